Context: an optimization exercise on an open-source flow, tuned for small area, a short achievable clock period and few clock cycles per item. The choices shown serve that exercise and are no tape-out recipe.
RTL that was checked went through simulation tests only; none was proved equivalent to the original.
Order is by start time. A run may have started before the one above it ended, and the first run may already hold edits.
The series may have gaps, and a smaller design here may also do less where the tests do not look.
Function not checked in run 1: the RTL went through the layout flow alone.

==> flow/design.v <==
module mx_block_mac (
    input  wire         clk,
    input  wire         rst,         
    input  wire         in_valid,
    input  wire [127:0] a_elems,     
    input  wire [127:0] b_elems,
    input  wire [7:0]   a_scale,
    input  wire [7:0]   b_scale,
    input  wire [31:0]  acc_in,
    output reg          out_valid,
    output reg  [31:0]  acc_out
);
    reg         v_q;
    reg [127:0] a_q, b_q;
    reg [7:0]   sa_q, sb_q;
    reg [31:0]  acc_q;
    always @(posedge clk) begin
        if (rst) v_q <= 1'b0;
        else     v_q <= in_valid;
        a_q   <= a_elems;
        b_q   <= b_elems;
        sa_q  <= a_scale;
        sb_q  <= b_scale;
        acc_q <= acc_in;
    end
    function [3:0] e2m1_x2;
        input [2:0] m;
        case (m)
            3'd0: e2m1_x2 = 4'd0;
            3'd1: e2m1_x2 = 4'd1;
            3'd2: e2m1_x2 = 4'd2;
            3'd3: e2m1_x2 = 4'd3;
            3'd4: e2m1_x2 = 4'd4;
            3'd5: e2m1_x2 = 4'd6;
            3'd6: e2m1_x2 = 4'd8;
            default: e2m1_x2 = 4'd12;
        endcase
    endfunction
    reg signed [15:0] bsum;
    reg               all_neg_zero;    
    integer i;
    always @* begin
        bsum = 16'sd0;
        all_neg_zero = 1'b1;
        for (i = 0; i < 32; i = i + 1) begin : prod
            reg [7:0] p;
            reg       ps;
            p  = e2m1_x2(a_q[4*i +: 3]) * e2m1_x2(b_q[4*i +: 3]);
            ps = a_q[4*i+3] ^ b_q[4*i+3];
            if (ps) bsum = bsum - $signed({8'd0, p});
            else    bsum = bsum + $signed({8'd0, p});
            if (p != 8'd0 || !ps) all_neg_zero = 1'b0;
        end
    end
    wire        s_nan  = (sa_q == 8'hFF) || (sb_q == 8'hFF);
    wire        s_sign = (bsum == 16'sd0) ? all_neg_zero : bsum[15];
    wire [12:0] s_mag  = bsum[15] ? (~bsum[12:0] + 13'd1) : bsum[12:0];
    wire signed [10:0] s_e = $signed({3'd0, sa_q}) + $signed({3'd0, sb_q}) - 11'sd256;
    reg [3:0]          msb;           
    reg signed [11:0]  s_ef;          
    reg signed [11:0]  s_t;           
    reg [30:0]         s_abs;         
    reg [4:0]          sh;
    reg [12:0]         q_int;
    reg [12:0]         rem;
    reg                g, st, up;
    integer j;
    always @* begin
        msb = 4'd0;
        for (j = 0; j < 13; j = j + 1)
            if (s_mag[j]) msb = j[3:0];
        s_ef  = $signed({8'd0, msb}) + s_e + 12'sd127;
        s_t   = s_e + 12'sd149;
        s_abs = 31'd0;
        sh    = 5'd0;
        q_int = 13'd0;
        rem   = 13'd0;
        g = 1'b0; st = 1'b0; up = 1'b0;
        if (s_mag == 13'd0) begin
            s_abs = 31'd0;
        end else if (s_ef >= 12'sd255) begin
            s_abs = {8'hFF, 23'd0};                        
        end else if (s_ef >= 12'sd1) begin
            s_abs = {s_ef[7:0], 23'd0} | (({18'd0, s_mag} << (5'd23 - {1'b0, msb})) & 31'h007F_FFFF);
        end else if (s_t >= 12'sd0) begin
            s_abs = {18'd0, s_mag} << s_t[4:0];            
        end else if (s_t <= -12'sd14) begin
            s_abs = 31'd0;                                 
        end else begin
            sh    = -s_t[4:0];
            q_int = s_mag >> sh;
            rem   = s_mag & ((13'd1 << sh) - 13'd1);
            g     = rem[sh - 5'd1];
            st    = (rem & ((13'd1 << (sh - 5'd1)) - 13'd1)) != 13'd0;
            up    = g && (st || q_int[0]);
            s_abs = {18'd0, q_int} + {30'd0, up};
        end
    end
    wire [31:0] s_bits = s_nan ? 32'h7FC0_0000 : {s_sign, s_abs};
    wire        xs = acc_q[31];
    wire [7:0]  xe = acc_q[30:23];
    wire [22:0] xf = acc_q[22:0];
    wire        ys = s_bits[31];
    wire [7:0]  ye = s_bits[30:23];
    wire [22:0] yf = s_bits[22:0];
    wire x_nan = (xe == 8'hFF) && (xf != 23'd0);
    wire y_nan = (ye == 8'hFF) && (yf != 23'd0);
    wire x_inf = (xe == 8'hFF) && (xf == 23'd0);
    wire y_inf = (ye == 8'hFF) && (yf == 23'd0);
    wire        swap = {ye, yf} > {xe, xf};
    wire        bs   = swap ? ys : xs;
    wire [7:0]  be   = swap ? ye : xe;
    wire [22:0] bf   = swap ? yf : xf;
    wire        ss   = swap ? xs : ys;
    wire [7:0]  se   = swap ? xe : ye;
    wire [22:0] sf   = swap ? xf : yf;
    wire [7:0]  bex  = (be == 8'd0) ? 8'd1 : be;      
    wire [7:0]  sex  = (se == 8'd0) ? 8'd1 : se;
    wire [26:0] bm   = {(be != 8'd0), bf, 3'b000};    
    wire [26:0] sm   = {(se != 8'd0), sf, 3'b000};
    wire [7:0]  d    = bex - sex;
    reg [26:0] sm_al;
    reg        sticky_al;
    always @* begin
        if (d >= 8'd27) begin
            sm_al     = 27'd0;
            sticky_al = (sm != 27'd0);
        end else begin
            sm_al     = sm >> d;
            sticky_al = (sm & ((27'd1 << d) - 27'd1)) != 27'd0;
        end
    end
    wire [26:0] sm_s = {sm_al[26:1], sm_al[0] | sticky_al};
    wire        sub = bs ^ ss;
    wire [27:0] sum = sub ? ({1'b0, bm} - {1'b0, sm_s}) : ({1'b0, bm} + {1'b0, sm_s});
    reg [26:0] nm;         
    reg [8:0]  ne;         
    reg [4:0]  lz;
    reg [7:0]  lsh;
    reg        lz_found;
    integer k;
    always @* begin
        lz = 5'd27;
        lz_found = 1'b0;
        for (k = 26; k >= 0; k = k - 1)
            if (!lz_found && sum[k]) begin
                lz = 5'd26 - k[4:0];
                lz_found = 1'b1;
            end
        lsh = 8'd0;
        if (sum[27]) begin
            nm = {sum[27:2], sum[1] | sum[0]};
            ne = {1'b0, bex} + 9'd1;
        end else begin
            lsh = ({3'd0, lz} < bex) ? {3'd0, lz} : (bex - 8'd1);
            nm  = sum[26:0] << lsh;
            ne  = nm[26] ? ({1'b0, bex} - {1'b0, lsh}) : 9'd0;
        end
    end
    wire        r_up  = nm[2] && (nm[1] || nm[0] || nm[3]);
    wire [31:0] r_mag = {1'b0, ne[7:0], nm[25:3]} + {31'd0, r_up};
    reg [31:0] res;
    always @* begin
        if (x_nan || y_nan)
            res = 32'h7FC0_0000;
        else if (x_inf && y_inf)
            res = (xs == ys) ? {xs, 8'hFF, 23'd0} : 32'h7FC0_0000;
        else if (x_inf)
            res = {xs, 8'hFF, 23'd0};
        else if (y_inf)
            res = {ys, 8'hFF, 23'd0};
        else if (sum == 28'd0)
            res = {(xs & ys), 31'd0};                   
        else if (ne >= 9'd255)
            res = {bs, 8'hFF, 23'd0};
        else
            res = {bs, r_mag[30:0]};
    end
    always @(posedge clk) begin
        if (rst) out_valid <= 1'b0;
        else     out_valid <= v_q;
        acc_out <= res;
    end
endmodule
==> flow/run.sh <==
#!/bin/bash
# synth_recipe.tcl (not shown) runs the flow's synth.tcl, then flattens the netlist and writes it again
# the make line also repeats each setting of config.mk as NAME=value (left out here)
make -C /OpenROAD-flow-scripts/flow DESIGN_CONFIG=/design/flow/config.mk WORK_HOME=/design/flow/orfs CLKGATE_MAP_FILE= SYNTH_SCRIPT=/design/flow/synth_recipe.tcl finish
==> flow/config.mk <==
export PLATFORM = sky130hd
export DESIGN_NAME = mx_block_mac
export DESIGN_NICKNAME = mx_block_mac
export VERILOG_FILES = /design/flow/design.v
export SDC_FILE = /design/flow/constraint.sdc
export NUM_CORES = 4
export LEC_CHECK = 0
export CAP_MARGIN = 20
export CORE_MARGIN = 2
export CORE_UTILIZATION = 40
export SLEW_MARGIN = 20
==> flow/constraint.sdc <==
create_clock -name core_clock -period 50.0 [get_ports {clk}]
set_input_delay 10.0000 -clock core_clock [delete_from_list [all_inputs] [get_ports {clk}]]
set_output_delay 10.0000 -clock core_clock [all_outputs]
set_load 0.01 [all_outputs]
==> results.cfg, run 1 <==
[run_status]
status = complete, no violations

[critical_path]
reg2reg_depth = 221
endpoint_kind = register
r2r_start = b_q[1]
r2r_slack_ns = 2.86
cp.required_ns = 50.59
cpPeakStageDelay_ns = 0.61
cp_slowest_cell = or4_4
worstSetupStartpoint = b_q[1]
crit_end = acc_out[22]
crit_path_max_fanout = 17
worstPathArrival_ns = 47.73
rr_endpoint = acc_out[22]
cpMostUsedCell = ha_1
crit_type = reg -> reg
worst_setup_path_start_kind = register

[synth]
yosys_warnings = 1
syn_area_um2 = 67650
yosysSeqAreaShare_pct = 10.00
yosys.cell_types.count = 126
syn_inst = 9058
synth_fa_ha_area_share_pct = 24.23
synth_compound_area_share_pct = 22.77
synth_comb_area_leader = adder cells
synth_edf_count = 0
ys_ff_latch = 338
syn_area_per_cell_um2 = 7.468
synthArstFlopShare_pct = 0
synth-xor-area-share_pct = 12.24
synthSimpleGateAreaFrac_pct = 21.17
synth.area.mux_share_pct = 3.958
synth_ff_type = dfxtp_1

[clock_tree]
cts_sinks = 338
cts_tree = done
clock_path_buffers = 3
clock_latency_ns = 0.70
root_buffer = clkbuf_16
cts_max_level = 2
cts_made_buffers = 44
cts.clk_slew.worst_paths_ns = 0.06

[cells_and_area]
layout-drive-gt1-share_pct = 7.125
final-seq-area_um2 = 6768
n_fill_cell = 16830
utilization_pct = 45.78
multiInputGateArea_um2 = 57620
area_growth_syn_to_layout_pct = 13.41
stdcell_area_um2 = 76720
final_common_cell = ha_1
final_nets = 10970
layout_common_cells = 1042 x ha_1, 928 x nor2_1, 765 x inv_1

[timing]
setup_viol = 0
skew_ns = 0.04333
relSlewSlack_pct = 21.22
hold_viol = 0
min_period_ns = 47.14
maxSlewViolCount = 0
clock.fmax_mhz = 21.21
worstMarginPinSlew_ns = 1.171
timing.final.crit_share_pct = 94.28

[route]
viasPerCell = 5.691
drt-total-wl_um = 232200
vias = 66560
wire_per_inst_um = 19.86
first_pass_iters = 9
drc = 0
drt-initial-drc-count = 5199
ant_nets = 0

[floorplan]
die_h_um = 415.2
core_area_um2 = 167600
rows = 150
ios = 340
die_w_um = 415.2
dieArea_um2 = 172400
start_util_pct = 40.36

[place]
gp_congestion = 1.029
port-buffer-count = 339
hpwl_um = 195000
placed_area_um2 = 74620

[worst_hold_path]
worstHoldPathType = reg -> reg
worstHoldStart = v_q

[run]
maxCapViolCount = 0

[global_routing]
grt_max_degree = 65
grt_antenna_before_repair = 2
grt.overflow.total = 0
grt.total_usage_pct = 25.96
grt_pass1_wl_um = 360200
first_global_vias = 64730
## cells by family after synthesis
kind of cell    count (synthesis)
buf+inv                       994
mux                           253
flops                         338
fa+ha+maj                    1211
other cells                     1
simple gates                 3008
xor+xnor                      918
compound gates               2335
## metal layers
| layer | wire length, µm | part of all wire, % | vias up | track usage [%] |
|---|---|---|---|---|
| li1 | - | - | 32770 | - |
| met1 | 102100 | 44 | 31240 | 33.37 |
| met2 | 104200 | 45 | 2081 | 42.77 |
| met3 | 13890 | 6.0 | 464 | 3.670 |
| met4 | 12020 | 5.2 | 2 | 11.96 |
| met5 | 8 | 0.0034 | - | 0 |
## timing repair
action                     in CTS  in global routing
resized for setup               0                100
setup buffers                   0                 19
setup endpoints to repair       0                 31
hold buffers                    0                  0
## critical path, delay by kind of cell (launching register included)
family          cells  cell delay [ns]
mux                 4             1.44
simple gates       46             8.66
buf+inv            14             1.81
xor+xnor           37             6.76
fa+ha+maj          40            13.84
flops               1             0.34
compound gates     80            14.09
## worst min path at each step
stage | end | depth (start not counted)
after floorplan | out_valid | 1
after global placement | out_valid | 1
after detailed placement | out_valid | 1
after CTS | out_valid | 1
after global routing | out_valid | 1
final | out_valid | 1
## state kept, by name, indices dropped and copies added (netlist names)
register and count:
v_q 1, out_valid 1, acc_out 32, a_q 128
acc_q 32, b_q 128, sb_q 8, sa_q 8
## cells in the mapped netlist, drive strengths merged (182+ instances only)
library cell	n	area, µm²
dfxtp	338	6766
nor3	236	1191
nand2	760	2858
a21oi	678	3397
inv	772	2900
ha	1046	13090
a21o	342	2567
o21ai	406	2036
nand2b	247	1545
xnor2	600	5281
nor2	936	3526
o21bai	182	1366
nand3	254	1271
xor2	309	2796
## through the flow
step,setup TNS (ns),hold WS [ns],instances,worst slack [ns]
6_report,0,0.4485,11700,2.859
2_1_floorplan,0,0.4138,9059,5.583
3_3_place_gp,0,0.4226,11590,1.534
4_1_cts,0,0.4555,11670,0.5452
3_5_place_dp,0,0.4349,11590,0.8640
5_1_grt,-0.2917,0.4789,11690,-0.1142
## area by class of cell
class,count,share of cell area [%]
Sequential cell,338,8.821
Multi-Input combinational cell,7728,75.11
Tap cell,2204,3.594
Clock inverter,24,0.3832
Antenna cell,4,0.01305
Clock buffer,56,1.572
Inverter,776,3.800
Timing Repair Buffer,566,6.709
Power of run 1 is not shown: default switching activity piles up to over one toggle a cycle in this logic, so the estimate is an artifact.
==> inputs of run 2 (changes only) <==
==> flow/design.v (replaced) <==
module mx_block_mac (
    input  wire         clk,
    input  wire         rst,         
    input  wire         in_valid,
    input  wire [127:0] a_elems,     
    input  wire [127:0] b_elems,
    input  wire [7:0]   a_scale,
    input  wire [7:0]   b_scale,
    input  wire [31:0]  acc_in,
    output reg          out_valid,
    output reg  [31:0]  acc_out
);
    function [8:0] tval;
        input [6:0] k;
        case (k)
            7'd0: tval = 9'h000;
            7'd1: tval = 9'h000;
            7'd2: tval = 9'h000;
            7'd3: tval = 9'h000;
            7'd4: tval = 9'h000;
            7'd5: tval = 9'h000;
            7'd6: tval = 9'h000;
            7'd7: tval = 9'h000;
            7'd8: tval = 9'h000;
            7'd9: tval = 9'h001;
            7'd10: tval = 9'h002;
            7'd11: tval = 9'h003;
            7'd12: tval = 9'h004;
            7'd13: tval = 9'h006;
            7'd14: tval = 9'h008;
            7'd15: tval = 9'h00c;
            7'd16: tval = 9'h000;
            7'd17: tval = 9'h002;
            7'd18: tval = 9'h004;
            7'd19: tval = 9'h006;
            7'd20: tval = 9'h008;
            7'd21: tval = 9'h00c;
            7'd22: tval = 9'h010;
            7'd23: tval = 9'h018;
            7'd24: tval = 9'h000;
            7'd25: tval = 9'h003;
            7'd26: tval = 9'h006;
            7'd27: tval = 9'h009;
            7'd28: tval = 9'h00c;
            7'd29: tval = 9'h012;
            7'd30: tval = 9'h018;
            7'd31: tval = 9'h024;
            7'd32: tval = 9'h000;
            7'd33: tval = 9'h004;
            7'd34: tval = 9'h008;
            7'd35: tval = 9'h00c;
            7'd36: tval = 9'h010;
            7'd37: tval = 9'h018;
            7'd38: tval = 9'h020;
            7'd39: tval = 9'h030;
            7'd40: tval = 9'h000;
            7'd41: tval = 9'h006;
            7'd42: tval = 9'h00c;
            7'd43: tval = 9'h012;
            7'd44: tval = 9'h018;
            7'd45: tval = 9'h024;
            7'd46: tval = 9'h030;
            7'd47: tval = 9'h048;
            7'd48: tval = 9'h000;
            7'd49: tval = 9'h008;
            7'd50: tval = 9'h010;
            7'd51: tval = 9'h018;
            7'd52: tval = 9'h020;
            7'd53: tval = 9'h030;
            7'd54: tval = 9'h040;
            7'd55: tval = 9'h060;
            7'd56: tval = 9'h000;
            7'd57: tval = 9'h00c;
            7'd58: tval = 9'h018;
            7'd59: tval = 9'h024;
            7'd60: tval = 9'h030;
            7'd61: tval = 9'h048;
            7'd62: tval = 9'h060;
            7'd63: tval = 9'h090;
            7'd64: tval = 9'h000;
            7'd65: tval = 9'h000;
            7'd66: tval = 9'h000;
            7'd67: tval = 9'h000;
            7'd68: tval = 9'h000;
            7'd69: tval = 9'h000;
            7'd70: tval = 9'h000;
            7'd71: tval = 9'h000;
            7'd72: tval = 9'h000;
            7'd73: tval = 9'h1ff;
            7'd74: tval = 9'h1fe;
            7'd75: tval = 9'h1fd;
            7'd76: tval = 9'h1fc;
            7'd77: tval = 9'h1fa;
            7'd78: tval = 9'h1f8;
            7'd79: tval = 9'h1f4;
            7'd80: tval = 9'h000;
            7'd81: tval = 9'h1fe;
            7'd82: tval = 9'h1fc;
            7'd83: tval = 9'h1fa;
            7'd84: tval = 9'h1f8;
            7'd85: tval = 9'h1f4;
            7'd86: tval = 9'h1f0;
            7'd87: tval = 9'h1e8;
            7'd88: tval = 9'h000;
            7'd89: tval = 9'h1fd;
            7'd90: tval = 9'h1fa;
            7'd91: tval = 9'h1f7;
            7'd92: tval = 9'h1f4;
            7'd93: tval = 9'h1ee;
            7'd94: tval = 9'h1e8;
            7'd95: tval = 9'h1dc;
            7'd96: tval = 9'h000;
            7'd97: tval = 9'h1fc;
            7'd98: tval = 9'h1f8;
            7'd99: tval = 9'h1f4;
            7'd100: tval = 9'h1f0;
            7'd101: tval = 9'h1e8;
            7'd102: tval = 9'h1e0;
            7'd103: tval = 9'h1d0;
            7'd104: tval = 9'h000;
            7'd105: tval = 9'h1fa;
            7'd106: tval = 9'h1f4;
            7'd107: tval = 9'h1ee;
            7'd108: tval = 9'h1e8;
            7'd109: tval = 9'h1dc;
            7'd110: tval = 9'h1d0;
            7'd111: tval = 9'h1b8;
            7'd112: tval = 9'h000;
            7'd113: tval = 9'h1f8;
            7'd114: tval = 9'h1f0;
            7'd115: tval = 9'h1e8;
            7'd116: tval = 9'h1e0;
            7'd117: tval = 9'h1d0;
            7'd118: tval = 9'h1c0;
            7'd119: tval = 9'h1a0;
            7'd120: tval = 9'h000;
            7'd121: tval = 9'h1f4;
            7'd122: tval = 9'h1e8;
            7'd123: tval = 9'h1dc;
            7'd124: tval = 9'h1d0;
            7'd125: tval = 9'h1b8;
            7'd126: tval = 9'h1a0;
            7'd127: tval = 9'h170;
            default: tval = 9'h000;
        endcase
    endfunction
    function [8:0] tshift;
        input       s;
        input [2:0] a, b;
        reg         fa, fb, c9, c3, nz;
        reg [2:0]   e;
        reg [10:0]  cs;
        begin
            nz = (a != 3'd0) && (b != 3'd0);
            fa = a[0] & (a[2:1] != 2'd0);
            fb = b[0] & (b[2:1] != 2'd0);
            c9 = fa & fb;
            c3 = fa ^ fb;
            e  = {1'b0, a[2:1]} + {1'b0, b[2:1]};
            cs = {{7{s}}, s ^ c9, s ? ~c3 : ~c9, c3 | (s & c9), c9};
            cs = cs << e;
            tshift = nz ? cs[10:2] : 9'd0;
            tshift[8] = ~tshift[8];      
        end
    endfunction
    function [7:0] pmag;
        input [2:0] a, b;
        reg [3:0] x, y;
        begin
            case (a)
                3'd0: x = 4'd0;  3'd1: x = 4'd1;  3'd2: x = 4'd2;  3'd3: x = 4'd3;
                3'd4: x = 4'd4;  3'd5: x = 4'd6;  3'd6: x = 4'd8;  default: x = 4'd12;
            endcase
            case (b)
                3'd0: y = 4'd0;  3'd1: y = 4'd1;  3'd2: y = 4'd2;  3'd3: y = 4'd3;
                3'd4: y = 4'd4;  3'd5: y = 4'd6;  3'd6: y = 4'd8;  default: y = 4'd12;
            endcase
            pmag = x * y;
        end
    endfunction
    wire [31:0] sg;       
    wire [31:0] nz;       
    wire [8:0] px0 = tshift(sg[0], a_elems[2:0], b_elems[2:0]);
    wire [8:0] px1 = tshift(sg[1], a_elems[6:4], b_elems[6:4]);
    wire [8:0] px2 = tshift(sg[2], a_elems[10:8], b_elems[10:8]);
    wire [8:0] px3 = tshift(sg[3], a_elems[14:12], b_elems[14:12]);
    wire [8:0] px4 = tshift(sg[4], a_elems[18:16], b_elems[18:16]);
    wire [8:0] px5 = tshift(sg[5], a_elems[22:20], b_elems[22:20]);
    wire [8:0] px6 = tshift(sg[6], a_elems[26:24], b_elems[26:24]);
    wire [8:0] px7 = tshift(sg[7], a_elems[30:28], b_elems[30:28]);
    wire [8:0] px8 = tshift(sg[8], a_elems[34:32], b_elems[34:32]);
    wire [8:0] px9 = tshift(sg[9], a_elems[38:36], b_elems[38:36]);
    wire [8:0] px10 = tshift(sg[10], a_elems[42:40], b_elems[42:40]);
    wire [8:0] px11 = tshift(sg[11], a_elems[46:44], b_elems[46:44]);
    wire [8:0] px12 = tshift(sg[12], a_elems[50:48], b_elems[50:48]);
    wire [8:0] px13 = tshift(sg[13], a_elems[54:52], b_elems[54:52]);
    wire [8:0] px14 = tshift(sg[14], a_elems[58:56], b_elems[58:56]);
    wire [8:0] px15 = tshift(sg[15], a_elems[62:60], b_elems[62:60]);
    wire [8:0] px16 = tshift(sg[16], a_elems[66:64], b_elems[66:64]);
    wire [8:0] px17 = tshift(sg[17], a_elems[70:68], b_elems[70:68]);
    wire [8:0] px18 = tshift(sg[18], a_elems[74:72], b_elems[74:72]);
    wire [8:0] px19 = tshift(sg[19], a_elems[78:76], b_elems[78:76]);
    wire [8:0] px20 = tshift(sg[20], a_elems[82:80], b_elems[82:80]);
    wire [8:0] px21 = tshift(sg[21], a_elems[86:84], b_elems[86:84]);
    wire [8:0] px22 = tshift(sg[22], a_elems[90:88], b_elems[90:88]);
    wire [8:0] px23 = tshift(sg[23], a_elems[94:92], b_elems[94:92]);
    wire [8:0] px24 = tshift(sg[24], a_elems[98:96], b_elems[98:96]);
    wire [8:0] px25 = tshift(sg[25], a_elems[102:100], b_elems[102:100]);
    wire [8:0] px26 = tshift(sg[26], a_elems[106:104], b_elems[106:104]);
    wire [8:0] px27 = tshift(sg[27], a_elems[110:108], b_elems[110:108]);
    wire [8:0] px28 = tshift(sg[28], a_elems[114:112], b_elems[114:112]);
    wire [8:0] px29 = tshift(sg[29], a_elems[118:116], b_elems[118:116]);
    wire [8:0] px30 = tshift(sg[30], a_elems[122:120], b_elems[122:120]);
    wire [8:0] px31 = tshift(sg[31], a_elems[126:124], b_elems[126:124]);
    genvar gi;
    generate for (gi = 0; gi < 32; gi = gi + 1) begin : g_sign
        assign sg[gi] = a_elems[4*gi+3] ^ b_elems[4*gi+3];
        assign nz[gi] = (a_elems[4*gi+2:4*gi] != 3'd0) && (b_elems[4*gi+2:4*gi] != 3'd0);
    end endgenerate
    wire all_neg_zero = &(sg & ~nz);    
    wire h_2, h_1;
    assign {h_2, h_1} = px0[0] + px10[0] + px11[0];
    wire h_4, h_3;
    assign {h_4, h_3} = px12[0] + px13[0] + px14[0];
    wire h_6, h_5;
    assign {h_6, h_5} = px0[1] + px10[1] + px11[1];
    wire h_8, h_7;
    assign {h_8, h_7} = px12[1] + px13[1] + px14[1];
    wire h_10, h_9;
    assign {h_10, h_9} = px15[1] + px16[1] + px17[1];
    wire h_12, h_11;
    assign {h_12, h_11} = px0[2] + px10[2] + px11[2];
    wire h_14, h_13;
    assign {h_14, h_13} = px12[2] + px13[2] + px14[2];
    wire h_16, h_15;
    assign {h_16, h_15} = px15[2] + px16[2] + px17[2];
    wire h_18, h_17;
    assign {h_18, h_17} = px18[2] + px19[2];
    wire h_20, h_19;
    assign {h_20, h_19} = px0[3] + px10[3] + px11[3];
    wire h_22, h_21;
    assign {h_22, h_21} = px12[3] + px13[3] + px14[3];
    wire h_24, h_23;
    assign {h_24, h_23} = px15[3] + px16[3] + px17[3];
    wire h_26, h_25;
    assign {h_26, h_25} = px18[3] + px19[3] + px1[3];
    wire h_28, h_27;
    assign {h_28, h_27} = px0[4] + px10[4] + px11[4];
    wire h_30, h_29;
    assign {h_30, h_29} = px12[4] + px13[4] + px14[4];
    wire h_32, h_31;
    assign {h_32, h_31} = px15[4] + px16[4] + px17[4];
    wire h_34, h_33;
    assign {h_34, h_33} = px18[4] + px19[4] + px1[4];
    wire h_36, h_35;
    assign {h_36, h_35} = px0[5] + px10[5] + px11[5];
    wire h_38, h_37;
    assign {h_38, h_37} = px12[5] + px13[5] + px14[5];
    wire h_40, h_39;
    assign {h_40, h_39} = px15[5] + px16[5] + px17[5];
    wire h_42, h_41;
    assign {h_42, h_41} = px18[5] + px19[5] + px1[5];
    wire h_44, h_43;
    assign {h_44, h_43} = px0[6] + px10[6] + px11[6];
    wire h_46, h_45;
    assign {h_46, h_45} = px12[6] + px13[6] + px14[6];
    wire h_48, h_47;
    assign {h_48, h_47} = px15[6] + px16[6] + px17[6];
    wire h_50, h_49;
    assign {h_50, h_49} = px18[6] + px19[6] + px1[6];
    wire h_52, h_51;
    assign {h_52, h_51} = px0[7] + px10[7] + px11[7];
    wire h_54, h_53;
    assign {h_54, h_53} = px12[7] + px13[7] + px14[7];
    wire h_56, h_55;
    assign {h_56, h_55} = px15[7] + px16[7] + px17[7];
    wire h_58, h_57;
    assign {h_58, h_57} = px18[7] + px19[7] + px1[7];
    wire h_60, h_59;
    assign {h_60, h_59} = px0[8] + px10[8] + px11[8];
    wire h_62, h_61;
    assign {h_62, h_61} = px12[8] + px13[8] + px14[8];
    wire h_64, h_63;
    assign {h_64, h_63} = px15[8] + px16[8] + px17[8];
    wire h_66, h_65;
    assign {h_66, h_65} = px18[8] + px19[8] + px1[8];
    wire h_68, h_67;
    assign {h_68, h_67} = px15[0] + px16[0] + px17[0];
    wire h_70, h_69;
    assign {h_70, h_69} = px18[0] + px19[0] + px1[0];
    wire h_72, h_71;
    assign {h_72, h_71} = px20[0] + px21[0] + px22[0];
    wire h_74, h_73;
    assign {h_74, h_73} = px23[0] + px24[0] + px25[0];
    wire h_76, h_75;
    assign {h_76, h_75} = px26[0] + px27[0];
    wire h_78, h_77;
    assign {h_78, h_77} = px18[1] + px19[1] + px1[1];
    wire h_80, h_79;
    assign {h_80, h_79} = px20[1] + px21[1] + px22[1];
    wire h_82, h_81;
    assign {h_82, h_81} = px23[1] + px24[1] + px25[1];
    wire h_84, h_83;
    assign {h_84, h_83} = px26[1] + px27[1] + px28[1];
    wire h_86, h_85;
    assign {h_86, h_85} = px29[1] + px2[1] + px30[1];
    wire h_88, h_87;
    assign {h_88, h_87} = px31[1] + px3[1] + px4[1];
    wire h_90, h_89;
    assign {h_90, h_89} = px5[1] + px6[1] + px7[1];
    wire h_92, h_91;
    assign {h_92, h_91} = px1[2] + px20[2] + px21[2];
    wire h_94, h_93;
    assign {h_94, h_93} = px22[2] + px23[2] + px24[2];
    wire h_96, h_95;
    assign {h_96, h_95} = px25[2] + px26[2] + px27[2];
    wire h_98, h_97;
    assign {h_98, h_97} = px28[2] + px29[2] + px2[2];
    wire h_100, h_99;
    assign {h_100, h_99} = px30[2] + px31[2] + px3[2];
    wire h_102, h_101;
    assign {h_102, h_101} = px4[2] + px5[2] + px6[2];
    wire h_104, h_103;
    assign {h_104, h_103} = px7[2] + px8[2] + px9[2];
    wire h_106, h_105;
    assign {h_106, h_105} = h_17 + h_10 + h_11;
    wire h_108, h_107;
    assign {h_108, h_107} = px20[3] + px21[3] + px22[3];
    wire h_110, h_109;
    assign {h_110, h_109} = px23[3] + px24[3] + px25[3];
    wire h_112, h_111;
    assign {h_112, h_111} = px26[3] + px27[3] + px28[3];
    wire h_114, h_113;
    assign {h_114, h_113} = px29[3] + px2[3] + px30[3];
    wire h_116, h_115;
    assign {h_116, h_115} = px31[3] + px3[3] + px4[3];
    wire h_118, h_117;
    assign {h_118, h_117} = px5[3] + px6[3] + px7[3];
    wire h_120, h_119;
    assign {h_120, h_119} = px8[3] + px9[3] + h_18;
    wire h_122, h_121;
    assign {h_122, h_121} = h_12 + h_14 + h_16;
    wire h_124, h_123;
    assign {h_124, h_123} = h_19 + h_21;
    wire h_126, h_125;
    assign {h_126, h_125} = px20[4] + px21[4] + px22[4];
    wire h_128, h_127;
    assign {h_128, h_127} = px23[4] + px24[4] + px25[4];
    wire h_130, h_129;
    assign {h_130, h_129} = px26[4] + px27[4] + px28[4];
    wire h_132, h_131;
    assign {h_132, h_131} = px29[4] + px2[4] + px30[4];
    wire h_134, h_133;
    assign {h_134, h_133} = px31[4] + px3[4] + px4[4];
    wire h_136, h_135;
    assign {h_136, h_135} = px5[4] + px6[4] + px7[4];
    wire h_138, h_137;
    assign {h_138, h_137} = px8[4] + px9[4] + h_20;
    wire h_140, h_139;
    assign {h_140, h_139} = h_22 + h_24 + h_26;
    wire h_142, h_141;
    assign {h_142, h_141} = h_27 + h_29 + h_31;
    wire h_144, h_143;
    assign {h_144, h_143} = px20[5] + px21[5] + px22[5];
    wire h_146, h_145;
    assign {h_146, h_145} = px23[5] + px24[5] + px25[5];
    wire h_148, h_147;
    assign {h_148, h_147} = px26[5] + px27[5] + px28[5];
    wire h_150, h_149;
    assign {h_150, h_149} = px29[5] + px2[5] + px30[5];
    wire h_152, h_151;
    assign {h_152, h_151} = px31[5] + px3[5] + px4[5];
    wire h_154, h_153;
    assign {h_154, h_153} = px5[5] + px6[5] + px7[5];
    wire h_156, h_155;
    assign {h_156, h_155} = px8[5] + px9[5] + h_28;
    wire h_158, h_157;
    assign {h_158, h_157} = h_30 + h_32 + h_34;
    wire h_160, h_159;
    assign {h_160, h_159} = h_35 + h_37 + h_39;
    wire h_162, h_161;
    assign {h_162, h_161} = px20[6] + px21[6] + px22[6];
    wire h_164, h_163;
    assign {h_164, h_163} = px23[6] + px24[6] + px25[6];
    wire h_166, h_165;
    assign {h_166, h_165} = px26[6] + px27[6] + px28[6];
    wire h_168, h_167;
    assign {h_168, h_167} = px29[6] + px2[6] + px30[6];
    wire h_170, h_169;
    assign {h_170, h_169} = px31[6] + px3[6] + px4[6];
    wire h_172, h_171;
    assign {h_172, h_171} = px5[6] + px6[6] + px7[6];
    wire h_174, h_173;
    assign {h_174, h_173} = px8[6] + px9[6] + h_36;
    wire h_176, h_175;
    assign {h_176, h_175} = h_38 + h_40 + h_42;
    wire h_178, h_177;
    assign {h_178, h_177} = h_43 + h_45 + h_47;
    wire h_180, h_179;
    assign {h_180, h_179} = px20[7] + px21[7] + px22[7];
    wire h_182, h_181;
    assign {h_182, h_181} = px23[7] + px24[7] + px25[7];
    wire h_184, h_183;
    assign {h_184, h_183} = px26[7] + px27[7] + px28[7];
    wire h_186, h_185;
    assign {h_186, h_185} = px29[7] + px2[7] + px30[7];
    wire h_188, h_187;
    assign {h_188, h_187} = px31[7] + px3[7] + px4[7];
    wire h_190, h_189;
    assign {h_190, h_189} = px5[7] + px6[7] + px7[7];
    wire h_192, h_191;
    assign {h_192, h_191} = px8[7] + px9[7] + h_44;
    wire h_194, h_193;
    assign {h_194, h_193} = h_46 + h_48 + h_50;
    wire h_196, h_195;
    assign {h_196, h_195} = h_51 + h_53 + h_55;
    wire h_198, h_197;
    assign {h_198, h_197} = px20[8] + px21[8] + px22[8];
    wire h_200, h_199;
    assign {h_200, h_199} = px23[8] + px24[8] + px25[8];
    wire h_202, h_201;
    assign {h_202, h_201} = px26[8] + px27[8] + px28[8];
    wire h_204, h_203;
    assign {h_204, h_203} = px29[8] + px2[8] + px30[8];
    wire h_206, h_205;
    assign {h_206, h_205} = px31[8] + px3[8] + px4[8];
    wire h_208, h_207;
    assign {h_208, h_207} = px5[8] + px6[8] + px7[8];
    wire h_210, h_209;
    assign {h_210, h_209} = px8[8] + px9[8] + h_52;
    wire h_212, h_211;
    assign {h_212, h_211} = h_54 + h_56 + h_58;
    wire h_214, h_213;
    assign {h_214, h_213} = h_59 + h_61 + h_63;
    wire h_216, h_215;
    assign {h_216, h_215} = px28[0] + px29[0] + px2[0];
    wire h_218, h_217;
    assign {h_218, h_217} = px30[0] + px31[0] + px3[0];
    wire h_220, h_219;
    assign {h_220, h_219} = px4[0] + px5[0] + px6[0];
    wire h_222, h_221;
    assign {h_222, h_221} = px8[1] + px9[1] + h_76;
    wire h_224, h_223;
    assign {h_224, h_223} = h_2 + h_4 + h_5;
    wire h_226, h_225;
    assign {h_226, h_225} = h_68 + h_7 + h_70;
    wire h_228, h_227;
    assign {h_228, h_227} = h_72 + h_74 + h_77;
    wire h_230, h_229;
    assign {h_230, h_229} = h_79 + h_81;
    wire h_232, h_231;
    assign {h_232, h_231} = h_101 + h_103 + h_13;
    wire h_234, h_233;
    assign {h_234, h_233} = h_15 + h_6 + h_78;
    wire h_236, h_235;
    assign {h_236, h_235} = h_8 + h_80 + h_82;
    wire h_238, h_237;
    assign {h_238, h_237} = h_84 + h_86 + h_88;
    wire h_240, h_239;
    assign {h_240, h_239} = h_90 + h_91 + h_93;
    wire h_242, h_241;
    assign {h_242, h_241} = h_95 + h_97;
    wire h_244, h_243;
    assign {h_244, h_243} = h_100 + h_102 + h_104;
    wire h_246, h_245;
    assign {h_246, h_245} = h_107 + h_109 + h_111;
    wire h_248, h_247;
    assign {h_248, h_247} = h_113 + h_115 + h_117;
    wire h_250, h_249;
    assign {h_250, h_249} = h_23 + h_25 + h_92;
    wire h_252, h_251;
    assign {h_252, h_251} = h_94 + h_96 + h_98;
    wire h_254, h_253;
    assign {h_254, h_253} = h_119 + h_123 + h_106;
    wire h_256, h_255;
    assign {h_256, h_255} = h_108 + h_110 + h_112;
    wire h_258, h_257;
    assign {h_258, h_257} = h_114 + h_116 + h_118;
    wire h_260, h_259;
    assign {h_260, h_259} = h_125 + h_127 + h_129;
    wire h_262, h_261;
    assign {h_262, h_261} = h_131 + h_133 + h_135;
    wire h_264, h_263;
    assign {h_264, h_263} = h_33 + h_120 + h_124;
    wire h_266, h_265;
    assign {h_266, h_265} = h_122 + h_137 + h_139;
    wire h_268, h_267;
    assign {h_268, h_267} = h_126 + h_128 + h_130;
    wire h_270, h_269;
    assign {h_270, h_269} = h_132 + h_134 + h_136;
    wire h_272, h_271;
    assign {h_272, h_271} = h_143 + h_145 + h_147;
    wire h_274, h_273;
    assign {h_274, h_273} = h_149 + h_151 + h_153;
    wire h_276, h_275;
    assign {h_276, h_275} = h_41 + h_138 + h_140;
    wire h_278, h_277;
    assign {h_278, h_277} = h_142 + h_155 + h_157;
    wire h_280, h_279;
    assign {h_280, h_279} = h_144 + h_146 + h_148;
    wire h_282, h_281;
    assign {h_282, h_281} = h_150 + h_152 + h_154;
    wire h_284, h_283;
    assign {h_284, h_283} = h_161 + h_163 + h_165;
    wire h_286, h_285;
    assign {h_286, h_285} = h_167 + h_169 + h_171;
    wire h_288, h_287;
    assign {h_288, h_287} = h_49 + h_156 + h_158;
    wire h_290, h_289;
    assign {h_290, h_289} = h_160 + h_173 + h_175;
    wire h_292, h_291;
    assign {h_292, h_291} = h_162 + h_164 + h_166;
    wire h_294, h_293;
    assign {h_294, h_293} = h_168 + h_170 + h_172;
    wire h_296, h_295;
    assign {h_296, h_295} = h_179 + h_181 + h_183;
    wire h_298, h_297;
    assign {h_298, h_297} = h_185 + h_187 + h_189;
    wire h_300, h_299;
    assign {h_300, h_299} = h_57 + h_174 + h_176;
    wire h_302, h_301;
    assign {h_302, h_301} = h_178 + h_191 + h_193;
    wire h_304, h_303;
    assign {h_304, h_303} = h_180 + h_182 + h_184;
    wire h_306, h_305;
    assign {h_306, h_305} = h_186 + h_188 + h_190;
    wire h_308, h_307;
    assign {h_308, h_307} = h_197 + h_199 + h_201;
    wire h_310, h_309;
    assign {h_310, h_309} = h_203 + h_205 + h_207;
    wire h_312, h_311;
    assign {h_312, h_311} = h_65 + h_192 + h_194;
    wire h_314, h_313;
    assign {h_314, h_313} = h_196 + h_209 + h_211;
    wire h_316, h_315;
    assign {h_316, h_315} = h_198 + h_200 + h_202;
    wire h_318, h_317;
    assign {h_318, h_317} = h_204 + h_206 + h_208;
    wire h_320, h_319;
    assign {h_320, h_319} = h_60 + h_62 + h_64;
    wire h_322, h_321;
    assign {h_322, h_321} = px7[0] + px8[0] + px9[0];
    wire h_324, h_323;
    assign {h_324, h_323} = h_75 + h_1 + h_215;
    wire h_326, h_325;
    assign {h_326, h_325} = h_216 + h_218 + h_220;
    wire h_328, h_327;
    assign {h_328, h_327} = h_83 + h_85 + h_87;
    wire h_330, h_329;
    assign {h_330, h_329} = h_89 + h_9 + h_221;
    wire h_332, h_331;
    assign {h_332, h_331} = h_99 + h_222 + h_230;
    wire h_334, h_333;
    assign {h_334, h_333} = h_241 + h_105 + h_224;
    wire h_336, h_335;
    assign {h_336, h_335} = h_226 + h_228 + h_231;
    wire h_338, h_337;
    assign {h_338, h_337} = h_233 + h_235;
    wire h_340, h_339;
    assign {h_340, h_339} = h_242 + h_121 + h_232;
    wire h_342, h_341;
    assign {h_342, h_341} = h_234 + h_236 + h_238;
    wire h_344, h_343;
    assign {h_344, h_343} = h_240 + h_243 + h_245;
    wire h_346, h_345;
    assign {h_346, h_345} = h_247 + h_249 + h_251;
    wire h_348, h_347;
    assign {h_348, h_347} = h_141 + h_244 + h_246;
    wire h_350, h_349;
    assign {h_350, h_349} = h_248 + h_250 + h_252;
    wire h_352, h_351;
    assign {h_352, h_351} = h_255 + h_257 + h_259;
    wire h_354, h_353;
    assign {h_354, h_353} = h_261 + h_263 + h_254;
    wire h_356, h_355;
    assign {h_356, h_355} = h_159 + h_256 + h_258;
    wire h_358, h_357;
    assign {h_358, h_357} = h_260 + h_262 + h_267;
    wire h_360, h_359;
    assign {h_360, h_359} = h_269 + h_271 + h_273;
    wire h_362, h_361;
    assign {h_362, h_361} = h_264 + h_266 + h_275;
    wire h_364, h_363;
    assign {h_364, h_363} = h_177 + h_268 + h_270;
    wire h_366, h_365;
    assign {h_366, h_365} = h_272 + h_274 + h_279;
    wire h_368, h_367;
    assign {h_368, h_367} = h_281 + h_283 + h_285;
    wire h_370, h_369;
    assign {h_370, h_369} = h_276 + h_278 + h_287;
    wire h_372, h_371;
    assign {h_372, h_371} = h_195 + h_280 + h_282;
    wire h_374, h_373;
    assign {h_374, h_373} = h_284 + h_286 + h_291;
    wire h_376, h_375;
    assign {h_376, h_375} = h_293 + h_295 + h_297;
    wire h_378, h_377;
    assign {h_378, h_377} = h_288 + h_290 + h_299;
    wire h_380, h_379;
    assign {h_380, h_379} = h_213 + h_292 + h_294;
    wire h_382, h_381;
    assign {h_382, h_381} = h_296 + h_298 + h_303;
    wire h_384, h_383;
    assign {h_384, h_383} = h_305 + h_307 + h_309;
    wire h_386, h_385;
    assign {h_386, h_385} = h_300 + h_302 + h_311;
    wire h_388, h_387;
    assign {h_388, h_387} = h_66 + h_210 + h_212;
    wire h_390, h_389;
    assign {h_390, h_389} = h_214 + h_304 + h_306;
    wire h_392, h_391;
    assign {h_392, h_391} = h_308 + h_310 + h_315;
    wire h_394, h_393;
    assign {h_394, h_393} = h_317 + h_319 + h_312;
    wire h_396, h_395;
    assign {h_396, h_395} = h_217 + h_219 + h_3;
    wire h_398, h_397;
    assign {h_398, h_397} = h_321 + h_67;
    wire h_400, h_399;
    assign {h_400, h_399} = h_322 + h_229 + h_223;
    wire h_402, h_401;
    assign {h_402, h_401} = h_225 + h_227 + h_324;
    wire h_404, h_403;
    assign {h_404, h_403} = h_325 + h_327;
    wire h_406, h_405;
    assign {h_406, h_405} = h_237 + h_239 + h_326;
    wire h_408, h_407;
    assign {h_408, h_407} = h_328 + h_330 + h_331;
    wire h_410, h_409;
    assign {h_410, h_409} = h_337 + h_333 + h_335;
    wire h_412, h_411;
    assign {h_412, h_411} = h_332 + h_338 + h_253;
    wire h_414, h_413;
    assign {h_414, h_413} = h_334 + h_336 + h_339;
    wire h_416, h_415;
    assign {h_416, h_415} = h_341 + h_343 + h_345;
    wire h_418, h_417;
    assign {h_418, h_417} = h_265 + h_340 + h_342;
    wire h_420, h_419;
    assign {h_420, h_419} = h_344 + h_346 + h_347;
    wire h_422, h_421;
    assign {h_422, h_421} = h_349 + h_351 + h_353;
    wire h_424, h_423;
    assign {h_424, h_423} = h_277 + h_348 + h_350;
    wire h_426, h_425;
    assign {h_426, h_425} = h_352 + h_355 + h_357;
    wire h_428, h_427;
    assign {h_428, h_427} = h_359 + h_354 + h_361;
    wire h_430, h_429;
    assign {h_430, h_429} = h_289 + h_356 + h_358;
    wire h_432, h_431;
    assign {h_432, h_431} = h_360 + h_363 + h_365;
    wire h_434, h_433;
    assign {h_434, h_433} = h_367 + h_362 + h_369;
    wire h_436, h_435;
    assign {h_436, h_435} = h_301 + h_364 + h_366;
    wire h_438, h_437;
    assign {h_438, h_437} = h_368 + h_371 + h_373;
    wire h_440, h_439;
    assign {h_440, h_439} = h_375 + h_370 + h_377;
    wire h_442, h_441;
    assign {h_442, h_441} = h_313 + h_372 + h_374;
    wire h_444, h_443;
    assign {h_444, h_443} = h_376 + h_379 + h_381;
    wire h_446, h_445;
    assign {h_446, h_445} = h_383 + h_378 + h_385;
    wire h_448, h_447;
    assign {h_448, h_447} = h_314 + h_380 + h_382;
    wire h_450, h_449;
    assign {h_450, h_449} = h_384 + h_387 + h_389;
    wire h_452, h_451;
    assign {h_452, h_451} = h_391 + h_386 + h_393;
    wire h_454, h_453;
    assign {h_454, h_453} = h_316 + h_318 + h_320;
    wire h_456, h_455;
    assign {h_456, h_455} = h_388 + h_390 + h_392;
    wire h_458, h_457;
    assign {h_458, h_457} = h_69 + h_71 + h_73;
    wire h_460, h_459;
    assign {h_460, h_459} = h_398 + h_396 + h_329;
    wire h_462, h_461;
    assign {h_462, h_461} = h_403 + h_399;
    wire h_464, h_463;
    assign {h_464, h_463} = h_404 + h_400 + h_402;
    wire h_466, h_465;
    assign {h_466, h_465} = h_405 + h_407 + h_409;
    wire h_468, h_467;
    assign {h_468, h_467} = h_406 + h_408 + h_410;
    wire h_470, h_469;
    assign {h_470, h_469} = h_411 + h_413 + h_415;
    wire h_472, h_471;
    assign {h_472, h_471} = h_412 + h_414 + h_416;
    wire h_474, h_473;
    assign {h_474, h_473} = h_417 + h_419 + h_421;
    wire h_476, h_475;
    assign {h_476, h_475} = h_418 + h_420 + h_423;
    wire h_478, h_477;
    assign {h_478, h_477} = h_425 + h_422 + h_427;
    wire h_480, h_479;
    assign {h_480, h_479} = h_424 + h_426 + h_429;
    wire h_482, h_481;
    assign {h_482, h_481} = h_431 + h_428 + h_433;
    wire h_484, h_483;
    assign {h_484, h_483} = h_430 + h_432 + h_435;
    wire h_486, h_485;
    assign {h_486, h_485} = h_437 + h_434 + h_439;
    wire h_488, h_487;
    assign {h_488, h_487} = h_436 + h_438 + h_441;
    wire h_490, h_489;
    assign {h_490, h_489} = h_443 + h_440 + h_445;
    wire h_492, h_491;
    assign {h_492, h_491} = h_442 + h_444 + h_447;
    wire h_494, h_493;
    assign {h_494, h_493} = h_449 + h_446 + h_451;
    wire h_496, h_495;
    assign {h_496, h_495} = h_453 + h_394 + h_448;
    wire h_498, h_497;
    assign {h_498, h_497} = h_450 + h_455 + h_452;
    wire h_500, h_499;
    assign {h_500, h_499} = h_397 + h_323;
    wire h_502, h_501;
    assign {h_502, h_501} = h_458 + h_401 + h_459;
    wire h_504, h_503;
    assign {h_504, h_503} = h_460 + h_462 + h_463;
    wire h_506, h_505;
    assign {h_506, h_505} = h_464 + h_466 + h_467;
    wire h_508, h_507;
    assign {h_508, h_507} = h_468 + h_470 + h_471;
    wire h_510, h_509;
    assign {h_510, h_509} = h_472 + h_475 + h_474;
    wire h_512, h_511;
    assign {h_512, h_511} = h_476 + h_479 + h_478;
    wire h_514, h_513;
    assign {h_514, h_513} = h_480 + h_483 + h_482;
    wire h_516, h_515;
    assign {h_516, h_515} = h_484 + h_487 + h_486;
    wire h_518, h_517;
    assign {h_518, h_517} = h_488 + h_491 + h_490;
    wire h_520, h_519;
    assign {h_520, h_519} = h_492 + h_495 + h_494;
    wire h_522, h_521;
    assign {h_522, h_521} = h_454 + h_456 + h_496;
    wire h_524, h_523;
    assign {h_524, h_523} = h_395 + h_457;
    wire h_526, h_525;
    assign {h_526, h_525} = h_500 + h_461 + h_501;
    wire h_528, h_527;
    assign {h_528, h_527} = h_502 + h_465 + h_503;
    wire h_530, h_529;
    assign {h_530, h_529} = h_469 + h_504 + h_505;
    wire h_532, h_531;
    assign {h_532, h_531} = h_473 + h_506 + h_507;
    wire h_534, h_533;
    assign {h_534, h_533} = h_477 + h_508 + h_509;
    wire h_536, h_535;
    assign {h_536, h_535} = h_481 + h_510 + h_511;
    wire h_538, h_537;
    assign {h_538, h_537} = h_485 + h_512 + h_513;
    wire h_540, h_539;
    assign {h_540, h_539} = h_489 + h_514 + h_515;
    wire h_542, h_541;
    assign {h_542, h_541} = h_493 + h_516 + h_517;
    wire h_544, h_543;
    assign {h_544, h_543} = h_497 + h_518 + h_519;
    wire h_546, h_545;
    assign {h_546, h_545} = h_498 + h_521 + h_520;
    wire [13:0] cs0 = {1'b0, h_522, h_545, h_543, h_541, h_539, h_537, h_535, h_533, h_531, h_529, h_527, h_525, h_523};
    wire [13:0] cs1 = {1'b0, h_546, h_544, h_542, h_540, h_538, h_536, h_534, h_532, h_530, h_528, h_526, h_524, h_499};
    wire [8:0]  esum = {1'b0, a_scale} + {1'b0, b_scale};
    wire        snan = (a_scale == 8'hFF) || (b_scale == 8'hFF);
    reg         v1, zn1, nan1;
    reg [8:0]   e1;
    reg [31:0]  acc1;
    reg [13:0]  c0_1, c1_1;
    always @(posedge clk) begin
        if (rst) v1 <= 1'b0;
        else     v1 <= in_valid;
        zn1 <= all_neg_zero; nan1 <= snan; e1 <= esum; acc1 <= acc_in;
        c0_1 <= cs0; c1_1 <= cs1;
    end
    wire [13:0] S = (c0_1 + c1_1) ^ 14'h2000;
    wire        sneg   = S[13];
    wire [12:0] mag    = sneg ? (13'd0 - S[12:0]) : S[12:0];    
    wire        szero  = (S == 14'd0);
    wire        s_sign = szero ? zn1 : sneg;
    reg [3:0] m;                        
    integer j;
    always @* begin
        m = 4'd0;
        for (j = 0; j < 13; j = j + 1)
            if (mag[j]) m = j[3:0];
    end
    wire signed [10:0] eL    = $signed({2'b00, e1}) - 11'sd129;
    wire signed [10:0] es    = eL + $signed({7'd0, m});
    wire               s_inf = !szero && (es >= 11'sd255);
    wire               s_nrm = !szero && (es >= 11'sd1);
    wire signed [10:0] shn   = 11'sd23 - $signed({7'd0, m});
    wire signed [10:0] shs   = eL + 11'sd22;
    wire signed [10:0] sh    = s_nrm ? shn : shs;
    wire [22:0]        yl    = {10'd0, mag} << sh[4:0];
    wire signed [10:0] r     = -shs;
    wire               r_big = (r >= 11'sd14);
    wire [3:0]         rs    = r[3:0];
    wire [12:0]        q     = mag >> rs;
    wire [12:0]        rmask = (13'd1 << rs) - 13'd1;
    wire [12:0]        rem   = mag & rmask;
    wire               g     = |(rem & ~(rmask >> 1));
    wire               st    = |(rem & (rmask >> 1));
    wire [11:0]        qr    = q[11:0] + {11'd0, g & (st | q[0])};
    wire [7:0]         ye0   = s_nrm ? es[7:0] : 8'd0;
    wire [22:0]        yf0   = (sh >= 11'sd0) ? yl : (r_big ? 23'd0 : {11'd0, qr});
    wire        vb = v1, ys = s_sign, y_inf = s_inf, y_nan = nan1;
    wire [7:0]  ye = ye0;
    wire [22:0] yf = yf0;
    wire [31:0] accb = acc1;
    wire        xs = accb[31];
    wire [7:0]  xe = accb[30:23];
    wire [22:0] xf = accb[22:0];
    wire x_nan = (xe == 8'hFF) && (xf != 23'd0);
    wire x_inf = (xe == 8'hFF) && (xf == 23'd0);
    wire        swap = {ye, yf} > {xe, xf};
    wire        bs   = swap ? ys : xs;
    wire [7:0]  be   = swap ? ye : xe;
    wire [22:0] bf   = swap ? yf : xf;
    wire        ss   = swap ? xs : ys;
    wire [7:0]  se   = swap ? xe : ye;
    wire [22:0] sf   = swap ? xf : yf;
    wire [7:0]  bex  = (be == 8'd0) ? 8'd1 : be;      
    wire [7:0]  sex  = (se == 8'd0) ? 8'd1 : se;
    wire [26:0] bm   = {(be != 8'd0), bf, 3'b000};    
    wire [26:0] sm   = {(se != 8'd0), sf, 3'b000};
    wire [7:0]  d    = bex - sex;
    wire        d_big     = (d >= 8'd27);
    wire [26:0] sm_al     = d_big ? 27'd0 : (sm >> d[4:0]);
    wire        sticky_al = d_big ? (sm != 27'd0) : ((sm & ((27'd1 << d[4:0]) - 27'd1)) != 27'd0);
    wire [26:0] sm_s = {sm_al[26:1], sm_al[0] | sticky_al};
    wire        sub = bs ^ ss;
    wire [27:0] sum = sub ? ({1'b0, bm} - {1'b0, sm_s}) : ({1'b0, bm} + {1'b0, sm_s});
    reg [26:0] nm;         
    reg [8:0]  ne;         
    reg [4:0]  lz;
    reg [7:0]  lsh;
    integer k;
    always @* begin
        lz = 5'd27;
        for (k = 0; k <= 26; k = k + 1)
            if (sum[k]) lz = 5'd26 - k[4:0];
        lsh = 8'd0;
        if (sum[27]) begin
            nm = {sum[27:2], sum[1] | sum[0]};
            ne = {1'b0, bex} + 9'd1;
        end else begin
            lsh = ({3'd0, lz} < bex) ? {3'd0, lz} : (bex - 8'd1);
            nm  = sum[26:0] << lsh;
            ne  = nm[26] ? ({1'b0, bex} - {1'b0, lsh}) : 9'd0;
        end
    end
    wire        r_up  = nm[2] && (nm[1] || nm[0] || nm[3]);
    wire [31:0] r_mag = {1'b0, ne[7:0], nm[25:3]} + {31'd0, r_up};
    reg [31:0] res;
    always @* begin
        if (x_nan || y_nan)
            res = 32'h7FC0_0000;
        else if (x_inf && y_inf)
            res = (xs == ys) ? {xs, 8'hFF, 23'd0} : 32'h7FC0_0000;
        else if (x_inf)
            res = {xs, 8'hFF, 23'd0};
        else if (y_inf)
            res = {ys, 8'hFF, 23'd0};
        else if (sum == 28'd0)
            res = {(xs & ys), 31'd0};                   
        else if (ne >= 9'd255)
            res = {bs, 8'hFF, 23'd0};
        else
            res = {bs, r_mag[30:0]};
    end
    always @(posedge clk) begin
        if (rst) out_valid <= 1'b0;
        else     out_valid <= vb;
        acc_out <= res;
    end
endmodule
==> run 2 against run 1 <==
Wire length fell by 29%. Flip-flop and latch count is 235 lower. Worst hold slack worse by 0.0093 ns. Utilization decreased by 0.39 points. First-iteration DRC count decreased by 9.8%. Synthesized area down 44%. Cell count shrank 43%. Setup slack better by 19 ns. Die area shrank 43%.
==> results.cfg, run 2 <==
[floorplan]
die_w_um = 312.5
die_h_um = 312.5
ios = 340
rows = 113
dieArea_um2 = 97650
start_util_pct = 40.25
core_area_um2 = 94590

[global_routing]
grt.overflow.total = 0
grt_max_degree = 75
grt_pass1_wl_um = 246300
grt.total_usage_pct = 32.67
grt_antenna_before_repair = 4
first_global_vias = 39610

[clock_tree]
clock_path_buffers = 2
cts_made_buffers = 9
post_cts_buffers = 0
cts_tree = done
cts_sinks = 103
cts_resized = 0
clock_latency_ns = 0.42
root_buffer = clkbuf_16
ctsHoldBuffers = 0
cts_max_level = 3
cts.clk_slew.worst_paths_ns = 0.09

[place]
port-buffer-count = 339
dpl.cell_count = 6592
gp_congestion = 1.026
hpwl_um = 138300

[cells_and_area]
area_growth_syn_to_layout_pct = 12.77
layout-drive-gt1-share_pct = 6.251
reg_top3 = acc1 (32), acc_out (32)
fin_cells = 6610
final_nets = 6191
n_fill_cell = 9806
final_common_cell = nand2_1
layout_common_cells = 505 x nand2_1, 495 x nor2_1, 422 x a21oi_1

[timing]
rsz0062_at_grt = false
worstMarginPinSlew_ns = 1.213
min_period_ns = 27.94
finalSetupTns_ns = 0
hold_viol = 0
timing.final.crit_share_pct = 55.87
maxSlewViolCount = 0
skew_ns = 0.02146
relSlewSlack_pct = 18.27
clock.fmax_mhz = 35.80
setup_viol = 0

[critical_path]
endpoint_kind = register
cp.required_ns = 50.33
worstSetupStartpoint = c0_1[0]
cpMostUsedCell = o21ai_0
cp_slowest_cell = o31ai_1
rr_endpoint = acc_out[4]
worst_setup_path_start_kind = register
crit_type = reg -> reg
cpPeakStageDelay_ns = 0.86
r2r_slack_ns = 22.06
worstPathArrival_ns = 28.27
reg2reg_depth = 92
crit_path_max_fanout = 36
r2r_start = c0_1[0]
crit_end = acc_out[4]

[run]
maxCapViolCount = 0

[synth]
yosys.cell_types.count = 143
syn_area_um2 = 38070
yosys_warnings = 1
syn_inst = 5180
synth_ff_type = dfxtp_1
ys_ff_latch = 103
synth_edf_count = 0
yosysSeqAreaShare_pct = 5.417
netlist.area_leader.share_pct = 15.78
synthMostInstantiatedCell = nand2_1
synth_common_cells = 505 x nand2_1, 495 x nor2_1, 422 x a21oi_1
ys_top_cells_by_area = fa_1 16%, ha_1 8.1%, a21oi_1 5.5%, dfxtp_1 5.4%, nand2_1 5.0%
synthArstFlopShare_pct = 0
yosysTopAreaCell = fa_1
syn_area_per_cell_um2 = 7.349

[route]
first_pass_iters = 8
vias = 41550
drt-total-wl_um = 165400
wire_per_inst_um = 25.02
drt-initial-drc-count = 4690
ant_nets = 0
drc = 0
viasPerCell = 6.286

[run_status]
status = complete, no violations

[worst_hold_path]
worstHoldPathType = reg -> reg
-- run 2: cell types whose count changed after synthesis, moves of 232 or more --
cell and change:
xnor2_1 -525, nand2_1 -253, a21o_1 -261, dfxtp_1 -235, xor2_1 -232, a21oi_1 -255
inv_1 -455, nor2_1 -438, ha_1 -801
-- run 2: layout make-up --
cell class | instances | area [µm²] | area share [%]
Antenna cell | 2 | 5.005 | 0.01166
Clock inverter | 5 | 106.4 | 0.2477
Tap cell | 1265 | 1583 | 3.687
Multi-Input combinational cell | 4492 | 33780 | 78.69
Timing Repair Buffer | 412 | 3939 | 9.175
Clock buffer | 10 | 239.0 | 0.5567
Sequential cell | 103 | 2062 | 4.803
Inverter | 321 | 1212 | 2.824
-- run 2: through the flow --
stage	cell area [µm²]	util [%]	hold WS (ns)	worst slack (ns)
final	42930	45.39	0.4393	22.06
after global placement	42560	44.99	0.4200	23.54
after floorplan	38070	-	0.4138	26.56
after CTS	42910	45.36	0.4443	22.72
after global routing	42930	45.39	0.4688	19.91
after detailed placement	42560	45.00	0.4239	22.77
-- run 2: worst min-delay path by stage --
stage	startpoint	cells past startpoint	to
5_1_grt	v1	1	out_valid
3_3_place_gp	v1	1	out_valid
6_report	v1	1	out_valid
4_1_cts	v1	1	out_valid
3_5_place_dp	v1	1	out_valid
2_1_floorplan	v1	1	out_valid
-- run 2: logic make-up (layout without fill, tap and decap cells) --
group / Yosys count / after routing / synth area share [%]
DFF: 103 / 103 / 5.417
buffers and inverters: 586 / 748 / 6.090
xor gates and xnor gates: 142 / 142 / 3.362
AOI/OAI and AO/OA: 1715 / 1715 / 31.03
and+or+nand+nor: 1874 / 1874 / 24.15
other: 1 / 4 / 0.009851
muxes: 214 / 214 / 6.104
adders and majority gates: 545 / 545 / 23.83
-- run 2: routing by layer --
metal / up-vias / wire length, µm / GRT usage (%)
met5: - / 0 / 0
met3: 353 / 13090 / 4.824
met2: 1950 / 75400 / 53.66
met1: 19800 / 67330 / 41.72
li1: 19450 / - / -
met4: 0 / 9530 / 16.55
-- run 2: worst max-delay path: cells and delay by family, from the launching register on --
| family | cells | cell delay (ns) |
|---|---|---|
| XOR/XNOR | 3 | 1.04 |
| adder cells (fa/ha/maj) | 9 | 2.80 |
| AO/OA/AOI/OAI | 44 | 13.19 |
| AND/OR/NAND/NOR | 27 | 8.23 |
| flip-flops | 1 | 0.31 |
| multiplexers | 1 | 0.44 |
| buffers and inverters | 8 | 1.77 |
Testbench counts for the RTL of run 2, summed over its fixed seeds: cycles 16,016, items 16,000.
Power of run 2 is left out for the same reason.
==> inputs of run 3 (changes only) <==
--- a/flow/design.v
+++ b/flow/design.v
@@ -178,44 +178,53 @@
             pmag = x * y;
         end
     endfunction
+    reg         v0;
+    reg [127:0] a_q, b_q;
+    reg [7:0]   sa_q, sb_q;
+    reg [31:0]  acc_q;
+    always @(posedge clk) begin
+        if (rst) v0 <= 1'b0;
+        else     v0 <= in_valid;
+        a_q <= a_elems; b_q <= b_elems; sa_q <= a_scale; sb_q <= b_scale; acc_q <= acc_in;
+    end
     wire [31:0] sg;       
     wire [31:0] nz;       
-    wire [8:0] px0 = tshift(sg[0], a_elems[2:0], b_elems[2:0]);
-    wire [8:0] px1 = tshift(sg[1], a_elems[6:4], b_elems[6:4]);
-    wire [8:0] px2 = tshift(sg[2], a_elems[10:8], b_elems[10:8]);
-    wire [8:0] px3 = tshift(sg[3], a_elems[14:12], b_elems[14:12]);
-    wire [8:0] px4 = tshift(sg[4], a_elems[18:16], b_elems[18:16]);
-    wire [8:0] px5 = tshift(sg[5], a_elems[22:20], b_elems[22:20]);
-    wire [8:0] px6 = tshift(sg[6], a_elems[26:24], b_elems[26:24]);
-    wire [8:0] px7 = tshift(sg[7], a_elems[30:28], b_elems[30:28]);
-    wire [8:0] px8 = tshift(sg[8], a_elems[34:32], b_elems[34:32]);
-    wire [8:0] px9 = tshift(sg[9], a_elems[38:36], b_elems[38:36]);
-    wire [8:0] px10 = tshift(sg[10], a_elems[42:40], b_elems[42:40]);
-    wire [8:0] px11 = tshift(sg[11], a_elems[46:44], b_elems[46:44]);
-    wire [8:0] px12 = tshift(sg[12], a_elems[50:48], b_elems[50:48]);
-    wire [8:0] px13 = tshift(sg[13], a_elems[54:52], b_elems[54:52]);
-    wire [8:0] px14 = tshift(sg[14], a_elems[58:56], b_elems[58:56]);
-    wire [8:0] px15 = tshift(sg[15], a_elems[62:60], b_elems[62:60]);
-    wire [8:0] px16 = tshift(sg[16], a_elems[66:64], b_elems[66:64]);
-    wire [8:0] px17 = tshift(sg[17], a_elems[70:68], b_elems[70:68]);
-    wire [8:0] px18 = tshift(sg[18], a_elems[74:72], b_elems[74:72]);
-    wire [8:0] px19 = tshift(sg[19], a_elems[78:76], b_elems[78:76]);
-    wire [8:0] px20 = tshift(sg[20], a_elems[82:80], b_elems[82:80]);
-    wire [8:0] px21 = tshift(sg[21], a_elems[86:84], b_elems[86:84]);
-    wire [8:0] px22 = tshift(sg[22], a_elems[90:88], b_elems[90:88]);
-    wire [8:0] px23 = tshift(sg[23], a_elems[94:92], b_elems[94:92]);
-    wire [8:0] px24 = tshift(sg[24], a_elems[98:96], b_elems[98:96]);
-    wire [8:0] px25 = tshift(sg[25], a_elems[102:100], b_elems[102:100]);
-    wire [8:0] px26 = tshift(sg[26], a_elems[106:104], b_elems[106:104]);
-    wire [8:0] px27 = tshift(sg[27], a_elems[110:108], b_elems[110:108]);
-    wire [8:0] px28 = tshift(sg[28], a_elems[114:112], b_elems[114:112]);
-    wire [8:0] px29 = tshift(sg[29], a_elems[118:116], b_elems[118:116]);
-    wire [8:0] px30 = tshift(sg[30], a_elems[122:120], b_elems[122:120]);
-    wire [8:0] px31 = tshift(sg[31], a_elems[126:124], b_elems[126:124]);
+    wire [8:0] px0 = tshift(sg[0], a_q[2:0], b_q[2:0]);
+    wire [8:0] px1 = tshift(sg[1], a_q[6:4], b_q[6:4]);
+    wire [8:0] px2 = tshift(sg[2], a_q[10:8], b_q[10:8]);
+    wire [8:0] px3 = tshift(sg[3], a_q[14:12], b_q[14:12]);
+    wire [8:0] px4 = tshift(sg[4], a_q[18:16], b_q[18:16]);
+    wire [8:0] px5 = tshift(sg[5], a_q[22:20], b_q[22:20]);
+    wire [8:0] px6 = tshift(sg[6], a_q[26:24], b_q[26:24]);
+    wire [8:0] px7 = tshift(sg[7], a_q[30:28], b_q[30:28]);
+    wire [8:0] px8 = tshift(sg[8], a_q[34:32], b_q[34:32]);
+    wire [8:0] px9 = tshift(sg[9], a_q[38:36], b_q[38:36]);
+    wire [8:0] px10 = tshift(sg[10], a_q[42:40], b_q[42:40]);
+    wire [8:0] px11 = tshift(sg[11], a_q[46:44], b_q[46:44]);
+    wire [8:0] px12 = tshift(sg[12], a_q[50:48], b_q[50:48]);
+    wire [8:0] px13 = tshift(sg[13], a_q[54:52], b_q[54:52]);
+    wire [8:0] px14 = tshift(sg[14], a_q[58:56], b_q[58:56]);
+    wire [8:0] px15 = tshift(sg[15], a_q[62:60], b_q[62:60]);
+    wire [8:0] px16 = tshift(sg[16], a_q[66:64], b_q[66:64]);
+    wire [8:0] px17 = tshift(sg[17], a_q[70:68], b_q[70:68]);
+    wire [8:0] px18 = tshift(sg[18], a_q[74:72], b_q[74:72]);
+    wire [8:0] px19 = tshift(sg[19], a_q[78:76], b_q[78:76]);
+    wire [8:0] px20 = tshift(sg[20], a_q[82:80], b_q[82:80]);
+    wire [8:0] px21 = tshift(sg[21], a_q[86:84], b_q[86:84]);
+    wire [8:0] px22 = tshift(sg[22], a_q[90:88], b_q[90:88]);
+    wire [8:0] px23 = tshift(sg[23], a_q[94:92], b_q[94:92]);
+    wire [8:0] px24 = tshift(sg[24], a_q[98:96], b_q[98:96]);
+    wire [8:0] px25 = tshift(sg[25], a_q[102:100], b_q[102:100]);
+    wire [8:0] px26 = tshift(sg[26], a_q[106:104], b_q[106:104]);
+    wire [8:0] px27 = tshift(sg[27], a_q[110:108], b_q[110:108]);
+    wire [8:0] px28 = tshift(sg[28], a_q[114:112], b_q[114:112]);
+    wire [8:0] px29 = tshift(sg[29], a_q[118:116], b_q[118:116]);
+    wire [8:0] px30 = tshift(sg[30], a_q[122:120], b_q[122:120]);
+    wire [8:0] px31 = tshift(sg[31], a_q[126:124], b_q[126:124]);
     genvar gi;
     generate for (gi = 0; gi < 32; gi = gi + 1) begin : g_sign
-        assign sg[gi] = a_elems[4*gi+3] ^ b_elems[4*gi+3];
-        assign nz[gi] = (a_elems[4*gi+2:4*gi] != 3'd0) && (b_elems[4*gi+2:4*gi] != 3'd0);
+        assign sg[gi] = a_q[4*gi+3] ^ b_q[4*gi+3];
+        assign nz[gi] = (a_q[4*gi+2:4*gi] != 3'd0) && (b_q[4*gi+2:4*gi] != 3'd0);
     end endgenerate
     wire all_neg_zero = &(sg & ~nz);    
     wire h_2, h_1;
@@ -766,117 +775,133 @@
     assign {h_546, h_545} = h_498 + h_521 + h_520;
     wire [13:0] cs0 = {1'b0, h_522, h_545, h_543, h_541, h_539, h_537, h_535, h_533, h_531, h_529, h_527, h_525, h_523};
     wire [13:0] cs1 = {1'b0, h_546, h_544, h_542, h_540, h_538, h_536, h_534, h_532, h_530, h_528, h_526, h_524, h_499};
-    wire [8:0]  esum = {1'b0, a_scale} + {1'b0, b_scale};
-    wire        snan = (a_scale == 8'hFF) || (b_scale == 8'hFF);
-    reg         v1, zn1, nan1;
+    wire [8:0]  esum = {1'b0, sa_q} + {1'b0, sb_q};
+    wire        snan = (sa_q == 8'hFF) || (sb_q == 8'hFF);
+    wire [13:0] S      = (cs0 + cs1) ^ 14'h2000;
+    wire [12:0] mag    = S[13] ? (13'd0 - S[12:0]) : S[12:0];    
+    wire        s_sign = (S == 14'd0) ? all_neg_zero : S[13];
+    reg         v1, ys1, nan1;
+    reg [12:0]  mag1;
     reg [8:0]   e1;
     reg [31:0]  acc1;
-    reg [13:0]  c0_1, c1_1;
     always @(posedge clk) begin
         if (rst) v1 <= 1'b0;
-        else     v1 <= in_valid;
-        zn1 <= all_neg_zero; nan1 <= snan; e1 <= esum; acc1 <= acc_in;
-        c0_1 <= cs0; c1_1 <= cs1;
+        else     v1 <= v0;
+        mag1 <= mag; ys1 <= s_sign; nan1 <= snan; e1 <= esum; acc1 <= acc_q;
     end
-    wire [13:0] S = (c0_1 + c1_1) ^ 14'h2000;
-    wire        sneg   = S[13];
-    wire [12:0] mag    = sneg ? (13'd0 - S[12:0]) : S[12:0];    
-    wire        szero  = (S == 14'd0);
-    wire        s_sign = szero ? zn1 : sneg;
+    wire        ys = ys1, y_nan = nan1;
+    wire [31:0] acc2 = acc1;
     reg [3:0] m;                        
     integer j;
     always @* begin
         m = 4'd0;
         for (j = 0; j < 13; j = j + 1)
-            if (mag[j]) m = j[3:0];
+            if (mag1[j]) m = j[3:0];
+    end
+    wire        szero = (mag1 == 13'd0);
+    wire [12:0] nrm   = mag1 << (4'd12 - m);         
+    wire [9:0]  T     = {1'b0, e1} + {6'd0, m};
+    wire        s_nrm = !szero && (T >= 10'd130);
+    wire        y_inf = !szero && (T >= 10'd384);
+    wire [9:0]  k     = 10'd130 - T;
+    wire        k_big = (k >= 10'd26);
+    wire [4:0]  ks    = k[4:0];
+    reg [3:0] tz;
+    integer jj;
+    always @* begin
+        tz = 4'd12;
+        for (jj = 11; jj >= 0; jj = jj - 1)
+            if (nrm[jj]) tz = jj[3:0];
     end
-    wire signed [10:0] eL    = $signed({2'b00, e1}) - 11'sd129;
-    wire signed [10:0] es    = eL + $signed({7'd0, m});
-    wire               s_inf = !szero && (es >= 11'sd255);
-    wire               s_nrm = !szero && (es >= 11'sd1);
-    wire signed [10:0] shn   = 11'sd23 - $signed({7'd0, m});
-    wire signed [10:0] shs   = eL + 11'sd22;
-    wire signed [10:0] sh    = s_nrm ? shn : shs;
-    wire [22:0]        yl    = {10'd0, mag} << sh[4:0];
-    wire signed [10:0] r     = -shs;
-    wire               r_big = (r >= 11'sd14);
-    wire [3:0]         rs    = r[3:0];
-    wire [12:0]        q     = mag >> rs;
-    wire [12:0]        rmask = (13'd1 << rs) - 13'd1;
-    wire [12:0]        rem   = mag & rmask;
-    wire               g     = |(rem & ~(rmask >> 1));
-    wire               st    = |(rem & (rmask >> 1));
-    wire [11:0]        qr    = q[11:0] + {11'd0, g & (st | q[0])};
-    wire [7:0]         ye0   = s_nrm ? es[7:0] : 8'd0;
-    wire [22:0]        yf0   = (sh >= 11'sd0) ? yl : (r_big ? 23'd0 : {11'd0, qr});
-    wire        vb = v1, ys = s_sign, y_inf = s_inf, y_nan = nan1;
-    wire [7:0]  ye = ye0;
-    wire [22:0] yf = yf0;
-    wire [31:0] accb = acc1;
-    wire        xs = accb[31];
-    wire [7:0]  xe = accb[30:23];
-    wire [22:0] xf = accb[22:0];
+    wire [25:0] ysh   = {nrm, 13'd0} >> ks;
+    wire        ylost = ({1'b0, tz} + 5'd13) <= ks;
+    wire        yg    = ysh[1];
+    wire        yup   = yg && (ylost || ysh[2]);
+    wire [22:0] yfs   = ysh[24:2] + {22'd0, yup};
+    wire [7:0]  ye0   = s_nrm ? (T[7:0] + 8'd127) : 8'd0;
+    wire [22:0] yf0   = s_nrm ? {nrm[11:0], 11'd0} : (k_big ? 23'd0 : yfs);
+    wire        xs = acc2[31];
+    wire [7:0]  xe = acc2[30:23];
+    wire [22:0] xf = acc2[22:0];
     wire x_nan = (xe == 8'hFF) && (xf != 23'd0);
     wire x_inf = (xe == 8'hFF) && (xf == 23'd0);
-    wire        swap = {ye, yf} > {xe, xf};
+    wire        swap = {ye0, yf0} > {xe, xf};
     wire        bs   = swap ? ys : xs;
-    wire [7:0]  be   = swap ? ye : xe;
-    wire [22:0] bf   = swap ? yf : xf;
+    wire [7:0]  be   = swap ? ye0 : xe;
+    wire [22:0] bf   = swap ? yf0 : xf;
     wire        ss   = swap ? xs : ys;
-    wire [7:0]  se   = swap ? xe : ye;
-    wire [22:0] sf   = swap ? xf : yf;
+    wire [7:0]  se   = swap ? xe : ye0;
+    wire [22:0] sf   = swap ? xf : yf0;
     wire [7:0]  bex  = (be == 8'd0) ? 8'd1 : be;      
     wire [7:0]  sex  = (se == 8'd0) ? 8'd1 : se;
-    wire [26:0] bm   = {(be != 8'd0), bf, 3'b000};    
-    wire [26:0] sm   = {(se != 8'd0), sf, 3'b000};
+    wire [23:0] bm   = {(be != 8'd0), bf};             
+    wire [26:0] sm   = {(se != 8'd0), sf, 3'b000};     
     wire [7:0]  d    = bex - sex;
+    reg [4:0] tzs;
+    integer q;
+    always @* begin
+        tzs = 5'd27;
+        for (q = 26; q >= 3; q = q - 1)
+            if (sm[q]) tzs = q[4:0];
+    end
+    wire        sticky_al = {3'd0, tzs} < d;
     wire        d_big     = (d >= 8'd27);
-    wire [26:0] sm_al     = d_big ? 27'd0 : (sm >> d[4:0]);
-    wire        sticky_al = d_big ? (sm != 27'd0) : ((sm & ((27'd1 << d[4:0]) - 27'd1)) != 27'd0);
-    wire [26:0] sm_s = {sm_al[26:1], sm_al[0] | sticky_al};
-    wire        sub = bs ^ ss;
-    wire [27:0] sum = sub ? ({1'b0, bm} - {1'b0, sm_s}) : ({1'b0, bm} + {1'b0, sm_s});
+    wire sp_nan = x_nan || y_nan || (x_inf && y_inf && (xs != ys));
+    wire sp_inf = x_inf || y_inf;
+    wire sp_sgn = x_inf ? xs : ys;
+    reg         v3, sub3, bs3, nan3, inf3, isgn3, zsgn3;
+    reg [23:0]  bm3;
+    reg [23:0]  sm3;
+    reg [4:0]   d3;
+    reg         d_big3, sticky3;
+    reg [7:0]   bex3;
+    always @(posedge clk) begin
+        if (rst) v3 <= 1'b0;
+        else     v3 <= v1;
+        sub3 <= bs ^ ss; bs3 <= bs; bm3 <= bm; sm3 <= sm[26:3]; bex3 <= bex;
+        d3 <= d[4:0]; d_big3 <= d_big; sticky3 <= sticky_al;
+        nan3 <= sp_nan; inf3 <= sp_inf && !sp_nan; isgn3 <= sp_sgn; zsgn3 <= xs & ys;
+    end
+    wire [26:0] sm_al = d_big3 ? 27'd0 : ({sm3, 3'b000} >> d3);
+    wire [26:0] sm_s  = {sm_al[26:1], sm_al[0] | sticky3};
+    wire [27:0] sum = sub3 ? ({1'b0, bm3, 3'b000} - {1'b0, sm_s}) : ({1'b0, bm3, 3'b000} + {1'b0, sm_s});
     reg [26:0] nm;         
     reg [8:0]  ne;         
     reg [4:0]  lz;
     reg [7:0]  lsh;
-    integer k;
+    integer kk;
     always @* begin
         lz = 5'd27;
-        for (k = 0; k <= 26; k = k + 1)
-            if (sum[k]) lz = 5'd26 - k[4:0];
+        for (kk = 0; kk <= 26; kk = kk + 1)
+            if (sum[kk]) lz = 5'd26 - kk[4:0];
         lsh = 8'd0;
         if (sum[27]) begin
             nm = {sum[27:2], sum[1] | sum[0]};
-            ne = {1'b0, bex} + 9'd1;
+            ne = {1'b0, bex3} + 9'd1;
         end else begin
-            lsh = ({3'd0, lz} < bex) ? {3'd0, lz} : (bex - 8'd1);
+            lsh = ({3'd0, lz} < bex3) ? {3'd0, lz} : (bex3 - 8'd1);
             nm  = sum[26:0] << lsh;
-            ne  = nm[26] ? ({1'b0, bex} - {1'b0, lsh}) : 9'd0;
+            ne  = nm[26] ? ({1'b0, bex3} - {1'b0, lsh}) : 9'd0;
         end
     end
     wire        r_up  = nm[2] && (nm[1] || nm[0] || nm[3]);
     wire [31:0] r_mag = {1'b0, ne[7:0], nm[25:3]} + {31'd0, r_up};
     reg [31:0] res;
     always @* begin
-        if (x_nan || y_nan)
+        if (nan3)
             res = 32'h7FC0_0000;
-        else if (x_inf && y_inf)
-            res = (xs == ys) ? {xs, 8'hFF, 23'd0} : 32'h7FC0_0000;
-        else if (x_inf)
-            res = {xs, 8'hFF, 23'd0};
-        else if (y_inf)
-            res = {ys, 8'hFF, 23'd0};
+        else if (inf3)
+            res = {isgn3, 8'hFF, 23'd0};
         else if (sum == 28'd0)
-            res = {(xs & ys), 31'd0};                   
+            res = {zsgn3, 31'd0};                       
         else if (ne >= 9'd255)
-            res = {bs, 8'hFF, 23'd0};
+            res = {bs3, 8'hFF, 23'd0};
         else
-            res = {bs, r_mag[30:0]};
+            res = {bs3, r_mag[30:0]};
     end
     always @(posedge clk) begin
         if (rst) out_valid <= 1'b0;
-        else     out_valid <= vb;
+        else     out_valid <= v3;
         acc_out <= res;
     end
 endmodule
--- a/flow/config.mk
+++ b/flow/config.mk
@@ -5,7 +5,8 @@
 export SDC_FILE = /design/flow/constraint.sdc
 export NUM_CORES = 4
 export LEC_CHECK = 0
+export ABC_AREA = 1
 export CAP_MARGIN = 20
 export CORE_MARGIN = 2
-export CORE_UTILIZATION = 40
+export CORE_UTILIZATION = 55
 export SLEW_MARGIN = 20
==> run 3 against run 2 <==
Via count is 12% lower. Still clean. Critical endpoint is now acc_out[26]. First-iteration DRC count is 42% lower. Synthesized area is 3.6% higher. Utilization is 18 points higher.
==> results.cfg, run 3 <==
[synth]
yosys_warnings = 1
synth_comb_area_leader = simple AND/OR/NAND/NOR gates
synth_edf_count = 0
synth_compound_area_share_pct = 14.41
netlist.area_leader.share_pct = 23.60
yosysSeqAreaShare_pct = 23.60
yosysTopAreaCell = dfxtp_1
ys_ff_latch = 465
synthArstFlopShare_pct = 0
syn_area_per_cell_um2 = 7.065
synthMostInstantiatedCell = nand2_1
yosys.cell_types.count = 70
synth_ff_type = dfxtp_1
synth_fa_ha_area_share_pct = 23.17
ys_top_cells_by_area = dfxtp_1 24%, fa_1 15%, nand2_1 13%, inv_1 9.0%, ha_1 8.0%
synth_common_cells = 1416 x nand2_1, 949 x inv_1, 480 x o21ai_0
syn_inst = 5583
synthSimpleGateAreaFrac_pct = 25.46
syn_area_um2 = 39450
synth.area.mux_share_pct = 1.205
synth-xor-area-share_pct = 1.643

[clock_tree]
cts_resized = 0
cts_max_level = 2
post_cts_buffers = 0
cts_tree = done
cts_made_buffers = 49
cts_sinks = 465
clock_path_buffers = 3
root_buffer = clkbuf_16
ctsHoldBuffers = 0
clock_latency_ns = 0.64
cts.clk_slew.worst_paths_ns = 0.06

[global_routing]
grt_pass1_wl_um = 179000
first_global_vias = 34840
grt.overflow.total = 0
grt_max_degree = 70
grt.total_usage_pct = 30.57
groute.layer.met1.usage_pct = 36.44
grtUsageMet3_pct = 3.459
top_usage_layer = met2
globalRouteMet2Util_pct = 56.26
grt_antenna_before_repair = 1

[worst_hold_path]
worstHoldPathType = reg -> reg

[cells_and_area]
fin_cells = 6879
area_growth_syn_to_layout_pct = 14.91
final-seq-area_um2 = 9309
reg_top3 = a_q (128), b_q (128)
stdcell_area_um2 = 45330
multiInputGateArea_um2 = 26000
layout_common_cells = 1415 x nand2_1, 949 x inv_1, 480 x o21ai_0
final_common_cell = nand2_1
final_nets = 6750
n_fill_cell = 6580
layout-drive-gt1-share_pct = 3.728

[route]
viasPerCell = 5.325
drt-initial-drc-count = 2719
first_pass_iters = 6
drc = 0
vias = 36630
wire_per_inst_um = 16.64
drt-total-wl_um = 114500
ant_nets = 0

[critical_path]
cp_top_family = buffers and inverters
cp_slowest_cell = clkdlybuf4s50_1
cpPeakStageDelay_ns = 0.55
cp.required_ns = 40.00
crit_type = reg -> out
crit_chain = clkdlybuf4s50_1
crit_path_max_fanout = 1
worst_setup_path_start_kind = register
cp_num_buf_inv = 1
worstPathArrival_ns = 1.50
endpoint_kind = output pin

[timing]
skew_ns = 0.03442
relSlewSlack_pct = 39.52
finalSetupTns_ns = 0
clock.fmax_mhz = 86.93
worstMarginPinSlew_ns = 0.9039
rsz0062_at_grt = false
min_period_ns = 11.50
setup_viol = 0
hold_viol = 0
maxSlewViolCount = 0
timing.final.crit_share_pct = 23.01

[place]
hpwl_um = 97000
dpl.cell_count = 6791
port-buffer-count = 339
gp_congestion = 0.9672
placed_area_um2 = 43630

[floorplan]
dieArea_um2 = 73880
die_h_um = 271.8
core_area_um2 = 71240
rows = 98
start_util_pct = 55.37
die_w_um = 271.8
ios = 340

[run]
maxCapViolCount = 0

[run_status]
status = complete, no violations
-- run 3: cell types whose count changed after synthesis, sizes merged, moves of 164 or more --
cell	change
dfxtp	+362
o21ai	+172
nand2	+925
nand3	+296
a21oi	-164
inv	+651
-- run 3: path summary, 6_finish.rpt --
kind	cells past startpoint	slack [ns]	start	end
max	1	38.50	acc_out[26]	acc_out[26]
min	0	0.32	acc_q[29]	acc1[29]
max reg2reg	64	39.53	d3[2]	acc_out[22]
min reg2reg	0	0.32	acc_q[29]	acc1[29]
-- run 3: area by class of cell --
type | count | share of cell area (%)
inverters | 976 | 8.088
multi-input cells | 4050 | 57.36
clock inverters | 13 | 0.4140
well taps | 950 | 2.622
repair buffers | 350 | 7.668
diodes | 1 | 0.005521
flip-flops and latches | 465 | 20.54
clock buffers | 74 | 3.310
-- run 3: cells by family after synthesis --
kind of cell | count (synthesis)
mux | 47
flops | 465
buf+inv | 1068
simple gates | 2376
xor+xnor | 74
compound gates | 1002
fa+ha+maj | 551
-- run 3: metal layers --
| metal | vias to the layer above | wire [µm] |
|---|---|---|
| met5 | - | 0 |
| met4 | 0 | 4344 |
| met3 | 217 | 5668 |
| met2 | 1022 | 58100 |
| met1 | 16820 | 46390 |
| li1 | 18580 | - |
-- run 3: stage by stage --
step                utilization (%)  hold WS (ns)  setup WS, ns
floorplan                         -        0.3096         39.67
global placement              61.25        0.3119         39.18
detailed placement            61.25        0.3121         39.15
CTS                           63.62        0.3266         38.47
global route                  63.63        0.3283         38.13
finish                        63.63        0.3244         38.50
Testbench counts for the RTL of run 3, summed over its fixed seeds: cycles 16,032, items 16,000.
Power of run 3 is left out for the same reason.
==> inputs of run 4 (changes only) <==
--- a/flow/design.v
+++ b/flow/design.v
@@ -163,6 +163,26 @@
             tshift[8] = ~tshift[8];      
         end
     endfunction
+    function [8:0] tf1;
+        input       s;
+        input [2:0] a, b;
+        reg         fa, fb, c9, c3, nz;
+        reg [2:0]   e;
+        reg [10:0]  l0, l1, l2;
+        begin
+            nz = (a != 3'd0) && (b != 3'd0);
+            fa = a[0] & (a[2] | a[1]);
+            fb = b[0] & (b[2] | b[1]);
+            c9 = fa & fb;
+            c3 = fa ^ fb;
+            e  = {1'b0, a[2:1]} + {1'b0, b[2:1]};
+            l0 = nz ? {{7{s}}, s ^ c9, s ? ~c3 : ~c9, c3 | (s & c9), c9} : 11'd0;
+            l1 = e[0] ? {l0[9:0], 1'b0} : l0;
+            l2 = e[1] ? {l1[8:0], 2'b00} : l1;
+            l0 = e[2] ? {l2[6:0], 4'b0000} : l2;
+            tf1 = {~l0[10], l0[9:2]};
+        end
+    endfunction
     function [7:0] pmag;
         input [2:0] a, b;
         reg [3:0] x, y;
@@ -189,38 +209,38 @@
     end
     wire [31:0] sg;       
     wire [31:0] nz;       
-    wire [8:0] px0 = tshift(sg[0], a_q[2:0], b_q[2:0]);
-    wire [8:0] px1 = tshift(sg[1], a_q[6:4], b_q[6:4]);
-    wire [8:0] px2 = tshift(sg[2], a_q[10:8], b_q[10:8]);
-    wire [8:0] px3 = tshift(sg[3], a_q[14:12], b_q[14:12]);
-    wire [8:0] px4 = tshift(sg[4], a_q[18:16], b_q[18:16]);
-    wire [8:0] px5 = tshift(sg[5], a_q[22:20], b_q[22:20]);
-    wire [8:0] px6 = tshift(sg[6], a_q[26:24], b_q[26:24]);
-    wire [8:0] px7 = tshift(sg[7], a_q[30:28], b_q[30:28]);
-    wire [8:0] px8 = tshift(sg[8], a_q[34:32], b_q[34:32]);
-    wire [8:0] px9 = tshift(sg[9], a_q[38:36], b_q[38:36]);
-    wire [8:0] px10 = tshift(sg[10], a_q[42:40], b_q[42:40]);
-    wire [8:0] px11 = tshift(sg[11], a_q[46:44], b_q[46:44]);
-    wire [8:0] px12 = tshift(sg[12], a_q[50:48], b_q[50:48]);
-    wire [8:0] px13 = tshift(sg[13], a_q[54:52], b_q[54:52]);
-    wire [8:0] px14 = tshift(sg[14], a_q[58:56], b_q[58:56]);
-    wire [8:0] px15 = tshift(sg[15], a_q[62:60], b_q[62:60]);
-    wire [8:0] px16 = tshift(sg[16], a_q[66:64], b_q[66:64]);
-    wire [8:0] px17 = tshift(sg[17], a_q[70:68], b_q[70:68]);
-    wire [8:0] px18 = tshift(sg[18], a_q[74:72], b_q[74:72]);
-    wire [8:0] px19 = tshift(sg[19], a_q[78:76], b_q[78:76]);
-    wire [8:0] px20 = tshift(sg[20], a_q[82:80], b_q[82:80]);
-    wire [8:0] px21 = tshift(sg[21], a_q[86:84], b_q[86:84]);
-    wire [8:0] px22 = tshift(sg[22], a_q[90:88], b_q[90:88]);
-    wire [8:0] px23 = tshift(sg[23], a_q[94:92], b_q[94:92]);
-    wire [8:0] px24 = tshift(sg[24], a_q[98:96], b_q[98:96]);
-    wire [8:0] px25 = tshift(sg[25], a_q[102:100], b_q[102:100]);
-    wire [8:0] px26 = tshift(sg[26], a_q[106:104], b_q[106:104]);
-    wire [8:0] px27 = tshift(sg[27], a_q[110:108], b_q[110:108]);
-    wire [8:0] px28 = tshift(sg[28], a_q[114:112], b_q[114:112]);
-    wire [8:0] px29 = tshift(sg[29], a_q[118:116], b_q[118:116]);
-    wire [8:0] px30 = tshift(sg[30], a_q[122:120], b_q[122:120]);
-    wire [8:0] px31 = tshift(sg[31], a_q[126:124], b_q[126:124]);
+    wire [8:0] px0 = tf1(sg[0], a_q[2:0], b_q[2:0]);
+    wire [8:0] px1 = tf1(sg[1], a_q[6:4], b_q[6:4]);
+    wire [8:0] px2 = tf1(sg[2], a_q[10:8], b_q[10:8]);
+    wire [8:0] px3 = tf1(sg[3], a_q[14:12], b_q[14:12]);
+    wire [8:0] px4 = tf1(sg[4], a_q[18:16], b_q[18:16]);
+    wire [8:0] px5 = tf1(sg[5], a_q[22:20], b_q[22:20]);
+    wire [8:0] px6 = tf1(sg[6], a_q[26:24], b_q[26:24]);
+    wire [8:0] px7 = tf1(sg[7], a_q[30:28], b_q[30:28]);
+    wire [8:0] px8 = tf1(sg[8], a_q[34:32], b_q[34:32]);
+    wire [8:0] px9 = tf1(sg[9], a_q[38:36], b_q[38:36]);
+    wire [8:0] px10 = tf1(sg[10], a_q[42:40], b_q[42:40]);
+    wire [8:0] px11 = tf1(sg[11], a_q[46:44], b_q[46:44]);
+    wire [8:0] px12 = tf1(sg[12], a_q[50:48], b_q[50:48]);
+    wire [8:0] px13 = tf1(sg[13], a_q[54:52], b_q[54:52]);
+    wire [8:0] px14 = tf1(sg[14], a_q[58:56], b_q[58:56]);
+    wire [8:0] px15 = tf1(sg[15], a_q[62:60], b_q[62:60]);
+    wire [8:0] px16 = tf1(sg[16], a_q[66:64], b_q[66:64]);
+    wire [8:0] px17 = tf1(sg[17], a_q[70:68], b_q[70:68]);
+    wire [8:0] px18 = tf1(sg[18], a_q[74:72], b_q[74:72]);
+    wire [8:0] px19 = tf1(sg[19], a_q[78:76], b_q[78:76]);
+    wire [8:0] px20 = tf1(sg[20], a_q[82:80], b_q[82:80]);
+    wire [8:0] px21 = tf1(sg[21], a_q[86:84], b_q[86:84]);
+    wire [8:0] px22 = tf1(sg[22], a_q[90:88], b_q[90:88]);
+    wire [8:0] px23 = tf1(sg[23], a_q[94:92], b_q[94:92]);
+    wire [8:0] px24 = tf1(sg[24], a_q[98:96], b_q[98:96]);
+    wire [8:0] px25 = tf1(sg[25], a_q[102:100], b_q[102:100]);
+    wire [8:0] px26 = tf1(sg[26], a_q[106:104], b_q[106:104]);
+    wire [8:0] px27 = tf1(sg[27], a_q[110:108], b_q[110:108]);
+    wire [8:0] px28 = tf1(sg[28], a_q[114:112], b_q[114:112]);
+    wire [8:0] px29 = tf1(sg[29], a_q[118:116], b_q[118:116]);
+    wire [8:0] px30 = tf1(sg[30], a_q[122:120], b_q[122:120]);
+    wire [8:0] px31 = tf1(sg[31], a_q[126:124], b_q[126:124]);
     genvar gi;
     generate for (gi = 0; gi < 32; gi = gi + 1) begin : g_sign
         assign sg[gi] = a_q[4*gi+3] ^ b_q[4*gi+3];
@@ -777,8 +797,86 @@
     wire [13:0] cs1 = {1'b0, h_546, h_544, h_542, h_540, h_538, h_536, h_534, h_532, h_530, h_528, h_526, h_524, h_499};
     wire [8:0]  esum = {1'b0, sa_q} + {1'b0, sb_q};
     wire        snan = (sa_q == 8'hFF) || (sb_q == 8'hFF);
-    wire [13:0] S      = (cs0 + cs1) ^ 14'h2000;
-    wire [12:0] mag    = S[13] ? (13'd0 - S[12:0]) : S[12:0];    
+    wire [13:0] cpa_a = cs0;
+    wire [13:0] cpa_b = cs1;
+    wire [13:0] cpa_p = cpa_a ^ cpa_b;
+    wire [13:0] cpa_g = cpa_a & cpa_b;
+    wire cpa_G1 = cpa_g[1] | (cpa_p[1] & cpa_g[0]);
+    wire cpa_P1 = cpa_p[1] & cpa_p[0];
+    wire cpa_G2 = cpa_g[3] | (cpa_p[3] & cpa_g[2]);
+    wire cpa_P2 = cpa_p[3] & cpa_p[2];
+    wire cpa_G3 = cpa_g[5] | (cpa_p[5] & cpa_g[4]);
+    wire cpa_P3 = cpa_p[5] & cpa_p[4];
+    wire cpa_G4 = cpa_g[7] | (cpa_p[7] & cpa_g[6]);
+    wire cpa_P4 = cpa_p[7] & cpa_p[6];
+    wire cpa_G5 = cpa_g[9] | (cpa_p[9] & cpa_g[8]);
+    wire cpa_P5 = cpa_p[9] & cpa_p[8];
+    wire cpa_G6 = cpa_g[11] | (cpa_p[11] & cpa_g[10]);
+    wire cpa_P6 = cpa_p[11] & cpa_p[10];
+    wire cpa_G7 = cpa_g[13] | (cpa_p[13] & cpa_g[12]);
+    wire cpa_P7 = cpa_p[13] & cpa_p[12];
+    wire cpa_G8 = cpa_g[2] | (cpa_p[2] & cpa_G1);
+    wire cpa_P8 = cpa_p[2] & cpa_P1;
+    wire cpa_G9 = cpa_G2 | (cpa_P2 & cpa_G1);
+    wire cpa_P9 = cpa_P2 & cpa_P1;
+    wire cpa_G10 = cpa_g[6] | (cpa_p[6] & cpa_G3);
+    wire cpa_P10 = cpa_p[6] & cpa_P3;
+    wire cpa_G11 = cpa_G4 | (cpa_P4 & cpa_G3);
+    wire cpa_P11 = cpa_P4 & cpa_P3;
+    wire cpa_G12 = cpa_g[10] | (cpa_p[10] & cpa_G5);
+    wire cpa_P12 = cpa_p[10] & cpa_P5;
+    wire cpa_G13 = cpa_G6 | (cpa_P6 & cpa_G5);
+    wire cpa_P13 = cpa_P6 & cpa_P5;
+    wire cpa_G14 = cpa_g[4] | (cpa_p[4] & cpa_G9);
+    wire cpa_P14 = cpa_p[4] & cpa_P9;
+    wire cpa_G15 = cpa_G3 | (cpa_P3 & cpa_G9);
+    wire cpa_P15 = cpa_P3 & cpa_P9;
+    wire cpa_G16 = cpa_G10 | (cpa_P10 & cpa_G9);
+    wire cpa_P16 = cpa_P10 & cpa_P9;
+    wire cpa_G17 = cpa_G11 | (cpa_P11 & cpa_G9);
+    wire cpa_P17 = cpa_P11 & cpa_P9;
+    wire cpa_G18 = cpa_g[12] | (cpa_p[12] & cpa_G13);
+    wire cpa_P18 = cpa_p[12] & cpa_P13;
+    wire cpa_G19 = cpa_G7 | (cpa_P7 & cpa_G13);
+    wire cpa_P19 = cpa_P7 & cpa_P13;
+    wire cpa_G20 = cpa_g[8] | (cpa_p[8] & cpa_G17);
+    wire cpa_P20 = cpa_p[8] & cpa_P17;
+    wire cpa_G21 = cpa_G5 | (cpa_P5 & cpa_G17);
+    wire cpa_P21 = cpa_P5 & cpa_P17;
+    wire cpa_G22 = cpa_G12 | (cpa_P12 & cpa_G17);
+    wire cpa_P22 = cpa_P12 & cpa_P17;
+    wire cpa_G23 = cpa_G13 | (cpa_P13 & cpa_G17);
+    wire cpa_P23 = cpa_P13 & cpa_P17;
+    wire cpa_G24 = cpa_G18 | (cpa_P18 & cpa_G17);
+    wire cpa_P24 = cpa_P18 & cpa_P17;
+    wire cpa_G25 = cpa_G19 | (cpa_P19 & cpa_G17);
+    wire cpa_P25 = cpa_P19 & cpa_P17;
+    wire [13:0] Sraw = cpa_p ^ {cpa_G24, cpa_G23, cpa_G22, cpa_G21, cpa_G20, cpa_G17, cpa_G16, cpa_G15, cpa_G14, cpa_G9, cpa_G8, cpa_G1, cpa_g[0], 1'b0};
+    wire [13:0] S      = Sraw ^ 14'h2000;
+    wire [12:0] ng_x = S[12:0] ^ {13{S[13]}};
+    wire ng_a1 = ng_x[1] & ng_x[0];
+    wire ng_a2 = ng_x[3] & ng_x[2];
+    wire ng_a3 = ng_x[5] & ng_x[4];
+    wire ng_a4 = ng_x[7] & ng_x[6];
+    wire ng_a5 = ng_x[9] & ng_x[8];
+    wire ng_a6 = ng_x[11] & ng_x[10];
+    wire ng_a7 = ng_x[2] & ng_a1;
+    wire ng_a8 = ng_a2 & ng_a1;
+    wire ng_a9 = ng_x[6] & ng_a3;
+    wire ng_a10 = ng_a4 & ng_a3;
+    wire ng_a11 = ng_x[10] & ng_a5;
+    wire ng_a12 = ng_a6 & ng_a5;
+    wire ng_a13 = ng_x[4] & ng_a8;
+    wire ng_a14 = ng_a3 & ng_a8;
+    wire ng_a15 = ng_a9 & ng_a8;
+    wire ng_a16 = ng_a10 & ng_a8;
+    wire ng_a17 = ng_x[12] & ng_a12;
+    wire ng_a18 = ng_x[8] & ng_a16;
+    wire ng_a19 = ng_a5 & ng_a16;
+    wire ng_a20 = ng_a11 & ng_a16;
+    wire ng_a21 = ng_a12 & ng_a16;
+    wire ng_a22 = ng_a17 & ng_a16;
+    wire [12:0] mag = ng_x ^ {(S[13] & ng_a21), (S[13] & ng_a20), (S[13] & ng_a19), (S[13] & ng_a18), (S[13] & ng_a16), (S[13] & ng_a15), (S[13] & ng_a14), (S[13] & ng_a13), (S[13] & ng_a8), (S[13] & ng_a7), (S[13] & ng_a1), (S[13] & ng_x[0]), S[13]};
     wire        s_sign = (S == 14'd0) ? all_neg_zero : S[13];
     reg         v1, ys1, nan1;
     reg [12:0]  mag1;
@@ -817,7 +915,56 @@
     wire        ylost = ({1'b0, tz} + 5'd13) <= ks;
     wire        yg    = ysh[1];
     wire        yup   = yg && (ylost || ysh[2]);
-    wire [22:0] yfs   = ysh[24:2] + {22'd0, yup};
+    wire [22:0] yi_x = ysh[24:2];
+    wire yi_a1 = yi_x[1] & yi_x[0];
+    wire yi_a2 = yi_x[3] & yi_x[2];
+    wire yi_a3 = yi_x[5] & yi_x[4];
+    wire yi_a4 = yi_x[7] & yi_x[6];
+    wire yi_a5 = yi_x[9] & yi_x[8];
+    wire yi_a6 = yi_x[11] & yi_x[10];
+    wire yi_a7 = yi_x[13] & yi_x[12];
+    wire yi_a8 = yi_x[15] & yi_x[14];
+    wire yi_a9 = yi_x[17] & yi_x[16];
+    wire yi_a10 = yi_x[19] & yi_x[18];
+    wire yi_a11 = yi_x[21] & yi_x[20];
+    wire yi_a12 = yi_x[2] & yi_a1;
+    wire yi_a13 = yi_a2 & yi_a1;
+    wire yi_a14 = yi_x[6] & yi_a3;
+    wire yi_a15 = yi_a4 & yi_a3;
+    wire yi_a16 = yi_x[10] & yi_a5;
+    wire yi_a17 = yi_a6 & yi_a5;
+    wire yi_a18 = yi_x[14] & yi_a7;
+    wire yi_a19 = yi_a8 & yi_a7;
+    wire yi_a20 = yi_x[18] & yi_a9;
+    wire yi_a21 = yi_a10 & yi_a9;
+    wire yi_a22 = yi_x[22] & yi_a11;
+    wire yi_a23 = yi_x[4] & yi_a13;
+    wire yi_a24 = yi_a3 & yi_a13;
+    wire yi_a25 = yi_a14 & yi_a13;
+    wire yi_a26 = yi_a15 & yi_a13;
+    wire yi_a27 = yi_x[12] & yi_a17;
+    wire yi_a28 = yi_a7 & yi_a17;
+    wire yi_a29 = yi_a18 & yi_a17;
+    wire yi_a30 = yi_a19 & yi_a17;
+    wire yi_a31 = yi_x[20] & yi_a21;
+    wire yi_a32 = yi_a11 & yi_a21;
+    wire yi_a33 = yi_a22 & yi_a21;
+    wire yi_a34 = yi_x[8] & yi_a26;
+    wire yi_a35 = yi_a5 & yi_a26;
+    wire yi_a36 = yi_a16 & yi_a26;
+    wire yi_a37 = yi_a17 & yi_a26;
+    wire yi_a38 = yi_a27 & yi_a26;
+    wire yi_a39 = yi_a28 & yi_a26;
+    wire yi_a40 = yi_a29 & yi_a26;
+    wire yi_a41 = yi_a30 & yi_a26;
+    wire yi_a42 = yi_x[16] & yi_a41;
+    wire yi_a43 = yi_a9 & yi_a41;
+    wire yi_a44 = yi_a20 & yi_a41;
+    wire yi_a45 = yi_a21 & yi_a41;
+    wire yi_a46 = yi_a31 & yi_a41;
+    wire yi_a47 = yi_a32 & yi_a41;
+    wire yi_a48 = yi_a33 & yi_a41;
+    wire [22:0] yfs = yi_x ^ {(yup & yi_a47), (yup & yi_a46), (yup & yi_a45), (yup & yi_a44), (yup & yi_a43), (yup & yi_a42), (yup & yi_a41), (yup & yi_a40), (yup & yi_a39), (yup & yi_a38), (yup & yi_a37), (yup & yi_a36), (yup & yi_a35), (yup & yi_a34), (yup & yi_a26), (yup & yi_a25), (yup & yi_a24), (yup & yi_a23), (yup & yi_a13), (yup & yi_a12), (yup & yi_a1), (yup & yi_x[0]), yup};
     wire [7:0]  ye0   = s_nrm ? (T[7:0] + 8'd127) : 8'd0;
     wire [22:0] yf0   = s_nrm ? {nrm[11:0], 11'd0} : (k_big ? 23'd0 : yfs);
     wire        xs = acc2[31];
@@ -825,27 +972,177 @@
     wire [22:0] xf = acc2[22:0];
     wire x_nan = (xe == 8'hFF) && (xf != 23'd0);
     wire x_inf = (xe == 8'hFF) && (xf == 23'd0);
-    wire        swap = {ye0, yf0} > {xe, xf};
+    wire [30:0] cmp_a = {ye0, yf0};
+    wire [30:0] cmp_b = ~{xe, xf};
+    wire [30:0] cmp_p = cmp_a ^ cmp_b;
+    wire [30:0] cmp_g = cmp_a & cmp_b;
+    wire cmp_G1 = cmp_g[1] | (cmp_p[1] & cmp_g[0]);
+    wire cmp_P1 = cmp_p[1] & cmp_p[0];
+    wire cmp_G2 = cmp_g[3] | (cmp_p[3] & cmp_g[2]);
+    wire cmp_P2 = cmp_p[3] & cmp_p[2];
+    wire cmp_G3 = cmp_g[5] | (cmp_p[5] & cmp_g[4]);
+    wire cmp_P3 = cmp_p[5] & cmp_p[4];
+    wire cmp_G4 = cmp_g[7] | (cmp_p[7] & cmp_g[6]);
+    wire cmp_P4 = cmp_p[7] & cmp_p[6];
+    wire cmp_G5 = cmp_g[9] | (cmp_p[9] & cmp_g[8]);
+    wire cmp_P5 = cmp_p[9] & cmp_p[8];
+    wire cmp_G6 = cmp_g[11] | (cmp_p[11] & cmp_g[10]);
+    wire cmp_P6 = cmp_p[11] & cmp_p[10];
+    wire cmp_G7 = cmp_g[13] | (cmp_p[13] & cmp_g[12]);
+    wire cmp_P7 = cmp_p[13] & cmp_p[12];
+    wire cmp_G8 = cmp_g[15] | (cmp_p[15] & cmp_g[14]);
+    wire cmp_P8 = cmp_p[15] & cmp_p[14];
+    wire cmp_G9 = cmp_g[17] | (cmp_p[17] & cmp_g[16]);
+    wire cmp_P9 = cmp_p[17] & cmp_p[16];
+    wire cmp_G10 = cmp_g[19] | (cmp_p[19] & cmp_g[18]);
+    wire cmp_P10 = cmp_p[19] & cmp_p[18];
+    wire cmp_G11 = cmp_g[21] | (cmp_p[21] & cmp_g[20]);
+    wire cmp_P11 = cmp_p[21] & cmp_p[20];
+    wire cmp_G12 = cmp_g[23] | (cmp_p[23] & cmp_g[22]);
+    wire cmp_P12 = cmp_p[23] & cmp_p[22];
+    wire cmp_G13 = cmp_g[25] | (cmp_p[25] & cmp_g[24]);
+    wire cmp_P13 = cmp_p[25] & cmp_p[24];
+    wire cmp_G14 = cmp_g[27] | (cmp_p[27] & cmp_g[26]);
+    wire cmp_P14 = cmp_p[27] & cmp_p[26];
+    wire cmp_G15 = cmp_g[29] | (cmp_p[29] & cmp_g[28]);
+    wire cmp_P15 = cmp_p[29] & cmp_p[28];
+    wire cmp_G16 = cmp_g[2] | (cmp_p[2] & cmp_G1);
+    wire cmp_P16 = cmp_p[2] & cmp_P1;
+    wire cmp_G17 = cmp_G2 | (cmp_P2 & cmp_G1);
+    wire cmp_P17 = cmp_P2 & cmp_P1;
+    wire cmp_G18 = cmp_g[6] | (cmp_p[6] & cmp_G3);
+    wire cmp_P18 = cmp_p[6] & cmp_P3;
+    wire cmp_G19 = cmp_G4 | (cmp_P4 & cmp_G3);
+    wire cmp_P19 = cmp_P4 & cmp_P3;
+    wire cmp_G20 = cmp_g[10] | (cmp_p[10] & cmp_G5);
+    wire cmp_P20 = cmp_p[10] & cmp_P5;
+    wire cmp_G21 = cmp_G6 | (cmp_P6 & cmp_G5);
+    wire cmp_P21 = cmp_P6 & cmp_P5;
+    wire cmp_G22 = cmp_g[14] | (cmp_p[14] & cmp_G7);
+    wire cmp_P22 = cmp_p[14] & cmp_P7;
+    wire cmp_G23 = cmp_G8 | (cmp_P8 & cmp_G7);
+    wire cmp_P23 = cmp_P8 & cmp_P7;
+    wire cmp_G24 = cmp_g[18] | (cmp_p[18] & cmp_G9);
+    wire cmp_P24 = cmp_p[18] & cmp_P9;
+    wire cmp_G25 = cmp_G10 | (cmp_P10 & cmp_G9);
+    wire cmp_P25 = cmp_P10 & cmp_P9;
+    wire cmp_G26 = cmp_g[22] | (cmp_p[22] & cmp_G11);
+    wire cmp_P26 = cmp_p[22] & cmp_P11;
+    wire cmp_G27 = cmp_G12 | (cmp_P12 & cmp_G11);
+    wire cmp_P27 = cmp_P12 & cmp_P11;
+    wire cmp_G28 = cmp_g[26] | (cmp_p[26] & cmp_G13);
+    wire cmp_P28 = cmp_p[26] & cmp_P13;
+    wire cmp_G29 = cmp_G14 | (cmp_P14 & cmp_G13);
+    wire cmp_P29 = cmp_P14 & cmp_P13;
+    wire cmp_G30 = cmp_g[30] | (cmp_p[30] & cmp_G15);
+    wire cmp_P30 = cmp_p[30] & cmp_P15;
+    wire cmp_G31 = cmp_g[4] | (cmp_p[4] & cmp_G17);
+    wire cmp_P31 = cmp_p[4] & cmp_P17;
+    wire cmp_G32 = cmp_G3 | (cmp_P3 & cmp_G17);
+    wire cmp_P32 = cmp_P3 & cmp_P17;
+    wire cmp_G33 = cmp_G18 | (cmp_P18 & cmp_G17);
+    wire cmp_P33 = cmp_P18 & cmp_P17;
+    wire cmp_G34 = cmp_G19 | (cmp_P19 & cmp_G17);
+    wire cmp_P34 = cmp_P19 & cmp_P17;
+    wire cmp_G35 = cmp_g[12] | (cmp_p[12] & cmp_G21);
+    wire cmp_P35 = cmp_p[12] & cmp_P21;
+    wire cmp_G36 = cmp_G7 | (cmp_P7 & cmp_G21);
+    wire cmp_P36 = cmp_P7 & cmp_P21;
+    wire cmp_G37 = cmp_G22 | (cmp_P22 & cmp_G21);
+    wire cmp_P37 = cmp_P22 & cmp_P21;
+    wire cmp_G38 = cmp_G23 | (cmp_P23 & cmp_G21);
+    wire cmp_P38 = cmp_P23 & cmp_P21;
+    wire cmp_G39 = cmp_g[20] | (cmp_p[20] & cmp_G25);
+    wire cmp_P39 = cmp_p[20] & cmp_P25;
+    wire cmp_G40 = cmp_G11 | (cmp_P11 & cmp_G25);
+    wire cmp_P40 = cmp_P11 & cmp_P25;
+    wire cmp_G41 = cmp_G26 | (cmp_P26 & cmp_G25);
+    wire cmp_P41 = cmp_P26 & cmp_P25;
+    wire cmp_G42 = cmp_G27 | (cmp_P27 & cmp_G25);
+    wire cmp_P42 = cmp_P27 & cmp_P25;
+    wire cmp_G43 = cmp_g[28] | (cmp_p[28] & cmp_G29);
+    wire cmp_P43 = cmp_p[28] & cmp_P29;
+    wire cmp_G44 = cmp_G15 | (cmp_P15 & cmp_G29);
+    wire cmp_P44 = cmp_P15 & cmp_P29;
+    wire cmp_G45 = cmp_G30 | (cmp_P30 & cmp_G29);
+    wire cmp_P45 = cmp_P30 & cmp_P29;
+    wire cmp_G46 = cmp_g[8] | (cmp_p[8] & cmp_G34);
+    wire cmp_P46 = cmp_p[8] & cmp_P34;
+    wire cmp_G47 = cmp_G5 | (cmp_P5 & cmp_G34);
+    wire cmp_P47 = cmp_P5 & cmp_P34;
+    wire cmp_G48 = cmp_G20 | (cmp_P20 & cmp_G34);
+    wire cmp_P48 = cmp_P20 & cmp_P34;
+    wire cmp_G49 = cmp_G21 | (cmp_P21 & cmp_G34);
+    wire cmp_P49 = cmp_P21 & cmp_P34;
+    wire cmp_G50 = cmp_G35 | (cmp_P35 & cmp_G34);
+    wire cmp_P50 = cmp_P35 & cmp_P34;
+    wire cmp_G51 = cmp_G36 | (cmp_P36 & cmp_G34);
+    wire cmp_P51 = cmp_P36 & cmp_P34;
+    wire cmp_G52 = cmp_G37 | (cmp_P37 & cmp_G34);
+    wire cmp_P52 = cmp_P37 & cmp_P34;
+    wire cmp_G53 = cmp_G38 | (cmp_P38 & cmp_G34);
+    wire cmp_P53 = cmp_P38 & cmp_P34;
+    wire cmp_G54 = cmp_g[24] | (cmp_p[24] & cmp_G42);
+    wire cmp_P54 = cmp_p[24] & cmp_P42;
+    wire cmp_G55 = cmp_G13 | (cmp_P13 & cmp_G42);
+    wire cmp_P55 = cmp_P13 & cmp_P42;
+    wire cmp_G56 = cmp_G28 | (cmp_P28 & cmp_G42);
+    wire cmp_P56 = cmp_P28 & cmp_P42;
+    wire cmp_G57 = cmp_G29 | (cmp_P29 & cmp_G42);
+    wire cmp_P57 = cmp_P29 & cmp_P42;
+    wire cmp_G58 = cmp_G43 | (cmp_P43 & cmp_G42);
+    wire cmp_P58 = cmp_P43 & cmp_P42;
+    wire cmp_G59 = cmp_G44 | (cmp_P44 & cmp_G42);
+    wire cmp_P59 = cmp_P44 & cmp_P42;
+    wire cmp_G60 = cmp_G45 | (cmp_P45 & cmp_G42);
+    wire cmp_P60 = cmp_P45 & cmp_P42;
+    wire cmp_G61 = cmp_g[16] | (cmp_p[16] & cmp_G53);
+    wire cmp_P61 = cmp_p[16] & cmp_P53;
+    wire cmp_G62 = cmp_G9 | (cmp_P9 & cmp_G53);
+    wire cmp_P62 = cmp_P9 & cmp_P53;
+    wire cmp_G63 = cmp_G24 | (cmp_P24 & cmp_G53);
+    wire cmp_P63 = cmp_P24 & cmp_P53;
+    wire cmp_G64 = cmp_G25 | (cmp_P25 & cmp_G53);
+    wire cmp_P64 = cmp_P25 & cmp_P53;
+    wire cmp_G65 = cmp_G39 | (cmp_P39 & cmp_G53);
+    wire cmp_P65 = cmp_P39 & cmp_P53;
+    wire cmp_G66 = cmp_G40 | (cmp_P40 & cmp_G53);
+    wire cmp_P66 = cmp_P40 & cmp_P53;
+    wire cmp_G67 = cmp_G41 | (cmp_P41 & cmp_G53);
+    wire cmp_P67 = cmp_P41 & cmp_P53;
+    wire cmp_G68 = cmp_G42 | (cmp_P42 & cmp_G53);
+    wire cmp_P68 = cmp_P42 & cmp_P53;
+    wire cmp_G69 = cmp_G54 | (cmp_P54 & cmp_G53);
+    wire cmp_P69 = cmp_P54 & cmp_P53;
+    wire cmp_G70 = cmp_G55 | (cmp_P55 & cmp_G53);
+    wire cmp_P70 = cmp_P55 & cmp_P53;
+    wire cmp_G71 = cmp_G56 | (cmp_P56 & cmp_G53);
+    wire cmp_P71 = cmp_P56 & cmp_P53;
+    wire cmp_G72 = cmp_G57 | (cmp_P57 & cmp_G53);
+    wire cmp_P72 = cmp_P57 & cmp_P53;
+    wire cmp_G73 = cmp_G58 | (cmp_P58 & cmp_G53);
+    wire cmp_P73 = cmp_P58 & cmp_P53;
+    wire cmp_G74 = cmp_G59 | (cmp_P59 & cmp_G53);
+    wire cmp_P74 = cmp_P59 & cmp_P53;
+    wire cmp_G75 = cmp_G60 | (cmp_P60 & cmp_G53);
+    wire cmp_P75 = cmp_P60 & cmp_P53;
+    wire [30:0] cmp_s = cmp_p ^ {cmp_G74, cmp_G73, cmp_G72, cmp_G71, cmp_G70, cmp_G69, cmp_G68, cmp_G67, cmp_G66, cmp_G65, cmp_G64, cmp_G63, cmp_G62, cmp_G61, cmp_G53, cmp_G52, cmp_G51, cmp_G50, cmp_G49, cmp_G48, cmp_G47, cmp_G46, cmp_G34, cmp_G33, cmp_G32, cmp_G31, cmp_G17, cmp_G16, cmp_G1, cmp_g[0], 1'b0};
+    wire swap = cmp_G75;
     wire        bs   = swap ? ys : xs;
     wire [7:0]  be   = swap ? ye0 : xe;
     wire [22:0] bf   = swap ? yf0 : xf;
     wire        ss   = swap ? xs : ys;
     wire [7:0]  se   = swap ? xe : ye0;
     wire [22:0] sf   = swap ? xf : yf0;
-    wire [7:0]  bex  = (be == 8'd0) ? 8'd1 : be;      
-    wire [7:0]  sex  = (se == 8'd0) ? 8'd1 : se;
+    wire [7:0]  xex  = (xe == 8'd0) ? 8'd1 : xe;      
+    wire [7:0]  yex  = (ye0 == 8'd0) ? 8'd1 : ye0;
+    wire [7:0]  bex  = swap ? yex : xex;
     wire [23:0] bm   = {(be != 8'd0), bf};             
     wire [26:0] sm   = {(se != 8'd0), sf, 3'b000};     
-    wire [7:0]  d    = bex - sex;
-    reg [4:0] tzs;
-    integer q;
-    always @* begin
-        tzs = 5'd27;
-        for (q = 26; q >= 3; q = q - 1)
-            if (sm[q]) tzs = q[4:0];
-    end
-    wire        sticky_al = {3'd0, tzs} < d;
-    wire        d_big     = (d >= 8'd27);
+    wire [7:0]  dxy  = xex - yex;
+    wire [7:0]  dyx  = yex - xex;
+    wire [7:0]  d    = swap ? dyx : dxy;              
+    wire        d_big = (d >= 8'd27);
     wire sp_nan = x_nan || y_nan || (x_inf && y_inf && (xs != ys));
     wire sp_inf = x_inf || y_inf;
     wire sp_sgn = x_inf ? xs : ys;
@@ -853,18 +1150,159 @@
     reg [23:0]  bm3;
     reg [23:0]  sm3;
     reg [4:0]   d3;
-    reg         d_big3, sticky3;
+    reg         d_big3;
     reg [7:0]   bex3;
     always @(posedge clk) begin
         if (rst) v3 <= 1'b0;
         else     v3 <= v1;
         sub3 <= bs ^ ss; bs3 <= bs; bm3 <= bm; sm3 <= sm[26:3]; bex3 <= bex;
-        d3 <= d[4:0]; d_big3 <= d_big; sticky3 <= sticky_al;
+        d3 <= d[4:0]; d_big3 <= d_big;
         nan3 <= sp_nan; inf3 <= sp_inf && !sp_nan; isgn3 <= sp_sgn; zsgn3 <= xs & ys;
     end
+    reg [4:0] tzs;
+    integer q;
+    always @* begin
+        tzs = 5'd24;
+        for (q = 23; q >= 0; q = q - 1)
+            if (sm3[q]) tzs = q[4:0];
+    end
+    wire        sticky3 = d_big3 ? (sm3 != 24'd0) : ({1'b0, tzs} + 6'd3 < {1'b0, d3});
     wire [26:0] sm_al = d_big3 ? 27'd0 : ({sm3, 3'b000} >> d3);
     wire [26:0] sm_s  = {sm_al[26:1], sm_al[0] | sticky3};
-    wire [27:0] sum = sub3 ? ({1'b0, bm3, 3'b000} - {1'b0, sm_s}) : ({1'b0, bm3, 3'b000} + {1'b0, sm_s});
+    wire [27:0] ad_a = {1'b0, bm3, 3'b000};
+    wire [27:0] ad_b = {1'b0, sm_s} ^ {28{sub3}};
+    wire [27:0] ad_p = ad_a ^ ad_b;
+    wire [27:0] ad_g = ad_a & ad_b;
+    wire ad_g0c = ad_g[0] | (ad_p[0] & sub3);
+    wire ad_G1 = ad_g[1] | (ad_p[1] & ad_g0c);
+    wire ad_P1 = ad_p[1] & ad_p[0];
+    wire ad_G2 = ad_g[3] | (ad_p[3] & ad_g[2]);
+    wire ad_P2 = ad_p[3] & ad_p[2];
+    wire ad_G3 = ad_g[5] | (ad_p[5] & ad_g[4]);
+    wire ad_P3 = ad_p[5] & ad_p[4];
+    wire ad_G4 = ad_g[7] | (ad_p[7] & ad_g[6]);
+    wire ad_P4 = ad_p[7] & ad_p[6];
+    wire ad_G5 = ad_g[9] | (ad_p[9] & ad_g[8]);
+    wire ad_P5 = ad_p[9] & ad_p[8];
+    wire ad_G6 = ad_g[11] | (ad_p[11] & ad_g[10]);
+    wire ad_P6 = ad_p[11] & ad_p[10];
+    wire ad_G7 = ad_g[13] | (ad_p[13] & ad_g[12]);
+    wire ad_P7 = ad_p[13] & ad_p[12];
+    wire ad_G8 = ad_g[15] | (ad_p[15] & ad_g[14]);
+    wire ad_P8 = ad_p[15] & ad_p[14];
+    wire ad_G9 = ad_g[17] | (ad_p[17] & ad_g[16]);
+    wire ad_P9 = ad_p[17] & ad_p[16];
+    wire ad_G10 = ad_g[19] | (ad_p[19] & ad_g[18]);
+    wire ad_P10 = ad_p[19] & ad_p[18];
+    wire ad_G11 = ad_g[21] | (ad_p[21] & ad_g[20]);
+    wire ad_P11 = ad_p[21] & ad_p[20];
+    wire ad_G12 = ad_g[23] | (ad_p[23] & ad_g[22]);
+    wire ad_P12 = ad_p[23] & ad_p[22];
+    wire ad_G13 = ad_g[25] | (ad_p[25] & ad_g[24]);
+    wire ad_P13 = ad_p[25] & ad_p[24];
+    wire ad_G14 = ad_g[27] | (ad_p[27] & ad_g[26]);
+    wire ad_P14 = ad_p[27] & ad_p[26];
+    wire ad_G15 = ad_g[2] | (ad_p[2] & ad_G1);
+    wire ad_P15 = ad_p[2] & ad_P1;
+    wire ad_G16 = ad_G2 | (ad_P2 & ad_G1);
+    wire ad_P16 = ad_P2 & ad_P1;
+    wire ad_G17 = ad_g[6] | (ad_p[6] & ad_G3);
+    wire ad_P17 = ad_p[6] & ad_P3;
+    wire ad_G18 = ad_G4 | (ad_P4 & ad_G3);
+    wire ad_P18 = ad_P4 & ad_P3;
+    wire ad_G19 = ad_g[10] | (ad_p[10] & ad_G5);
+    wire ad_P19 = ad_p[10] & ad_P5;
+    wire ad_G20 = ad_G6 | (ad_P6 & ad_G5);
+    wire ad_P20 = ad_P6 & ad_P5;
+    wire ad_G21 = ad_g[14] | (ad_p[14] & ad_G7);
+    wire ad_P21 = ad_p[14] & ad_P7;
+    wire ad_G22 = ad_G8 | (ad_P8 & ad_G7);
+    wire ad_P22 = ad_P8 & ad_P7;
+    wire ad_G23 = ad_g[18] | (ad_p[18] & ad_G9);
+    wire ad_P23 = ad_p[18] & ad_P9;
+    wire ad_G24 = ad_G10 | (ad_P10 & ad_G9);
+    wire ad_P24 = ad_P10 & ad_P9;
+    wire ad_G25 = ad_g[22] | (ad_p[22] & ad_G11);
+    wire ad_P25 = ad_p[22] & ad_P11;
+    wire ad_G26 = ad_G12 | (ad_P12 & ad_G11);
+    wire ad_P26 = ad_P12 & ad_P11;
+    wire ad_G27 = ad_g[26] | (ad_p[26] & ad_G13);
+    wire ad_P27 = ad_p[26] & ad_P13;
+    wire ad_G28 = ad_G14 | (ad_P14 & ad_G13);
+    wire ad_P28 = ad_P14 & ad_P13;
+    wire ad_G29 = ad_g[4] | (ad_p[4] & ad_G16);
+    wire ad_P29 = ad_p[4] & ad_P16;
+    wire ad_G30 = ad_G3 | (ad_P3 & ad_G16);
+    wire ad_P30 = ad_P3 & ad_P16;
+    wire ad_G31 = ad_G17 | (ad_P17 & ad_G16);
+    wire ad_P31 = ad_P17 & ad_P16;
+    wire ad_G32 = ad_G18 | (ad_P18 & ad_G16);
+    wire ad_P32 = ad_P18 & ad_P16;
+    wire ad_G33 = ad_g[12] | (ad_p[12] & ad_G20);
+    wire ad_P33 = ad_p[12] & ad_P20;
+    wire ad_G34 = ad_G7 | (ad_P7 & ad_G20);
+    wire ad_P34 = ad_P7 & ad_P20;
+    wire ad_G35 = ad_G21 | (ad_P21 & ad_G20);
+    wire ad_P35 = ad_P21 & ad_P20;
+    wire ad_G36 = ad_G22 | (ad_P22 & ad_G20);
+    wire ad_P36 = ad_P22 & ad_P20;
+    wire ad_G37 = ad_g[20] | (ad_p[20] & ad_G24);
+    wire ad_P37 = ad_p[20] & ad_P24;
+    wire ad_G38 = ad_G11 | (ad_P11 & ad_G24);
+    wire ad_P38 = ad_P11 & ad_P24;
+    wire ad_G39 = ad_G25 | (ad_P25 & ad_G24);
+    wire ad_P39 = ad_P25 & ad_P24;
+    wire ad_G40 = ad_G26 | (ad_P26 & ad_G24);
+    wire ad_P40 = ad_P26 & ad_P24;
+    wire ad_G41 = ad_g[8] | (ad_p[8] & ad_G32);
+    wire ad_P41 = ad_p[8] & ad_P32;
+    wire ad_G42 = ad_G5 | (ad_P5 & ad_G32);
+    wire ad_P42 = ad_P5 & ad_P32;
+    wire ad_G43 = ad_G19 | (ad_P19 & ad_G32);
+    wire ad_P43 = ad_P19 & ad_P32;
+    wire ad_G44 = ad_G20 | (ad_P20 & ad_G32);
+    wire ad_P44 = ad_P20 & ad_P32;
+    wire ad_G45 = ad_G33 | (ad_P33 & ad_G32);
+    wire ad_P45 = ad_P33 & ad_P32;
+    wire ad_G46 = ad_G34 | (ad_P34 & ad_G32);
+    wire ad_P46 = ad_P34 & ad_P32;
+    wire ad_G47 = ad_G35 | (ad_P35 & ad_G32);
+    wire ad_P47 = ad_P35 & ad_P32;
+    wire ad_G48 = ad_G36 | (ad_P36 & ad_G32);
+    wire ad_P48 = ad_P36 & ad_P32;
+    wire ad_G49 = ad_g[24] | (ad_p[24] & ad_G40);
+    wire ad_P49 = ad_p[24] & ad_P40;
+    wire ad_G50 = ad_G13 | (ad_P13 & ad_G40);
+    wire ad_P50 = ad_P13 & ad_P40;
+    wire ad_G51 = ad_G27 | (ad_P27 & ad_G40);
+    wire ad_P51 = ad_P27 & ad_P40;
+    wire ad_G52 = ad_G28 | (ad_P28 & ad_G40);
+    wire ad_P52 = ad_P28 & ad_P40;
+    wire ad_G53 = ad_g[16] | (ad_p[16] & ad_G48);
+    wire ad_P53 = ad_p[16] & ad_P48;
+    wire ad_G54 = ad_G9 | (ad_P9 & ad_G48);
+    wire ad_P54 = ad_P9 & ad_P48;
+    wire ad_G55 = ad_G23 | (ad_P23 & ad_G48);
+    wire ad_P55 = ad_P23 & ad_P48;
+    wire ad_G56 = ad_G24 | (ad_P24 & ad_G48);
+    wire ad_P56 = ad_P24 & ad_P48;
+    wire ad_G57 = ad_G37 | (ad_P37 & ad_G48);
+    wire ad_P57 = ad_P37 & ad_P48;
+    wire ad_G58 = ad_G38 | (ad_P38 & ad_G48);
+    wire ad_P58 = ad_P38 & ad_P48;
+    wire ad_G59 = ad_G39 | (ad_P39 & ad_G48);
+    wire ad_P59 = ad_P39 & ad_P48;
+    wire ad_G60 = ad_G40 | (ad_P40 & ad_G48);
+    wire ad_P60 = ad_P40 & ad_P48;
+    wire ad_G61 = ad_G49 | (ad_P49 & ad_G48);
+    wire ad_P61 = ad_P49 & ad_P48;
+    wire ad_G62 = ad_G50 | (ad_P50 & ad_G48);
+    wire ad_P62 = ad_P50 & ad_P48;
+    wire ad_G63 = ad_G51 | (ad_P51 & ad_G48);
+    wire ad_P63 = ad_P51 & ad_P48;
+    wire ad_G64 = ad_G52 | (ad_P52 & ad_G48);
+    wire ad_P64 = ad_P52 & ad_P48;
+    wire [27:0] sum = ad_p ^ {ad_G63, ad_G62, ad_G61, ad_G60, ad_G59, ad_G58, ad_G57, ad_G56, ad_G55, ad_G54, ad_G53, ad_G48, ad_G47, ad_G46, ad_G45, ad_G44, ad_G43, ad_G42, ad_G41, ad_G32, ad_G31, ad_G30, ad_G29, ad_G16, ad_G15, ad_G1, ad_g0c, sub3};
     reg [26:0] nm;         
     reg [8:0]  ne;         
     reg [4:0]  lz;
@@ -885,7 +1323,83 @@
         end
     end
     wire        r_up  = nm[2] && (nm[1] || nm[0] || nm[3]);
-    wire [31:0] r_mag = {1'b0, ne[7:0], nm[25:3]} + {31'd0, r_up};
+    wire [30:0] rm_x = {ne[7:0], nm[25:3]};
+    wire rm_a1 = rm_x[1] & rm_x[0];
+    wire rm_a2 = rm_x[3] & rm_x[2];
+    wire rm_a3 = rm_x[5] & rm_x[4];
+    wire rm_a4 = rm_x[7] & rm_x[6];
+    wire rm_a5 = rm_x[9] & rm_x[8];
+    wire rm_a6 = rm_x[11] & rm_x[10];
+    wire rm_a7 = rm_x[13] & rm_x[12];
+    wire rm_a8 = rm_x[15] & rm_x[14];
+    wire rm_a9 = rm_x[17] & rm_x[16];
+    wire rm_a10 = rm_x[19] & rm_x[18];
+    wire rm_a11 = rm_x[21] & rm_x[20];
+    wire rm_a12 = rm_x[23] & rm_x[22];
+    wire rm_a13 = rm_x[25] & rm_x[24];
+    wire rm_a14 = rm_x[27] & rm_x[26];
+    wire rm_a15 = rm_x[29] & rm_x[28];
+    wire rm_a16 = rm_x[2] & rm_a1;
+    wire rm_a17 = rm_a2 & rm_a1;
+    wire rm_a18 = rm_x[6] & rm_a3;
+    wire rm_a19 = rm_a4 & rm_a3;
+    wire rm_a20 = rm_x[10] & rm_a5;
+    wire rm_a21 = rm_a6 & rm_a5;
+    wire rm_a22 = rm_x[14] & rm_a7;
+    wire rm_a23 = rm_a8 & rm_a7;
+    wire rm_a24 = rm_x[18] & rm_a9;
+    wire rm_a25 = rm_a10 & rm_a9;
+    wire rm_a26 = rm_x[22] & rm_a11;
+    wire rm_a27 = rm_a12 & rm_a11;
+    wire rm_a28 = rm_x[26] & rm_a13;
+    wire rm_a29 = rm_a14 & rm_a13;
+    wire rm_a30 = rm_x[30] & rm_a15;
+    wire rm_a31 = rm_x[4] & rm_a17;
+    wire rm_a32 = rm_a3 & rm_a17;
+    wire rm_a33 = rm_a18 & rm_a17;
+    wire rm_a34 = rm_a19 & rm_a17;
+    wire rm_a35 = rm_x[12] & rm_a21;
+    wire rm_a36 = rm_a7 & rm_a21;
+    wire rm_a37 = rm_a22 & rm_a21;
+    wire rm_a38 = rm_a23 & rm_a21;
+    wire rm_a39 = rm_x[20] & rm_a25;
+    wire rm_a40 = rm_a11 & rm_a25;
+    wire rm_a41 = rm_a26 & rm_a25;
+    wire rm_a42 = rm_a27 & rm_a25;
+    wire rm_a43 = rm_x[28] & rm_a29;
+    wire rm_a44 = rm_a15 & rm_a29;
+    wire rm_a45 = rm_a30 & rm_a29;
+    wire rm_a46 = rm_x[8] & rm_a34;
+    wire rm_a47 = rm_a5 & rm_a34;
+    wire rm_a48 = rm_a20 & rm_a34;
+    wire rm_a49 = rm_a21 & rm_a34;
+    wire rm_a50 = rm_a35 & rm_a34;
+    wire rm_a51 = rm_a36 & rm_a34;
+    wire rm_a52 = rm_a37 & rm_a34;
+    wire rm_a53 = rm_a38 & rm_a34;
+    wire rm_a54 = rm_x[24] & rm_a42;
+    wire rm_a55 = rm_a13 & rm_a42;
+    wire rm_a56 = rm_a28 & rm_a42;
+    wire rm_a57 = rm_a29 & rm_a42;
+    wire rm_a58 = rm_a43 & rm_a42;
+    wire rm_a59 = rm_a44 & rm_a42;
+    wire rm_a60 = rm_a45 & rm_a42;
+    wire rm_a61 = rm_x[16] & rm_a53;
+    wire rm_a62 = rm_a9 & rm_a53;
+    wire rm_a63 = rm_a24 & rm_a53;
+    wire rm_a64 = rm_a25 & rm_a53;
+    wire rm_a65 = rm_a39 & rm_a53;
+    wire rm_a66 = rm_a40 & rm_a53;
+    wire rm_a67 = rm_a41 & rm_a53;
+    wire rm_a68 = rm_a42 & rm_a53;
+    wire rm_a69 = rm_a54 & rm_a53;
+    wire rm_a70 = rm_a55 & rm_a53;
+    wire rm_a71 = rm_a56 & rm_a53;
+    wire rm_a72 = rm_a57 & rm_a53;
+    wire rm_a73 = rm_a58 & rm_a53;
+    wire rm_a74 = rm_a59 & rm_a53;
+    wire rm_a75 = rm_a60 & rm_a53;
+    wire [30:0] r_mag = rm_x ^ {(r_up & rm_a74), (r_up & rm_a73), (r_up & rm_a72), (r_up & rm_a71), (r_up & rm_a70), (r_up & rm_a69), (r_up & rm_a68), (r_up & rm_a67), (r_up & rm_a66), (r_up & rm_a65), (r_up & rm_a64), (r_up & rm_a63), (r_up & rm_a62), (r_up & rm_a61), (r_up & rm_a53), (r_up & rm_a52), (r_up & rm_a51), (r_up & rm_a50), (r_up & rm_a49), (r_up & rm_a48), (r_up & rm_a47), (r_up & rm_a46), (r_up & rm_a34), (r_up & rm_a33), (r_up & rm_a32), (r_up & rm_a31), (r_up & rm_a17), (r_up & rm_a16), (r_up & rm_a1), (r_up & rm_x[0]), r_up};
     reg [31:0] res;
     always @* begin
         if (nan3)
==> run 4 against run 3 <==
Via count decreased by 6.9%. First-iteration DRC count decreased by 19%. Clock skew decreased by 0.023 ns. Worst hold slack got worse by 0.0056 ns. Clock-buffer cell count decreased by 10. Synthesized cell count decreased by 5.7%. Critical path depth unchanged. Synthesized area decreased by 3.5%. Highest routed layer unchanged.
==> results.cfg, run 4 <==
[run_status]
status = complete, no violations

[clock_tree]
cts_tree = done
root_buffer = clkbuf_16
post_cts_buffers = 0
cts_made_buffers = 47
cts_max_level = 2
ctsHoldBuffers = 0
cts_resized = 0
cts.clk_slew.worst_paths_ns = 0.06
cts_sinks = 464
clock_latency_ns = 0.59
clock_path_buffers = 3

[timing]
hold_viol = 0
worstMarginPinSlew_ns = 1.065
maxSlewViolCount = 0
min_period_ns = 11.44
finalSetupTns_ns = 0
timing.final.crit_share_pct = 22.88
clock.fmax_mhz = 87.43
skew_ns = 0.01188
rsz0062_at_grt = false
relSlewSlack_pct = 28.33
setup_viol = 0

[run]
maxCapViolCount = 0

[cells_and_area]
final_nets = 6394
reg_top3 = a_q (128), b_q (128)
layout_common_cells = 1301 x nand2_1, 778 x inv_1, 589 x o21ai_0
area_growth_syn_to_layout_pct = 15.30
final_common_cell = nand2_1
layout-drive-gt1-share_pct = 3.817

[place]
hpwl_um = 85710
gp_congestion = 0.9670
port-buffer-count = 339

[route]
drc = 0
ant_nets = 0
topRoutingLayerUsed = met4
first_pass_iters = 6
drt-initial-drc-count = 2201
met3_length_um = 3751
met2_length_um = 51460
wire_per_inst_um = 15.59
m1WireLength_um = 42260
drt-total-wl_um = 101500
vias = 34100
viasPerCell = 5.235

[global_routing]
grt_max_degree = 81
grt.total_usage_pct = 28.50
grt_antenna_before_repair = 1
grt_pass1_wl_um = 161600
first_global_vias = 32600
grt.overflow.total = 0

[critical_path]
worst_setup_path_start_kind = register
crit_chain = clkdlybuf4s50_1
cp_top_family = buffers and inverters
cp_num_buf_inv = 1
crit_type = reg -> out
cp_slowest_cell = clkdlybuf4s50_1
cp.required_ns = 40.00
worstPathArrival_ns = 1.44
crit_path_max_fanout = 1
cpPeakStageDelay_ns = 0.54
endpoint_kind = output pin

[synth]
ys_ff_latch = 464
synth_edf_count = 0
yosysSeqAreaShare_pct = 24.40
yosysTopAreaCell = dfxtp_1
syn_area_per_cell_um2 = 7.231
syn_area_um2 = 38060
synthArstFlopShare_pct = 0
synth_ff_type = dfxtp_1
yosys.cell_types.count = 73
netlist.area_leader.share_pct = 24.40
ys_top_cells_by_area = dfxtp_1 24%, fa_1 16%, nand2_1 13%, ha_1 7.8%, o21ai_0 7.8%
syn_inst = 5264
synthMostInstantiatedCell = nand2_1
synth_common_cells = 1302 x nand2_1, 779 x inv_1, 590 x o21ai_0
yosys_warnings = 1

[floorplan]
dieArea_um2 = 71320
die_w_um = 267.1
core_area_um2 = 68590
ios = 340
die_h_um = 267.1
start_util_pct = 55.49
rows = 96

[worst_hold_path]
worstHoldPathType = reg -> reg
==> run 4: cell types whose count changed after synthesis, sizes merged, moves of 26 or more <==
cell and change:
inv -174, nand2 -108, o21ai +92, a21oi -72, nor2 -72, xor2 +58
clkbuf +40, nand3 +32, o32ai -31, o22ai -26
==> run 4: per-layer routing <==
layer,GRT usage [%],vias to the layer above
met3,2.731,182
met2,52.46,721
met5,0,-
met4,10.99,0
li1,-,17540
met1,34.17,15650
==> run 4: path summary, 6_finish.rpt <==
path                from          end  slack (ns)  cells after the start
max reg2reg      sm3[23]   acc_out[5]       39.36                     71
min reg2reg    acc_q[26]     acc1[26]        0.32                      0
max          acc_out[25]  acc_out[25]       38.56                      1
min            acc_q[26]     acc1[26]        0.32                      0
==> run 4: final cells by class <==
class                           instances  area, µm²
Inverter                              800       3008
Multi-Input combinational cell       3880      25220
Fill cell                            6325      24700
Clock buffer                           64       1351
Sequential cell                       464       9289
Antenna cell                            1      2.502
Timing Repair Buffer                  351       3483
Clock inverter                         22      369.1
Tap cell                              931       1165
==> run 4: kinds of logic (layout without fill, tap and decap cells) <==
| group | Yosys count | after routing | synth area share [%] |
|---|---|---|---|
| compound gates | 945 | 945 | 13.48 |
| xor+xnor | 135 | 135 | 3.126 |
| fa+ha+maj | 543 | 543 | 23.89 |
| buf+inv | 920 | 1237 | 9.352 |
| flops | 464 | 464 | 24.40 |
| mux | 32 | 32 | 0.8416 |
| other cells | 0 | 1 | 0 |
| simple gates | 2225 | 2225 | 24.91 |
==> run 4: stage by stage <==
stage	util [%]	std cells	hold slack (ns)	setup slack [ns]	instance area [µm²]
final	63.98	6513	0.3189	38.56	43880
after CTS	63.98	6512	0.3185	38.52	43880
after detailed placement	61.47	6426	0.3121	39.18	42160
after floorplan	-	5264	0.3096	39.67	38060
after global routing	63.98	6513	0.3209	38.26	43880
after global placement	61.47	6426	0.3114	39.18	42160
Testbench counts for the RTL of run 4, summed over its fixed seeds: cycles 16,032, items 16,000.
Power of run 4 is left out for the same reason.
==> inputs of run 5 (changes only) <==
--- a/flow/design.v
+++ b/flow/design.v
@@ -198,55 +198,82 @@
             pmag = x * y;
         end
     endfunction
+    wire [31:0] sg_in;
+    wire [63:0] cl_in;
+    wire [95:0] ex_in;
+    genvar gp;
+    generate for (gp = 0; gp < 32; gp = gp + 1) begin : g_enc
+        wire [3:0] ea = a_elems[4*gp+3:4*gp], eb = b_elems[4*gp+3:4*gp];
+        wire fa = ea[0] & (ea[2] | ea[1]);
+        wire fb = eb[0] & (eb[2] | eb[1]);
+        wire nz = (ea[2:0] != 3'd0) && (eb[2:0] != 3'd0);
+        assign sg_in[gp] = ea[3] ^ eb[3];
+        assign cl_in[2*gp+1:2*gp] = !nz ? 2'd0 : (fa & fb) ? 2'd3 : (fa | fb) ? 2'd2 : 2'd1;
+        assign ex_in[3*gp+2:3*gp] = {1'b0, ea[2:1]} + {1'b0, eb[2:1]};
+    end endgenerate
     reg         v0;
-    reg [127:0] a_q, b_q;
     reg [7:0]   sa_q, sb_q;
+    reg [31:0]  sg;
+    reg [63:0]  cl;
+    reg [95:0]  ex;
     reg [31:0]  acc_q;
     always @(posedge clk) begin
         if (rst) v0 <= 1'b0;
         else     v0 <= in_valid;
-        a_q <= a_elems; b_q <= b_elems; sa_q <= a_scale; sb_q <= b_scale; acc_q <= acc_in;
+        sg <= sg_in; cl <= cl_in; ex <= ex_in; acc_q <= acc_in;
+        sa_q <= a_scale; sb_q <= b_scale;
     end
-    wire [31:0] sg;       
-    wire [31:0] nz;       
-    wire [8:0] px0 = tf1(sg[0], a_q[2:0], b_q[2:0]);
-    wire [8:0] px1 = tf1(sg[1], a_q[6:4], b_q[6:4]);
-    wire [8:0] px2 = tf1(sg[2], a_q[10:8], b_q[10:8]);
-    wire [8:0] px3 = tf1(sg[3], a_q[14:12], b_q[14:12]);
-    wire [8:0] px4 = tf1(sg[4], a_q[18:16], b_q[18:16]);
-    wire [8:0] px5 = tf1(sg[5], a_q[22:20], b_q[22:20]);
-    wire [8:0] px6 = tf1(sg[6], a_q[26:24], b_q[26:24]);
-    wire [8:0] px7 = tf1(sg[7], a_q[30:28], b_q[30:28]);
-    wire [8:0] px8 = tf1(sg[8], a_q[34:32], b_q[34:32]);
-    wire [8:0] px9 = tf1(sg[9], a_q[38:36], b_q[38:36]);
-    wire [8:0] px10 = tf1(sg[10], a_q[42:40], b_q[42:40]);
-    wire [8:0] px11 = tf1(sg[11], a_q[46:44], b_q[46:44]);
-    wire [8:0] px12 = tf1(sg[12], a_q[50:48], b_q[50:48]);
-    wire [8:0] px13 = tf1(sg[13], a_q[54:52], b_q[54:52]);
-    wire [8:0] px14 = tf1(sg[14], a_q[58:56], b_q[58:56]);
-    wire [8:0] px15 = tf1(sg[15], a_q[62:60], b_q[62:60]);
-    wire [8:0] px16 = tf1(sg[16], a_q[66:64], b_q[66:64]);
-    wire [8:0] px17 = tf1(sg[17], a_q[70:68], b_q[70:68]);
-    wire [8:0] px18 = tf1(sg[18], a_q[74:72], b_q[74:72]);
-    wire [8:0] px19 = tf1(sg[19], a_q[78:76], b_q[78:76]);
-    wire [8:0] px20 = tf1(sg[20], a_q[82:80], b_q[82:80]);
-    wire [8:0] px21 = tf1(sg[21], a_q[86:84], b_q[86:84]);
-    wire [8:0] px22 = tf1(sg[22], a_q[90:88], b_q[90:88]);
-    wire [8:0] px23 = tf1(sg[23], a_q[94:92], b_q[94:92]);
-    wire [8:0] px24 = tf1(sg[24], a_q[98:96], b_q[98:96]);
-    wire [8:0] px25 = tf1(sg[25], a_q[102:100], b_q[102:100]);
-    wire [8:0] px26 = tf1(sg[26], a_q[106:104], b_q[106:104]);
-    wire [8:0] px27 = tf1(sg[27], a_q[110:108], b_q[110:108]);
-    wire [8:0] px28 = tf1(sg[28], a_q[114:112], b_q[114:112]);
-    wire [8:0] px29 = tf1(sg[29], a_q[118:116], b_q[118:116]);
-    wire [8:0] px30 = tf1(sg[30], a_q[122:120], b_q[122:120]);
-    wire [8:0] px31 = tf1(sg[31], a_q[126:124], b_q[126:124]);
-    genvar gi;
-    generate for (gi = 0; gi < 32; gi = gi + 1) begin : g_sign
-        assign sg[gi] = a_q[4*gi+3] ^ b_q[4*gi+3];
-        assign nz[gi] = (a_q[4*gi+2:4*gi] != 3'd0) && (b_q[4*gi+2:4*gi] != 3'd0);
-    end endgenerate
-    wire all_neg_zero = &(sg & ~nz);    
+    function [8:0] tenc;
+        input       s;
+        input [1:0] c;
+        input [2:0] e;
+        reg         c9, c3;
+        reg [10:0]  l0, l1, l2;
+        begin
+            c9 = (c == 2'd3);
+            c3 = (c == 2'd2);
+            l0 = (c != 2'd0) ? {{7{s}}, s ^ c9, s ? ~c3 : ~c9, c3 | (s & c9), c9} : 11'd0;
+            l1 = e[0] ? {l0[9:0], 1'b0} : l0;
+            l2 = e[1] ? {l1[8:0], 2'b00} : l1;
+            l0 = e[2] ? {l2[6:0], 4'b0000} : l2;
+            tenc = {~l0[10], l0[9:2]};
+        end
+    endfunction
+    wire [8:0] px0 = tenc(sg[0], cl[1:0], ex[2:0]);
+    wire [8:0] px1 = tenc(sg[1], cl[3:2], ex[5:3]);
+    wire [8:0] px2 = tenc(sg[2], cl[5:4], ex[8:6]);
+    wire [8:0] px3 = tenc(sg[3], cl[7:6], ex[11:9]);
+    wire [8:0] px4 = tenc(sg[4], cl[9:8], ex[14:12]);
+    wire [8:0] px5 = tenc(sg[5], cl[11:10], ex[17:15]);
+    wire [8:0] px6 = tenc(sg[6], cl[13:12], ex[20:18]);
+    wire [8:0] px7 = tenc(sg[7], cl[15:14], ex[23:21]);
+    wire [8:0] px8 = tenc(sg[8], cl[17:16], ex[26:24]);
+    wire [8:0] px9 = tenc(sg[9], cl[19:18], ex[29:27]);
+    wire [8:0] px10 = tenc(sg[10], cl[21:20], ex[32:30]);
+    wire [8:0] px11 = tenc(sg[11], cl[23:22], ex[35:33]);
+    wire [8:0] px12 = tenc(sg[12], cl[25:24], ex[38:36]);
+    wire [8:0] px13 = tenc(sg[13], cl[27:26], ex[41:39]);
+    wire [8:0] px14 = tenc(sg[14], cl[29:28], ex[44:42]);
+    wire [8:0] px15 = tenc(sg[15], cl[31:30], ex[47:45]);
+    wire [8:0] px16 = tenc(sg[16], cl[33:32], ex[50:48]);
+    wire [8:0] px17 = tenc(sg[17], cl[35:34], ex[53:51]);
+    wire [8:0] px18 = tenc(sg[18], cl[37:36], ex[56:54]);
+    wire [8:0] px19 = tenc(sg[19], cl[39:38], ex[59:57]);
+    wire [8:0] px20 = tenc(sg[20], cl[41:40], ex[62:60]);
+    wire [8:0] px21 = tenc(sg[21], cl[43:42], ex[65:63]);
+    wire [8:0] px22 = tenc(sg[22], cl[45:44], ex[68:66]);
+    wire [8:0] px23 = tenc(sg[23], cl[47:46], ex[71:69]);
+    wire [8:0] px24 = tenc(sg[24], cl[49:48], ex[74:72]);
+    wire [8:0] px25 = tenc(sg[25], cl[51:50], ex[77:75]);
+    wire [8:0] px26 = tenc(sg[26], cl[53:52], ex[80:78]);
+    wire [8:0] px27 = tenc(sg[27], cl[55:54], ex[83:81]);
+    wire [8:0] px28 = tenc(sg[28], cl[57:56], ex[86:84]);
+    wire [8:0] px29 = tenc(sg[29], cl[59:58], ex[89:87]);
+    wire [8:0] px30 = tenc(sg[30], cl[61:60], ex[92:90]);
+    wire [8:0] px31 = tenc(sg[31], cl[63:62], ex[95:93]);
+    wire all_neg_zero = &sg && (cl == 64'd0);    
+    wire [8:0]  esum = {1'b0, sa_q} + {1'b0, sb_q};
+    wire        snan = (sa_q == 8'hFF) || (sb_q == 8'hFF);
     wire h_2, h_1;
     assign {h_2, h_1} = px0[0] + px10[0] + px11[0];
     wire h_4, h_3;
@@ -795,8 +822,6 @@
     assign {h_546, h_545} = h_498 + h_521 + h_520;
     wire [13:0] cs0 = {1'b0, h_522, h_545, h_543, h_541, h_539, h_537, h_535, h_533, h_531, h_529, h_527, h_525, h_523};
     wire [13:0] cs1 = {1'b0, h_546, h_544, h_542, h_540, h_538, h_536, h_534, h_532, h_530, h_528, h_526, h_524, h_499};
-    wire [8:0]  esum = {1'b0, sa_q} + {1'b0, sb_q};
-    wire        snan = (sa_q == 8'hFF) || (sb_q == 8'hFF);
     wire [13:0] cpa_a = cs0;
     wire [13:0] cpa_b = cs1;
     wire [13:0] cpa_p = cpa_a ^ cpa_b;
==> flow/flow/run.sh (new file) <==
#!/bin/bash
# The standard layout (standard.sh), except that the buffers ORFS puts on the
# ports are buf_2 cells rather than the cell it picks by default. Every port
# still gets a buffer. The whole layout's output goes to layout.log.
set -euo pipefail
bash ./standard.sh "BUFFER_PORTS_ARGS=-buffer_cell sky130_fd_sc_hd__buf_2" finish > layout.log 2>&1
==> flow/standard.sh (new file) <==
#!/bin/bash
# synth_recipe.tcl (not shown) runs the flow's synth.tcl, then flattens the netlist and writes it again
# the make line also repeats each setting of config.mk as NAME=value (left out here)
make -C /OpenROAD-flow-scripts/flow DESIGN_CONFIG=/design/flow/config.mk WORK_HOME=/design/flow/orfs CLKGATE_MAP_FILE= SYNTH_SCRIPT=/design/flow/synth_recipe.tcl "${@:-finish}"
removed: flow/run.sh
==> run 5 against run 4 <==
Still clean. Sequential share of layout area decreased by 1.4 points. Synthesized area down 3.9%. Setup slack better by 0.38 ns. First-iteration DRC count grew 15%. Wire length is 2.2% higher. Critical path depth unchanged. Synthesized cell count shrank 2.0%. Via count barely moved. Utilization decreased by 2.4 points. Worst hold slack improved by 0.0011 ns. Global-route usage up 1.5 points. Highest routed layer unchanged.
==> results.cfg, run 5 <==
[global_routing]
grt_pass1_wl_um = 162500
first_global_vias = 32150
grt.overflow.total = 0
grt.total_usage_pct = 29.98
grt_antenna_before_repair = 1
grt_max_degree = 59

[place]
placed_area_um2 = 38900
hpwl_um = 87330
gp_congestion = 0.9805
port-buffer-count = 339

[cells_and_area]
regMostFlops = ex
reg_top3 = ex (96), cl (64)
stdcell_area_um2 = 40540
final_common_cell = nand2_1
layout_common_cells = 1326 x nand2_1, 606 x o21ai_0, 594 x inv_1
diodes = 0
final_nets = 6285
layout-drive-gt1-share_pct = 10.66
area_growth_syn_to_layout_pct = 10.81
largest_reg_flops = 96

[floorplan]
rows = 94
die_h_um = 261.9
ios = 340
core_area_um2 = 65860
dieArea_um2 = 68590
start_util_pct = 55.55
die_w_um = 261.9

[critical_path]
crit_chain = buf_2
cp_num_buf_inv = 1
cp_slowest_cell = dfxtp_1
worst_setup_path_start_kind = register
worstPathArrival_ns = 1.06
cpPeakStageDelay_ns = 0.33
crit_type = reg -> out
cp_top_family = flip-flops
cp.required_ns = 40.00
crit_path_max_fanout = 1
endpoint_kind = output pin

[route]
vias = 34080
drc = 0
wire_per_inst_um = 16.38
drt-total-wl_um = 103800
drt-initial-drc-count = 2536
viasPerCell = 5.381
first_pass_iters = 6
ant_nets = 0

[timing]
timing.final.crit_share_pct = 22.12
rsz0062_at_grt = false
hold_viol = 0
min_period_ns = 11.06
skew_ns = 0.02236
maxSlewViolCount = 0
worstMarginPinSlew_ns = 1.020
clock.fmax_mhz = 90.41
relSlewSlack_pct = 31.39
finalSetupTns_ns = 0
setup_viol = 0

[clock_tree]
clock_latency_ns = 0.61
cts_resized = 0
clock_path_buffers = 3
post_cts_buffers = 0
cts_sinks = 400
cts_made_buffers = 44
cts_max_level = 2
cts.clk_slew.worst_paths_ns = 0.06
root_buffer = clkbuf_16
ctsHoldBuffers = 0
cts_tree = done

[synth]
synth_common_cells = 1327 x nand2_1, 608 x o21ai_0, 594 x inv_1
yosys_warnings = 1
ys_ff_latch = 400
syn_area_per_cell_um2 = 7.094
yosys.cell_types.count = 71
syn_area_um2 = 36580
ys_top_cells_by_area = dfxtp_1 22%, fa_1 17%, nand2_1 14%, o21ai_0 8.3%, ha_1 8.1%
synth_ff_type = dfxtp_1
syn_inst = 5157
synthMostInstantiatedCell = nand2_1
synth_edf_count = 0
yosysTopAreaCell = dfxtp_1
yosysSeqAreaShare_pct = 21.89
netlist.area_leader.share_pct = 21.89
synthArstFlopShare_pct = 0

[run]
maxCapViolCount = 0

[run_status]
status = complete, no violations

[worst_hold_path]
worstHoldPathType = reg -> reg
==> run 5: changes by cell type after synthesis, sizes merged, moves of 15 or more <==
cell    before   now
a21oi      193   174
a22oi        1    32
buf         33    66
clkbuf      87    57
dfxtp      464   400
inv        793   603
mux2i       32     7
nand2     1326  1354
nand3      441   330
nand3b       7    22
nor2       295   490
nor3        39    24
o22ai       20    46
or2         48    79
==> run 5: logic make-up (layout without fill, tap and decap cells) <==
kind of cell | count (synthesis) | after routing | synth area share [%]
fa+ha+maj | 543 | 543 | 24.85
flops | 400 | 400 | 21.89
xor+xnor | 132 | 132 | 3.201
buf+inv | 730 | 1043 | 7.866
mux | 7 | 7 | 0.1915
simple gates | 2380 | 2380 | 27.62
compound gates | 965 | 965 | 14.38
==> run 5: path summary, 6_finish.rpt <==
path,startpoint,end,slack [ns],depth (start not counted)
max reg2reg,sm3[21],acc_out[23],39.09,73
min reg2reg,acc_q[0],acc1[0],0.32,0
min,acc_q[0],acc1[0],0.32,0
max,acc_out[7],acc_out[7],38.94,1
==> run 5: per-layer routing <==
metal	GRT usage, %	wire (µm)	vias up
met5	0	0	-
met3	3.038	4860	219
li1	-	-	17360
met1	36.45	43030	15540
met2	53.84	51160	964
met4	12.96	4731	0
==> run 5: layout make-up <==
| type | count | area, µm² |
|---|---|---|
| fillers | 6297 | 25330 |
| inverters | 607 | 2278 |
| flip-flops and latches | 400 | 8008 |
| clock inverters | 23 | 400.4 |
| repair buffers | 355 | 1817 |
| multi-input cells | 4027 | 25720 |
| clock buffers | 58 | 1234 |
| well taps | 864 | 1081 |
==> run 5: stage by stage <==
step / util (%) / worst slack (ns) / cells / hold WS (ns)
after floorplan: - / 39.28 / 5157 / 0.3096
after global placement: 59.07 / 39.13 / 6253 / 0.3098
after detailed placement: 59.07 / 39.10 / 6253 / 0.3121
after CTS: 61.55 / 38.91 / 6334 / 0.3255
after global routing: 61.55 / 38.00 / 6334 / 0.3320
final: 61.55 / 38.94 / 6334 / 0.3200
Testbench counts for the RTL of run 5, summed over its fixed seeds: cycles 16,032, items 16,000.
Power of run 5 is left out for the same reason.
==> inputs of run 6 (changes only) <==
--- a/flow/config.mk
+++ b/flow/config.mk
@@ -9,4 +9,6 @@
 export CAP_MARGIN = 20
 export CORE_MARGIN = 2
 export CORE_UTILIZATION = 55
+export CTS_CLUSTER_DIAMETER = 150
+export CTS_CLUSTER_SIZE = 20
 export SLEW_MARGIN = 20
==> run 6 against run 5 <==
Still clean. Critical path depth unchanged. Cell count decreased by 0.90%. Utilization decreased by 1.6 points. Flip-flop and latch count unchanged. Synthesized cell count unchanged. Non-clock buffer count unchanged. Sequential share of layout area increased by 0.52 points. First-iteration DRC count increased by 1.5%. Die area unchanged. Worst hold slack got worse by 0.0095 ns. Via count decreased by 0.60%. Critical endpoint is now acc_out[28]. Largest cell class unchanged. Highest routed layer unchanged.
==> results.cfg, run 6 <==
[timing]
hold_viol = 0
timing.final.crit_share_pct = 22.08
skew_ns = 0.04830
maxSlewViolCount = 0
min_period_ns = 11.04
clock.fmax_mhz = 90.59
worstMarginPinSlew_ns = 1.033
relSlewSlack_pct = 30.48
rsz0062_at_grt = false
finalSetupTns_ns = 0
setup_viol = 0

[clock_tree]
cts_max_level = 1
clock_latency_ns = 0.63
root_buffer = clkbuf_16
cts_resized = 0
cts_sinks = 400
ctsHoldBuffers = 0
cts_made_buffers = 23
post_cts_buffers = 0
cts.clk_slew.worst_paths_ns = 0.10
cts_tree = done
clock_path_buffers = 3

[worst_hold_path]
worstHoldPathType = reg -> reg

[global_routing]
grt.total_usage_pct = 29.63
grt_antenna_before_repair = 2
grt_pass1_wl_um = 161100
grt.overflow.total = 0
grt_max_degree = 59
first_global_vias = 31790

[synth]
ys_top_cells_by_area = dfxtp_1 22%, fa_1 17%, nand2_1 14%, o21ai_0 8.3%, ha_1 8.1%
synth_edf_count = 0
yosysSeqAreaShare_pct = 21.89
synthArstFlopShare_pct = 0
synthMostInstantiatedCell = nand2_1
synth_ff_type = dfxtp_1
syn_inst = 5157
yosys_warnings = 1
synth_common_cells = 1327 x nand2_1, 608 x o21ai_0, 594 x inv_1
syn_area_per_cell_um2 = 7.094
syn_area_um2 = 36580
ys_ff_latch = 400
netlist.area_leader.share_pct = 21.89
yosys.cell_types.count = 71
yosysTopAreaCell = dfxtp_1

[critical_path]
cp.required_ns = 40.00
cpPeakStageDelay_ns = 0.32
cp_slowest_cell = dfxtp_1
crit_path_max_fanout = 1
cp_top_family = flip-flops
crit_chain = buf_2
worstPathArrival_ns = 1.04
endpoint_kind = output pin
worst_setup_path_start_kind = register
cp_num_buf_inv = 1
crit_type = reg -> out

[cells_and_area]
regMostFlops = ex
reg_top3 = ex (96), cl (64)
area_growth_syn_to_layout_pct = 7.969
diodes = 0
final_common_cell = nand2_1
n_fill_cell = 6417
largest_reg_flops = 96
layout-drive-gt1-share_pct = 9.828
layout_common_cells = 1326 x nand2_1, 606 x o21ai_0, 594 x inv_1
final_nets = 6264

[floorplan]
die_h_um = 261.9
start_util_pct = 55.55
dieArea_um2 = 68590
ios = 340
die_w_um = 261.9
rows = 94
core_area_um2 = 65860

[route]
vias = 33880
drt-initial-drc-count = 2574
wire_per_inst_um = 16.41
ant_nets = 0
drt-total-wl_um = 103000
drc = 0
viasPerCell = 5.397
first_pass_iters = 6

[run_status]
status = complete, no violations

[place]
hpwl_um = 87330
port-buffer-count = 339
gp_congestion = 0.9805

[run]
maxCapViolCount = 0
[run 6: changes by cell type in the layout (fill, tap and decap cells not counted)]
cell / before / now
clkinvlp_4: 1 / 0
clkbuf_8: 8 / 0
inv_8: 2 / 0
inv_6: 2 / 0
clkbuf_1: 6 / 0
bufinv_16: 9 / 0
clkinv_2: 4 / 0
clkinv_4: 3 / 0
clkinv_8: 1 / 0
clkbuf_16: 44 / 23
[run 6: logic make-up (layout without fill, tap and decap cells)]
family / count (synthesis) / in the layout / share of synthesized area (%)
buffers and inverters: 730 / 986 / 7.866
and+or+nand+nor: 2380 / 2380 / 27.62
adders and majority gates: 543 / 543 / 24.85
muxes: 7 / 7 / 0.1915
AOI/OAI and AO/OA: 965 / 965 / 14.38
xor gates and xnor gates: 132 / 132 / 3.201
DFF: 400 / 400 / 21.89
[run 6: worst paths after layout]
kind	from	cells after the start	endpoint	slack, ns
setup / recovery	acc_out[28]	1	acc_out[28]	38.96
hold reg to reg	acc_q[26]	0	acc1[26]	0.31
setup reg to reg	sm3[21]	73	acc_out[23]	38.98
hold / removal	acc_q[26]	0	acc1[26]	0.31
[run 6: area by class of cell]
| class | instances | area [µm²] | area share, % |
|---|---|---|---|
| Clock buffer | 23 | 575.6 | 1.457 |
| Clock inverter | 1 | 20.02 | 0.05068 |
| Inverter | 607 | 2278 | 5.768 |
| Multi-Input combinational cell | 4027 | 25720 | 65.11 |
| Sequential cell | 400 | 8008 | 20.27 |
| Tap cell | 864 | 1081 | 2.737 |
| Timing Repair Buffer | 355 | 1817 | 4.599 |
[run 6: worst register-to-register path, delay by kind of cell (launching register included)]
kind,cells,cell delay (ns)
compound gates,18,3.03
xor+xnor,2,0.53
fa+ha+maj,7,1.93
buf+inv,6,1.08
flops,1,0.42
simple gates,40,3.86
[run 6: metal layers]
layer / up-vias / track usage [%] / share of wire [%]
met5: - / 0 / 0
met4: 0 / 11.82 / 4.3
met3: 190 / 2.556 / 4.7
met2: 918 / 53.47 / 49
met1: 15480 / 36.49 / 42
li1: 17290 / - / -
[run 6: stage by stage]
stage / std cells / hold WS, ns / utilization, % / worst slack, ns / area [µm²]
final: 6277 / 0.3105 / 59.97 / 38.96 / 39500
after floorplan: 5157 / 0.3096 / - / 39.28 / 36580
after global routing: 6277 / 0.3307 / 59.97 / 37.99 / 39500
after detailed placement: 6253 / 0.3121 / 59.07 / 39.10 / 38900
after global placement: 6253 / 0.3098 / 59.07 / 39.13 / 38900
after CTS: 6277 / 0.3165 / 59.97 / 38.92 / 39500
Power of run 6 is left out for the same reason.
==> inputs of run 7 (changes only) <==
==> flow/flow/run.sh (replaced) <==
#!/bin/bash
# The standard layout (standard.sh), except that the buffers ORFS puts on the
# ports are buf_1 cells rather than the cell it picks by default. Every port
# still gets a buffer. The whole layout's output goes to layout.log.
set -euo pipefail
bash ./standard.sh "BUFFER_PORTS_ARGS=-buffer_cell sky130_fd_sc_hd__buf_1" finish > layout.log 2>&1
--- a/flow/config.mk
+++ b/flow/config.mk
@@ -10,5 +10,5 @@
 export CORE_MARGIN = 2
 export CORE_UTILIZATION = 55
 export CTS_CLUSTER_DIAMETER = 150
-export CTS_CLUSTER_SIZE = 20
+export CTS_CLUSTER_SIZE = 25
 export SLEW_MARGIN = 20
==> run 7 against run 6 <==
Clock-buffer cell count is 4 lower. Setup slack worse by 0.020 ns. Die area stayed put. Synthesized area stayed put. Via count is 0.29% lower. Maximum frequency is 0.18% lower. Flip-flop and latch count stayed put. Clock skew is 0.0063 ns lower.
==> results.cfg, run 7 <==
[place]
hpwl_um = 87220
pre_cts_slack_ns = 39.10
dpl.cell_count = 6252
gp_congestion = 0.9905
port-buffer-count = 339

[synth]
synth_comb_area_leader = simple AND/OR/NAND/NOR gates
syn_inst = 5157
yosys_warnings = 1
synth_ff_type = dfxtp_1
netlist.area_leader.share_pct = 21.89
ys_top_cells_by_area = dfxtp_1 22%, fa_1 17%, nand2_1 14%, o21ai_0 8.3%, ha_1 8.1%
yosys.cell_types.count = 71
yosysSeqAreaShare_pct = 21.89
synth-xor-area-share_pct = 3.201
synth_edf_count = 0
synth.area.mux_share_pct = 0.1915
synth_common_cells = 1327 x nand2_1, 608 x o21ai_0, 594 x inv_1
synth_fa_ha_area_share_pct = 24.85
synthMostInstantiatedCell = nand2_1
ys_ff_latch = 400
synthArstFlopShare_pct = 0
synthSimpleGateAreaFrac_pct = 27.62
syn_area_per_cell_um2 = 7.094
syn_area_um2 = 36580
synth_compound_area_share_pct = 14.38
yosysTopAreaCell = dfxtp_1

[global_routing]
grt.total_usage_pct = 29.71
grt_antenna_before_repair = 0
grt_max_degree = 59
first_global_vias = 31930
grt_pass1_wl_um = 162000
grt.overflow.total = 0

[clock_tree]
root_buffer = clkbuf_16
cts_resized = 0
cts_made_buffers = 19
cts_sinks = 400
cts_tree = done
ctsHoldBuffers = 0
cts.clk_slew.worst_paths_ns = 0.10
post_cts_buffers = 0
clock_path_buffers = 3
clock_latency_ns = 0.59
cts_max_level = 1

[timing]
worstMarginPinSlew_ns = 1.120
min_period_ns = 11.06
skew_ns = 0.04198
setup_viol = 0
hold_viol = 0
maxSlewViolCount = 0
whs_ns = 0.3320
finalSetupTns_ns = 0
clock.fmax_mhz = 90.43
rsz0062_at_grt = false
timing.final.crit_share_pct = 22.12
setup_slack_ns = 38.94
relSlewSlack_pct = 24.53

[cells_and_area]
regMostFlops = ex
largest_reg_flops = 96
final_common_cell = nand2_1
reg_top3 = ex (96), cl (64)
layout_common_cells = 1326 x nand2_1, 606 x o21ai_0, 594 x inv_1
final_nets = 6259
area_growth_syn_to_layout_pct = 6.491
fin_cells = 6273
layout-drive-gt1-share_pct = 3.476

[floorplan]
ios = 340
core_area_um2 = 65860
rows = 94
die_w_um = 261.9
start_util_pct = 55.55
die_h_um = 261.9
dieArea_um2 = 68590

[critical_path]
worst_setup_path_start_kind = register
cp.required_ns = 40.00
endpoint_kind = output pin
worstPathArrival_ns = 1.06
crit_type = reg -> out
cpPeakStageDelay_ns = 0.33
cp_num_buf_inv = 1
cp_slowest_cell = dfxtp_1
crit_chain = buf_1
crit_path_max_fanout = 1
cp_top_family = flip-flops

[run]
maxCapViolCount = 0

[route]
drt-initial-drc-count = 2436
ant_nets = 0
wire_per_inst_um = 16.34
viasPerCell = 5.385
vias = 33780
drc = 0
drt-total-wl_um = 102500
first_pass_iters = 5

[run_status]
status = complete, no violations

[worst_hold_path]
worstHoldPathType = reg -> reg
==> run 7: cells by family after synthesis <==
family / count (synthesis)
adders and majority gates: 543
buffers and inverters: 730
AOI/OAI and AO/OA: 965
DFF: 400
and+or+nand+nor: 2380
muxes: 7
xor gates and xnor gates: 132
==> run 7: final timing paths <==
kind              startpoint     endpoint  slack, ns  depth (start not counted)
hold / removal     acc_q[23]     acc1[23]       0.33                          0
setup / recovery   out_valid    out_valid      38.94                          1
setup reg to reg     sm3[23]  acc_out[23]      39.06                         72
hold reg to reg    acc_q[23]     acc1[23]       0.33                          0
==> run 7: cell type report <==
cell class / count / area, µm²
Sequential cell: 400 / 8008
Multi-Input combinational cell: 4027 / 25720
Antenna cell: 1 / 2.502
Timing Repair Buffer: 354 / 1385
Clock inverter: 1 / 8.758
Tap cell: 864 / 1081
Fill cell: 6510 / 26900
Inverter: 607 / 2278
Clock buffer: 19 / 475.5
==> run 7: metal layers <==
layer | routed length [µm] | share of wire, % | GRT usage (%)
met5 | 0 | 0 | 0
met4 | 4693 | 4.6 | 12.29
met3 | 4385 | 4.3 | 2.479
met2 | 50620 | 49 | 53.63
met1 | 42810 | 42 | 36.46
==> run 7: per-stage QoR <==
stage / instance area (µm²) / util, %
floorplan: 36580 / -
global placement: 38470 / 58.41
detailed placement: 38470 / 58.41
CTS: 38960 / 59.15
global route: 38960 / 59.15
finish: 38960 / 59.15
Power of run 7 is left out for the same reason.
==> inputs of run 8 (changes only) <==
--- a/flow/config.mk
+++ b/flow/config.mk
@@ -8,7 +8,7 @@
 export ABC_AREA = 1
 export CAP_MARGIN = 20
 export CORE_MARGIN = 2
-export CORE_UTILIZATION = 55
+export CORE_UTILIZATION = 65
 export CTS_CLUSTER_DIAMETER = 150
 export CTS_CLUSTER_SIZE = 25
 export SLEW_MARGIN = 20
==> run 8 against run 7 <==
Still clean. Cell count is 1.9% lower. Register-to-register slack improved by 0.13 ns. Utilization rose by 11 points. Wire length shrank 2.3%. Synthesized area did not move. Critical path depth stayed put. Synthesized cell count is the same. Sequential share of layout area is 0.086 points higher. Worst hold slack got worse by 0.0032 ns. First-iteration DRC count grew 5.9%. Clock skew fell by 0.0014 ns. Critical endpoint is now acc_out[29].
==> results.cfg, run 8 <==
[worst_hold_path]
min_to = acc1[30]
worstHoldStart = acc_q[30]
worstHoldPathType = reg -> reg
hold_depth = 0

[synth]
syn_inst = 5157
syn_area_um2 = 36580
synth_ff_type = dfxtp_1
yosysTopAreaCell = dfxtp_1
synthArstFlopShare_pct = 0
yosys.cell_types.count = 71
synthMostInstantiatedCell = nand2_1
yosys_warnings = 1
ys_top_cells_by_area = dfxtp_1 22%, fa_1 17%, nand2_1 14%, o21ai_0 8.3%, ha_1 8.1%
ys_ff_latch = 400
synth_common_cells = 1327 x nand2_1, 608 x o21ai_0, 594 x inv_1
synth_edf_count = 0
syn_area_per_cell_um2 = 7.094
yosysSeqAreaShare_pct = 21.89
netlist.area_leader.share_pct = 21.89

[timing]
skew_ns = 0.04057
relSlewSlack_pct = 28.03
timing.final.crit_share_pct = 22.12
worstMarginPinSlew_ns = 1.070
finalSetupTns_ns = 0
clock.fmax_mhz = 90.40
rsz0062_at_grt = false
hold_viol = 0
min_period_ns = 11.06
setup_viol = 0
maxSlewViolCount = 0

[critical_path]
cpPeakStageDelay_ns = 0.32
crit_chain = buf_1
crit_path_max_fanout = 1
cp.required_ns = 40.00
reg2reg_depth = 73
cp_num_buf_inv = 1
worstPathArrival_ns = 1.06
r2r_start = sm3[21]
worst_setup_path_start_kind = register
cp_top_family = flip-flops
cp_slowest_cell = dfxtp_1
rr_endpoint = acc_out[23]
crit_type = reg -> out
endpoint_kind = output pin
r2r_slack_ns = 39.19

[clock_tree]
post_cts_buffers = 0
clock_path_buffers = 3
cts_resized = 0
cts.clk_slew.worst_paths_ns = 0.10
root_buffer = clkbuf_16
ctsHoldBuffers = 0
cts_sinks = 400
clock_latency_ns = 0.60
cts_tree = done
cts_max_level = 1
cts_made_buffers = 19

[cells_and_area]
layout_common_cells = 1326 x nand2_1, 606 x o21ai_0, 594 x inv_1
final_common_cell = nand2_1
reg_top3 = ex (96), cl (64)
area_growth_syn_to_layout_pct = 6.047
final_nets = 6258
largest_reg_flops = 96
regMostFlops = ex
layout-drive-gt1-share_pct = 3.458
diodes = 0

[place]
port-buffer-count = 339
gp_congestion = 1.002
hpwl_um = 84590

[floorplan]
core_area_um2 = 55420
ios = 340
die_w_um = 241.2
die_h_um = 241.2
start_util_pct = 66.02
dieArea_um2 = 58200
rows = 86

[run_status]
status = complete, no violations

[route]
vias = 34430
drt-total-wl_um = 100100
ant_nets = 0
drt-initial-drc-count = 2580
wire_per_inst_um = 16.27
drc = 0
viasPerCell = 5.593
first_pass_iters = 6

[global_routing]
grt_antenna_before_repair = 0
grt.total_usage_pct = 34.17
grt_max_degree = 53
grt_pass1_wl_um = 158300
grt.overflow.total = 0
first_global_vias = 32260

[run]
maxCapViolCount = 0
run 8: cell type report:
cell class / count / area (µm²)
repair buffers: 353 / 1378
flip-flops and latches: 400 / 8008
clock buffers: 19 / 475.5
multi-input cells: 4027 / 25710
clock inverters: 1 / 8.758
well taps: 748 / 935.9
fillers: 4820 / 16620
inverters: 607 / 2278
run 8: worst max-delay path by stage:
stage | start | end | slack [ns] | depth (start not counted)
global route | sm3[23] | acc_out[23] | 38.13 | 74
floorplan | a_elems[13] | ex[10] | 39.28 | 2
detailed placement | a_elems[30] | cl[14] | 39.08 | 5
global placement | a_elems[18] | cl[8] | 39.15 | 5
CTS | acc_out[29] | acc_out[29] | 38.90 | 1
finish | acc_out[29] | acc_out[29] | 38.94 | 1
run 8: routing by layer:
layer	vias to the layer above	global-route usage [%]	share of wire, %
li1	17260	-	-
met1	15710	41.51	40
met2	1207	61.29	49
met3	251	3.202	5.7
met4	0	15.71	5.1
met5	-	0	0
run 8: logic make-up after synthesis:
family	synth area share, %
AOI/OAI and AO/OA	14.38
DFF	21.89
muxes	0.1915
buffers and inverters	7.866
xor gates and xnor gates	3.201
adders and majority gates	24.85
and+or+nand+nor	27.62
run 8: metrics by stage:
stage | cell area, µm² | utilization [%] | hold WS, ns | std cells | setup slack [ns]
6_report | 38800 | 70.01 | 0.3288 | 6155 | 38.94
4_1_cts | 38800 | 70.01 | 0.3303 | 6155 | 38.90
2_1_floorplan | 36580 | - | 0.3096 | 5157 | 39.28
3_5_place_dp | 38310 | 69.14 | 0.3121 | 6135 | 39.08
3_3_place_gp | 38310 | 69.14 | 0.3098 | 6135 | 39.15
5_1_grt | 38800 | 70.01 | 0.3380 | 6155 | 38.13
Power of run 8 is left out for the same reason.
==> inputs of run 9 (changes only) <==
--- a/flow/config.mk
+++ b/flow/config.mk
@@ -8,7 +8,7 @@
 export ABC_AREA = 1
 export CAP_MARGIN = 20
 export CORE_MARGIN = 2
-export CORE_UTILIZATION = 65
-export CTS_CLUSTER_DIAMETER = 150
-export CTS_CLUSTER_SIZE = 25
+export CORE_UTILIZATION = 55
+export CTS_CLUSTER_DIAMETER = 100
+export CTS_CLUSTER_SIZE = 30
 export SLEW_MARGIN = 20
==> run 9 against run 8 <==
Clock-buffer cell count rose by 6. Non-clock buffer count rose by 1. Register-to-register slack got worse by 0.09 ns. Via count fell by 1.6%. Still clean. Design area rose by 1.4%. Global-route usage fell by 4.5 points. Critical path depth did not move. Flip-flop and latch count did not move. First-iteration DRC count fell by 3.4%. Largest cell class unchanged.
==> results.cfg, run 9 <==
[run_status]
status = complete, no violations

[floorplan]
dieArea_um2 = 68590
ios = 340
core_area_um2 = 65860
die_w_um = 261.9
die_h_um = 261.9
rows = 94
start_util_pct = 55.55

[global_routing]
grt_max_degree = 59
grt_pass1_wl_um = 161700
grt_antenna_before_repair = 0
first_global_vias = 31860
grt.total_usage_pct = 29.65
grt.overflow.total = 0

[cells_and_area]
regMostFlops = ex
area_growth_syn_to_layout_pct = 7.545
largest_reg_flops = 96
multiInputGateArea_um2 = 25720
n_fill_cell = 6487
reg_top3 = ex (96), cl (64)
final-seq-area_um2 = 8008
diodes = 0
layout_common_cells = 1326 x nand2_1, 606 x o21ai_0, 594 x inv_1
final_common_cell = nand2_1
final_nets = 6263
layout-drive-gt1-share_pct = 3.814

[clock_tree]
post_cts_buffers = 0
cts_made_buffers = 23
clock_path_buffers = 3
cts_resized = 0
cts.clk_slew.worst_paths_ns = 0.11
cts_tree = done
ctsHoldBuffers = 0
clock_latency_ns = 0.61
root_buffer = clkbuf_16
cts_sinks = 400
cts_max_level = 1

[synth]
synth_compound_area_share_pct = 14.38
netlist.area_leader.share_pct = 21.89
synthMostInstantiatedCell = nand2_1
synthArstFlopShare_pct = 0
syn_inst = 5157
yosysTopAreaCell = dfxtp_1
synth_common_cells = 1327 x nand2_1, 608 x o21ai_0, 594 x inv_1
synth_fa_ha_area_share_pct = 24.85
synthSimpleGateAreaFrac_pct = 27.62
synth_ff_type = dfxtp_1
synth_comb_area_leader = simple AND/OR/NAND/NOR gates
ys_ff_latch = 400
synth-xor-area-share_pct = 3.201
synth_edf_count = 0
syn_area_per_cell_um2 = 7.094
synth.area.mux_share_pct = 0.1915
syn_area_um2 = 36580
yosys_warnings = 1
yosysSeqAreaShare_pct = 21.89
yosys.cell_types.count = 71
ys_top_cells_by_area = dfxtp_1 22%, fa_1 17%, nand2_1 14%, o21ai_0 8.3%, ha_1 8.1%

[timing]
skew_ns = 0.03221
worstMarginPinSlew_ns = 1.086
timing.final.crit_share_pct = 22.21
hold_viol = 0
rsz0062_at_grt = false
finalSetupTns_ns = 0
min_period_ns = 11.11
maxSlewViolCount = 0
relSlewSlack_pct = 26.80
setup_viol = 0
setup_slack_ns = 38.89
clock.fmax_mhz = 90.04

[critical_path]
worst_setup_path_start_kind = register
rr_endpoint = acc_out[23]
crit_path_max_fanout = 1
reg2reg_depth = 71
cp_slowest_cell = dfxtp_1
crit_type = reg -> out
cp.required_ns = 40.00
r2r_start = sm3[21]
cp_num_buf_inv = 1
r2r_slack_ns = 39.10
endpoint_kind = output pin
cpPeakStageDelay_ns = 0.35
worstPathArrival_ns = 1.11
crit_chain = buf_1
cp_top_family = flip-flops

[place]
gp_congestion = 0.9905
port-buffer-count = 339
pre_cts_slack_ns = 39.10
hpwl_um = 87220

[route]
wire_per_inst_um = 16.29
viasPerCell = 5.384
vias = 33880
drc = 0
ant_nets = 0
first_pass_iters = 6
drt-initial-drc-count = 2492
drt-total-wl_um = 102500

[worst_hold_path]
min_to = acc1[7]
hold_depth = 0
worstHoldPathType = reg -> reg
worstHoldStart = acc_q[7]

[run]
maxCapViolCount = 0
## run 9: cell counts after synthesis
No cell type changed its count.
## run 9: cell families (layout without fill, tap and decap cells)
kind of cell    Yosys count  after routing
mux                       7              7
compound gates          965            965
fa+ha+maj               543            543
simple gates           2380           2380
buf+inv                 730           1001
xor+xnor                132            132
flops                   400            400
## run 9: layout make-up
class / instances / share of cell area [%]
clock buffers: 25 / 1.507
repair buffers: 354 / 3.520
clock inverters: 15 / 0.7092
multi-input cells: 4027 / 65.37
flip-flops and latches: 400 / 20.35
inverters: 607 / 5.791
well taps: 864 / 2.748
## run 9: through the flow
step	std cells	hold slack, ns	utilization [%]	instance area [µm²]
final	6292	0.3316	59.74	39340
after global routing	6292	0.3340	59.74	39340
after CTS	6292	0.3348	59.74	39340
after detailed placement	6252	0.3121	58.41	38470
after global placement	6252	0.3097	58.41	38470
after floorplan	5157	0.3096	-	36580
## run 9: how the worst max path moves through the flow
stage	cells after the start	endpoint	startpoint	slack (ns)
finish	1	acc_out[30]	acc_out[30]	38.89
floorplan	2	ex[10]	a_elems[13]	39.28
global placement	5	cl[62]	a_elems[126]	39.12
global route	73	acc_out[23]	sm3[21]	38.12
detailed placement	3	ex[10]	a_elems[13]	39.10
CTS	1	out_valid	out_valid	38.83
## run 9: layer usage
layer  track usage [%]  part of all wire [%]  up-vias
met2             53.42                    49      818
met3             2.778                   4.2      191
met5                 0                     0        -
met4             11.61                   4.4        0
li1                  -                     -    17310
met1             36.52                    42    15560
Power of run 9 is left out for the same reason.
==> inputs of run 10 (changes only) <==
--- a/flow/config.mk
+++ b/flow/config.mk
@@ -8,7 +8,7 @@
 export ABC_AREA = 1
 export CAP_MARGIN = 20
 export CORE_MARGIN = 2
-export CORE_UTILIZATION = 55
-export CTS_CLUSTER_DIAMETER = 100
-export CTS_CLUSTER_SIZE = 30
+export CORE_UTILIZATION = 75
+export CTS_CLUSTER_DIAMETER = 150
+export CTS_CLUSTER_SIZE = 20
 export SLEW_MARGIN = 20
==> run 10 against run 9 <==
Clock-buffer cell count fell by 2. Worst hold slack got worse by 0.0019 ns. Design area is 1.6% lower. Wire length up 2.4%. First-iteration DRC count rose by 34%. Via count is 6.4% higher. Non-clock buffer count fell by 1. Global-route usage grew 12 points. Critical path type unchanged. Critical endpoint is now acc_out[14].
==> results.cfg, run 10 <==
[synth]
syn_area_um2 = 36580
ys_top_cells_by_area = dfxtp_1 22%, fa_1 17%, nand2_1 14%, o21ai_0 8.3%, ha_1 8.1%
yosysSeqAreaShare_pct = 21.89
yosys_warnings = 1
synth_common_cells = 1327 x nand2_1, 608 x o21ai_0, 594 x inv_1
yosysTopAreaCell = dfxtp_1
ys_ff_latch = 400
synth_ff_type = dfxtp_1
syn_area_per_cell_um2 = 7.094
synth_edf_count = 0
yosys.cell_types.count = 71
synthMostInstantiatedCell = nand2_1
syn_inst = 5157
netlist.area_leader.share_pct = 21.89
synthArstFlopShare_pct = 0

[critical_path]
reg2reg_depth = 72
r2r_start = sm3[23]
worst_setup_path_start_kind = register
rr_endpoint = acc_out[30]
endpoint_kind = output pin
crit_type = reg -> out
cp_top_family = flip-flops
crit_path_max_fanout = 1
r2r_slack_ns = 39.01
cp_num_buf_inv = 1
worstPathArrival_ns = 1.08
crit_chain = buf_1
cp.required_ns = 40.00
cpPeakStageDelay_ns = 0.34
cp_slowest_cell = dfxtp_1

[floorplan]
core_area_um2 = 47950
start_util_pct = 76.30
rows = 80
ios = 340
die_w_um = 224.9
die_h_um = 224.9
dieArea_um2 = 50560

[clock_tree]
cts_sinks = 400
post_cts_buffers = 0
clock_latency_ns = 0.60
cts.clk_slew.worst_paths_ns = 0.08
root_buffer = clkbuf_16
clock_path_buffers = 3
cts_max_level = 1
ctsHoldBuffers = 0
cts_tree = done
cts_made_buffers = 23
cts_resized = 0

[cells_and_area]
regMostFlops = ex
area_growth_syn_to_layout_pct = 5.872
final_common_cell = nand2_1
largest_reg_flops = 96
layout_common_cells = 1326 x nand2_1, 606 x o21ai_0, 594 x inv_1
final_nets = 6262
reg_top3 = ex (96), cl (64)
layout-drive-gt1-share_pct = 3.530

[route]
ant_nets = 0
viasPerCell = 5.980
drt-total-wl_um = 105000
wire_per_inst_um = 17.42
vias = 36040
drc = 0
drt-initial-drc-count = 3334
first_pass_iters = 8

[global_routing]
grtUsageMet3_pct = 7.302
groute.layer.met1.usage_pct = 46.67
grt.overflow.total = 0
grt_pass1_wl_um = 167800
globalRouteMet2Util_pct = 71.08
first_global_vias = 35040
grt.total_usage_pct = 41.58
grt_max_degree = 59
top_usage_layer = met2
grt_antenna_before_repair = 1

[timing]
finalSetupTns_ns = 0
timing.final.crit_share_pct = 22.15
maxSlewViolCount = 0
skew_ns = 0.03503
clock.fmax_mhz = 90.29
setup_slack_ns = 38.92
setup_viol = 0
relSlewSlack_pct = 26.03
rsz0062_at_grt = false
hold_viol = 0
min_period_ns = 11.08
worstMarginPinSlew_ns = 1.099

[worst_hold_path]
min_to = acc1[10]
worstHoldStart = acc_q[10]
worstHoldPathType = reg -> reg
hold_depth = 0

[run]
maxCapViolCount = 0

[place]
hpwl_um = 86850
port-buffer-count = 339
pre_cts_slack_ns = 39.05
gp_congestion = 1.028

[run_status]
status = complete, no violations
==> run 10: worst reg2reg max path, delay by kind of cell (launching register included) <==
family          cells  cell delay (ns)
simple gates       39             3.81
compound gates     18             3.02
buf+inv             6             1.11
fa+ha+maj           7             2.05
xor+xnor            2             0.49
flops               1             0.35
==> run 10: logic make-up after synthesis <==
kind of cell / after synthesis / share of synthesized area (%)
xor gates and xnor gates: 132 / 3.201
muxes: 7 / 0.1915
AOI/OAI and AO/OA: 965 / 14.38
adders and majority gates: 543 / 24.85
and+or+nand+nor: 2380 / 27.62
DFF: 400 / 21.89
buffers and inverters: 730 / 7.866
==> run 10: final cells by class <==
| class | instances | area [µm²] |
|---|---|---|
| Antenna cell | 1 | 2.502 |
| Clock buffer | 23 | 575.6 |
| Clock inverter | 1 | 8.758 |
| Fill cell | 3353 | 9214 |
| Inverter | 607 | 2278 |
| Multi-Input combinational cell | 4027 | 25710 |
| Sequential cell | 400 | 8008 |
| Tap cell | 615 | 769.5 |
| Timing Repair Buffer | 353 | 1378 |
==> run 10: routing by layer <==
metal	part of all wire, %	up-vias
li1	-	17280
met2	48	1759
met4	8.5	0
met1	36	16440
met3	7.5	566
met5	0	-
==> run 10: worst max path at each step <==
stage                            start          end  cells past startpoint
after floorplan            a_elems[13]       ex[10]                      2
after global placement     a_elems[38]       cl[18]                      5
after detailed placement  a_elems[102]       cl[50]                      5
after CTS                  acc_out[30]  acc_out[30]                      1
after global routing           sm3[21]  acc_out[27]                     72
final                      acc_out[14]  acc_out[14]                      1
==> run 10: per-stage QoR <==
stage	util, %	hold WS [ns]	instances	instance area [µm²]
6_report	80.78	0.3297	6027	38730
5_1_grt	80.78	0.3351	6027	38730
4_1_cts	80.78	0.3320	6026	38730
3_5_place_dp	79.56	0.3121	6002	38150
3_3_place_gp	79.56	0.3104	6002	38150
2_1_floorplan	-	0.3096	5157	36580
Power of run 10 is left out for the same reason.

[afterwards: timing with drivers on the ports]
Ports are ideal in the flow. The routed layouts listed here were re-timed in OpenROAD. Step 1 sets driving cells, clkbuf_16 on the clock port and buf_2 on the other inputs (assumed; they add their load-dependent delay and slew). Step 2 moves the port delays by t, midway between the first and last clock arrival at a register: inputs arrive t later, outputs are due t later. That takes back most of the time a late clock gives input paths. Three values: ideal, step 1, step 2; two values: the first two.
| run | shift t [ns] | setup slack, ns | worst setup path after step 2 | cell pins on the clock port's net |
|---|---|---|---|---|
| run 1 | 0.762 | 2.859 / 2.859 / 2.859 | register to register | 1 |
| run 2 | 0.473 | 22.063 / 22.063 / 22.063 | register to register | 1 |
| run 3 | 0.689 | 38.497 / 38.432 / 39.120 | register to output | 1 |
| run 4 | 0.650 | 38.562 / 38.494 / 39.144 | register to output | 1 |
| run 5 | 0.663 | 38.940 / 38.874 / 39.090 | register to register | 1 |
| run 6 | 0.671 | 38.962 / 38.894 / 38.984 | register to register | 1 |
| run 7 | 0.637 | 38.941 / 38.878 / 39.057 | register to register | 1 |
| run 8 | 0.647 | 38.938 / 38.870 / 39.072 | input to register | 1 |
| run 9 | 0.661 | 38.894 / 38.828 / 39.096 | register to register | 1 |
| run 10 | 0.651 | 38.925 / 38.862 / 38.983 | input to register | 1 |
After both steps setup and hold are still met in every run listed.
